From an optimization exercise on the open Yosys and OpenROAD flow, aimed at small area, a short achievable clock period and few clock cycles per item; shortcuts taken in it are not production practice.
RTL that was checked went through simulation tests only; none was proved equivalent to the original.
Order is by start time. A run may have started before the one above it ended, and the first run may already hold edits.
Some runs may be left out. An edit can pass the tests and still lose a function that they never use.
For run 2, only the layout was checked, not whether the RTL still works.
Power is estimated from default activity; no workload was simulated.

**flow/config.mk**
```make
export PLATFORM = sky130hd
export DESIGN_NAME = ghash_acc
export DESIGN_NICKNAME = ghash_acc
export VERILOG_FILES = /design/flow/design.v
export SDC_FILE = /design/flow/constraint.sdc
export NUM_CORES = 4
export LEC_CHECK = 0
export CAP_MARGIN = 20
export CORE_MARGIN = 2
export CORE_UTILIZATION = 40
export PLACE_DENSITY = 0.6
export SLEW_MARGIN = 20
```
**flow/constraint.sdc**
```tcl
create_clock -name core_clock -period 10.0 [get_ports {clk}]
set_input_delay 2.0000 -clock core_clock [delete_from_list [all_inputs] [get_ports {clk}]]
set_output_delay 2.0000 -clock core_clock [all_outputs]
set_load 0.01 [all_outputs]
```
**flow/design.v**
```verilog
module ghash_acc (
    input  wire         clk,
    input  wire         rst,         
    input  wire         in_valid,
    output wire         in_ready,
    input  wire         in_first,
    input  wire         in_last,
    input  wire [127:0] in_h,
    input  wire [127:0] in_x,
    output wire         out_valid,
    input  wire         out_ready,
    output wire [127:0] out_tag
);
    localparam [1:0] S_IDLE = 2'd0,
                     S_MUL  = 2'd1,
                     S_DONE = 2'd2;
    localparam [127:0] R = {8'he1, 120'h0};
    reg [1:0]   fsm;
    reg [3:0]   cnt;         
    reg         last;        
    reg [127:0] h;           
    reg [127:0] y;           
    reg [127:0] a;           
    reg [127:0] z;           
    reg [127:0] v;           
    assign in_ready  = (fsm == S_IDLE);
    assign out_valid = (fsm == S_DONE);
    assign out_tag   = y;
    reg [127:0] z_n, v_n;
    integer i;
    always @(*) begin
        z_n = z;
        v_n = v;
        for (i = 0; i < 8; i = i + 1) begin
            if (a[127 - i])
                z_n = z_n ^ v_n;
            v_n = (v_n >> 1) ^ (v_n[0] ? R : 128'h0);
        end
    end
    always @(posedge clk) begin
        if (rst) begin
            fsm <= S_IDLE;
            cnt <= 4'd0;
        end else begin
            case (fsm)
                S_IDLE: begin
                    if (in_valid) begin
                        a    <= (in_first ? 128'h0 : y) ^ in_x;
                        v    <= in_first ? in_h : h;
                        if (in_first)
                            h <= in_h;
                        z    <= 128'h0;
                        last <= in_last;
                        cnt  <= 4'd0;
                        fsm  <= S_MUL;
                    end
                end
                S_MUL: begin
                    z   <= z_n;
                    v   <= v_n;
                    a   <= {a[119:0], 8'h00};
                    cnt <= cnt + 4'd1;
                    if (cnt == 4'd15) begin
                        y   <= z_n;
                        fsm <= last ? S_DONE : S_IDLE;
                    end
                end
                S_DONE: begin
                    if (out_ready)
                        fsm <= S_IDLE;
                end
                default: fsm <= S_IDLE;
            endcase
        end
    end
endmodule
```
**flow/run.sh**
```bash
#!/bin/bash
# synth_recipe.tcl (not shown) runs the flow's synth.tcl, then flattens the netlist and writes it again
# the make line also repeats each setting of config.mk as NAME=value (left out here)
make -C /OpenROAD-flow-scripts/flow DESIGN_CONFIG=/design/flow/config.mk WORK_HOME=/design/flow/orfs CLKGATE_MAP_FILE= SYNTH_SCRIPT=/design/flow/synth_recipe.tcl finish
```
==> results.json, run 1 <==
{
  "syn-cell-area_um2": 41150,
  "ys_async_sr_fraction": 0,
  "cts_made_buffers": 77,
  "drv.max_cap_violation_count": 0,
  "synth.most_common_cell": "sky130_fd_sc_hd__nand2_1",
  "skew_ns": 0.02761,
  "crit_buf_inv": 3,
  "place_area_um2": 45710,
  "cp.arrival_ns": 4.83,
  "syn_avg_cell_area_um2": 9.626,
  "grt_overflow_total": 0,
  "netlist_top_cells_area": "sky130_fd_sc_hd__edfxtp_1 47%, sky130_fd_sc_hd__xnor2_1 19%, sky130_fd_sc_hd__nand2_1 9.2%",
  "die-area_um2": 105500,
  "yosys.cell_types.count": 49,
  "layout-drive-gt1-share": 0.06546,
  "clkTransAtPathRegs_ns": 0.06,
  "grt_first_pass_wirelength_um": 181800,
  "remaining_drc_errors": 0,
  "number_of_enable_flip_flop_cells_after_synthesis": 641,
  "layout_worst_path_cycle_share": 0.4576,
  "first_global_vias": 28930,
  "fmax_mhz": 218.5,
  "antenna_nets_post_route": 0,
  "timing.final.hold_violations": 0,
  "clock_tree.buffer_depth": 3,
  "synthToLayoutAreaGrowth_pct": 17.19,
  "tritoncts": "done",
  "routed-via-count": 29260,
  "worst_ir_drop_vdd_mv": 0.1367,
  "port_buffers": 391,
  "globalplace.congestion": 0.7905,
  "critical-path-max-stage-delay_ns": 0.67,
  "r2r-start": "fsm[0]",
  "critPathLaunch": "rst",
  "cts_root_buf": "sky130_fd_sc_hd__clkbuf_16",
  "tritoncts_num_sinks": 647,
  "fin_nets": 4693,
  "worstPathCellList": "clkdlybuf4s50_1, nor3_4, buf_4, buf_12",
  "row_cnt": 117,
  "end_kind": "register",
  "final_cell_area_um2": 48220,
  "yosys_top_cell_by_area": "sky130_fd_sc_hd__edfxtp_1",
  "rsz0062_at_grt": "no",
  "worst-setup-path-type": "in2reg",
  "worst-slew-pin-transition_ns": 1.007,
  "grt_start_max_net_pins": 165,
  "post_drt_via_cell_ratio": 4.995,
  "post_synth_inst_count": 4275,
  "synth_nets": 4538,
  "global_route_usage_over_all_layers": 0.2210,
  "floorplan_die_height_um": 324.7,
  "detail_route.iter0.violations": 2451,
  "crit_cells": 4,
  "timing.hold.worst_path_depth": 2,
  "critical_path_peak_fanout": 131,
  "power.density_cell_area_nw_per_um2": 180.0,
  "hold_buf_count_cts": 0,
  "setup_viol_count_final": 0,
  "core_area_um2": 101900,
  "timing.final.crit_period_ns": 4.576,
  "totalWireLength_um": 118100,
  "startpoint_type": "primary input",
  "worst-r2r-setup-slack_ns": 6.43,
  "htree_num_levels": 3,
  "drt_pre_antenna_iters": 5,
  "yosys_register_bits": 647,
  "routed_wire_length_per_instance_um": 20.16,
  "ys_dominant_reg_cell": "sky130_fd_sc_hd__edfxtp_1",
  "outcome": "finished clean",
  "synth-seq-area-share": 0.4707,
  "p_leak_nw": 16.94,
  "worst_hold_start": "cnt[0]",
  "crit_family": "buffers and inverters",
  "ioPinCount": 392,
  "utilization": 0.4733,
  "slew_headroom": 0.3287,
  "synth_top_area_share": 0.4678,
  "critPathRequiredTime_ns": 10.26,
  "initial_utilization": 0.4039,
  "post_cts_buffers": 0,
  "clk-insertion-delay-late_ns": 0.65,
  "chipWidth_um": 324.7,
  "antenna_cells_inserted": 0,
  "estimated_wirelength_of_the_detail_placed_design_um": 72750,
  "hp-class": "reg2reg",
  "crit_slowest_cell": "sky130_fd_sc_hd__buf_4",
  "length_in_cells_of_the_worst_reg_to_reg_path": 6,
  "synth.cells.most_frequent": "1011 x sky130_fd_sc_hd__nand2_1, 885 x sky130_fd_sc_hd__xnor2_1, 641 x sky130_fd_sc_hd__edfxtp_1",
  "antenna_found_initial": 6,
  "cts.repair.resized": 0,
  "ys.warnings.count": 1,
  "final-max-slew-violation-count": 0
}
==> layer usage <==
layer | GRT usage | share of wire | up-vias
li1 | - | - | 13900
met1 | 0.3158 | 0.46 | 14240
met2 | 0.3496 | 0.46 | 966
met3 | 0.03456 | 0.064 | 144
met4 | 0.05525 | 0.021 | 10
met5 | 0 | 0.00053 | -
==> final cells by class <==
type,count,area (um2)
fill,9575,53670
multi-input combinational,3276,20350
sequential,647,19370
timing repair buffer,421,4244
clock buffer,89,2014
tap,1368,1712
clock inverter,51,503.0
inverter,7,26.28
==> worst min-delay path, stage by stage, from the launching register on <==
cell and delay (ns):
sky130_fd_sc_hd__dfxtp_1 0.37, sky130_fd_sc_hd__a21oi_1 0.08, sky130_fd_sc_hd__nor2_1 0.07
==> final timing paths <==
kind | to
worst min register to register | cnt[0]
worst max register to register | v[74]
worst min-delay path | cnt[0]
worst max-delay path | a[50]
==> sequential cells by signal, indices dropped and copies added, names as in the netlist <==
signal and flops:
a 128, cnt 4, fsm 2, h 128, last 1, v 128
y 128, z 128
==> per-stage QoR <==
| stage | setup slack (ns) | hold WS, ns | TNS [ns] | total power [mW] | std cells |
|---|---|---|---|---|---|
| 6_report | 5.424 | 0.5502 | 0 | 8.681 | 5859 |
| 4_1_cts | 5.498 | 0.5500 | 0 | 8.762 | 5859 |
| 2_1_floorplan | -1.690 | 0.4922 | -850.92 | 5.319 | 4275 |
| 3_5_place_dp | 4.831 | 0.5389 | 0 | 5.867 | 5719 |
| 5_1_grt | 5.328 | 0.5820 | 0 | 9.089 | 5859 |
| 3_3_place_gp | 4.863 | 0.5249 | 0 | 5.842 | 5719 |
==> power breakdown <==
group	total, mW	internal [mW]	leakage, nW	switching, mW
logic	2.27	1.08	9.66	1.19
clock network	2.86	1.68	1.21	1.18
registers	3.55	3.36	6.07	0.189
==> cells by family (layout without fill, tap and decap cells) <==
kind of cell	count (synthesis)	after routing	synth area share
fa+ha+maj	1	1	0.0003040
buf+inv	352	568	0.03582
simple gates	1818	1818	0.1836
mux	129	129	0.03530
xor+xnor	1160	1160	0.2517
compound gates	168	168	0.02265
flops	647	647	0.4707
==> placed cells by master (no fill, tap or decap), types with 8 or more instances in the layout <==
cell type / count
sky130_fd_sc_hd__nand2_1: 1011
sky130_fd_sc_hd__xnor2_1: 885
sky130_fd_sc_hd__edfxtp_1: 641
sky130_fd_sc_hd__nor2_1: 521
sky130_fd_sc_hd__clkdlybuf4s50_1: 390
sky130_fd_sc_hd__xor2_1: 260
sky130_fd_sc_hd__a21oi_1: 141
sky130_fd_sc_hd__nor2b_1: 129
sky130_fd_sc_hd__mux2_2: 129
sky130_fd_sc_hd__and2_1: 128
sky130_fd_sc_hd__clkbuf_16: 79
sky130_fd_sc_hd__buf_4: 22
sky130_fd_sc_hd__clkinv_1: 18
sky130_fd_sc_hd__clkbuf_1: 10
sky130_fd_sc_hd__clkinv_2: 10
sky130_fd_sc_hd__bufinv_16: 9
sky130_fd_sc_hd__clkinvlp_4: 8
sky130_fd_sc_hd__buf_12: 8
Testbench counts, summed over its fixed seeds: cycles 20,609, blocks 1,201.
==> run 2, diff against run 1 <==
==> flow/design.v (replaced) <==
module ghash_acc (
    input  wire         clk,
    input  wire         rst,         
    input  wire         in_valid,
    output wire         in_ready,
    input  wire         in_first,
    input  wire         in_last,
    input  wire [127:0] in_h,
    input  wire [127:0] in_x,
    output wire         out_valid,
    input  wire         out_ready,
    output wire [127:0] out_tag
);
    reg         rdy;         
    reg         pend;        
    reg         last_r;      
    reg         ov;          
    reg [127:0] x_r;         
    reg [254:0] tq;          
    reg [127:0] y;           
    reg [127:0] tag;         
    wire [127:0] hc, xc;
    genvar gi;
    generate for (gi = 0; gi < 128; gi = gi + 1) begin : g_bits
        assign hc[gi] = in_h[127 - gi];
        assign xc[gi] = in_x[127 - gi];
        assign out_tag[127 - gi] = tag[gi];
    end endgenerate
    wire [254:0] tq_n;
    assign tq_n[0] = hc[1] ^ hc[6] ^ hc[7] ^ hc[8] ^ hc[122];
    assign tq_n[1] = hc[2] ^ hc[7] ^ hc[8] ^ hc[9] ^ hc[123];
    assign tq_n[2] = hc[3] ^ hc[8] ^ hc[9] ^ hc[10] ^ hc[124];
    assign tq_n[3] = hc[4] ^ hc[9] ^ hc[10] ^ hc[11] ^ hc[125];
    assign tq_n[4] = hc[5] ^ hc[10] ^ hc[11] ^ hc[12] ^ hc[126];
    assign tq_n[5] = hc[6] ^ hc[11] ^ hc[12] ^ hc[13] ^ hc[127];
    assign tq_n[6] = hc[7] ^ hc[12] ^ hc[13] ^ hc[14];
    assign tq_n[7] = hc[8] ^ hc[13] ^ hc[14] ^ hc[15];
    assign tq_n[8] = hc[9] ^ hc[14] ^ hc[15] ^ hc[16];
    assign tq_n[9] = hc[10] ^ hc[15] ^ hc[16] ^ hc[17];
    assign tq_n[10] = hc[11] ^ hc[16] ^ hc[17] ^ hc[18];
    assign tq_n[11] = hc[12] ^ hc[17] ^ hc[18] ^ hc[19];
    assign tq_n[12] = hc[13] ^ hc[18] ^ hc[19] ^ hc[20];
    assign tq_n[13] = hc[14] ^ hc[19] ^ hc[20] ^ hc[21];
    assign tq_n[14] = hc[15] ^ hc[20] ^ hc[21] ^ hc[22];
    assign tq_n[15] = hc[16] ^ hc[21] ^ hc[22] ^ hc[23];
    assign tq_n[16] = hc[17] ^ hc[22] ^ hc[23] ^ hc[24];
    assign tq_n[17] = hc[18] ^ hc[23] ^ hc[24] ^ hc[25];
    assign tq_n[18] = hc[19] ^ hc[24] ^ hc[25] ^ hc[26];
    assign tq_n[19] = hc[20] ^ hc[25] ^ hc[26] ^ hc[27];
    assign tq_n[20] = hc[21] ^ hc[26] ^ hc[27] ^ hc[28];
    assign tq_n[21] = hc[22] ^ hc[27] ^ hc[28] ^ hc[29];
    assign tq_n[22] = hc[23] ^ hc[28] ^ hc[29] ^ hc[30];
    assign tq_n[23] = hc[24] ^ hc[29] ^ hc[30] ^ hc[31];
    assign tq_n[24] = hc[25] ^ hc[30] ^ hc[31] ^ hc[32];
    assign tq_n[25] = hc[26] ^ hc[31] ^ hc[32] ^ hc[33];
    assign tq_n[26] = hc[27] ^ hc[32] ^ hc[33] ^ hc[34];
    assign tq_n[27] = hc[28] ^ hc[33] ^ hc[34] ^ hc[35];
    assign tq_n[28] = hc[29] ^ hc[34] ^ hc[35] ^ hc[36];
    assign tq_n[29] = hc[30] ^ hc[35] ^ hc[36] ^ hc[37];
    assign tq_n[30] = hc[31] ^ hc[36] ^ hc[37] ^ hc[38];
    assign tq_n[31] = hc[32] ^ hc[37] ^ hc[38] ^ hc[39];
    assign tq_n[32] = hc[33] ^ hc[38] ^ hc[39] ^ hc[40];
    assign tq_n[33] = hc[34] ^ hc[39] ^ hc[40] ^ hc[41];
    assign tq_n[34] = hc[35] ^ hc[40] ^ hc[41] ^ hc[42];
    assign tq_n[35] = hc[36] ^ hc[41] ^ hc[42] ^ hc[43];
    assign tq_n[36] = hc[37] ^ hc[42] ^ hc[43] ^ hc[44];
    assign tq_n[37] = hc[38] ^ hc[43] ^ hc[44] ^ hc[45];
    assign tq_n[38] = hc[39] ^ hc[44] ^ hc[45] ^ hc[46];
    assign tq_n[39] = hc[40] ^ hc[45] ^ hc[46] ^ hc[47];
    assign tq_n[40] = hc[41] ^ hc[46] ^ hc[47] ^ hc[48];
    assign tq_n[41] = hc[42] ^ hc[47] ^ hc[48] ^ hc[49];
    assign tq_n[42] = hc[43] ^ hc[48] ^ hc[49] ^ hc[50];
    assign tq_n[43] = hc[44] ^ hc[49] ^ hc[50] ^ hc[51];
    assign tq_n[44] = hc[45] ^ hc[50] ^ hc[51] ^ hc[52];
    assign tq_n[45] = hc[46] ^ hc[51] ^ hc[52] ^ hc[53];
    assign tq_n[46] = hc[47] ^ hc[52] ^ hc[53] ^ hc[54];
    assign tq_n[47] = hc[48] ^ hc[53] ^ hc[54] ^ hc[55];
    assign tq_n[48] = hc[49] ^ hc[54] ^ hc[55] ^ hc[56];
    assign tq_n[49] = hc[50] ^ hc[55] ^ hc[56] ^ hc[57];
    assign tq_n[50] = hc[51] ^ hc[56] ^ hc[57] ^ hc[58];
    assign tq_n[51] = hc[52] ^ hc[57] ^ hc[58] ^ hc[59];
    assign tq_n[52] = hc[53] ^ hc[58] ^ hc[59] ^ hc[60];
    assign tq_n[53] = hc[54] ^ hc[59] ^ hc[60] ^ hc[61];
    assign tq_n[54] = hc[55] ^ hc[60] ^ hc[61] ^ hc[62];
    assign tq_n[55] = hc[56] ^ hc[61] ^ hc[62] ^ hc[63];
    assign tq_n[56] = hc[57] ^ hc[62] ^ hc[63] ^ hc[64];
    assign tq_n[57] = hc[58] ^ hc[63] ^ hc[64] ^ hc[65];
    assign tq_n[58] = hc[59] ^ hc[64] ^ hc[65] ^ hc[66];
    assign tq_n[59] = hc[60] ^ hc[65] ^ hc[66] ^ hc[67];
    assign tq_n[60] = hc[61] ^ hc[66] ^ hc[67] ^ hc[68];
    assign tq_n[61] = hc[62] ^ hc[67] ^ hc[68] ^ hc[69];
    assign tq_n[62] = hc[63] ^ hc[68] ^ hc[69] ^ hc[70];
    assign tq_n[63] = hc[64] ^ hc[69] ^ hc[70] ^ hc[71];
    assign tq_n[64] = hc[65] ^ hc[70] ^ hc[71] ^ hc[72];
    assign tq_n[65] = hc[66] ^ hc[71] ^ hc[72] ^ hc[73];
    assign tq_n[66] = hc[67] ^ hc[72] ^ hc[73] ^ hc[74];
    assign tq_n[67] = hc[68] ^ hc[73] ^ hc[74] ^ hc[75];
    assign tq_n[68] = hc[69] ^ hc[74] ^ hc[75] ^ hc[76];
    assign tq_n[69] = hc[70] ^ hc[75] ^ hc[76] ^ hc[77];
    assign tq_n[70] = hc[71] ^ hc[76] ^ hc[77] ^ hc[78];
    assign tq_n[71] = hc[72] ^ hc[77] ^ hc[78] ^ hc[79];
    assign tq_n[72] = hc[73] ^ hc[78] ^ hc[79] ^ hc[80];
    assign tq_n[73] = hc[74] ^ hc[79] ^ hc[80] ^ hc[81];
    assign tq_n[74] = hc[75] ^ hc[80] ^ hc[81] ^ hc[82];
    assign tq_n[75] = hc[76] ^ hc[81] ^ hc[82] ^ hc[83];
    assign tq_n[76] = hc[77] ^ hc[82] ^ hc[83] ^ hc[84];
    assign tq_n[77] = hc[78] ^ hc[83] ^ hc[84] ^ hc[85];
    assign tq_n[78] = hc[79] ^ hc[84] ^ hc[85] ^ hc[86];
    assign tq_n[79] = hc[80] ^ hc[85] ^ hc[86] ^ hc[87];
    assign tq_n[80] = hc[81] ^ hc[86] ^ hc[87] ^ hc[88];
    assign tq_n[81] = hc[82] ^ hc[87] ^ hc[88] ^ hc[89];
    assign tq_n[82] = hc[83] ^ hc[88] ^ hc[89] ^ hc[90];
    assign tq_n[83] = hc[84] ^ hc[89] ^ hc[90] ^ hc[91];
    assign tq_n[84] = hc[85] ^ hc[90] ^ hc[91] ^ hc[92];
    assign tq_n[85] = hc[86] ^ hc[91] ^ hc[92] ^ hc[93];
    assign tq_n[86] = hc[87] ^ hc[92] ^ hc[93] ^ hc[94];
    assign tq_n[87] = hc[88] ^ hc[93] ^ hc[94] ^ hc[95];
    assign tq_n[88] = hc[89] ^ hc[94] ^ hc[95] ^ hc[96];
    assign tq_n[89] = hc[90] ^ hc[95] ^ hc[96] ^ hc[97];
    assign tq_n[90] = hc[91] ^ hc[96] ^ hc[97] ^ hc[98];
    assign tq_n[91] = hc[92] ^ hc[97] ^ hc[98] ^ hc[99];
    assign tq_n[92] = hc[93] ^ hc[98] ^ hc[99] ^ hc[100];
    assign tq_n[93] = hc[94] ^ hc[99] ^ hc[100] ^ hc[101];
    assign tq_n[94] = hc[95] ^ hc[100] ^ hc[101] ^ hc[102];
    assign tq_n[95] = hc[96] ^ hc[101] ^ hc[102] ^ hc[103];
    assign tq_n[96] = hc[97] ^ hc[102] ^ hc[103] ^ hc[104];
    assign tq_n[97] = hc[98] ^ hc[103] ^ hc[104] ^ hc[105];
    assign tq_n[98] = hc[99] ^ hc[104] ^ hc[105] ^ hc[106];
    assign tq_n[99] = hc[100] ^ hc[105] ^ hc[106] ^ hc[107];
    assign tq_n[100] = hc[101] ^ hc[106] ^ hc[107] ^ hc[108];
    assign tq_n[101] = hc[102] ^ hc[107] ^ hc[108] ^ hc[109];
    assign tq_n[102] = hc[103] ^ hc[108] ^ hc[109] ^ hc[110];
    assign tq_n[103] = hc[104] ^ hc[109] ^ hc[110] ^ hc[111];
    assign tq_n[104] = hc[105] ^ hc[110] ^ hc[111] ^ hc[112];
    assign tq_n[105] = hc[106] ^ hc[111] ^ hc[112] ^ hc[113];
    assign tq_n[106] = hc[107] ^ hc[112] ^ hc[113] ^ hc[114];
    assign tq_n[107] = hc[108] ^ hc[113] ^ hc[114] ^ hc[115];
    assign tq_n[108] = hc[109] ^ hc[114] ^ hc[115] ^ hc[116];
    assign tq_n[109] = hc[110] ^ hc[115] ^ hc[116] ^ hc[117];
    assign tq_n[110] = hc[111] ^ hc[116] ^ hc[117] ^ hc[118];
    assign tq_n[111] = hc[112] ^ hc[117] ^ hc[118] ^ hc[119];
    assign tq_n[112] = hc[113] ^ hc[118] ^ hc[119] ^ hc[120];
    assign tq_n[113] = hc[114] ^ hc[119] ^ hc[120] ^ hc[121];
    assign tq_n[114] = hc[115] ^ hc[120] ^ hc[121] ^ hc[122];
    assign tq_n[115] = hc[116] ^ hc[121] ^ hc[122] ^ hc[123];
    assign tq_n[116] = hc[117] ^ hc[122] ^ hc[123] ^ hc[124];
    assign tq_n[117] = hc[118] ^ hc[123] ^ hc[124] ^ hc[125];
    assign tq_n[118] = hc[119] ^ hc[124] ^ hc[125] ^ hc[126];
    assign tq_n[119] = hc[120] ^ hc[125] ^ hc[126] ^ hc[127];
    assign tq_n[120] = hc[0] ^ hc[121] ^ hc[126] ^ hc[127];
    assign tq_n[121] = hc[1] ^ hc[122] ^ hc[127];
    assign tq_n[122] = hc[2] ^ hc[123];
    assign tq_n[123] = hc[3] ^ hc[124];
    assign tq_n[124] = hc[4] ^ hc[125];
    assign tq_n[125] = hc[5] ^ hc[126];
    assign tq_n[126] = hc[6] ^ hc[127];
    assign tq_n[127] = hc[7];
    assign tq_n[128] = hc[8];
    assign tq_n[129] = hc[9];
    assign tq_n[130] = hc[10];
    assign tq_n[131] = hc[11];
    assign tq_n[132] = hc[12];
    assign tq_n[133] = hc[13];
    assign tq_n[134] = hc[14];
    assign tq_n[135] = hc[15];
    assign tq_n[136] = hc[16];
    assign tq_n[137] = hc[17];
    assign tq_n[138] = hc[18];
    assign tq_n[139] = hc[19];
    assign tq_n[140] = hc[20];
    assign tq_n[141] = hc[21];
    assign tq_n[142] = hc[22];
    assign tq_n[143] = hc[23];
    assign tq_n[144] = hc[24];
    assign tq_n[145] = hc[25];
    assign tq_n[146] = hc[26];
    assign tq_n[147] = hc[27];
    assign tq_n[148] = hc[28];
    assign tq_n[149] = hc[29];
    assign tq_n[150] = hc[30];
    assign tq_n[151] = hc[31];
    assign tq_n[152] = hc[32];
    assign tq_n[153] = hc[33];
    assign tq_n[154] = hc[34];
    assign tq_n[155] = hc[35];
    assign tq_n[156] = hc[36];
    assign tq_n[157] = hc[37];
    assign tq_n[158] = hc[38];
    assign tq_n[159] = hc[39];
    assign tq_n[160] = hc[40];
    assign tq_n[161] = hc[41];
    assign tq_n[162] = hc[42];
    assign tq_n[163] = hc[43];
    assign tq_n[164] = hc[44];
    assign tq_n[165] = hc[45];
    assign tq_n[166] = hc[46];
    assign tq_n[167] = hc[47];
    assign tq_n[168] = hc[48];
    assign tq_n[169] = hc[49];
    assign tq_n[170] = hc[50];
    assign tq_n[171] = hc[51];
    assign tq_n[172] = hc[52];
    assign tq_n[173] = hc[53];
    assign tq_n[174] = hc[54];
    assign tq_n[175] = hc[55];
    assign tq_n[176] = hc[56];
    assign tq_n[177] = hc[57];
    assign tq_n[178] = hc[58];
    assign tq_n[179] = hc[59];
    assign tq_n[180] = hc[60];
    assign tq_n[181] = hc[61];
    assign tq_n[182] = hc[62];
    assign tq_n[183] = hc[63];
    assign tq_n[184] = hc[64];
    assign tq_n[185] = hc[65];
    assign tq_n[186] = hc[66];
    assign tq_n[187] = hc[67];
    assign tq_n[188] = hc[68];
    assign tq_n[189] = hc[69];
    assign tq_n[190] = hc[70];
    assign tq_n[191] = hc[71];
    assign tq_n[192] = hc[72];
    assign tq_n[193] = hc[73];
    assign tq_n[194] = hc[74];
    assign tq_n[195] = hc[75];
    assign tq_n[196] = hc[76];
    assign tq_n[197] = hc[77];
    assign tq_n[198] = hc[78];
    assign tq_n[199] = hc[79];
    assign tq_n[200] = hc[80];
    assign tq_n[201] = hc[81];
    assign tq_n[202] = hc[82];
    assign tq_n[203] = hc[83];
    assign tq_n[204] = hc[84];
    assign tq_n[205] = hc[85];
    assign tq_n[206] = hc[86];
    assign tq_n[207] = hc[87];
    assign tq_n[208] = hc[88];
    assign tq_n[209] = hc[89];
    assign tq_n[210] = hc[90];
    assign tq_n[211] = hc[91];
    assign tq_n[212] = hc[92];
    assign tq_n[213] = hc[93];
    assign tq_n[214] = hc[94];
    assign tq_n[215] = hc[95];
    assign tq_n[216] = hc[96];
    assign tq_n[217] = hc[97];
    assign tq_n[218] = hc[98];
    assign tq_n[219] = hc[99];
    assign tq_n[220] = hc[100];
    assign tq_n[221] = hc[101];
    assign tq_n[222] = hc[102];
    assign tq_n[223] = hc[103];
    assign tq_n[224] = hc[104];
    assign tq_n[225] = hc[105];
    assign tq_n[226] = hc[106];
    assign tq_n[227] = hc[107];
    assign tq_n[228] = hc[108];
    assign tq_n[229] = hc[109];
    assign tq_n[230] = hc[110];
    assign tq_n[231] = hc[111];
    assign tq_n[232] = hc[112];
    assign tq_n[233] = hc[113];
    assign tq_n[234] = hc[114];
    assign tq_n[235] = hc[115];
    assign tq_n[236] = hc[116];
    assign tq_n[237] = hc[117];
    assign tq_n[238] = hc[118];
    assign tq_n[239] = hc[119];
    assign tq_n[240] = hc[120];
    assign tq_n[241] = hc[121];
    assign tq_n[242] = hc[122];
    assign tq_n[243] = hc[123];
    assign tq_n[244] = hc[124];
    assign tq_n[245] = hc[125];
    assign tq_n[246] = hc[126];
    assign tq_n[247] = hc[127];
    assign tq_n[248] = hc[0];
    assign tq_n[249] = hc[1];
    assign tq_n[250] = hc[2];
    assign tq_n[251] = hc[3];
    assign tq_n[252] = hc[4];
    assign tq_n[253] = hc[5];
    assign tq_n[254] = hc[6];
    wire [127:0] a = y ^ x_r;
    wire [127:0] o;          
    ghash_tmvp #(.N(128)) u_mul (.t(tq), .v(a), .o(o));
    wire [127:0] c;          
    assign c[127:7] = o[120:0];
    assign c[0] = (a[0] & (tq[248])) ^ (a[1] & (tq[247])) ^ (a[2] & (tq[246])) ^ (a[3] & (tq[245])) ^ (a[4] & (tq[244])) ^ (a[5] & (tq[243])) ^ (a[6] & (tq[242])) ^ (a[7] & (tq[241])) ^ (a[8] & (tq[240])) ^ (a[9] & (tq[239])) ^ (a[10] & (tq[238])) ^ (a[11] & (tq[237])) ^ (a[12] & (tq[236])) ^ (a[13] & (tq[235])) ^ (a[14] & (tq[234])) ^ (a[15] & (tq[233])) ^ (a[16] & (tq[232])) ^ (a[17] & (tq[231])) ^ (a[18] & (tq[230])) ^ (a[19] & (tq[229])) ^ (a[20] & (tq[228])) ^ (a[21] & (tq[227])) ^ (a[22] & (tq[226])) ^ (a[23] & (tq[225])) ^ (a[24] & (tq[224])) ^ (a[25] & (tq[223])) ^ (a[26] & (tq[222])) ^ (a[27] & (tq[221])) ^ (a[28] & (tq[220])) ^ (a[29] & (tq[219])) ^ (a[30] & (tq[218])) ^ (a[31] & (tq[217])) ^ (a[32] & (tq[216])) ^ (a[33] & (tq[215])) ^ (a[34] & (tq[214])) ^ (a[35] & (tq[213])) ^ (a[36] & (tq[212])) ^ (a[37] & (tq[211])) ^ (a[38] & (tq[210])) ^ (a[39] & (tq[209])) ^ (a[40] & (tq[208])) ^ (a[41] & (tq[207])) ^ (a[42] & (tq[206])) ^ (a[43] & (tq[205])) ^ (a[44] & (tq[204])) ^ (a[45] & (tq[203])) ^ (a[46] & (tq[202])) ^ (a[47] & (tq[201])) ^ (a[48] & (tq[200])) ^ (a[49] & (tq[199])) ^ (a[50] & (tq[198])) ^ (a[51] & (tq[197])) ^ (a[52] & (tq[196])) ^ (a[53] & (tq[195])) ^ (a[54] & (tq[194])) ^ (a[55] & (tq[193])) ^ (a[56] & (tq[192])) ^ (a[57] & (tq[191])) ^ (a[58] & (tq[190])) ^ (a[59] & (tq[189])) ^ (a[60] & (tq[188])) ^ (a[61] & (tq[187])) ^ (a[62] & (tq[186])) ^ (a[63] & (tq[185])) ^ (a[64] & (tq[184])) ^ (a[65] & (tq[183])) ^ (a[66] & (tq[182])) ^ (a[67] & (tq[181])) ^ (a[68] & (tq[180])) ^ (a[69] & (tq[179])) ^ (a[70] & (tq[178])) ^ (a[71] & (tq[177])) ^ (a[72] & (tq[176])) ^ (a[73] & (tq[175])) ^ (a[74] & (tq[174])) ^ (a[75] & (tq[173])) ^ (a[76] & (tq[172])) ^ (a[77] & (tq[171])) ^ (a[78] & (tq[170])) ^ (a[79] & (tq[169])) ^ (a[80] & (tq[168])) ^ (a[81] & (tq[167])) ^ (a[82] & (tq[166])) ^ (a[83] & (tq[165])) ^ (a[84] & (tq[164])) ^ (a[85] & (tq[163])) ^ (a[86] & (tq[162])) ^ (a[87] & (tq[161])) ^ (a[88] & (tq[160])) ^ (a[89] & (tq[159])) ^ (a[90] & (tq[158])) ^ (a[91] & (tq[157])) ^ (a[92] & (tq[156])) ^ (a[93] & (tq[155])) ^ (a[94] & (tq[154])) ^ (a[95] & (tq[153])) ^ (a[96] & (tq[152])) ^ (a[97] & (tq[151])) ^ (a[98] & (tq[150])) ^ (a[99] & (tq[149])) ^ (a[100] & (tq[148])) ^ (a[101] & (tq[147])) ^ (a[102] & (tq[146])) ^ (a[103] & (tq[145])) ^ (a[104] & (tq[144])) ^ (a[105] & (tq[143])) ^ (a[106] & (tq[142])) ^ (a[107] & (tq[141])) ^ (a[108] & (tq[140])) ^ (a[109] & (tq[139])) ^ (a[110] & (tq[138])) ^ (a[111] & (tq[137])) ^ (a[112] & (tq[136])) ^ (a[113] & (tq[135])) ^ (a[114] & (tq[134])) ^ (a[115] & (tq[133])) ^ (a[116] & (tq[132])) ^ (a[117] & (tq[131])) ^ (a[118] & (tq[130])) ^ (a[119] & (tq[129])) ^ (a[120] & (tq[128])) ^ (a[121] & (tq[127])) ^ (a[122] & (tq[126])) ^ (a[123] & (tq[125])) ^ (a[124] & (tq[124])) ^ (a[125] & (tq[123])) ^ (a[126] & (tq[122])) ^ (a[127] & (tq[121]));
    assign c[1] = (a[0] & (tq[248] ^ tq[249] ^ tq[248])) ^ (a[1] & (tq[247] ^ tq[248])) ^ (a[2] & (tq[246] ^ tq[247])) ^ (a[3] & (tq[245] ^ tq[246])) ^ (a[4] & (tq[244] ^ tq[245])) ^ (a[5] & (tq[243] ^ tq[244])) ^ (a[6] & (tq[242] ^ tq[243])) ^ (a[7] & (tq[241] ^ tq[242])) ^ (a[8] & (tq[240] ^ tq[241])) ^ (a[9] & (tq[239] ^ tq[240])) ^ (a[10] & (tq[238] ^ tq[239])) ^ (a[11] & (tq[237] ^ tq[238])) ^ (a[12] & (tq[236] ^ tq[237])) ^ (a[13] & (tq[235] ^ tq[236])) ^ (a[14] & (tq[234] ^ tq[235])) ^ (a[15] & (tq[233] ^ tq[234])) ^ (a[16] & (tq[232] ^ tq[233])) ^ (a[17] & (tq[231] ^ tq[232])) ^ (a[18] & (tq[230] ^ tq[231])) ^ (a[19] & (tq[229] ^ tq[230])) ^ (a[20] & (tq[228] ^ tq[229])) ^ (a[21] & (tq[227] ^ tq[228])) ^ (a[22] & (tq[226] ^ tq[227])) ^ (a[23] & (tq[225] ^ tq[226])) ^ (a[24] & (tq[224] ^ tq[225])) ^ (a[25] & (tq[223] ^ tq[224])) ^ (a[26] & (tq[222] ^ tq[223])) ^ (a[27] & (tq[221] ^ tq[222])) ^ (a[28] & (tq[220] ^ tq[221])) ^ (a[29] & (tq[219] ^ tq[220])) ^ (a[30] & (tq[218] ^ tq[219])) ^ (a[31] & (tq[217] ^ tq[218])) ^ (a[32] & (tq[216] ^ tq[217])) ^ (a[33] & (tq[215] ^ tq[216])) ^ (a[34] & (tq[214] ^ tq[215])) ^ (a[35] & (tq[213] ^ tq[214])) ^ (a[36] & (tq[212] ^ tq[213])) ^ (a[37] & (tq[211] ^ tq[212])) ^ (a[38] & (tq[210] ^ tq[211])) ^ (a[39] & (tq[209] ^ tq[210])) ^ (a[40] & (tq[208] ^ tq[209])) ^ (a[41] & (tq[207] ^ tq[208])) ^ (a[42] & (tq[206] ^ tq[207])) ^ (a[43] & (tq[205] ^ tq[206])) ^ (a[44] & (tq[204] ^ tq[205])) ^ (a[45] & (tq[203] ^ tq[204])) ^ (a[46] & (tq[202] ^ tq[203])) ^ (a[47] & (tq[201] ^ tq[202])) ^ (a[48] & (tq[200] ^ tq[201])) ^ (a[49] & (tq[199] ^ tq[200])) ^ (a[50] & (tq[198] ^ tq[199])) ^ (a[51] & (tq[197] ^ tq[198])) ^ (a[52] & (tq[196] ^ tq[197])) ^ (a[53] & (tq[195] ^ tq[196])) ^ (a[54] & (tq[194] ^ tq[195])) ^ (a[55] & (tq[193] ^ tq[194])) ^ (a[56] & (tq[192] ^ tq[193])) ^ (a[57] & (tq[191] ^ tq[192])) ^ (a[58] & (tq[190] ^ tq[191])) ^ (a[59] & (tq[189] ^ tq[190])) ^ (a[60] & (tq[188] ^ tq[189])) ^ (a[61] & (tq[187] ^ tq[188])) ^ (a[62] & (tq[186] ^ tq[187])) ^ (a[63] & (tq[185] ^ tq[186])) ^ (a[64] & (tq[184] ^ tq[185])) ^ (a[65] & (tq[183] ^ tq[184])) ^ (a[66] & (tq[182] ^ tq[183])) ^ (a[67] & (tq[181] ^ tq[182])) ^ (a[68] & (tq[180] ^ tq[181])) ^ (a[69] & (tq[179] ^ tq[180])) ^ (a[70] & (tq[178] ^ tq[179])) ^ (a[71] & (tq[177] ^ tq[178])) ^ (a[72] & (tq[176] ^ tq[177])) ^ (a[73] & (tq[175] ^ tq[176])) ^ (a[74] & (tq[174] ^ tq[175])) ^ (a[75] & (tq[173] ^ tq[174])) ^ (a[76] & (tq[172] ^ tq[173])) ^ (a[77] & (tq[171] ^ tq[172])) ^ (a[78] & (tq[170] ^ tq[171])) ^ (a[79] & (tq[169] ^ tq[170])) ^ (a[80] & (tq[168] ^ tq[169])) ^ (a[81] & (tq[167] ^ tq[168])) ^ (a[82] & (tq[166] ^ tq[167])) ^ (a[83] & (tq[165] ^ tq[166])) ^ (a[84] & (tq[164] ^ tq[165])) ^ (a[85] & (tq[163] ^ tq[164])) ^ (a[86] & (tq[162] ^ tq[163])) ^ (a[87] & (tq[161] ^ tq[162])) ^ (a[88] & (tq[160] ^ tq[161])) ^ (a[89] & (tq[159] ^ tq[160])) ^ (a[90] & (tq[158] ^ tq[159])) ^ (a[91] & (tq[157] ^ tq[158])) ^ (a[92] & (tq[156] ^ tq[157])) ^ (a[93] & (tq[155] ^ tq[156])) ^ (a[94] & (tq[154] ^ tq[155])) ^ (a[95] & (tq[153] ^ tq[154])) ^ (a[96] & (tq[152] ^ tq[153])) ^ (a[97] & (tq[151] ^ tq[152])) ^ (a[98] & (tq[150] ^ tq[151])) ^ (a[99] & (tq[149] ^ tq[150])) ^ (a[100] & (tq[148] ^ tq[149])) ^ (a[101] & (tq[147] ^ tq[148])) ^ (a[102] & (tq[146] ^ tq[147])) ^ (a[103] & (tq[145] ^ tq[146])) ^ (a[104] & (tq[144] ^ tq[145])) ^ (a[105] & (tq[143] ^ tq[144])) ^ (a[106] & (tq[142] ^ tq[143])) ^ (a[107] & (tq[141] ^ tq[142])) ^ (a[108] & (tq[140] ^ tq[141])) ^ (a[109] & (tq[139] ^ tq[140])) ^ (a[110] & (tq[138] ^ tq[139])) ^ (a[111] & (tq[137] ^ tq[138])) ^ (a[112] & (tq[136] ^ tq[137])) ^ (a[113] & (tq[135] ^ tq[136])) ^ (a[114] & (tq[134] ^ tq[135])) ^ (a[115] & (tq[133] ^ tq[134])) ^ (a[116] & (tq[132] ^ tq[133])) ^ (a[117] & (tq[131] ^ tq[132])) ^ (a[118] & (tq[130] ^ tq[131])) ^ (a[119] & (tq[129] ^ tq[130])) ^ (a[120] & (tq[128] ^ tq[129])) ^ (a[121] & (tq[127] ^ tq[128])) ^ (a[122] & (tq[126] ^ tq[127])) ^ (a[123] & (tq[125] ^ tq[126])) ^ (a[124] & (tq[124] ^ tq[125])) ^ (a[125] & (tq[123] ^ tq[124])) ^ (a[126] & (tq[122] ^ tq[123])) ^ (a[127] & (tq[121] ^ tq[122]));
    assign c[2] = (a[0] & (tq[248] ^ tq[249] ^ tq[250] ^ tq[248] ^ tq[249])) ^ (a[1] & (tq[247] ^ tq[248] ^ tq[249] ^ tq[248])) ^ (a[2] & (tq[246] ^ tq[247] ^ tq[248])) ^ (a[3] & (tq[245] ^ tq[246] ^ tq[247])) ^ (a[4] & (tq[244] ^ tq[245] ^ tq[246])) ^ (a[5] & (tq[243] ^ tq[244] ^ tq[245])) ^ (a[6] & (tq[242] ^ tq[243] ^ tq[244])) ^ (a[7] & (tq[241] ^ tq[242] ^ tq[243])) ^ (a[8] & (tq[240] ^ tq[241] ^ tq[242])) ^ (a[9] & (tq[239] ^ tq[240] ^ tq[241])) ^ (a[10] & (tq[238] ^ tq[239] ^ tq[240])) ^ (a[11] & (tq[237] ^ tq[238] ^ tq[239])) ^ (a[12] & (tq[236] ^ tq[237] ^ tq[238])) ^ (a[13] & (tq[235] ^ tq[236] ^ tq[237])) ^ (a[14] & (tq[234] ^ tq[235] ^ tq[236])) ^ (a[15] & (tq[233] ^ tq[234] ^ tq[235])) ^ (a[16] & (tq[232] ^ tq[233] ^ tq[234])) ^ (a[17] & (tq[231] ^ tq[232] ^ tq[233])) ^ (a[18] & (tq[230] ^ tq[231] ^ tq[232])) ^ (a[19] & (tq[229] ^ tq[230] ^ tq[231])) ^ (a[20] & (tq[228] ^ tq[229] ^ tq[230])) ^ (a[21] & (tq[227] ^ tq[228] ^ tq[229])) ^ (a[22] & (tq[226] ^ tq[227] ^ tq[228])) ^ (a[23] & (tq[225] ^ tq[226] ^ tq[227])) ^ (a[24] & (tq[224] ^ tq[225] ^ tq[226])) ^ (a[25] & (tq[223] ^ tq[224] ^ tq[225])) ^ (a[26] & (tq[222] ^ tq[223] ^ tq[224])) ^ (a[27] & (tq[221] ^ tq[222] ^ tq[223])) ^ (a[28] & (tq[220] ^ tq[221] ^ tq[222])) ^ (a[29] & (tq[219] ^ tq[220] ^ tq[221])) ^ (a[30] & (tq[218] ^ tq[219] ^ tq[220])) ^ (a[31] & (tq[217] ^ tq[218] ^ tq[219])) ^ (a[32] & (tq[216] ^ tq[217] ^ tq[218])) ^ (a[33] & (tq[215] ^ tq[216] ^ tq[217])) ^ (a[34] & (tq[214] ^ tq[215] ^ tq[216])) ^ (a[35] & (tq[213] ^ tq[214] ^ tq[215])) ^ (a[36] & (tq[212] ^ tq[213] ^ tq[214])) ^ (a[37] & (tq[211] ^ tq[212] ^ tq[213])) ^ (a[38] & (tq[210] ^ tq[211] ^ tq[212])) ^ (a[39] & (tq[209] ^ tq[210] ^ tq[211])) ^ (a[40] & (tq[208] ^ tq[209] ^ tq[210])) ^ (a[41] & (tq[207] ^ tq[208] ^ tq[209])) ^ (a[42] & (tq[206] ^ tq[207] ^ tq[208])) ^ (a[43] & (tq[205] ^ tq[206] ^ tq[207])) ^ (a[44] & (tq[204] ^ tq[205] ^ tq[206])) ^ (a[45] & (tq[203] ^ tq[204] ^ tq[205])) ^ (a[46] & (tq[202] ^ tq[203] ^ tq[204])) ^ (a[47] & (tq[201] ^ tq[202] ^ tq[203])) ^ (a[48] & (tq[200] ^ tq[201] ^ tq[202])) ^ (a[49] & (tq[199] ^ tq[200] ^ tq[201])) ^ (a[50] & (tq[198] ^ tq[199] ^ tq[200])) ^ (a[51] & (tq[197] ^ tq[198] ^ tq[199])) ^ (a[52] & (tq[196] ^ tq[197] ^ tq[198])) ^ (a[53] & (tq[195] ^ tq[196] ^ tq[197])) ^ (a[54] & (tq[194] ^ tq[195] ^ tq[196])) ^ (a[55] & (tq[193] ^ tq[194] ^ tq[195])) ^ (a[56] & (tq[192] ^ tq[193] ^ tq[194])) ^ (a[57] & (tq[191] ^ tq[192] ^ tq[193])) ^ (a[58] & (tq[190] ^ tq[191] ^ tq[192])) ^ (a[59] & (tq[189] ^ tq[190] ^ tq[191])) ^ (a[60] & (tq[188] ^ tq[189] ^ tq[190])) ^ (a[61] & (tq[187] ^ tq[188] ^ tq[189])) ^ (a[62] & (tq[186] ^ tq[187] ^ tq[188])) ^ (a[63] & (tq[185] ^ tq[186] ^ tq[187])) ^ (a[64] & (tq[184] ^ tq[185] ^ tq[186])) ^ (a[65] & (tq[183] ^ tq[184] ^ tq[185])) ^ (a[66] & (tq[182] ^ tq[183] ^ tq[184])) ^ (a[67] & (tq[181] ^ tq[182] ^ tq[183])) ^ (a[68] & (tq[180] ^ tq[181] ^ tq[182])) ^ (a[69] & (tq[179] ^ tq[180] ^ tq[181])) ^ (a[70] & (tq[178] ^ tq[179] ^ tq[180])) ^ (a[71] & (tq[177] ^ tq[178] ^ tq[179])) ^ (a[72] & (tq[176] ^ tq[177] ^ tq[178])) ^ (a[73] & (tq[175] ^ tq[176] ^ tq[177])) ^ (a[74] & (tq[174] ^ tq[175] ^ tq[176])) ^ (a[75] & (tq[173] ^ tq[174] ^ tq[175])) ^ (a[76] & (tq[172] ^ tq[173] ^ tq[174])) ^ (a[77] & (tq[171] ^ tq[172] ^ tq[173])) ^ (a[78] & (tq[170] ^ tq[171] ^ tq[172])) ^ (a[79] & (tq[169] ^ tq[170] ^ tq[171])) ^ (a[80] & (tq[168] ^ tq[169] ^ tq[170])) ^ (a[81] & (tq[167] ^ tq[168] ^ tq[169])) ^ (a[82] & (tq[166] ^ tq[167] ^ tq[168])) ^ (a[83] & (tq[165] ^ tq[166] ^ tq[167])) ^ (a[84] & (tq[164] ^ tq[165] ^ tq[166])) ^ (a[85] & (tq[163] ^ tq[164] ^ tq[165])) ^ (a[86] & (tq[162] ^ tq[163] ^ tq[164])) ^ (a[87] & (tq[161] ^ tq[162] ^ tq[163])) ^ (a[88] & (tq[160] ^ tq[161] ^ tq[162])) ^ (a[89] & (tq[159] ^ tq[160] ^ tq[161])) ^ (a[90] & (tq[158] ^ tq[159] ^ tq[160])) ^ (a[91] & (tq[157] ^ tq[158] ^ tq[159])) ^ (a[92] & (tq[156] ^ tq[157] ^ tq[158])) ^ (a[93] & (tq[155] ^ tq[156] ^ tq[157])) ^ (a[94] & (tq[154] ^ tq[155] ^ tq[156])) ^ (a[95] & (tq[153] ^ tq[154] ^ tq[155])) ^ (a[96] & (tq[152] ^ tq[153] ^ tq[154])) ^ (a[97] & (tq[151] ^ tq[152] ^ tq[153])) ^ (a[98] & (tq[150] ^ tq[151] ^ tq[152])) ^ (a[99] & (tq[149] ^ tq[150] ^ tq[151])) ^ (a[100] & (tq[148] ^ tq[149] ^ tq[150])) ^ (a[101] & (tq[147] ^ tq[148] ^ tq[149])) ^ (a[102] & (tq[146] ^ tq[147] ^ tq[148])) ^ (a[103] & (tq[145] ^ tq[146] ^ tq[147])) ^ (a[104] & (tq[144] ^ tq[145] ^ tq[146])) ^ (a[105] & (tq[143] ^ tq[144] ^ tq[145])) ^ (a[106] & (tq[142] ^ tq[143] ^ tq[144])) ^ (a[107] & (tq[141] ^ tq[142] ^ tq[143])) ^ (a[108] & (tq[140] ^ tq[141] ^ tq[142])) ^ (a[109] & (tq[139] ^ tq[140] ^ tq[141])) ^ (a[110] & (tq[138] ^ tq[139] ^ tq[140])) ^ (a[111] & (tq[137] ^ tq[138] ^ tq[139])) ^ (a[112] & (tq[136] ^ tq[137] ^ tq[138])) ^ (a[113] & (tq[135] ^ tq[136] ^ tq[137])) ^ (a[114] & (tq[134] ^ tq[135] ^ tq[136])) ^ (a[115] & (tq[133] ^ tq[134] ^ tq[135])) ^ (a[116] & (tq[132] ^ tq[133] ^ tq[134])) ^ (a[117] & (tq[131] ^ tq[132] ^ tq[133])) ^ (a[118] & (tq[130] ^ tq[131] ^ tq[132])) ^ (a[119] & (tq[129] ^ tq[130] ^ tq[131])) ^ (a[120] & (tq[128] ^ tq[129] ^ tq[130])) ^ (a[121] & (tq[127] ^ tq[128] ^ tq[129])) ^ (a[122] & (tq[126] ^ tq[127] ^ tq[128])) ^ (a[123] & (tq[125] ^ tq[126] ^ tq[127])) ^ (a[124] & (tq[124] ^ tq[125] ^ tq[126])) ^ (a[125] & (tq[123] ^ tq[124] ^ tq[125])) ^ (a[126] & (tq[122] ^ tq[123] ^ tq[124])) ^ (a[127] & (tq[121] ^ tq[122] ^ tq[123]));
    assign c[3] = (a[0] & (tq[249] ^ tq[250] ^ tq[251] ^ tq[249] ^ tq[250])) ^ (a[1] & (tq[248] ^ tq[249] ^ tq[250] ^ tq[248] ^ tq[249])) ^ (a[2] & (tq[247] ^ tq[248] ^ tq[249] ^ tq[248])) ^ (a[3] & (tq[246] ^ tq[247] ^ tq[248])) ^ (a[4] & (tq[245] ^ tq[246] ^ tq[247])) ^ (a[5] & (tq[244] ^ tq[245] ^ tq[246])) ^ (a[6] & (tq[243] ^ tq[244] ^ tq[245])) ^ (a[7] & (tq[242] ^ tq[243] ^ tq[244])) ^ (a[8] & (tq[241] ^ tq[242] ^ tq[243])) ^ (a[9] & (tq[240] ^ tq[241] ^ tq[242])) ^ (a[10] & (tq[239] ^ tq[240] ^ tq[241])) ^ (a[11] & (tq[238] ^ tq[239] ^ tq[240])) ^ (a[12] & (tq[237] ^ tq[238] ^ tq[239])) ^ (a[13] & (tq[236] ^ tq[237] ^ tq[238])) ^ (a[14] & (tq[235] ^ tq[236] ^ tq[237])) ^ (a[15] & (tq[234] ^ tq[235] ^ tq[236])) ^ (a[16] & (tq[233] ^ tq[234] ^ tq[235])) ^ (a[17] & (tq[232] ^ tq[233] ^ tq[234])) ^ (a[18] & (tq[231] ^ tq[232] ^ tq[233])) ^ (a[19] & (tq[230] ^ tq[231] ^ tq[232])) ^ (a[20] & (tq[229] ^ tq[230] ^ tq[231])) ^ (a[21] & (tq[228] ^ tq[229] ^ tq[230])) ^ (a[22] & (tq[227] ^ tq[228] ^ tq[229])) ^ (a[23] & (tq[226] ^ tq[227] ^ tq[228])) ^ (a[24] & (tq[225] ^ tq[226] ^ tq[227])) ^ (a[25] & (tq[224] ^ tq[225] ^ tq[226])) ^ (a[26] & (tq[223] ^ tq[224] ^ tq[225])) ^ (a[27] & (tq[222] ^ tq[223] ^ tq[224])) ^ (a[28] & (tq[221] ^ tq[222] ^ tq[223])) ^ (a[29] & (tq[220] ^ tq[221] ^ tq[222])) ^ (a[30] & (tq[219] ^ tq[220] ^ tq[221])) ^ (a[31] & (tq[218] ^ tq[219] ^ tq[220])) ^ (a[32] & (tq[217] ^ tq[218] ^ tq[219])) ^ (a[33] & (tq[216] ^ tq[217] ^ tq[218])) ^ (a[34] & (tq[215] ^ tq[216] ^ tq[217])) ^ (a[35] & (tq[214] ^ tq[215] ^ tq[216])) ^ (a[36] & (tq[213] ^ tq[214] ^ tq[215])) ^ (a[37] & (tq[212] ^ tq[213] ^ tq[214])) ^ (a[38] & (tq[211] ^ tq[212] ^ tq[213])) ^ (a[39] & (tq[210] ^ tq[211] ^ tq[212])) ^ (a[40] & (tq[209] ^ tq[210] ^ tq[211])) ^ (a[41] & (tq[208] ^ tq[209] ^ tq[210])) ^ (a[42] & (tq[207] ^ tq[208] ^ tq[209])) ^ (a[43] & (tq[206] ^ tq[207] ^ tq[208])) ^ (a[44] & (tq[205] ^ tq[206] ^ tq[207])) ^ (a[45] & (tq[204] ^ tq[205] ^ tq[206])) ^ (a[46] & (tq[203] ^ tq[204] ^ tq[205])) ^ (a[47] & (tq[202] ^ tq[203] ^ tq[204])) ^ (a[48] & (tq[201] ^ tq[202] ^ tq[203])) ^ (a[49] & (tq[200] ^ tq[201] ^ tq[202])) ^ (a[50] & (tq[199] ^ tq[200] ^ tq[201])) ^ (a[51] & (tq[198] ^ tq[199] ^ tq[200])) ^ (a[52] & (tq[197] ^ tq[198] ^ tq[199])) ^ (a[53] & (tq[196] ^ tq[197] ^ tq[198])) ^ (a[54] & (tq[195] ^ tq[196] ^ tq[197])) ^ (a[55] & (tq[194] ^ tq[195] ^ tq[196])) ^ (a[56] & (tq[193] ^ tq[194] ^ tq[195])) ^ (a[57] & (tq[192] ^ tq[193] ^ tq[194])) ^ (a[58] & (tq[191] ^ tq[192] ^ tq[193])) ^ (a[59] & (tq[190] ^ tq[191] ^ tq[192])) ^ (a[60] & (tq[189] ^ tq[190] ^ tq[191])) ^ (a[61] & (tq[188] ^ tq[189] ^ tq[190])) ^ (a[62] & (tq[187] ^ tq[188] ^ tq[189])) ^ (a[63] & (tq[186] ^ tq[187] ^ tq[188])) ^ (a[64] & (tq[185] ^ tq[186] ^ tq[187])) ^ (a[65] & (tq[184] ^ tq[185] ^ tq[186])) ^ (a[66] & (tq[183] ^ tq[184] ^ tq[185])) ^ (a[67] & (tq[182] ^ tq[183] ^ tq[184])) ^ (a[68] & (tq[181] ^ tq[182] ^ tq[183])) ^ (a[69] & (tq[180] ^ tq[181] ^ tq[182])) ^ (a[70] & (tq[179] ^ tq[180] ^ tq[181])) ^ (a[71] & (tq[178] ^ tq[179] ^ tq[180])) ^ (a[72] & (tq[177] ^ tq[178] ^ tq[179])) ^ (a[73] & (tq[176] ^ tq[177] ^ tq[178])) ^ (a[74] & (tq[175] ^ tq[176] ^ tq[177])) ^ (a[75] & (tq[174] ^ tq[175] ^ tq[176])) ^ (a[76] & (tq[173] ^ tq[174] ^ tq[175])) ^ (a[77] & (tq[172] ^ tq[173] ^ tq[174])) ^ (a[78] & (tq[171] ^ tq[172] ^ tq[173])) ^ (a[79] & (tq[170] ^ tq[171] ^ tq[172])) ^ (a[80] & (tq[169] ^ tq[170] ^ tq[171])) ^ (a[81] & (tq[168] ^ tq[169] ^ tq[170])) ^ (a[82] & (tq[167] ^ tq[168] ^ tq[169])) ^ (a[83] & (tq[166] ^ tq[167] ^ tq[168])) ^ (a[84] & (tq[165] ^ tq[166] ^ tq[167])) ^ (a[85] & (tq[164] ^ tq[165] ^ tq[166])) ^ (a[86] & (tq[163] ^ tq[164] ^ tq[165])) ^ (a[87] & (tq[162] ^ tq[163] ^ tq[164])) ^ (a[88] & (tq[161] ^ tq[162] ^ tq[163])) ^ (a[89] & (tq[160] ^ tq[161] ^ tq[162])) ^ (a[90] & (tq[159] ^ tq[160] ^ tq[161])) ^ (a[91] & (tq[158] ^ tq[159] ^ tq[160])) ^ (a[92] & (tq[157] ^ tq[158] ^ tq[159])) ^ (a[93] & (tq[156] ^ tq[157] ^ tq[158])) ^ (a[94] & (tq[155] ^ tq[156] ^ tq[157])) ^ (a[95] & (tq[154] ^ tq[155] ^ tq[156])) ^ (a[96] & (tq[153] ^ tq[154] ^ tq[155])) ^ (a[97] & (tq[152] ^ tq[153] ^ tq[154])) ^ (a[98] & (tq[151] ^ tq[152] ^ tq[153])) ^ (a[99] & (tq[150] ^ tq[151] ^ tq[152])) ^ (a[100] & (tq[149] ^ tq[150] ^ tq[151])) ^ (a[101] & (tq[148] ^ tq[149] ^ tq[150])) ^ (a[102] & (tq[147] ^ tq[148] ^ tq[149])) ^ (a[103] & (tq[146] ^ tq[147] ^ tq[148])) ^ (a[104] & (tq[145] ^ tq[146] ^ tq[147])) ^ (a[105] & (tq[144] ^ tq[145] ^ tq[146])) ^ (a[106] & (tq[143] ^ tq[144] ^ tq[145])) ^ (a[107] & (tq[142] ^ tq[143] ^ tq[144])) ^ (a[108] & (tq[141] ^ tq[142] ^ tq[143])) ^ (a[109] & (tq[140] ^ tq[141] ^ tq[142])) ^ (a[110] & (tq[139] ^ tq[140] ^ tq[141])) ^ (a[111] & (tq[138] ^ tq[139] ^ tq[140])) ^ (a[112] & (tq[137] ^ tq[138] ^ tq[139])) ^ (a[113] & (tq[136] ^ tq[137] ^ tq[138])) ^ (a[114] & (tq[135] ^ tq[136] ^ tq[137])) ^ (a[115] & (tq[134] ^ tq[135] ^ tq[136])) ^ (a[116] & (tq[133] ^ tq[134] ^ tq[135])) ^ (a[117] & (tq[132] ^ tq[133] ^ tq[134])) ^ (a[118] & (tq[131] ^ tq[132] ^ tq[133])) ^ (a[119] & (tq[130] ^ tq[131] ^ tq[132])) ^ (a[120] & (tq[129] ^ tq[130] ^ tq[131])) ^ (a[121] & (tq[128] ^ tq[129] ^ tq[130])) ^ (a[122] & (tq[127] ^ tq[128] ^ tq[129])) ^ (a[123] & (tq[126] ^ tq[127] ^ tq[128])) ^ (a[124] & (tq[125] ^ tq[126] ^ tq[127])) ^ (a[125] & (tq[124] ^ tq[125] ^ tq[126])) ^ (a[126] & (tq[123] ^ tq[124] ^ tq[125])) ^ (a[127] & (tq[122] ^ tq[123] ^ tq[124]));
    assign c[4] = (a[0] & (tq[250] ^ tq[251] ^ tq[252] ^ tq[250] ^ tq[251])) ^ (a[1] & (tq[249] ^ tq[250] ^ tq[251] ^ tq[249] ^ tq[250])) ^ (a[2] & (tq[248] ^ tq[249] ^ tq[250] ^ tq[248] ^ tq[249])) ^ (a[3] & (tq[247] ^ tq[248] ^ tq[249] ^ tq[248])) ^ (a[4] & (tq[246] ^ tq[247] ^ tq[248])) ^ (a[5] & (tq[245] ^ tq[246] ^ tq[247])) ^ (a[6] & (tq[244] ^ tq[245] ^ tq[246])) ^ (a[7] & (tq[243] ^ tq[244] ^ tq[245])) ^ (a[8] & (tq[242] ^ tq[243] ^ tq[244])) ^ (a[9] & (tq[241] ^ tq[242] ^ tq[243])) ^ (a[10] & (tq[240] ^ tq[241] ^ tq[242])) ^ (a[11] & (tq[239] ^ tq[240] ^ tq[241])) ^ (a[12] & (tq[238] ^ tq[239] ^ tq[240])) ^ (a[13] & (tq[237] ^ tq[238] ^ tq[239])) ^ (a[14] & (tq[236] ^ tq[237] ^ tq[238])) ^ (a[15] & (tq[235] ^ tq[236] ^ tq[237])) ^ (a[16] & (tq[234] ^ tq[235] ^ tq[236])) ^ (a[17] & (tq[233] ^ tq[234] ^ tq[235])) ^ (a[18] & (tq[232] ^ tq[233] ^ tq[234])) ^ (a[19] & (tq[231] ^ tq[232] ^ tq[233])) ^ (a[20] & (tq[230] ^ tq[231] ^ tq[232])) ^ (a[21] & (tq[229] ^ tq[230] ^ tq[231])) ^ (a[22] & (tq[228] ^ tq[229] ^ tq[230])) ^ (a[23] & (tq[227] ^ tq[228] ^ tq[229])) ^ (a[24] & (tq[226] ^ tq[227] ^ tq[228])) ^ (a[25] & (tq[225] ^ tq[226] ^ tq[227])) ^ (a[26] & (tq[224] ^ tq[225] ^ tq[226])) ^ (a[27] & (tq[223] ^ tq[224] ^ tq[225])) ^ (a[28] & (tq[222] ^ tq[223] ^ tq[224])) ^ (a[29] & (tq[221] ^ tq[222] ^ tq[223])) ^ (a[30] & (tq[220] ^ tq[221] ^ tq[222])) ^ (a[31] & (tq[219] ^ tq[220] ^ tq[221])) ^ (a[32] & (tq[218] ^ tq[219] ^ tq[220])) ^ (a[33] & (tq[217] ^ tq[218] ^ tq[219])) ^ (a[34] & (tq[216] ^ tq[217] ^ tq[218])) ^ (a[35] & (tq[215] ^ tq[216] ^ tq[217])) ^ (a[36] & (tq[214] ^ tq[215] ^ tq[216])) ^ (a[37] & (tq[213] ^ tq[214] ^ tq[215])) ^ (a[38] & (tq[212] ^ tq[213] ^ tq[214])) ^ (a[39] & (tq[211] ^ tq[212] ^ tq[213])) ^ (a[40] & (tq[210] ^ tq[211] ^ tq[212])) ^ (a[41] & (tq[209] ^ tq[210] ^ tq[211])) ^ (a[42] & (tq[208] ^ tq[209] ^ tq[210])) ^ (a[43] & (tq[207] ^ tq[208] ^ tq[209])) ^ (a[44] & (tq[206] ^ tq[207] ^ tq[208])) ^ (a[45] & (tq[205] ^ tq[206] ^ tq[207])) ^ (a[46] & (tq[204] ^ tq[205] ^ tq[206])) ^ (a[47] & (tq[203] ^ tq[204] ^ tq[205])) ^ (a[48] & (tq[202] ^ tq[203] ^ tq[204])) ^ (a[49] & (tq[201] ^ tq[202] ^ tq[203])) ^ (a[50] & (tq[200] ^ tq[201] ^ tq[202])) ^ (a[51] & (tq[199] ^ tq[200] ^ tq[201])) ^ (a[52] & (tq[198] ^ tq[199] ^ tq[200])) ^ (a[53] & (tq[197] ^ tq[198] ^ tq[199])) ^ (a[54] & (tq[196] ^ tq[197] ^ tq[198])) ^ (a[55] & (tq[195] ^ tq[196] ^ tq[197])) ^ (a[56] & (tq[194] ^ tq[195] ^ tq[196])) ^ (a[57] & (tq[193] ^ tq[194] ^ tq[195])) ^ (a[58] & (tq[192] ^ tq[193] ^ tq[194])) ^ (a[59] & (tq[191] ^ tq[192] ^ tq[193])) ^ (a[60] & (tq[190] ^ tq[191] ^ tq[192])) ^ (a[61] & (tq[189] ^ tq[190] ^ tq[191])) ^ (a[62] & (tq[188] ^ tq[189] ^ tq[190])) ^ (a[63] & (tq[187] ^ tq[188] ^ tq[189])) ^ (a[64] & (tq[186] ^ tq[187] ^ tq[188])) ^ (a[65] & (tq[185] ^ tq[186] ^ tq[187])) ^ (a[66] & (tq[184] ^ tq[185] ^ tq[186])) ^ (a[67] & (tq[183] ^ tq[184] ^ tq[185])) ^ (a[68] & (tq[182] ^ tq[183] ^ tq[184])) ^ (a[69] & (tq[181] ^ tq[182] ^ tq[183])) ^ (a[70] & (tq[180] ^ tq[181] ^ tq[182])) ^ (a[71] & (tq[179] ^ tq[180] ^ tq[181])) ^ (a[72] & (tq[178] ^ tq[179] ^ tq[180])) ^ (a[73] & (tq[177] ^ tq[178] ^ tq[179])) ^ (a[74] & (tq[176] ^ tq[177] ^ tq[178])) ^ (a[75] & (tq[175] ^ tq[176] ^ tq[177])) ^ (a[76] & (tq[174] ^ tq[175] ^ tq[176])) ^ (a[77] & (tq[173] ^ tq[174] ^ tq[175])) ^ (a[78] & (tq[172] ^ tq[173] ^ tq[174])) ^ (a[79] & (tq[171] ^ tq[172] ^ tq[173])) ^ (a[80] & (tq[170] ^ tq[171] ^ tq[172])) ^ (a[81] & (tq[169] ^ tq[170] ^ tq[171])) ^ (a[82] & (tq[168] ^ tq[169] ^ tq[170])) ^ (a[83] & (tq[167] ^ tq[168] ^ tq[169])) ^ (a[84] & (tq[166] ^ tq[167] ^ tq[168])) ^ (a[85] & (tq[165] ^ tq[166] ^ tq[167])) ^ (a[86] & (tq[164] ^ tq[165] ^ tq[166])) ^ (a[87] & (tq[163] ^ tq[164] ^ tq[165])) ^ (a[88] & (tq[162] ^ tq[163] ^ tq[164])) ^ (a[89] & (tq[161] ^ tq[162] ^ tq[163])) ^ (a[90] & (tq[160] ^ tq[161] ^ tq[162])) ^ (a[91] & (tq[159] ^ tq[160] ^ tq[161])) ^ (a[92] & (tq[158] ^ tq[159] ^ tq[160])) ^ (a[93] & (tq[157] ^ tq[158] ^ tq[159])) ^ (a[94] & (tq[156] ^ tq[157] ^ tq[158])) ^ (a[95] & (tq[155] ^ tq[156] ^ tq[157])) ^ (a[96] & (tq[154] ^ tq[155] ^ tq[156])) ^ (a[97] & (tq[153] ^ tq[154] ^ tq[155])) ^ (a[98] & (tq[152] ^ tq[153] ^ tq[154])) ^ (a[99] & (tq[151] ^ tq[152] ^ tq[153])) ^ (a[100] & (tq[150] ^ tq[151] ^ tq[152])) ^ (a[101] & (tq[149] ^ tq[150] ^ tq[151])) ^ (a[102] & (tq[148] ^ tq[149] ^ tq[150])) ^ (a[103] & (tq[147] ^ tq[148] ^ tq[149])) ^ (a[104] & (tq[146] ^ tq[147] ^ tq[148])) ^ (a[105] & (tq[145] ^ tq[146] ^ tq[147])) ^ (a[106] & (tq[144] ^ tq[145] ^ tq[146])) ^ (a[107] & (tq[143] ^ tq[144] ^ tq[145])) ^ (a[108] & (tq[142] ^ tq[143] ^ tq[144])) ^ (a[109] & (tq[141] ^ tq[142] ^ tq[143])) ^ (a[110] & (tq[140] ^ tq[141] ^ tq[142])) ^ (a[111] & (tq[139] ^ tq[140] ^ tq[141])) ^ (a[112] & (tq[138] ^ tq[139] ^ tq[140])) ^ (a[113] & (tq[137] ^ tq[138] ^ tq[139])) ^ (a[114] & (tq[136] ^ tq[137] ^ tq[138])) ^ (a[115] & (tq[135] ^ tq[136] ^ tq[137])) ^ (a[116] & (tq[134] ^ tq[135] ^ tq[136])) ^ (a[117] & (tq[133] ^ tq[134] ^ tq[135])) ^ (a[118] & (tq[132] ^ tq[133] ^ tq[134])) ^ (a[119] & (tq[131] ^ tq[132] ^ tq[133])) ^ (a[120] & (tq[130] ^ tq[131] ^ tq[132])) ^ (a[121] & (tq[129] ^ tq[130] ^ tq[131])) ^ (a[122] & (tq[128] ^ tq[129] ^ tq[130])) ^ (a[123] & (tq[127] ^ tq[128] ^ tq[129])) ^ (a[124] & (tq[126] ^ tq[127] ^ tq[128])) ^ (a[125] & (tq[125] ^ tq[126] ^ tq[127])) ^ (a[126] & (tq[124] ^ tq[125] ^ tq[126])) ^ (a[127] & (tq[123] ^ tq[124] ^ tq[125]));
    assign c[5] = (a[0] & (tq[251] ^ tq[252] ^ tq[253] ^ tq[251] ^ tq[252])) ^ (a[1] & (tq[250] ^ tq[251] ^ tq[252] ^ tq[250] ^ tq[251])) ^ (a[2] & (tq[249] ^ tq[250] ^ tq[251] ^ tq[249] ^ tq[250])) ^ (a[3] & (tq[248] ^ tq[249] ^ tq[250] ^ tq[248] ^ tq[249])) ^ (a[4] & (tq[247] ^ tq[248] ^ tq[249] ^ tq[248])) ^ (a[5] & (tq[246] ^ tq[247] ^ tq[248])) ^ (a[6] & (tq[245] ^ tq[246] ^ tq[247])) ^ (a[7] & (tq[244] ^ tq[245] ^ tq[246])) ^ (a[8] & (tq[243] ^ tq[244] ^ tq[245])) ^ (a[9] & (tq[242] ^ tq[243] ^ tq[244])) ^ (a[10] & (tq[241] ^ tq[242] ^ tq[243])) ^ (a[11] & (tq[240] ^ tq[241] ^ tq[242])) ^ (a[12] & (tq[239] ^ tq[240] ^ tq[241])) ^ (a[13] & (tq[238] ^ tq[239] ^ tq[240])) ^ (a[14] & (tq[237] ^ tq[238] ^ tq[239])) ^ (a[15] & (tq[236] ^ tq[237] ^ tq[238])) ^ (a[16] & (tq[235] ^ tq[236] ^ tq[237])) ^ (a[17] & (tq[234] ^ tq[235] ^ tq[236])) ^ (a[18] & (tq[233] ^ tq[234] ^ tq[235])) ^ (a[19] & (tq[232] ^ tq[233] ^ tq[234])) ^ (a[20] & (tq[231] ^ tq[232] ^ tq[233])) ^ (a[21] & (tq[230] ^ tq[231] ^ tq[232])) ^ (a[22] & (tq[229] ^ tq[230] ^ tq[231])) ^ (a[23] & (tq[228] ^ tq[229] ^ tq[230])) ^ (a[24] & (tq[227] ^ tq[228] ^ tq[229])) ^ (a[25] & (tq[226] ^ tq[227] ^ tq[228])) ^ (a[26] & (tq[225] ^ tq[226] ^ tq[227])) ^ (a[27] & (tq[224] ^ tq[225] ^ tq[226])) ^ (a[28] & (tq[223] ^ tq[224] ^ tq[225])) ^ (a[29] & (tq[222] ^ tq[223] ^ tq[224])) ^ (a[30] & (tq[221] ^ tq[222] ^ tq[223])) ^ (a[31] & (tq[220] ^ tq[221] ^ tq[222])) ^ (a[32] & (tq[219] ^ tq[220] ^ tq[221])) ^ (a[33] & (tq[218] ^ tq[219] ^ tq[220])) ^ (a[34] & (tq[217] ^ tq[218] ^ tq[219])) ^ (a[35] & (tq[216] ^ tq[217] ^ tq[218])) ^ (a[36] & (tq[215] ^ tq[216] ^ tq[217])) ^ (a[37] & (tq[214] ^ tq[215] ^ tq[216])) ^ (a[38] & (tq[213] ^ tq[214] ^ tq[215])) ^ (a[39] & (tq[212] ^ tq[213] ^ tq[214])) ^ (a[40] & (tq[211] ^ tq[212] ^ tq[213])) ^ (a[41] & (tq[210] ^ tq[211] ^ tq[212])) ^ (a[42] & (tq[209] ^ tq[210] ^ tq[211])) ^ (a[43] & (tq[208] ^ tq[209] ^ tq[210])) ^ (a[44] & (tq[207] ^ tq[208] ^ tq[209])) ^ (a[45] & (tq[206] ^ tq[207] ^ tq[208])) ^ (a[46] & (tq[205] ^ tq[206] ^ tq[207])) ^ (a[47] & (tq[204] ^ tq[205] ^ tq[206])) ^ (a[48] & (tq[203] ^ tq[204] ^ tq[205])) ^ (a[49] & (tq[202] ^ tq[203] ^ tq[204])) ^ (a[50] & (tq[201] ^ tq[202] ^ tq[203])) ^ (a[51] & (tq[200] ^ tq[201] ^ tq[202])) ^ (a[52] & (tq[199] ^ tq[200] ^ tq[201])) ^ (a[53] & (tq[198] ^ tq[199] ^ tq[200])) ^ (a[54] & (tq[197] ^ tq[198] ^ tq[199])) ^ (a[55] & (tq[196] ^ tq[197] ^ tq[198])) ^ (a[56] & (tq[195] ^ tq[196] ^ tq[197])) ^ (a[57] & (tq[194] ^ tq[195] ^ tq[196])) ^ (a[58] & (tq[193] ^ tq[194] ^ tq[195])) ^ (a[59] & (tq[192] ^ tq[193] ^ tq[194])) ^ (a[60] & (tq[191] ^ tq[192] ^ tq[193])) ^ (a[61] & (tq[190] ^ tq[191] ^ tq[192])) ^ (a[62] & (tq[189] ^ tq[190] ^ tq[191])) ^ (a[63] & (tq[188] ^ tq[189] ^ tq[190])) ^ (a[64] & (tq[187] ^ tq[188] ^ tq[189])) ^ (a[65] & (tq[186] ^ tq[187] ^ tq[188])) ^ (a[66] & (tq[185] ^ tq[186] ^ tq[187])) ^ (a[67] & (tq[184] ^ tq[185] ^ tq[186])) ^ (a[68] & (tq[183] ^ tq[184] ^ tq[185])) ^ (a[69] & (tq[182] ^ tq[183] ^ tq[184])) ^ (a[70] & (tq[181] ^ tq[182] ^ tq[183])) ^ (a[71] & (tq[180] ^ tq[181] ^ tq[182])) ^ (a[72] & (tq[179] ^ tq[180] ^ tq[181])) ^ (a[73] & (tq[178] ^ tq[179] ^ tq[180])) ^ (a[74] & (tq[177] ^ tq[178] ^ tq[179])) ^ (a[75] & (tq[176] ^ tq[177] ^ tq[178])) ^ (a[76] & (tq[175] ^ tq[176] ^ tq[177])) ^ (a[77] & (tq[174] ^ tq[175] ^ tq[176])) ^ (a[78] & (tq[173] ^ tq[174] ^ tq[175])) ^ (a[79] & (tq[172] ^ tq[173] ^ tq[174])) ^ (a[80] & (tq[171] ^ tq[172] ^ tq[173])) ^ (a[81] & (tq[170] ^ tq[171] ^ tq[172])) ^ (a[82] & (tq[169] ^ tq[170] ^ tq[171])) ^ (a[83] & (tq[168] ^ tq[169] ^ tq[170])) ^ (a[84] & (tq[167] ^ tq[168] ^ tq[169])) ^ (a[85] & (tq[166] ^ tq[167] ^ tq[168])) ^ (a[86] & (tq[165] ^ tq[166] ^ tq[167])) ^ (a[87] & (tq[164] ^ tq[165] ^ tq[166])) ^ (a[88] & (tq[163] ^ tq[164] ^ tq[165])) ^ (a[89] & (tq[162] ^ tq[163] ^ tq[164])) ^ (a[90] & (tq[161] ^ tq[162] ^ tq[163])) ^ (a[91] & (tq[160] ^ tq[161] ^ tq[162])) ^ (a[92] & (tq[159] ^ tq[160] ^ tq[161])) ^ (a[93] & (tq[158] ^ tq[159] ^ tq[160])) ^ (a[94] & (tq[157] ^ tq[158] ^ tq[159])) ^ (a[95] & (tq[156] ^ tq[157] ^ tq[158])) ^ (a[96] & (tq[155] ^ tq[156] ^ tq[157])) ^ (a[97] & (tq[154] ^ tq[155] ^ tq[156])) ^ (a[98] & (tq[153] ^ tq[154] ^ tq[155])) ^ (a[99] & (tq[152] ^ tq[153] ^ tq[154])) ^ (a[100] & (tq[151] ^ tq[152] ^ tq[153])) ^ (a[101] & (tq[150] ^ tq[151] ^ tq[152])) ^ (a[102] & (tq[149] ^ tq[150] ^ tq[151])) ^ (a[103] & (tq[148] ^ tq[149] ^ tq[150])) ^ (a[104] & (tq[147] ^ tq[148] ^ tq[149])) ^ (a[105] & (tq[146] ^ tq[147] ^ tq[148])) ^ (a[106] & (tq[145] ^ tq[146] ^ tq[147])) ^ (a[107] & (tq[144] ^ tq[145] ^ tq[146])) ^ (a[108] & (tq[143] ^ tq[144] ^ tq[145])) ^ (a[109] & (tq[142] ^ tq[143] ^ tq[144])) ^ (a[110] & (tq[141] ^ tq[142] ^ tq[143])) ^ (a[111] & (tq[140] ^ tq[141] ^ tq[142])) ^ (a[112] & (tq[139] ^ tq[140] ^ tq[141])) ^ (a[113] & (tq[138] ^ tq[139] ^ tq[140])) ^ (a[114] & (tq[137] ^ tq[138] ^ tq[139])) ^ (a[115] & (tq[136] ^ tq[137] ^ tq[138])) ^ (a[116] & (tq[135] ^ tq[136] ^ tq[137])) ^ (a[117] & (tq[134] ^ tq[135] ^ tq[136])) ^ (a[118] & (tq[133] ^ tq[134] ^ tq[135])) ^ (a[119] & (tq[132] ^ tq[133] ^ tq[134])) ^ (a[120] & (tq[131] ^ tq[132] ^ tq[133])) ^ (a[121] & (tq[130] ^ tq[131] ^ tq[132])) ^ (a[122] & (tq[129] ^ tq[130] ^ tq[131])) ^ (a[123] & (tq[128] ^ tq[129] ^ tq[130])) ^ (a[124] & (tq[127] ^ tq[128] ^ tq[129])) ^ (a[125] & (tq[126] ^ tq[127] ^ tq[128])) ^ (a[126] & (tq[125] ^ tq[126] ^ tq[127])) ^ (a[127] & (tq[124] ^ tq[125] ^ tq[126]));
    assign c[6] = (a[0] & (tq[252] ^ tq[253] ^ tq[254] ^ tq[252] ^ tq[253])) ^ (a[1] & (tq[251] ^ tq[252] ^ tq[253] ^ tq[251] ^ tq[252])) ^ (a[2] & (tq[250] ^ tq[251] ^ tq[252] ^ tq[250] ^ tq[251])) ^ (a[3] & (tq[249] ^ tq[250] ^ tq[251] ^ tq[249] ^ tq[250])) ^ (a[4] & (tq[248] ^ tq[249] ^ tq[250] ^ tq[248] ^ tq[249])) ^ (a[5] & (tq[247] ^ tq[248] ^ tq[249] ^ tq[248])) ^ (a[6] & (tq[246] ^ tq[247] ^ tq[248])) ^ (a[7] & (tq[245] ^ tq[246] ^ tq[247])) ^ (a[8] & (tq[244] ^ tq[245] ^ tq[246])) ^ (a[9] & (tq[243] ^ tq[244] ^ tq[245])) ^ (a[10] & (tq[242] ^ tq[243] ^ tq[244])) ^ (a[11] & (tq[241] ^ tq[242] ^ tq[243])) ^ (a[12] & (tq[240] ^ tq[241] ^ tq[242])) ^ (a[13] & (tq[239] ^ tq[240] ^ tq[241])) ^ (a[14] & (tq[238] ^ tq[239] ^ tq[240])) ^ (a[15] & (tq[237] ^ tq[238] ^ tq[239])) ^ (a[16] & (tq[236] ^ tq[237] ^ tq[238])) ^ (a[17] & (tq[235] ^ tq[236] ^ tq[237])) ^ (a[18] & (tq[234] ^ tq[235] ^ tq[236])) ^ (a[19] & (tq[233] ^ tq[234] ^ tq[235])) ^ (a[20] & (tq[232] ^ tq[233] ^ tq[234])) ^ (a[21] & (tq[231] ^ tq[232] ^ tq[233])) ^ (a[22] & (tq[230] ^ tq[231] ^ tq[232])) ^ (a[23] & (tq[229] ^ tq[230] ^ tq[231])) ^ (a[24] & (tq[228] ^ tq[229] ^ tq[230])) ^ (a[25] & (tq[227] ^ tq[228] ^ tq[229])) ^ (a[26] & (tq[226] ^ tq[227] ^ tq[228])) ^ (a[27] & (tq[225] ^ tq[226] ^ tq[227])) ^ (a[28] & (tq[224] ^ tq[225] ^ tq[226])) ^ (a[29] & (tq[223] ^ tq[224] ^ tq[225])) ^ (a[30] & (tq[222] ^ tq[223] ^ tq[224])) ^ (a[31] & (tq[221] ^ tq[222] ^ tq[223])) ^ (a[32] & (tq[220] ^ tq[221] ^ tq[222])) ^ (a[33] & (tq[219] ^ tq[220] ^ tq[221])) ^ (a[34] & (tq[218] ^ tq[219] ^ tq[220])) ^ (a[35] & (tq[217] ^ tq[218] ^ tq[219])) ^ (a[36] & (tq[216] ^ tq[217] ^ tq[218])) ^ (a[37] & (tq[215] ^ tq[216] ^ tq[217])) ^ (a[38] & (tq[214] ^ tq[215] ^ tq[216])) ^ (a[39] & (tq[213] ^ tq[214] ^ tq[215])) ^ (a[40] & (tq[212] ^ tq[213] ^ tq[214])) ^ (a[41] & (tq[211] ^ tq[212] ^ tq[213])) ^ (a[42] & (tq[210] ^ tq[211] ^ tq[212])) ^ (a[43] & (tq[209] ^ tq[210] ^ tq[211])) ^ (a[44] & (tq[208] ^ tq[209] ^ tq[210])) ^ (a[45] & (tq[207] ^ tq[208] ^ tq[209])) ^ (a[46] & (tq[206] ^ tq[207] ^ tq[208])) ^ (a[47] & (tq[205] ^ tq[206] ^ tq[207])) ^ (a[48] & (tq[204] ^ tq[205] ^ tq[206])) ^ (a[49] & (tq[203] ^ tq[204] ^ tq[205])) ^ (a[50] & (tq[202] ^ tq[203] ^ tq[204])) ^ (a[51] & (tq[201] ^ tq[202] ^ tq[203])) ^ (a[52] & (tq[200] ^ tq[201] ^ tq[202])) ^ (a[53] & (tq[199] ^ tq[200] ^ tq[201])) ^ (a[54] & (tq[198] ^ tq[199] ^ tq[200])) ^ (a[55] & (tq[197] ^ tq[198] ^ tq[199])) ^ (a[56] & (tq[196] ^ tq[197] ^ tq[198])) ^ (a[57] & (tq[195] ^ tq[196] ^ tq[197])) ^ (a[58] & (tq[194] ^ tq[195] ^ tq[196])) ^ (a[59] & (tq[193] ^ tq[194] ^ tq[195])) ^ (a[60] & (tq[192] ^ tq[193] ^ tq[194])) ^ (a[61] & (tq[191] ^ tq[192] ^ tq[193])) ^ (a[62] & (tq[190] ^ tq[191] ^ tq[192])) ^ (a[63] & (tq[189] ^ tq[190] ^ tq[191])) ^ (a[64] & (tq[188] ^ tq[189] ^ tq[190])) ^ (a[65] & (tq[187] ^ tq[188] ^ tq[189])) ^ (a[66] & (tq[186] ^ tq[187] ^ tq[188])) ^ (a[67] & (tq[185] ^ tq[186] ^ tq[187])) ^ (a[68] & (tq[184] ^ tq[185] ^ tq[186])) ^ (a[69] & (tq[183] ^ tq[184] ^ tq[185])) ^ (a[70] & (tq[182] ^ tq[183] ^ tq[184])) ^ (a[71] & (tq[181] ^ tq[182] ^ tq[183])) ^ (a[72] & (tq[180] ^ tq[181] ^ tq[182])) ^ (a[73] & (tq[179] ^ tq[180] ^ tq[181])) ^ (a[74] & (tq[178] ^ tq[179] ^ tq[180])) ^ (a[75] & (tq[177] ^ tq[178] ^ tq[179])) ^ (a[76] & (tq[176] ^ tq[177] ^ tq[178])) ^ (a[77] & (tq[175] ^ tq[176] ^ tq[177])) ^ (a[78] & (tq[174] ^ tq[175] ^ tq[176])) ^ (a[79] & (tq[173] ^ tq[174] ^ tq[175])) ^ (a[80] & (tq[172] ^ tq[173] ^ tq[174])) ^ (a[81] & (tq[171] ^ tq[172] ^ tq[173])) ^ (a[82] & (tq[170] ^ tq[171] ^ tq[172])) ^ (a[83] & (tq[169] ^ tq[170] ^ tq[171])) ^ (a[84] & (tq[168] ^ tq[169] ^ tq[170])) ^ (a[85] & (tq[167] ^ tq[168] ^ tq[169])) ^ (a[86] & (tq[166] ^ tq[167] ^ tq[168])) ^ (a[87] & (tq[165] ^ tq[166] ^ tq[167])) ^ (a[88] & (tq[164] ^ tq[165] ^ tq[166])) ^ (a[89] & (tq[163] ^ tq[164] ^ tq[165])) ^ (a[90] & (tq[162] ^ tq[163] ^ tq[164])) ^ (a[91] & (tq[161] ^ tq[162] ^ tq[163])) ^ (a[92] & (tq[160] ^ tq[161] ^ tq[162])) ^ (a[93] & (tq[159] ^ tq[160] ^ tq[161])) ^ (a[94] & (tq[158] ^ tq[159] ^ tq[160])) ^ (a[95] & (tq[157] ^ tq[158] ^ tq[159])) ^ (a[96] & (tq[156] ^ tq[157] ^ tq[158])) ^ (a[97] & (tq[155] ^ tq[156] ^ tq[157])) ^ (a[98] & (tq[154] ^ tq[155] ^ tq[156])) ^ (a[99] & (tq[153] ^ tq[154] ^ tq[155])) ^ (a[100] & (tq[152] ^ tq[153] ^ tq[154])) ^ (a[101] & (tq[151] ^ tq[152] ^ tq[153])) ^ (a[102] & (tq[150] ^ tq[151] ^ tq[152])) ^ (a[103] & (tq[149] ^ tq[150] ^ tq[151])) ^ (a[104] & (tq[148] ^ tq[149] ^ tq[150])) ^ (a[105] & (tq[147] ^ tq[148] ^ tq[149])) ^ (a[106] & (tq[146] ^ tq[147] ^ tq[148])) ^ (a[107] & (tq[145] ^ tq[146] ^ tq[147])) ^ (a[108] & (tq[144] ^ tq[145] ^ tq[146])) ^ (a[109] & (tq[143] ^ tq[144] ^ tq[145])) ^ (a[110] & (tq[142] ^ tq[143] ^ tq[144])) ^ (a[111] & (tq[141] ^ tq[142] ^ tq[143])) ^ (a[112] & (tq[140] ^ tq[141] ^ tq[142])) ^ (a[113] & (tq[139] ^ tq[140] ^ tq[141])) ^ (a[114] & (tq[138] ^ tq[139] ^ tq[140])) ^ (a[115] & (tq[137] ^ tq[138] ^ tq[139])) ^ (a[116] & (tq[136] ^ tq[137] ^ tq[138])) ^ (a[117] & (tq[135] ^ tq[136] ^ tq[137])) ^ (a[118] & (tq[134] ^ tq[135] ^ tq[136])) ^ (a[119] & (tq[133] ^ tq[134] ^ tq[135])) ^ (a[120] & (tq[132] ^ tq[133] ^ tq[134])) ^ (a[121] & (tq[131] ^ tq[132] ^ tq[133])) ^ (a[122] & (tq[130] ^ tq[131] ^ tq[132])) ^ (a[123] & (tq[129] ^ tq[130] ^ tq[131])) ^ (a[124] & (tq[128] ^ tq[129] ^ tq[130])) ^ (a[125] & (tq[127] ^ tq[128] ^ tq[129])) ^ (a[126] & (tq[126] ^ tq[127] ^ tq[128])) ^ (a[127] & (tq[125] ^ tq[126] ^ tq[127]));
    wire acc  = in_valid & rdy & ~rst;
    wire fire = pend & ~(last_r & ov & ~out_ready);
    wire ld_t = fire & last_r;
    wire pend_n = acc | (pend & ~fire);
    wire last_n = acc ? in_last : last_r;
    wire ov_n   = ld_t | (ov & ~out_ready);
    assign in_ready  = rdy;
    assign out_valid = ov;
    always @(posedge clk) begin
        if (rdy)
            x_r <= xc;
        if (acc)
            last_r <= in_last;
        if (acc & in_first)
            tq <= tq_n;
        if (ld_t)
            tag <= c;
        if (rst)
            y <= 128'h0;
        else if (fire)
            y <= last_r ? 128'h0 : c;
        if (rst) begin
            rdy  <= 1'b1;
            pend <= 1'b0;
            ov   <= 1'b0;
        end else begin
            rdy  <= ~(pend_n & last_n & ov_n);
            pend <= pend_n;
            ov   <= ov_n;
        end
    end
endmodule
module ghash_tmvp #(parameter integer N = 128) (
    input  wire [2*N-2:0] t,
    input  wire [N-1:0]   v,
    output wire [N-1:0]   o
);
    generate if (N <= 8) begin : g_base
        genvar i;
        for (i = 0; i < N; i = i + 1) begin : g_row
            wire [N-1:0] row;
            genvar j;
            for (j = 0; j < N; j = j + 1) begin : g_col
                assign row[j] = t[i - j + N - 1] & v[j];
            end
            assign o[i] = ^row;
        end
    end else begin : g_split
        localparam integer H = N / 2;
        wire [3*H-2:0] s = t[3*H-2:0] ^ t[4*H-2:H];
        wire [H-1:0] p0, p1, p2;
        ghash_tmvp #(.N(H)) u0 (.t(t[3*H-2:H]), .v(v[H-1:0] ^ v[N-1:H]), .o(p0));
        ghash_tmvp #(.N(H)) u1 (.t(s[2*H-2:0]),  .v(v[N-1:H]),           .o(p1));
        ghash_tmvp #(.N(H)) u2 (.t(s[3*H-2:H]),  .v(v[H-1:0]),           .o(p2));
        assign o = {p0 ^ p2, p0 ^ p1};
    end endgenerate
endmodule
==> results.json, run 2 <==
{
  "timing.final.crit_period_ns": 7.467,
  "crit_buf_inv": 2,
  "rsz0062_at_grt": "no",
  "clk-insertion-delay-late_ns": 0.98,
  "layout_common_cells": "6099 x sky130_fd_sc_hd__xnor2_1, 5414 x sky130_fd_sc_hd__nor2_1, 1558 x sky130_fd_sc_hd__xor2_1",
  "synth_top_area_share": 0.4187,
  "port_buffers": 391,
  "number_of_enable_flip_flop_cells_after_synthesis": 511,
  "synth_compound_area_frac": 0.01646,
  "layout-drive-gt1-share": 0.1053,
  "floorplan_die_height_um": 580.9,
  "first_global_vias": 118700,
  "crit_family": "XOR/XNOR gates",
  "filler_cell_count": 33220,
  "synthToLayoutAreaGrowth_pct": 16.11,
  "grt_start_max_net_pins": 148,
  "startpoint_type": "register",
  "detail_route.iter0.violations": 22020,
  "drt_pre_antenna_iters": 10,
  "initial_utilization": 0.4024,
  "length_in_cells_of_the_worst_reg_to_reg_path": 13,
  "syn_avg_cell_area_um2": 8.126,
  "cp.arrival_ns": 8.01,
  "crit_cells": 13,
  "yosys_top_cell_by_area": "sky130_fd_sc_hd__xnor2_1",
  "mostFrequentLayoutCell": "sky130_fd_sc_hd__xnor2_1",
  "remaining_drc_errors": 0,
  "post_cts_buffers": 0,
  "syn-cell-area_um2": 133100,
  "netlist_top_cells_area": "sky130_fd_sc_hd__xnor2_1 42%, sky130_fd_sc_hd__nor2_1 15%, sky130_fd_sc_hd__edfxtp_1 12%",
  "grt_first_pass_wirelength_um": 1207000,
  "ioPinCount": 392,
  "worst-setup-path-type": "reg2reg",
  "yosys_register_bits": 643,
  "ys.warnings.count": 1,
  "die-area_um2": 337400,
  "hold_buf_count_cts": 0,
  "layout_worst_path_cycle_share": 0.7467,
  "global_route_usage_over_all_layers": 0.5402,
  "multi_input_area_um2": 115700,
  "final-instance-count-excl-fill": 21890,
  "ys_dominant_reg_cell": "sky130_fd_sc_hd__edfxtp_1",
  "grt_overflow_total": 0,
  "totalWireLength_um": 940500,
  "slew_headroom": 0.02808,
  "fmax_mhz": 133.9,
  "tritoncts_num_sinks": 643,
  "cts_root_buf": "sky130_fd_sc_hd__clkbuf_16",
  "layout.area.seq_um2": 17990,
  "row_cnt": 211,
  "antenna_found_initial": 88,
  "htree_num_levels": 3,
  "clkTransAtPathRegs_ns": 0.07,
  "synth_nets": 16640,
  "largest_register": "tq",
  "dpl.cell_count": 21670,
  "routed_wire_length_per_instance_um": 42.96,
  "post_synth_inst_count": 16380,
  "fin_hold_ws_ns": 0.4891,
  "end_kind": "register",
  "critPathRequiredTime_ns": 10.54,
  "tritoncts": "done",
  "skew_ns": 0.1588,
  "core_area_um2": 330800,
  "synth_comb_area_leader": "XOR/XNOR gates",
  "setup_viol_count_final": 0,
  "synth-seq-area-share": 0.1351,
  "adder_and_majority_cell_fraction_of_the_synthesized_area": 0,
  "fin_nets": 17670,
  "largest_register_ffs": 255,
  "synth.most_common_cell": "sky130_fd_sc_hd__xnor2_1",
  "synth.cells.most_frequent": "6364 x sky130_fd_sc_hd__xnor2_1, 5415 x sky130_fd_sc_hd__nor2_1, 1573 x sky130_fd_sc_hd__xor2_1",
  "timing.hold.worst_path_depth": 2,
  "routed-via-count": 129600,
  "cts.repair.resized": 0,
  "yosys.cell_types.count": 47,
  "crit_slowest_cell": "sky130_fd_sc_hd__xnor3_1",
  "synthMuxAreaShare": 0.0003102,
  "timing.final.hold_violations": 0,
  "worst-slew-pin-transition_ns": 1.457,
  "synthXorXnorAreaFrac": 0.6545,
  "drv.max_cap_violation_count": 0,
  "cts_made_buffers": 92,
  "hp-class": "reg2reg",
  "outcome": "finished clean",
  "chipWidth_um": 580.9,
  "ys_async_sr_fraction": 0,
  "antenna_nets_post_route": 0,
  "final.setup.tns_ns": 0,
  "clock_tree.buffer_depth": 4,
  "globalplace.congestion": 1.147,
  "estimated_wirelength_of_the_detail_placed_design_um": 747500,
  "critical_path_peak_fanout": 14,
  "synth_simple_gate_area_frac": 0.1760,
  "worstPathCellList": "xnor2_4, buf_4, xnor2_2, buf_4, xnor2_2, xnor2_4, xor2_2, nand2_1, xnor2_1, xnor2_1, xnor3_1, xnor3_1, xor2_1",
  "final-max-slew-violation-count": 0,
  "critical-path-max-stage-delay_ns": 1.19,
  "post_drt_via_cell_ratio": 5.918
}
## run 2: changes by cell type after synthesis, moves of 130 or more
cell                       change
sky130_fd_sc_hd__nand2_1     -633
sky130_fd_sc_hd__xnor3_1     +478
sky130_fd_sc_hd__xnor2_2     +272
sky130_fd_sc_hd__xnor2_1    +5479
sky130_fd_sc_hd__xor2_1     +1313
sky130_fd_sc_hd__edfxtp_1    -130
sky130_fd_sc_hd__nor2_1     +4893
## run 2: area by class of cell
class | count | share of cell area
inverters | 42 | 0.001020
clock inverters | 62 | 0.004533
multi-input cells | 15180 | 0.7487
repair buffers | 1451 | 0.07790
clock buffers | 103 | 0.01529
flip-flops and latches | 643 | 0.1164
well taps | 4366 | 0.03534
diodes | 49 | 0.0007933
## run 2: cell families (layout without fill, tap and decap cells)
kind of cell	count (synthesis)	in the layout
xor+xnor	8786	8786
other cells	0	49
buf+inv	561	1658
flops	643	643
mux	4	4
compound gates	320	320
simple gates	6068	6068
## run 2: through the flow
step / area [um2] / utilization / setup slack (ns)
final: 154600 / 0.4672 / 2.533
after global routing: 154500 / 0.4670 / 2.860
after CTS: 154100 / 0.4658 / 2.964
after detailed placement: 151000 / 0.4565 / 2.971
after global placement: 150500 / 0.4549 / 2.457
after floorplan: 133100 / - / 1.904
## run 2: path summary, 6_finish.rpt
| kind | startpoint | endpoint | slack [ns] |
|---|---|---|---|
| setup reg to reg | y[102] | tag[26] | 2.53 |
| hold / removal | y[0] | y[0] | 0.49 |
| setup / recovery | y[102] | tag[26] | 2.53 |
| hold reg to reg | y[0] | y[0] | 0.49 |
## run 2: routing by layer
metal  routed length [um]  up-vias  track usage
met5                  524        -      0.01021
met2               359800    10880       0.7287
li1                     -    52540            -
met3               131500     3394       0.2317
met4               121600       30       0.5592
met1               327100    62730       0.6154
## run 2: worst register-to-register path: stages (launching register included)
cell and delay, ns:
sky130_fd_sc_hd__dfxtp_1 0.62, sky130_fd_sc_hd__xnor2_4 0.75, sky130_fd_sc_hd__buf_4 0.43, sky130_fd_sc_hd__xnor2_2 0.12, sky130_fd_sc_hd__buf_4 0.27, sky130_fd_sc_hd__xnor2_2 0.67, sky130_fd_sc_hd__xnor2_4 0.28, sky130_fd_sc_hd__xor2_2 0.63
sky130_fd_sc_hd__nand2_1 0.15, sky130_fd_sc_hd__xnor2_1 0.24, sky130_fd_sc_hd__xnor2_1 0.17, sky130_fd_sc_hd__xnor3_1 0.68, sky130_fd_sc_hd__xnor3_1 1.20, sky130_fd_sc_hd__xor2_1 0.95
Power of run 2 is not shown: default switching activity piles up to over one toggle a cycle in this logic, so the estimate is an artifact.
==> run 3, diff against run 2 <==
==> flow/design.v (replaced) <==
module ghash_acc (
    input  wire         clk,
    input  wire         rst,         
    input  wire         in_valid,
    output wire         in_ready,
    input  wire         in_first,
    input  wire         in_last,
    input  wire [127:0] in_h,
    input  wire [127:0] in_x,
    output wire         out_valid,
    input  wire         out_ready,
    output wire [127:0] out_tag
);
    reg         rdy;         
    reg         pend;        
    reg         last_r;      
    reg         ov;          
    reg [127:0] x_r;         
    reg [254:0] tq;          
    reg [127:0] y;           
    reg [127:0] tag;         
    wire [127:0] hc, xc;
    genvar gi;
    generate for (gi = 0; gi < 128; gi = gi + 1) begin : g_bits
        assign hc[gi] = in_h[127 - gi];
        assign xc[gi] = in_x[127 - gi];
        assign out_tag[127 - gi] = tag[gi];
    end endgenerate
    wire [254:0] tq_n;
    assign tq_n[0] = hc[1] ^ hc[6] ^ hc[7] ^ hc[8] ^ hc[122];
    assign tq_n[1] = hc[2] ^ hc[7] ^ hc[8] ^ hc[9] ^ hc[123];
    assign tq_n[2] = hc[3] ^ hc[8] ^ hc[9] ^ hc[10] ^ hc[124];
    assign tq_n[3] = hc[4] ^ hc[9] ^ hc[10] ^ hc[11] ^ hc[125];
    assign tq_n[4] = hc[5] ^ hc[10] ^ hc[11] ^ hc[12] ^ hc[126];
    assign tq_n[5] = hc[6] ^ hc[11] ^ hc[12] ^ hc[13] ^ hc[127];
    assign tq_n[6] = hc[7] ^ hc[12] ^ hc[13] ^ hc[14];
    assign tq_n[7] = hc[8] ^ hc[13] ^ hc[14] ^ hc[15];
    assign tq_n[8] = hc[9] ^ hc[14] ^ hc[15] ^ hc[16];
    assign tq_n[9] = hc[10] ^ hc[15] ^ hc[16] ^ hc[17];
    assign tq_n[10] = hc[11] ^ hc[16] ^ hc[17] ^ hc[18];
    assign tq_n[11] = hc[12] ^ hc[17] ^ hc[18] ^ hc[19];
    assign tq_n[12] = hc[13] ^ hc[18] ^ hc[19] ^ hc[20];
    assign tq_n[13] = hc[14] ^ hc[19] ^ hc[20] ^ hc[21];
    assign tq_n[14] = hc[15] ^ hc[20] ^ hc[21] ^ hc[22];
    assign tq_n[15] = hc[16] ^ hc[21] ^ hc[22] ^ hc[23];
    assign tq_n[16] = hc[17] ^ hc[22] ^ hc[23] ^ hc[24];
    assign tq_n[17] = hc[18] ^ hc[23] ^ hc[24] ^ hc[25];
    assign tq_n[18] = hc[19] ^ hc[24] ^ hc[25] ^ hc[26];
    assign tq_n[19] = hc[20] ^ hc[25] ^ hc[26] ^ hc[27];
    assign tq_n[20] = hc[21] ^ hc[26] ^ hc[27] ^ hc[28];
    assign tq_n[21] = hc[22] ^ hc[27] ^ hc[28] ^ hc[29];
    assign tq_n[22] = hc[23] ^ hc[28] ^ hc[29] ^ hc[30];
    assign tq_n[23] = hc[24] ^ hc[29] ^ hc[30] ^ hc[31];
    assign tq_n[24] = hc[25] ^ hc[30] ^ hc[31] ^ hc[32];
    assign tq_n[25] = hc[26] ^ hc[31] ^ hc[32] ^ hc[33];
    assign tq_n[26] = hc[27] ^ hc[32] ^ hc[33] ^ hc[34];
    assign tq_n[27] = hc[28] ^ hc[33] ^ hc[34] ^ hc[35];
    assign tq_n[28] = hc[29] ^ hc[34] ^ hc[35] ^ hc[36];
    assign tq_n[29] = hc[30] ^ hc[35] ^ hc[36] ^ hc[37];
    assign tq_n[30] = hc[31] ^ hc[36] ^ hc[37] ^ hc[38];
    assign tq_n[31] = hc[32] ^ hc[37] ^ hc[38] ^ hc[39];
    assign tq_n[32] = hc[33] ^ hc[38] ^ hc[39] ^ hc[40];
    assign tq_n[33] = hc[34] ^ hc[39] ^ hc[40] ^ hc[41];
    assign tq_n[34] = hc[35] ^ hc[40] ^ hc[41] ^ hc[42];
    assign tq_n[35] = hc[36] ^ hc[41] ^ hc[42] ^ hc[43];
    assign tq_n[36] = hc[37] ^ hc[42] ^ hc[43] ^ hc[44];
    assign tq_n[37] = hc[38] ^ hc[43] ^ hc[44] ^ hc[45];
    assign tq_n[38] = hc[39] ^ hc[44] ^ hc[45] ^ hc[46];
    assign tq_n[39] = hc[40] ^ hc[45] ^ hc[46] ^ hc[47];
    assign tq_n[40] = hc[41] ^ hc[46] ^ hc[47] ^ hc[48];
    assign tq_n[41] = hc[42] ^ hc[47] ^ hc[48] ^ hc[49];
    assign tq_n[42] = hc[43] ^ hc[48] ^ hc[49] ^ hc[50];
    assign tq_n[43] = hc[44] ^ hc[49] ^ hc[50] ^ hc[51];
    assign tq_n[44] = hc[45] ^ hc[50] ^ hc[51] ^ hc[52];
    assign tq_n[45] = hc[46] ^ hc[51] ^ hc[52] ^ hc[53];
    assign tq_n[46] = hc[47] ^ hc[52] ^ hc[53] ^ hc[54];
    assign tq_n[47] = hc[48] ^ hc[53] ^ hc[54] ^ hc[55];
    assign tq_n[48] = hc[49] ^ hc[54] ^ hc[55] ^ hc[56];
    assign tq_n[49] = hc[50] ^ hc[55] ^ hc[56] ^ hc[57];
    assign tq_n[50] = hc[51] ^ hc[56] ^ hc[57] ^ hc[58];
    assign tq_n[51] = hc[52] ^ hc[57] ^ hc[58] ^ hc[59];
    assign tq_n[52] = hc[53] ^ hc[58] ^ hc[59] ^ hc[60];
    assign tq_n[53] = hc[54] ^ hc[59] ^ hc[60] ^ hc[61];
    assign tq_n[54] = hc[55] ^ hc[60] ^ hc[61] ^ hc[62];
    assign tq_n[55] = hc[56] ^ hc[61] ^ hc[62] ^ hc[63];
    assign tq_n[56] = hc[57] ^ hc[62] ^ hc[63] ^ hc[64];
    assign tq_n[57] = hc[58] ^ hc[63] ^ hc[64] ^ hc[65];
    assign tq_n[58] = hc[59] ^ hc[64] ^ hc[65] ^ hc[66];
    assign tq_n[59] = hc[60] ^ hc[65] ^ hc[66] ^ hc[67];
    assign tq_n[60] = hc[61] ^ hc[66] ^ hc[67] ^ hc[68];
    assign tq_n[61] = hc[62] ^ hc[67] ^ hc[68] ^ hc[69];
    assign tq_n[62] = hc[63] ^ hc[68] ^ hc[69] ^ hc[70];
    assign tq_n[63] = hc[64] ^ hc[69] ^ hc[70] ^ hc[71];
    assign tq_n[64] = hc[65] ^ hc[70] ^ hc[71] ^ hc[72];
    assign tq_n[65] = hc[66] ^ hc[71] ^ hc[72] ^ hc[73];
    assign tq_n[66] = hc[67] ^ hc[72] ^ hc[73] ^ hc[74];
    assign tq_n[67] = hc[68] ^ hc[73] ^ hc[74] ^ hc[75];
    assign tq_n[68] = hc[69] ^ hc[74] ^ hc[75] ^ hc[76];
    assign tq_n[69] = hc[70] ^ hc[75] ^ hc[76] ^ hc[77];
    assign tq_n[70] = hc[71] ^ hc[76] ^ hc[77] ^ hc[78];
    assign tq_n[71] = hc[72] ^ hc[77] ^ hc[78] ^ hc[79];
    assign tq_n[72] = hc[73] ^ hc[78] ^ hc[79] ^ hc[80];
    assign tq_n[73] = hc[74] ^ hc[79] ^ hc[80] ^ hc[81];
    assign tq_n[74] = hc[75] ^ hc[80] ^ hc[81] ^ hc[82];
    assign tq_n[75] = hc[76] ^ hc[81] ^ hc[82] ^ hc[83];
    assign tq_n[76] = hc[77] ^ hc[82] ^ hc[83] ^ hc[84];
    assign tq_n[77] = hc[78] ^ hc[83] ^ hc[84] ^ hc[85];
    assign tq_n[78] = hc[79] ^ hc[84] ^ hc[85] ^ hc[86];
    assign tq_n[79] = hc[80] ^ hc[85] ^ hc[86] ^ hc[87];
    assign tq_n[80] = hc[81] ^ hc[86] ^ hc[87] ^ hc[88];
    assign tq_n[81] = hc[82] ^ hc[87] ^ hc[88] ^ hc[89];
    assign tq_n[82] = hc[83] ^ hc[88] ^ hc[89] ^ hc[90];
    assign tq_n[83] = hc[84] ^ hc[89] ^ hc[90] ^ hc[91];
    assign tq_n[84] = hc[85] ^ hc[90] ^ hc[91] ^ hc[92];
    assign tq_n[85] = hc[86] ^ hc[91] ^ hc[92] ^ hc[93];
    assign tq_n[86] = hc[87] ^ hc[92] ^ hc[93] ^ hc[94];
    assign tq_n[87] = hc[88] ^ hc[93] ^ hc[94] ^ hc[95];
    assign tq_n[88] = hc[89] ^ hc[94] ^ hc[95] ^ hc[96];
    assign tq_n[89] = hc[90] ^ hc[95] ^ hc[96] ^ hc[97];
    assign tq_n[90] = hc[91] ^ hc[96] ^ hc[97] ^ hc[98];
    assign tq_n[91] = hc[92] ^ hc[97] ^ hc[98] ^ hc[99];
    assign tq_n[92] = hc[93] ^ hc[98] ^ hc[99] ^ hc[100];
    assign tq_n[93] = hc[94] ^ hc[99] ^ hc[100] ^ hc[101];
    assign tq_n[94] = hc[95] ^ hc[100] ^ hc[101] ^ hc[102];
    assign tq_n[95] = hc[96] ^ hc[101] ^ hc[102] ^ hc[103];
    assign tq_n[96] = hc[97] ^ hc[102] ^ hc[103] ^ hc[104];
    assign tq_n[97] = hc[98] ^ hc[103] ^ hc[104] ^ hc[105];
    assign tq_n[98] = hc[99] ^ hc[104] ^ hc[105] ^ hc[106];
    assign tq_n[99] = hc[100] ^ hc[105] ^ hc[106] ^ hc[107];
    assign tq_n[100] = hc[101] ^ hc[106] ^ hc[107] ^ hc[108];
    assign tq_n[101] = hc[102] ^ hc[107] ^ hc[108] ^ hc[109];
    assign tq_n[102] = hc[103] ^ hc[108] ^ hc[109] ^ hc[110];
    assign tq_n[103] = hc[104] ^ hc[109] ^ hc[110] ^ hc[111];
    assign tq_n[104] = hc[105] ^ hc[110] ^ hc[111] ^ hc[112];
    assign tq_n[105] = hc[106] ^ hc[111] ^ hc[112] ^ hc[113];
    assign tq_n[106] = hc[107] ^ hc[112] ^ hc[113] ^ hc[114];
    assign tq_n[107] = hc[108] ^ hc[113] ^ hc[114] ^ hc[115];
    assign tq_n[108] = hc[109] ^ hc[114] ^ hc[115] ^ hc[116];
    assign tq_n[109] = hc[110] ^ hc[115] ^ hc[116] ^ hc[117];
    assign tq_n[110] = hc[111] ^ hc[116] ^ hc[117] ^ hc[118];
    assign tq_n[111] = hc[112] ^ hc[117] ^ hc[118] ^ hc[119];
    assign tq_n[112] = hc[113] ^ hc[118] ^ hc[119] ^ hc[120];
    assign tq_n[113] = hc[114] ^ hc[119] ^ hc[120] ^ hc[121];
    assign tq_n[114] = hc[115] ^ hc[120] ^ hc[121] ^ hc[122];
    assign tq_n[115] = hc[116] ^ hc[121] ^ hc[122] ^ hc[123];
    assign tq_n[116] = hc[117] ^ hc[122] ^ hc[123] ^ hc[124];
    assign tq_n[117] = hc[118] ^ hc[123] ^ hc[124] ^ hc[125];
    assign tq_n[118] = hc[119] ^ hc[124] ^ hc[125] ^ hc[126];
    assign tq_n[119] = hc[120] ^ hc[125] ^ hc[126] ^ hc[127];
    assign tq_n[120] = hc[0] ^ hc[121] ^ hc[126] ^ hc[127];
    assign tq_n[121] = hc[1] ^ hc[122] ^ hc[127];
    assign tq_n[122] = hc[2] ^ hc[123];
    assign tq_n[123] = hc[3] ^ hc[124];
    assign tq_n[124] = hc[4] ^ hc[125];
    assign tq_n[125] = hc[5] ^ hc[126];
    assign tq_n[126] = hc[6] ^ hc[127];
    assign tq_n[127] = hc[7];
    assign tq_n[128] = hc[8];
    assign tq_n[129] = hc[9];
    assign tq_n[130] = hc[10];
    assign tq_n[131] = hc[11];
    assign tq_n[132] = hc[12];
    assign tq_n[133] = hc[13];
    assign tq_n[134] = hc[14];
    assign tq_n[135] = hc[15];
    assign tq_n[136] = hc[16];
    assign tq_n[137] = hc[17];
    assign tq_n[138] = hc[18];
    assign tq_n[139] = hc[19];
    assign tq_n[140] = hc[20];
    assign tq_n[141] = hc[21];
    assign tq_n[142] = hc[22];
    assign tq_n[143] = hc[23];
    assign tq_n[144] = hc[24];
    assign tq_n[145] = hc[25];
    assign tq_n[146] = hc[26];
    assign tq_n[147] = hc[27];
    assign tq_n[148] = hc[28];
    assign tq_n[149] = hc[29];
    assign tq_n[150] = hc[30];
    assign tq_n[151] = hc[31];
    assign tq_n[152] = hc[32];
    assign tq_n[153] = hc[33];
    assign tq_n[154] = hc[34];
    assign tq_n[155] = hc[35];
    assign tq_n[156] = hc[36];
    assign tq_n[157] = hc[37];
    assign tq_n[158] = hc[38];
    assign tq_n[159] = hc[39];
    assign tq_n[160] = hc[40];
    assign tq_n[161] = hc[41];
    assign tq_n[162] = hc[42];
    assign tq_n[163] = hc[43];
    assign tq_n[164] = hc[44];
    assign tq_n[165] = hc[45];
    assign tq_n[166] = hc[46];
    assign tq_n[167] = hc[47];
    assign tq_n[168] = hc[48];
    assign tq_n[169] = hc[49];
    assign tq_n[170] = hc[50];
    assign tq_n[171] = hc[51];
    assign tq_n[172] = hc[52];
    assign tq_n[173] = hc[53];
    assign tq_n[174] = hc[54];
    assign tq_n[175] = hc[55];
    assign tq_n[176] = hc[56];
    assign tq_n[177] = hc[57];
    assign tq_n[178] = hc[58];
    assign tq_n[179] = hc[59];
    assign tq_n[180] = hc[60];
    assign tq_n[181] = hc[61];
    assign tq_n[182] = hc[62];
    assign tq_n[183] = hc[63];
    assign tq_n[184] = hc[64];
    assign tq_n[185] = hc[65];
    assign tq_n[186] = hc[66];
    assign tq_n[187] = hc[67];
    assign tq_n[188] = hc[68];
    assign tq_n[189] = hc[69];
    assign tq_n[190] = hc[70];
    assign tq_n[191] = hc[71];
    assign tq_n[192] = hc[72];
    assign tq_n[193] = hc[73];
    assign tq_n[194] = hc[74];
    assign tq_n[195] = hc[75];
    assign tq_n[196] = hc[76];
    assign tq_n[197] = hc[77];
    assign tq_n[198] = hc[78];
    assign tq_n[199] = hc[79];
    assign tq_n[200] = hc[80];
    assign tq_n[201] = hc[81];
    assign tq_n[202] = hc[82];
    assign tq_n[203] = hc[83];
    assign tq_n[204] = hc[84];
    assign tq_n[205] = hc[85];
    assign tq_n[206] = hc[86];
    assign tq_n[207] = hc[87];
    assign tq_n[208] = hc[88];
    assign tq_n[209] = hc[89];
    assign tq_n[210] = hc[90];
    assign tq_n[211] = hc[91];
    assign tq_n[212] = hc[92];
    assign tq_n[213] = hc[93];
    assign tq_n[214] = hc[94];
    assign tq_n[215] = hc[95];
    assign tq_n[216] = hc[96];
    assign tq_n[217] = hc[97];
    assign tq_n[218] = hc[98];
    assign tq_n[219] = hc[99];
    assign tq_n[220] = hc[100];
    assign tq_n[221] = hc[101];
    assign tq_n[222] = hc[102];
    assign tq_n[223] = hc[103];
    assign tq_n[224] = hc[104];
    assign tq_n[225] = hc[105];
    assign tq_n[226] = hc[106];
    assign tq_n[227] = hc[107];
    assign tq_n[228] = hc[108];
    assign tq_n[229] = hc[109];
    assign tq_n[230] = hc[110];
    assign tq_n[231] = hc[111];
    assign tq_n[232] = hc[112];
    assign tq_n[233] = hc[113];
    assign tq_n[234] = hc[114];
    assign tq_n[235] = hc[115];
    assign tq_n[236] = hc[116];
    assign tq_n[237] = hc[117];
    assign tq_n[238] = hc[118];
    assign tq_n[239] = hc[119];
    assign tq_n[240] = hc[120];
    assign tq_n[241] = hc[121];
    assign tq_n[242] = hc[122];
    assign tq_n[243] = hc[123];
    assign tq_n[244] = hc[124];
    assign tq_n[245] = hc[125];
    assign tq_n[246] = hc[126];
    assign tq_n[247] = hc[127];
    assign tq_n[248] = hc[0];
    assign tq_n[249] = hc[1];
    assign tq_n[250] = hc[2];
    assign tq_n[251] = hc[3];
    assign tq_n[252] = hc[4];
    assign tq_n[253] = hc[5];
    assign tq_n[254] = hc[6];
    wire [127:0] a = y ^ x_r;
    wire [127:0] o;          
    ghash_tmvp #(.N(128)) u_mul (.t(tq), .v(a), .o(o));
    wire [127:0] c;          
    assign c[127:7] = o[120:0];
    assign c[0] = o[121];
    assign c[1] = o[121] ^ o[122] ^ (a[0] & (tq[248]));
    assign c[2] = o[121] ^ o[122] ^ o[123] ^ (a[0] & (tq[248] ^ tq[249])) ^ (a[1] & (tq[248]));
    assign c[3] = o[122] ^ o[123] ^ o[124] ^ (a[0] & (tq[249] ^ tq[250])) ^ (a[1] & (tq[248] ^ tq[249])) ^ (a[2] & (tq[248]));
    assign c[4] = o[123] ^ o[124] ^ o[125] ^ (a[0] & (tq[250] ^ tq[251])) ^ (a[1] & (tq[249] ^ tq[250])) ^ (a[2] & (tq[248] ^ tq[249])) ^ (a[3] & (tq[248]));
    assign c[5] = o[124] ^ o[125] ^ o[126] ^ (a[0] & (tq[251] ^ tq[252])) ^ (a[1] & (tq[250] ^ tq[251])) ^ (a[2] & (tq[249] ^ tq[250])) ^ (a[3] & (tq[248] ^ tq[249])) ^ (a[4] & (tq[248]));
    assign c[6] = o[125] ^ o[126] ^ o[127] ^ (a[0] & (tq[252] ^ tq[253])) ^ (a[1] & (tq[251] ^ tq[252])) ^ (a[2] & (tq[250] ^ tq[251])) ^ (a[3] & (tq[249] ^ tq[250])) ^ (a[4] & (tq[248] ^ tq[249])) ^ (a[5] & (tq[248]));
    wire acc  = in_valid & rdy & ~rst;
    wire fire = pend & ~(last_r & ov & ~out_ready);
    wire ld_t = fire & last_r;
    wire pend_n = acc | (pend & ~fire);
    wire last_n = acc ? in_last : last_r;
    wire ov_n   = ld_t | (ov & ~out_ready);
    assign in_ready  = rdy;
    assign out_valid = ov;
    always @(posedge clk) begin
        if (rdy)
            x_r <= xc;
        if (acc)
            last_r <= in_last;
        if (acc & in_first)
            tq <= tq_n;
        if (ld_t)
            tag <= c;
        if (rst)
            y <= 128'h0;
        else if (fire)
            y <= last_r ? 128'h0 : c;
        if (rst) begin
            rdy  <= 1'b1;
            pend <= 1'b0;
            ov   <= 1'b0;
        end else begin
            rdy  <= ~(pend_n & last_n & ov_n);
            pend <= pend_n;
            ov   <= ov_n;
        end
    end
endmodule
module ghash_tmvp #(parameter integer N = 128) (
    input  wire [2*N-2:0] t,
    input  wire [N-1:0]   v,
    output wire [N-1:0]   o
);
    generate if (N <= 8) begin : g_base
        genvar i;
        for (i = 0; i < N; i = i + 1) begin : g_row
            wire [N-1:0] row;
            genvar j;
            for (j = 0; j < N; j = j + 1) begin : g_col
                assign row[j] = t[i - j + N - 1] & v[j];
            end
            assign o[i] = ^row;
        end
    end else begin : g_split
        localparam integer H = N / 2;
        wire [3*H-2:0] s = t[3*H-2:0] ^ t[4*H-2:H];
        wire [H-1:0] p0, p1, p2;
        ghash_tmvp #(.N(H)) u0 (.t(t[3*H-2:H]), .v(v[H-1:0] ^ v[N-1:H]), .o(p0));
        ghash_tmvp #(.N(H)) u1 (.t(s[2*H-2:0]),  .v(v[N-1:H]),           .o(p1));
        ghash_tmvp #(.N(H)) u2 (.t(s[3*H-2:H]),  .v(v[H-1:0]),           .o(p2));
        assign o = {p0 ^ p2, p0 ^ p1};
    end endgenerate
endmodule
==> results.json, run 3 <==
{
  "post_drt_via_cell_ratio": 5.655,
  "timing.final.crit_period_ns": 7.500,
  "remaining_drc_errors": 0,
  "largest_register_ffs": 255,
  "synth.most_common_cell": "sky130_fd_sc_hd__xnor2_1",
  "grt_start_max_net_pins": 146,
  "critPathLaunch": "x_r[82]",
  "synth_top_area_share": 0.4794,
  "chipWidth_um": 543.1,
  "crit_family": "XOR/XNOR gates",
  "critical_path_peak_fanout": 11,
  "antenna_found_initial": 32,
  "cell_occurring_most_often_along_the_worst_timing_path": "sky130_fd_sc_hd__xnor2_4",
  "r2r-start": "x_r[82]",
  "slew_headroom": 0.06165,
  "routed_wire_length_per_instance_um": 33.94,
  "timing.hold.worst_path_depth": 2,
  "globalplace.congestion": 1.168,
  "clkTransAtPathRegs_ns": 0.06,
  "cts_root_buf": "sky130_fd_sc_hd__clkbuf_16",
  "yosys_top_cell_by_area": "sky130_fd_sc_hd__xnor2_1",
  "filler_cell_count": 28820,
  "worst_hold_start": "y[101]",
  "floorplan_die_height_um": 543.1,
  "grt_overflow_total": 0,
  "post_synth_inst_count": 14670,
  "length_in_cells_of_the_worst_reg_to_reg_path": 14,
  "rsz0062_at_grt": "no",
  "dpl.cell_count": 19350,
  "tritoncts_num_sinks": 643,
  "totalWireLength_um": 662600,
  "port_buffers": 391,
  "routed-via-count": 110400,
  "worst-r2r-setup-slack_ns": 2.50,
  "die-area_um2": 295000,
  "clk-insertion-delay-late_ns": 0.93,
  "layout-drive-gt1-share": 0.08939,
  "yosys.cell_types.count": 36,
  "end_kind": "register",
  "outcome": "finished clean",
  "global_route_usage_over_all_layers": 0.4357,
  "crit_slowest_cell": "sky130_fd_sc_hd__xnor2_4",
  "row_cnt": 197,
  "worst-slew-pin-transition_ns": 1.397,
  "mostFrequentLayoutCell": "sky130_fd_sc_hd__xnor2_1",
  "worstHoldEndpoint": "y[101]",
  "number_of_enable_flip_flop_cells_after_synthesis": 511,
  "layout_common_cells": "6188 x sky130_fd_sc_hd__xnor2_1, 4775 x sky130_fd_sc_hd__nor2_1, 1300 x sky130_fd_sc_hd__xor2_1",
  "final.setup.tns_ns": 0,
  "skew_ns": 0.1348,
  "cts_made_buffers": 87,
  "hp-class": "reg2reg",
  "ys_async_sr_fraction": 0,
  "syn_avg_cell_area_um2": 7.927,
  "synth.cells.most_frequent": "6364 x sky130_fd_sc_hd__xnor2_1, 4778 x sky130_fd_sc_hd__nor2_1, 1325 x sky130_fd_sc_hd__xor2_1",
  "cp.arrival_ns": 8.18,
  "drt_pre_antenna_iters": 7,
  "crit_buf_inv": 0,
  "critPathRequiredTime_ns": 10.68,
  "post_cts_buffers": 0,
  "ys_dominant_reg_cell": "sky130_fd_sc_hd__edfxtp_1",
  "synth-seq-area-share": 0.1547,
  "startpoint_type": "register",
  "layout_worst_path_cycle_share": 0.7500,
  "ys.warnings.count": 1,
  "ioPinCount": 392,
  "tritoncts": "done",
  "syn-cell-area_um2": 116300,
  "cts.repair.resized": 0,
  "drv.max_cap_violation_count": 0,
  "worstPathCellList": "xnor2_4, xnor2_4, xnor2_4, xnor2_4, xor2_2, nand2_1, xor2_1, xnor2_1, xnor3_1, xor2_1, xnor2_1, xnor2_1, nand3_1, a21oi_1",
  "initial_utilization": 0.4028,
  "regToRegEndpoint": "y[18]",
  "core_area_um2": 288600,
  "setup_viol_count_final": 0,
  "synthToLayoutAreaGrowth_pct": 15.36,
  "fin_nets": 15830,
  "fmax_mhz": 133.3,
  "htree_num_levels": 3,
  "synth_nets": 14930,
  "worst-setup-path-type": "reg2reg",
  "netlist_top_cells_area": "sky130_fd_sc_hd__xnor2_1 48%, sky130_fd_sc_hd__nor2_1 15%, sky130_fd_sc_hd__edfxtp_1 13%",
  "hold_buf_count_cts": 0,
  "final-max-slew-violation-count": 0,
  "yosys_register_bits": 643,
  "largest_register": "tq",
  "timing.final.hold_violations": 0,
  "antenna_nets_post_route": 0,
  "critical-path-max-stage-delay_ns": 0.90,
  "detail_route.iter0.violations": 18600,
  "final-instance-count-excl-fill": 19520,
  "estimated_wirelength_of_the_detail_placed_design_um": 526100,
  "first_global_vias": 100800,
  "clock_tree.buffer_depth": 4,
  "grt_first_pass_wirelength_um": 882800
}
run 3: cell types whose count changed in the layout (fill, tap and decap cells not counted), moves of 42 or more:
cell                       previous run  this run
sky130_fd_sc_hd__xor2_1            1558      1300
sky130_fd_sc_hd__nor2_1            5414      4775
sky130_fd_sc_hd__a22o_1             120         6
sky130_fd_sc_hd__nand3_1              4        77
sky130_fd_sc_hd__xnor3_1            484       103
sky130_fd_sc_hd__nand2_1            378       431
sky130_fd_sc_hd__nand2b_1           118        71
sky130_fd_sc_hd__o21ai_0             88         8
sky130_fd_sc_hd__xnor2_2            466       300
sky130_fd_sc_hd__nor2b_1            104        62
sky130_fd_sc_hd__buf_4             1035       792
sky130_fd_sc_hd__xnor2_1           6099      6188
run 3: layer usage:
metal,share of wire,global-route usage,vias to the layer above
met5,0.00080,0.005682,-
met4,0.11,0.3932,10
met3,0.14,0.1697,2293
met2,0.38,0.5916,8708
met1,0.36,0.5247,52830
li1,-,-,46580
run 3: layout make-up:
class	count	area (um2)	share of cell area
multi-input combinational	13630	98330	0.7332
clock buffer	102	2293	0.01710
sequential	643	17990	0.1342
inverter	14	52.55	0.0003918
timing repair buffer	1187	9915	0.07392
antenna	15	37.54	0.0002799
tap	3880	4855	0.03620
clock inverter	52	641.9	0.004786
run 3: worst reg2reg max path, delay by kind of cell (launching register included):
family,cells,cell delay [ns]
AOI/OAI and AO/OA,1,0.44
xor gates and xnor gates,11,5.75
DFF,1,0.51
and+or+nand+nor,2,0.57
run 3: kinds of logic (layout without fill, tap and decap cells):
logic type / count (synthesis) / in the layout / synth area share
xor+xnor: 8043 / 8043 / 0.6441
flops: 643 / 643 / 0.1547
buf+inv: 393 / 1355 / 0.01364
mux: 1 / 1 / 0.00009685
other cells: 0 / 15 / 0
compound gates: 161 / 161 / 0.008502
simple gates: 5426 / 5426 / 0.1790
run 3: worst max-delay path by stage:
| stage | slack [ns] | depth (start not counted) | to |
|---|---|---|---|
| floorplan | 1.51 | 5 | tag[0] |
| global placement | 2.83 | 15 | y[6] |
| detailed placement | 3.26 | 14 | y[18] |
| CTS | 3.08 | 14 | y[18] |
| global route | 2.85 | 14 | y[18] |
| finish | 2.50 | 14 | y[18] |
run 3: per-stage QoR:
stage | area (um2) | utilization | worst slack (ns) | hold slack, ns
after detailed placement | 130900 | 0.4534 | 3.257 | 0.4784
after global placement | 130700 | 0.4529 | 2.833 | 0.4737
final | 134100 | 0.4647 | 2.500 | 0.4874
after global routing | 134100 | 0.4646 | 2.853 | 0.5003
after CTS | 133800 | 0.4636 | 3.080 | 0.4862
after floorplan | 116300 | - | 1.515 | 0.4444
Testbench counts for the RTL of run 3, summed over its fixed seeds: cycles 1,231, blocks 1,201.
Power of run 3 is left out for the same reason.
==> run 4, diff against run 3 <==
==> flow/design.v (replaced) <==
module ghash_acc (
    input  wire         clk,
    input  wire         rst,         
    input  wire         in_valid,
    output wire         in_ready,
    input  wire         in_first,
    input  wire         in_last,
    input  wire [127:0] in_h,
    input  wire [127:0] in_x,
    output wire         out_valid,
    input  wire         out_ready,
    output wire [127:0] out_tag
);
    reg         rdy;         
    reg         xv;          
    reg         x_last;      
    reg         sv;          
    reg         s_last;      
    reg         ov;          
    reg [127:0] x_r;         
    reg [127:0] h_s;         
    reg [254:0] tq;          
    reg [127:0] st;          
    reg [127:0] tag;         
    wire [127:0] hc, xc;
    genvar gi;
    generate for (gi = 0; gi < 128; gi = gi + 1) begin : g_bits
        assign hc[gi] = in_h[127 - gi];
        assign xc[gi] = in_x[127 - gi];
        assign out_tag[127 - gi] = tag[gi];
    end endgenerate
    wire tag_ok = ~ov | out_ready;
    wire c_mul  = sv & ~s_last & xv;         
    wire [254:0] tq_n;
    assign tq_n[0] = h_s[1] ^ h_s[6] ^ h_s[7] ^ h_s[8] ^ h_s[122];
    assign tq_n[1] = h_s[2] ^ h_s[7] ^ h_s[8] ^ h_s[9] ^ h_s[123];
    assign tq_n[2] = h_s[3] ^ h_s[8] ^ h_s[9] ^ h_s[10] ^ h_s[124];
    assign tq_n[3] = h_s[4] ^ h_s[9] ^ h_s[10] ^ h_s[11] ^ h_s[125];
    assign tq_n[4] = h_s[5] ^ h_s[10] ^ h_s[11] ^ h_s[12] ^ h_s[126];
    assign tq_n[5] = h_s[6] ^ h_s[11] ^ h_s[12] ^ h_s[13] ^ h_s[127];
    assign tq_n[6] = h_s[7] ^ h_s[12] ^ h_s[13] ^ h_s[14];
    assign tq_n[7] = h_s[8] ^ h_s[13] ^ h_s[14] ^ h_s[15];
    assign tq_n[8] = h_s[9] ^ h_s[14] ^ h_s[15] ^ h_s[16];
    assign tq_n[9] = h_s[10] ^ h_s[15] ^ h_s[16] ^ h_s[17];
    assign tq_n[10] = h_s[11] ^ h_s[16] ^ h_s[17] ^ h_s[18];
    assign tq_n[11] = h_s[12] ^ h_s[17] ^ h_s[18] ^ h_s[19];
    assign tq_n[12] = h_s[13] ^ h_s[18] ^ h_s[19] ^ h_s[20];
    assign tq_n[13] = h_s[14] ^ h_s[19] ^ h_s[20] ^ h_s[21];
    assign tq_n[14] = h_s[15] ^ h_s[20] ^ h_s[21] ^ h_s[22];
    assign tq_n[15] = h_s[16] ^ h_s[21] ^ h_s[22] ^ h_s[23];
    assign tq_n[16] = h_s[17] ^ h_s[22] ^ h_s[23] ^ h_s[24];
    assign tq_n[17] = h_s[18] ^ h_s[23] ^ h_s[24] ^ h_s[25];
    assign tq_n[18] = h_s[19] ^ h_s[24] ^ h_s[25] ^ h_s[26];
    assign tq_n[19] = h_s[20] ^ h_s[25] ^ h_s[26] ^ h_s[27];
    assign tq_n[20] = h_s[21] ^ h_s[26] ^ h_s[27] ^ h_s[28];
    assign tq_n[21] = h_s[22] ^ h_s[27] ^ h_s[28] ^ h_s[29];
    assign tq_n[22] = h_s[23] ^ h_s[28] ^ h_s[29] ^ h_s[30];
    assign tq_n[23] = h_s[24] ^ h_s[29] ^ h_s[30] ^ h_s[31];
    assign tq_n[24] = h_s[25] ^ h_s[30] ^ h_s[31] ^ h_s[32];
    assign tq_n[25] = h_s[26] ^ h_s[31] ^ h_s[32] ^ h_s[33];
    assign tq_n[26] = h_s[27] ^ h_s[32] ^ h_s[33] ^ h_s[34];
    assign tq_n[27] = h_s[28] ^ h_s[33] ^ h_s[34] ^ h_s[35];
    assign tq_n[28] = h_s[29] ^ h_s[34] ^ h_s[35] ^ h_s[36];
    assign tq_n[29] = h_s[30] ^ h_s[35] ^ h_s[36] ^ h_s[37];
    assign tq_n[30] = h_s[31] ^ h_s[36] ^ h_s[37] ^ h_s[38];
    assign tq_n[31] = h_s[32] ^ h_s[37] ^ h_s[38] ^ h_s[39];
    assign tq_n[32] = h_s[33] ^ h_s[38] ^ h_s[39] ^ h_s[40];
    assign tq_n[33] = h_s[34] ^ h_s[39] ^ h_s[40] ^ h_s[41];
    assign tq_n[34] = h_s[35] ^ h_s[40] ^ h_s[41] ^ h_s[42];
    assign tq_n[35] = h_s[36] ^ h_s[41] ^ h_s[42] ^ h_s[43];
    assign tq_n[36] = h_s[37] ^ h_s[42] ^ h_s[43] ^ h_s[44];
    assign tq_n[37] = h_s[38] ^ h_s[43] ^ h_s[44] ^ h_s[45];
    assign tq_n[38] = h_s[39] ^ h_s[44] ^ h_s[45] ^ h_s[46];
    assign tq_n[39] = h_s[40] ^ h_s[45] ^ h_s[46] ^ h_s[47];
    assign tq_n[40] = h_s[41] ^ h_s[46] ^ h_s[47] ^ h_s[48];
    assign tq_n[41] = h_s[42] ^ h_s[47] ^ h_s[48] ^ h_s[49];
    assign tq_n[42] = h_s[43] ^ h_s[48] ^ h_s[49] ^ h_s[50];
    assign tq_n[43] = h_s[44] ^ h_s[49] ^ h_s[50] ^ h_s[51];
    assign tq_n[44] = h_s[45] ^ h_s[50] ^ h_s[51] ^ h_s[52];
    assign tq_n[45] = h_s[46] ^ h_s[51] ^ h_s[52] ^ h_s[53];
    assign tq_n[46] = h_s[47] ^ h_s[52] ^ h_s[53] ^ h_s[54];
    assign tq_n[47] = h_s[48] ^ h_s[53] ^ h_s[54] ^ h_s[55];
    assign tq_n[48] = h_s[49] ^ h_s[54] ^ h_s[55] ^ h_s[56];
    assign tq_n[49] = h_s[50] ^ h_s[55] ^ h_s[56] ^ h_s[57];
    assign tq_n[50] = h_s[51] ^ h_s[56] ^ h_s[57] ^ h_s[58];
    assign tq_n[51] = h_s[52] ^ h_s[57] ^ h_s[58] ^ h_s[59];
    assign tq_n[52] = h_s[53] ^ h_s[58] ^ h_s[59] ^ h_s[60];
    assign tq_n[53] = h_s[54] ^ h_s[59] ^ h_s[60] ^ h_s[61];
    assign tq_n[54] = h_s[55] ^ h_s[60] ^ h_s[61] ^ h_s[62];
    assign tq_n[55] = h_s[56] ^ h_s[61] ^ h_s[62] ^ h_s[63];
    assign tq_n[56] = h_s[57] ^ h_s[62] ^ h_s[63] ^ h_s[64];
    assign tq_n[57] = h_s[58] ^ h_s[63] ^ h_s[64] ^ h_s[65];
    assign tq_n[58] = h_s[59] ^ h_s[64] ^ h_s[65] ^ h_s[66];
    assign tq_n[59] = h_s[60] ^ h_s[65] ^ h_s[66] ^ h_s[67];
    assign tq_n[60] = h_s[61] ^ h_s[66] ^ h_s[67] ^ h_s[68];
    assign tq_n[61] = h_s[62] ^ h_s[67] ^ h_s[68] ^ h_s[69];
    assign tq_n[62] = h_s[63] ^ h_s[68] ^ h_s[69] ^ h_s[70];
    assign tq_n[63] = h_s[64] ^ h_s[69] ^ h_s[70] ^ h_s[71];
    assign tq_n[64] = h_s[65] ^ h_s[70] ^ h_s[71] ^ h_s[72];
    assign tq_n[65] = h_s[66] ^ h_s[71] ^ h_s[72] ^ h_s[73];
    assign tq_n[66] = h_s[67] ^ h_s[72] ^ h_s[73] ^ h_s[74];
    assign tq_n[67] = h_s[68] ^ h_s[73] ^ h_s[74] ^ h_s[75];
    assign tq_n[68] = h_s[69] ^ h_s[74] ^ h_s[75] ^ h_s[76];
    assign tq_n[69] = h_s[70] ^ h_s[75] ^ h_s[76] ^ h_s[77];
    assign tq_n[70] = h_s[71] ^ h_s[76] ^ h_s[77] ^ h_s[78];
    assign tq_n[71] = h_s[72] ^ h_s[77] ^ h_s[78] ^ h_s[79];
    assign tq_n[72] = h_s[73] ^ h_s[78] ^ h_s[79] ^ h_s[80];
    assign tq_n[73] = h_s[74] ^ h_s[79] ^ h_s[80] ^ h_s[81];
    assign tq_n[74] = h_s[75] ^ h_s[80] ^ h_s[81] ^ h_s[82];
    assign tq_n[75] = h_s[76] ^ h_s[81] ^ h_s[82] ^ h_s[83];
    assign tq_n[76] = h_s[77] ^ h_s[82] ^ h_s[83] ^ h_s[84];
    assign tq_n[77] = h_s[78] ^ h_s[83] ^ h_s[84] ^ h_s[85];
    assign tq_n[78] = h_s[79] ^ h_s[84] ^ h_s[85] ^ h_s[86];
    assign tq_n[79] = h_s[80] ^ h_s[85] ^ h_s[86] ^ h_s[87];
    assign tq_n[80] = h_s[81] ^ h_s[86] ^ h_s[87] ^ h_s[88];
    assign tq_n[81] = h_s[82] ^ h_s[87] ^ h_s[88] ^ h_s[89];
    assign tq_n[82] = h_s[83] ^ h_s[88] ^ h_s[89] ^ h_s[90];
    assign tq_n[83] = h_s[84] ^ h_s[89] ^ h_s[90] ^ h_s[91];
    assign tq_n[84] = h_s[85] ^ h_s[90] ^ h_s[91] ^ h_s[92];
    assign tq_n[85] = h_s[86] ^ h_s[91] ^ h_s[92] ^ h_s[93];
    assign tq_n[86] = h_s[87] ^ h_s[92] ^ h_s[93] ^ h_s[94];
    assign tq_n[87] = h_s[88] ^ h_s[93] ^ h_s[94] ^ h_s[95];
    assign tq_n[88] = h_s[89] ^ h_s[94] ^ h_s[95] ^ h_s[96];
    assign tq_n[89] = h_s[90] ^ h_s[95] ^ h_s[96] ^ h_s[97];
    assign tq_n[90] = h_s[91] ^ h_s[96] ^ h_s[97] ^ h_s[98];
    assign tq_n[91] = h_s[92] ^ h_s[97] ^ h_s[98] ^ h_s[99];
    assign tq_n[92] = h_s[93] ^ h_s[98] ^ h_s[99] ^ h_s[100];
    assign tq_n[93] = h_s[94] ^ h_s[99] ^ h_s[100] ^ h_s[101];
    assign tq_n[94] = h_s[95] ^ h_s[100] ^ h_s[101] ^ h_s[102];
    assign tq_n[95] = h_s[96] ^ h_s[101] ^ h_s[102] ^ h_s[103];
    assign tq_n[96] = h_s[97] ^ h_s[102] ^ h_s[103] ^ h_s[104];
    assign tq_n[97] = h_s[98] ^ h_s[103] ^ h_s[104] ^ h_s[105];
    assign tq_n[98] = h_s[99] ^ h_s[104] ^ h_s[105] ^ h_s[106];
    assign tq_n[99] = h_s[100] ^ h_s[105] ^ h_s[106] ^ h_s[107];
    assign tq_n[100] = h_s[101] ^ h_s[106] ^ h_s[107] ^ h_s[108];
    assign tq_n[101] = h_s[102] ^ h_s[107] ^ h_s[108] ^ h_s[109];
    assign tq_n[102] = h_s[103] ^ h_s[108] ^ h_s[109] ^ h_s[110];
    assign tq_n[103] = h_s[104] ^ h_s[109] ^ h_s[110] ^ h_s[111];
    assign tq_n[104] = h_s[105] ^ h_s[110] ^ h_s[111] ^ h_s[112];
    assign tq_n[105] = h_s[106] ^ h_s[111] ^ h_s[112] ^ h_s[113];
    assign tq_n[106] = h_s[107] ^ h_s[112] ^ h_s[113] ^ h_s[114];
    assign tq_n[107] = h_s[108] ^ h_s[113] ^ h_s[114] ^ h_s[115];
    assign tq_n[108] = h_s[109] ^ h_s[114] ^ h_s[115] ^ h_s[116];
    assign tq_n[109] = h_s[110] ^ h_s[115] ^ h_s[116] ^ h_s[117];
    assign tq_n[110] = h_s[111] ^ h_s[116] ^ h_s[117] ^ h_s[118];
    assign tq_n[111] = h_s[112] ^ h_s[117] ^ h_s[118] ^ h_s[119];
    assign tq_n[112] = h_s[113] ^ h_s[118] ^ h_s[119] ^ h_s[120];
    assign tq_n[113] = h_s[114] ^ h_s[119] ^ h_s[120] ^ h_s[121];
    assign tq_n[114] = h_s[115] ^ h_s[120] ^ h_s[121] ^ h_s[122];
    assign tq_n[115] = h_s[116] ^ h_s[121] ^ h_s[122] ^ h_s[123];
    assign tq_n[116] = h_s[117] ^ h_s[122] ^ h_s[123] ^ h_s[124];
    assign tq_n[117] = h_s[118] ^ h_s[123] ^ h_s[124] ^ h_s[125];
    assign tq_n[118] = h_s[119] ^ h_s[124] ^ h_s[125] ^ h_s[126];
    assign tq_n[119] = h_s[120] ^ h_s[125] ^ h_s[126] ^ h_s[127];
    assign tq_n[120] = h_s[0] ^ h_s[121] ^ h_s[126] ^ h_s[127];
    assign tq_n[121] = h_s[1] ^ h_s[122] ^ h_s[127];
    assign tq_n[122] = h_s[2] ^ h_s[123];
    assign tq_n[123] = h_s[3] ^ h_s[124];
    assign tq_n[124] = h_s[4] ^ h_s[125];
    assign tq_n[125] = h_s[5] ^ h_s[126];
    assign tq_n[126] = h_s[6] ^ h_s[127];
    assign tq_n[127] = h_s[7];
    assign tq_n[128] = h_s[8];
    assign tq_n[129] = h_s[9];
    assign tq_n[130] = h_s[10];
    assign tq_n[131] = h_s[11];
    assign tq_n[132] = h_s[12];
    assign tq_n[133] = h_s[13];
    assign tq_n[134] = h_s[14];
    assign tq_n[135] = h_s[15];
    assign tq_n[136] = h_s[16];
    assign tq_n[137] = h_s[17];
    assign tq_n[138] = h_s[18];
    assign tq_n[139] = h_s[19];
    assign tq_n[140] = h_s[20];
    assign tq_n[141] = h_s[21];
    assign tq_n[142] = h_s[22];
    assign tq_n[143] = h_s[23];
    assign tq_n[144] = h_s[24];
    assign tq_n[145] = h_s[25];
    assign tq_n[146] = h_s[26];
    assign tq_n[147] = h_s[27];
    assign tq_n[148] = h_s[28];
    assign tq_n[149] = h_s[29];
    assign tq_n[150] = h_s[30];
    assign tq_n[151] = h_s[31];
    assign tq_n[152] = h_s[32];
    assign tq_n[153] = h_s[33];
    assign tq_n[154] = h_s[34];
    assign tq_n[155] = h_s[35];
    assign tq_n[156] = h_s[36];
    assign tq_n[157] = h_s[37];
    assign tq_n[158] = h_s[38];
    assign tq_n[159] = h_s[39];
    assign tq_n[160] = h_s[40];
    assign tq_n[161] = h_s[41];
    assign tq_n[162] = h_s[42];
    assign tq_n[163] = h_s[43];
    assign tq_n[164] = h_s[44];
    assign tq_n[165] = h_s[45];
    assign tq_n[166] = h_s[46];
    assign tq_n[167] = h_s[47];
    assign tq_n[168] = h_s[48];
    assign tq_n[169] = h_s[49];
    assign tq_n[170] = h_s[50];
    assign tq_n[171] = h_s[51];
    assign tq_n[172] = h_s[52];
    assign tq_n[173] = h_s[53];
    assign tq_n[174] = h_s[54];
    assign tq_n[175] = h_s[55];
    assign tq_n[176] = h_s[56];
    assign tq_n[177] = h_s[57];
    assign tq_n[178] = h_s[58];
    assign tq_n[179] = h_s[59];
    assign tq_n[180] = h_s[60];
    assign tq_n[181] = h_s[61];
    assign tq_n[182] = h_s[62];
    assign tq_n[183] = h_s[63];
    assign tq_n[184] = h_s[64];
    assign tq_n[185] = h_s[65];
    assign tq_n[186] = h_s[66];
    assign tq_n[187] = h_s[67];
    assign tq_n[188] = h_s[68];
    assign tq_n[189] = h_s[69];
    assign tq_n[190] = h_s[70];
    assign tq_n[191] = h_s[71];
    assign tq_n[192] = h_s[72];
    assign tq_n[193] = h_s[73];
    assign tq_n[194] = h_s[74];
    assign tq_n[195] = h_s[75];
    assign tq_n[196] = h_s[76];
    assign tq_n[197] = h_s[77];
    assign tq_n[198] = h_s[78];
    assign tq_n[199] = h_s[79];
    assign tq_n[200] = h_s[80];
    assign tq_n[201] = h_s[81];
    assign tq_n[202] = h_s[82];
    assign tq_n[203] = h_s[83];
    assign tq_n[204] = h_s[84];
    assign tq_n[205] = h_s[85];
    assign tq_n[206] = h_s[86];
    assign tq_n[207] = h_s[87];
    assign tq_n[208] = h_s[88];
    assign tq_n[209] = h_s[89];
    assign tq_n[210] = h_s[90];
    assign tq_n[211] = h_s[91];
    assign tq_n[212] = h_s[92];
    assign tq_n[213] = h_s[93];
    assign tq_n[214] = h_s[94];
    assign tq_n[215] = h_s[95];
    assign tq_n[216] = h_s[96];
    assign tq_n[217] = h_s[97];
    assign tq_n[218] = h_s[98];
    assign tq_n[219] = h_s[99];
    assign tq_n[220] = h_s[100];
    assign tq_n[221] = h_s[101];
    assign tq_n[222] = h_s[102];
    assign tq_n[223] = h_s[103];
    assign tq_n[224] = h_s[104];
    assign tq_n[225] = h_s[105];
    assign tq_n[226] = h_s[106];
    assign tq_n[227] = h_s[107];
    assign tq_n[228] = h_s[108];
    assign tq_n[229] = h_s[109];
    assign tq_n[230] = h_s[110];
    assign tq_n[231] = h_s[111];
    assign tq_n[232] = h_s[112];
    assign tq_n[233] = h_s[113];
    assign tq_n[234] = h_s[114];
    assign tq_n[235] = h_s[115];
    assign tq_n[236] = h_s[116];
    assign tq_n[237] = h_s[117];
    assign tq_n[238] = h_s[118];
    assign tq_n[239] = h_s[119];
    assign tq_n[240] = h_s[120];
    assign tq_n[241] = h_s[121];
    assign tq_n[242] = h_s[122];
    assign tq_n[243] = h_s[123];
    assign tq_n[244] = h_s[124];
    assign tq_n[245] = h_s[125];
    assign tq_n[246] = h_s[126];
    assign tq_n[247] = h_s[127];
    assign tq_n[248] = h_s[0];
    assign tq_n[249] = h_s[1];
    assign tq_n[250] = h_s[2];
    assign tq_n[251] = h_s[3];
    assign tq_n[252] = h_s[4];
    assign tq_n[253] = h_s[5];
    assign tq_n[254] = h_s[6];
    wire [127:0] a = st;
    wire [127:0] xi = c_mul ? x_r : 128'h0;    
    wire [127:0] o;          
    ghash_tmvp #(.N(128)) u_mul (.t(tq), .v(a), .x({7'h0, xi[127:7]}), .o(o));
    wire [127:0] c;          
    assign c[127:7] = o[120:0];
    assign c[0] = o[121] ^ xi[0];
    assign c[1] = o[121] ^ o[122] ^ (a[0] & (tq[248])) ^ xi[1];
    assign c[2] = o[121] ^ o[122] ^ o[123] ^ (a[0] & (tq[248] ^ tq[249])) ^ (a[1] & (tq[248])) ^ xi[2];
    assign c[3] = o[122] ^ o[123] ^ o[124] ^ (a[0] & (tq[249] ^ tq[250])) ^ (a[1] & (tq[248] ^ tq[249])) ^ (a[2] & (tq[248])) ^ xi[3];
    assign c[4] = o[123] ^ o[124] ^ o[125] ^ (a[0] & (tq[250] ^ tq[251])) ^ (a[1] & (tq[249] ^ tq[250])) ^ (a[2] & (tq[248] ^ tq[249])) ^ (a[3] & (tq[248])) ^ xi[4];
    assign c[5] = o[124] ^ o[125] ^ o[126] ^ (a[0] & (tq[251] ^ tq[252])) ^ (a[1] & (tq[250] ^ tq[251])) ^ (a[2] & (tq[249] ^ tq[250])) ^ (a[3] & (tq[248] ^ tq[249])) ^ (a[4] & (tq[248])) ^ xi[5];
    assign c[6] = o[125] ^ o[126] ^ o[127] ^ (a[0] & (tq[252] ^ tq[253])) ^ (a[1] & (tq[251] ^ tq[252])) ^ (a[2] & (tq[250] ^ tq[251])) ^ (a[3] & (tq[249] ^ tq[250])) ^ (a[4] & (tq[248] ^ tq[249])) ^ (a[5] & (tq[248])) ^ xi[6];
    wire c_tag  = sv & s_last & tag_ok;      
    wire c_load = ~sv & xv;                  
    wire fold   = c_mul | ((c_tag | c_load) & xv);    
    wire ld_h   = (c_tag | c_load) & xv;     
    wire keep   = ~(c_mul | c_tag | c_load);
    wire acc    = in_valid & rdy & ~rst;
    wire xv_n   = acc | (xv & ~fold);
    wire sv_n   = c_mul | ld_h | (sv & keep);
    wire sl_n   = fold ? x_last : s_last;
    wire ov_n   = c_tag | (ov & ~out_ready);
    wire [127:0] st_q = (keep ? st : 128'h0) ^ (fold ? x_r : 128'h0);
    assign in_ready  = rdy;
    assign out_valid = ov;
    always @(posedge clk) begin
        if (rdy)
            x_r <= xc;
        if (acc) begin
            x_last <= in_last;
            if (in_first)
                h_s <= hc;
        end
        if (ld_h)
            tq <= tq_n;
        st <= c_mul ? c : st_q;
        if (c_tag)
            tag <= c;
        if (rst) begin
            rdy    <= 1'b1;
            xv     <= 1'b0;
            sv     <= 1'b0;
            s_last <= 1'b0;
            ov     <= 1'b0;
        end else begin
            rdy    <= ~(xv_n & sv_n & sl_n & ov_n);
            xv     <= xv_n;
            sv     <= sv_n;
            s_last <= sl_n;
            ov     <= ov_n;
        end
    end
endmodule
module ghash_tmvp #(parameter integer N = 128) (
    input  wire [2*N-2:0] t,
    input  wire [N-1:0]   v,
    input  wire [N-1:0]   x,
    output wire [N-1:0]   o
);
    generate if (N <= 8) begin : g_base
        genvar i;
        for (i = 0; i < N; i = i + 1) begin : g_row
            wire [N-1:0] row;
            genvar j;
            for (j = 0; j < N; j = j + 1) begin : g_col
                assign row[j] = t[i - j + N - 1] & v[j];
            end
            assign o[i] = (^row) ^ x[i];
        end
    end else begin : g_split
        localparam integer H = N / 2;
        wire [3*H-2:0] s = t[3*H-2:0] ^ t[4*H-2:H];
        wire [H-1:0] p0, p1, p2;
        ghash_tmvp #(.N(H)) u0 (.t(t[3*H-2:H]), .v(v[H-1:0] ^ v[N-1:H]), .x({H{1'b0}}), .o(p0));
        ghash_tmvp #(.N(H)) u1 (.t(s[2*H-2:0]),  .v(v[N-1:H]),           .x({H{1'b0}}), .o(p1));
        ghash_tmvp #(.N(H)) u2 (.t(s[3*H-2:H]),  .v(v[H-1:0]),           .x({H{1'b0}}), .o(p2));
        assign o = {p0 ^ (p2 ^ x[N-1:H]), p0 ^ (p1 ^ x[H-1:0])};
    end endgenerate
endmodule
--- a/flow/config.mk
+++ b/flow/config.mk
@@ -7,6 +7,7 @@
 export LEC_CHECK = 0
 export CAP_MARGIN = 20
 export CORE_MARGIN = 2
-export CORE_UTILIZATION = 40
-export PLACE_DENSITY = 0.6
+export CORE_UTILIZATION = 65
+export PLACE_DENSITY = 0.75
+export SETUP_SLACK_MARGIN = 5
 export SLEW_MARGIN = 20
==> results.json, run 4 <==
{
  "outcome": "aborted with a tool error",
  "stop_stage": "global routing",
  "firstError": "[ERROR GRT-0116] Global routing finished with congestion. Check the congestion regions in the DRC Viewer.",
  "yosys.cell_types.count": 34,
  "tritoncts_num_sinks": 773,
  "synth-seq-area-share": 0.1814,
  "global_route_usage_over_all_layers": 0.7511,
  "synth_nets": 15270,
  "ioPinCount": 392,
  "initial_utilization": 0.6525,
  "grt_overflow_total": 58,
  "first_global_vias": 125000,
  "synth.most_common_cell": "sky130_fd_sc_hd__xnor2_1",
  "ys_async_sr_fraction": 0,
  "synth_top_area_share": 0.4594,
  "netlist_top_cells_area": "sky130_fd_sc_hd__xnor2_1 46%, sky130_fd_sc_hd__edfxtp_1 16%, sky130_fd_sc_hd__nor2_1 12%",
  "post_synth_inst_count": 15000,
  "syn-cell-area_um2": 120600,
  "number_of_enable_flip_flop_cells_after_synthesis": 640,
  "globalplace.congestion": 1.238,
  "port_buffers": 391,
  "yosys_top_cell_by_area": "sky130_fd_sc_hd__xnor2_1",
  "hold_buf_count_cts": 0,
  "ys_dominant_reg_cell": "sky130_fd_sc_hd__edfxtp_1",
  "syn_avg_cell_area_um2": 8.038,
  "cts_made_buffers": 81,
  "row_cnt": 158,
  "synth.cells.most_frequent": "6326 x sky130_fd_sc_hd__xnor2_1, 3747 x sky130_fd_sc_hd__nor2_1, 1644 x sky130_fd_sc_hd__nand2_1",
  "cts_root_buf": "sky130_fd_sc_hd__clkbuf_16",
  "grt_first_pass_wirelength_um": 1008000,
  "estimated_wirelength_of_the_detail_placed_design_um": 516300,
  "htree_num_levels": 3,
  "yosys_register_bits": 773,
  "chipWidth_um": 434.8,
  "grt_start_max_net_pins": 154,
  "ys.warnings.count": 1,
  "floorplan_die_height_um": 434.8,
  "clock_tree.buffer_depth": 3
}
run 4: per-stage QoR:
stage	cells	worst slack (ns)	area, um2
floorplan	15000	4.871	120700
global placement	18100	2.997	131600
detailed placement	18110	3.690	131800
CTS	18450	4.901	141200
run 4: worst max path at each step:
stage,from,end,slack [ns],depth (start not counted)
CTS,tq[118],st[30],4.90,16
detailed placement,st[40],tag[111],3.69,12
global placement,st[40],st[5],3.00,15
floorplan,out_ready,st[100],4.87,8
run 4: cells by family after synthesis:
family	share of synthesized area
xor gates and xnor gates	0.6142
and+or+nand+nor	0.1752
DFF	0.1814
buffers and inverters	0.01748
AOI/OAI and AO/OA	0.01143
muxes	0.0002801
run 4: routing by layer:
layer / GRT usage / GRT overflow
met5: 0.2928 / 0
met4: 0.7482 / 24
met3: 0.5886 / 4
met2: 0.9154 / 30
met1: 0.7571 / 0
run 4: repair_timing:
item,in CTS
resized for setup,568
pin swaps,90
setup endpoints to repair,256
setup buffers,196
Testbench counts for the RTL of run 4, summed over its fixed seeds: cycles 1,239, blocks 1,201.
==> run 5, diff against run 4 <==
==> flow/config.mk (replaced) <==
export PLATFORM = sky130hd
export DESIGN_NAME = ghash_acc
export DESIGN_NICKNAME = ghash_acc
export VERILOG_FILES = /design/flow/design.v
export SDC_FILE = /design/flow/constraint.sdc
export NUM_CORES = 4
export LEC_CHECK = 0
export CAP_MARGIN = 30
export CORE_MARGIN = 2
export CORE_UTILIZATION = 55
export PLACE_DENSITY = 0.7
export SETUP_SLACK_MARGIN = 5
export SLEW_MARGIN = 40
==> results.json, run 5 <==
{
  "chipWidth_um": 472.3,
  "totalWireLength_um": 733600,
  "cts_root_buf": "sky130_fd_sc_hd__clkbuf_16",
  "critical_path_peak_fanout": 13,
  "tritoncts_num_sinks": 773,
  "tritoncts": "done",
  "filler_cell_count": 16820,
  "antenna_nets_post_route": 0,
  "worst-setup-path-type": "reg2reg",
  "critical-path-max-stage-delay_ns": 0.58,
  "r2r-start": "st[57]",
  "critPathRequiredTime_ns": 10.57,
  "layout_common_cells": "5498 x sky130_fd_sc_hd__xnor2_1, 3746 x sky130_fd_sc_hd__nor2_1, 1641 x sky130_fd_sc_hd__nand2_1",
  "critPathLaunch": "st[57]",
  "drv.max_cap_violation_count": 0,
  "htree_num_levels": 3,
  "startpoint_type": "register",
  "post_synth_inst_count": 15000,
  "core_area_um2": 217600,
  "yosys_register_bits": 773,
  "rsz0062_at_grt": "yes",
  "final.setup.tns_ns": 0,
  "largest_register_ffs": 255,
  "hp-class": "reg2reg",
  "grt_overflow_total": 0,
  "worst-slew-pin-transition_ns": 1.273,
  "worst-r2r-setup-slack_ns": 4.54,
  "timing.final.hold_violations": 0,
  "port_buffers": 391,
  "synth-seq-area-share": 0.1814,
  "yosys.cell_types.count": 34,
  "utilization": 0.7012,
  "grt_util_met2": 0.8061,
  "ys_dominant_reg_cell": "sky130_fd_sc_hd__edfxtp_1",
  "top_usage_layer": "met2",
  "skew_ns": 0.07921,
  "clock_tree.buffer_depth": 3,
  "globalplace.congestion": 1.190,
  "netlist_top_cells_area": "sky130_fd_sc_hd__xnor2_1 46%, sky130_fd_sc_hd__edfxtp_1 16%, sky130_fd_sc_hd__nor2_1 12%",
  "number_of_enable_flip_flop_cells_after_synthesis": 640,
  "ys_async_sr_fraction": 0,
  "die-area_um2": 223000,
  "global_route_usage_over_all_layers": 0.6271,
  "synth_nets": 15270,
  "end_kind": "register",
  "clkTransAtPathRegs_ns": 0.06,
  "length_in_cells_of_the_worst_reg_to_reg_path": 18,
  "mostFrequentLayoutCell": "sky130_fd_sc_hd__xnor2_1",
  "largest_register": "tq",
  "crit_slowest_cell": "sky130_fd_sc_hd__xnor3_1",
  "timing.hold.worst_path_depth": 2,
  "routed_wire_length_per_instance_um": 38.09,
  "worstPathCellList": "clkbuf_8, xnor2_2, buf_4, xnor2_2, buf_4, xnor2_4, buf_4, nor2_1, xor2_1, xnor2_1, xnor2_1, xnor2_2, xnor2_2, xnor2_4, xnor2_4, xnor3_1, nand2_1, nand2_1",
  "grt_start_max_net_pins": 155,
  "syn-cell-area_um2": 120600,
  "drt_pre_antenna_iters": 10,
  "floorplan_die_height_um": 472.3,
  "synthToLayoutAreaGrowth_pct": 26.51,
  "outcome": "finished clean",
  "detail_route.iter0.violations": 24270,
  "initial_utilization": 0.5543,
  "grt.met1_usage": 0.6864,
  "fmax_mhz": 183.0,
  "clk-insertion-delay-late_ns": 0.84,
  "slew_headroom": 0.1483,
  "ioPinCount": 392,
  "gr-usage-met3": 0.3886,
  "antenna_found_initial": 38,
  "setup_viol_count_final": 0,
  "layout-drive-gt1-share": 0.1679,
  "crit_family": "XOR/XNOR gates",
  "fin_nets": 16570,
  "remaining_drc_errors": 0,
  "yosys_top_cell_by_area": "sky130_fd_sc_hd__xnor2_1",
  "final-max-slew-violation-count": 0,
  "synth.most_common_cell": "sky130_fd_sc_hd__xnor2_1",
  "cp.arrival_ns": 6.04,
  "post_drt_via_cell_ratio": 6.402,
  "ys.warnings.count": 1,
  "cell_occurring_most_often_along_the_worst_timing_path": "sky130_fd_sc_hd__xnor2_2",
  "routed-via-count": 123300,
  "synth.cells.most_frequent": "6326 x sky130_fd_sc_hd__xnor2_1, 3747 x sky130_fd_sc_hd__nor2_1, 1644 x sky130_fd_sc_hd__nand2_1",
  "cts_made_buffers": 89,
  "estimated_wirelength_of_the_detail_placed_design_um": 565300,
  "row_cnt": 171,
  "synth_top_area_share": 0.4594,
  "syn_avg_cell_area_um2": 8.038,
  "dpl.cell_count": 18600,
  "final-instance-count-excl-fill": 19260,
  "cp-endpoint": "st[92]",
  "crit_buf_inv": 4,
  "grt_first_pass_wirelength_um": 955700,
  "timing.final.crit_period_ns": 5.464,
  "regToRegEndpoint": "st[92]",
  "layout_worst_path_cycle_share": 0.5464,
  "crit_cells": 18,
  "first_global_vias": 109100
}
run 5: cell counts after synthesis:
Identical to the previous run, type by type.
run 5: kinds of logic after synthesis:
| logic type | after synthesis | synth area share |
|---|---|---|
| buffers and inverters | 482 | 0.01748 |
| XOR/XNOR | 8029 | 0.6142 |
| AO/OA/AOI/OAI | 182 | 0.01143 |
| AND/OR/NAND/NOR | 5535 | 0.1752 |
| flip-flops | 773 | 0.1814 |
| multiplexers | 3 | 0.0002801 |
run 5: worst min path at each step:
| stage | startpoint | to | slack [ns] |
|---|---|---|---|
| after global routing | h_s[0] | tq[248] | 0.52 |
| after CTS | st[20] | st[20] | 0.48 |
| after detailed placement | st[20] | st[20] | 0.46 |
| after floorplan | h_s[0] | tq[248] | 0.45 |
| after global placement | st[20] | st[20] | 0.46 |
| final | st[20] | st[20] | 0.51 |
run 5: tightest hold or removal path: cells and delay by family (launching register included):
family	cells	cell delay, ns
AOI/OAI and AO/OA	1	0.07
DFF	1	0.35
and+or+nand+nor	1	0.06
run 5: metrics by stage:
stage | hold WS (ns) | setup slack [ns] | cell area (um2)
floorplan | 0.4473 | 4.871 | 120700
global placement | 0.4621 | 2.666 | 133400
detailed placement | 0.4601 | 3.737 | 136200
CTS | 0.4796 | 4.869 | 146300
global route | 0.5180 | 4.709 | 152500
finish | 0.5076 | 4.536 | 152600
run 5: layout make-up:
| type | count | area (um2) | share of cell area |
|---|---|---|---|
| Tap cell | 2854 | 3571 | 0.02340 |
| Antenna cell | 28 | 70.07 | 0.0004592 |
| Sequential cell | 773 | 21930 | 0.1437 |
| Multi-Input combinational cell | 13750 | 108200 | 0.7092 |
| Inverter | 13 | 52.55 | 0.0003444 |
| Clock buffer | 114 | 2434 | 0.01595 |
| Timing Repair Buffer | 1678 | 15720 | 0.1030 |
| Clock inverter | 48 | 599.3 | 0.003928 |
run 5: per-layer routing:
metal | vias to the layer above | share of wire | routed length, um
met1 | 57430 | 0.31 | 229200
li1 | 48420 | - | -
met3 | 4358 | 0.19 | 139400
met5 | - | 0.0052 | 3842
met2 | 13030 | 0.36 | 265600
met4 | 58 | 0.13 | 95580
run 5: repair_timing:
| action | in CTS | in global routing |
|---|---|---|
| setup buffers | 228 | 228 |
| hold buffers | 0 | 0 |
| setup endpoints to repair | 256 | 219 |
| resized for setup | 605 | 402 |
| cloned | 1 | 0 |
| pin swaps | 117 | 130 |
Power of run 5 is left out for the same reason.
==> run 6, diff against run 5 <==
--- a/flow/config.mk
+++ b/flow/config.mk
@@ -7,7 +7,7 @@
 export LEC_CHECK = 0
 export CAP_MARGIN = 30
 export CORE_MARGIN = 2
-export CORE_UTILIZATION = 55
-export PLACE_DENSITY = 0.7
+export CORE_UTILIZATION = 45
+export PLACE_DENSITY = 0.65
 export SETUP_SLACK_MARGIN = 5
 export SLEW_MARGIN = 40
==> results.json, run 6 <==
{
  "row_cnt": 190,
  "totalWireLength_um": 753700,
  "antenna_found_initial": 42,
  "crit_buf_inv": 2,
  "first_global_vias": 105500,
  "worst-setup-path-type": "reg2reg",
  "clkTransAtPathRegs_ns": 0.10,
  "rsz0062_at_grt": "yes",
  "synth.cells.most_frequent": "6326 x sky130_fd_sc_hd__xnor2_1, 3747 x sky130_fd_sc_hd__nor2_1, 1644 x sky130_fd_sc_hd__nand2_1",
  "synth-seq-area-share": 0.1814,
  "final-max-slew-violation-count": 0,
  "grt_first_pass_wirelength_um": 982700,
  "largest_register": "tq",
  "hp-class": "reg2reg",
  "number_of_enable_flip_flop_cells_after_synthesis": 640,
  "multi_input_area_um2": 108700,
  "grt_overflow_total": 0,
  "syn-cell-area_um2": 120600,
  "setup_ws_ns": 4.520,
  "cell_occurring_most_often_along_the_worst_timing_path": "sky130_fd_sc_hd__xnor2_1",
  "yosys_top_cell_by_area": "sky130_fd_sc_hd__xnor2_1",
  "cp.arrival_ns": 6.03,
  "htree_num_levels": 3,
  "fmax_mhz": 182.5,
  "ys.warnings.count": 1,
  "yosys_register_bits": 773,
  "final.setup.tns_ns": 0,
  "end_kind": "register",
  "post_synth_inst_count": 15000,
  "drv.max_cap_violation_count": 0,
  "tritoncts_num_sinks": 773,
  "die-area_um2": 272200,
  "largest_register_ffs": 255,
  "ys_dominant_reg_cell": "sky130_fd_sc_hd__edfxtp_1",
  "cts_root_buf": "sky130_fd_sc_hd__clkbuf_16",
  "layout_worst_path_cycle_share": 0.5480,
  "estimated_wirelength_of_the_detail_placed_design_um": 608000,
  "yosys.cell_types.count": 34,
  "crit_slowest_cell": "sky130_fd_sc_hd__xnor2_1",
  "floorplan_die_height_um": 521.7,
  "ys_async_sr_fraction": 0,
  "skew_ns": 0.09604,
  "outcome": "finished clean",
  "global_route_usage_over_all_layers": 0.5363,
  "drt_pre_antenna_iters": 8,
  "layout_common_cells": "5442 x sky130_fd_sc_hd__xnor2_1, 3746 x sky130_fd_sc_hd__nor2_1, 1642 x sky130_fd_sc_hd__nand2_1",
  "worstPathCellList": "buf_12, xnor2_2, buf_4, xnor2_1, xor2_1, nor2_1, xnor2_1, xnor2_1, xnor2_1, xnor2_1, xnor2_1, xnor2_2, xnor2_4, xnor2_1, nand2_1, nand2_1",
  "ioPinCount": 392,
  "clock_tree.buffer_depth": 3,
  "fin_hold_ws_ns": 0.5075,
  "layout.area.seq_um2": 21960,
  "detail_route.iter0.violations": 18570,
  "critical-path-max-stage-delay_ns": 0.74,
  "fin_nets": 16490,
  "synth_nets": 15270,
  "cts_made_buffers": 85,
  "globalplace.congestion": 1.146,
  "remaining_drc_errors": 0,
  "slew_headroom": 0.2236,
  "mostFrequentLayoutCell": "sky130_fd_sc_hd__xnor2_1",
  "critPathRequiredTime_ns": 10.55,
  "synth.most_common_cell": "sky130_fd_sc_hd__xnor2_1",
  "layout-drive-gt1-share": 0.1697,
  "synthToLayoutAreaGrowth_pct": 26.97,
  "timing.final.hold_violations": 0,
  "syn_avg_cell_area_um2": 8.038,
  "chipWidth_um": 521.7,
  "timing.final.crit_period_ns": 5.480,
  "filler_cell_count": 24560,
  "synth_top_area_share": 0.4594,
  "tritoncts": "done",
  "worst-slew-pin-transition_ns": 1.156,
  "port_buffers": 391,
  "routed-via-count": 116400,
  "initial_utilization": 0.4514,
  "antenna_nets_post_route": 0,
  "crit_family": "XOR/XNOR gates",
  "grt_start_max_net_pins": 137,
  "preCtsSetupSlack_ns": 3.563,
  "critical_path_peak_fanout": 8,
  "core_area_um2": 267200,
  "startpoint_type": "register",
  "setup_viol_count_final": 0,
  "post_drt_via_cell_ratio": 5.858,
  "routed_wire_length_per_instance_um": 37.92,
  "clk-insertion-delay-late_ns": 0.82,
  "netlist_top_cells_area": "sky130_fd_sc_hd__xnor2_1 46%, sky130_fd_sc_hd__edfxtp_1 16%, sky130_fd_sc_hd__nor2_1 12%"
}
-- run 6: cell counts after synthesis --
No cell type changed its count.
-- run 6: final cells by class --
class	instances	share of cell area
multi-input cells	13750	0.7098
repair buffers	1609	0.09849
clock buffers	102	0.01457
well taps	3552	0.02902
diodes	24	0.0003922
flip-flops and latches	773	0.1434
clock inverters	54	0.004020
inverters	13	0.0003432
-- run 6: worst register-to-register path: stages, from the launching register on --
cell and delay [ns]:
sky130_fd_sc_hd__edfxtp_1 0.41, sky130_fd_sc_hd__buf_12 0.18, sky130_fd_sc_hd__xnor2_2 0.13, sky130_fd_sc_hd__buf_4 0.22, sky130_fd_sc_hd__xnor2_1 0.76, sky130_fd_sc_hd__xor2_1 0.74, sky130_fd_sc_hd__nor2_1 0.12, sky130_fd_sc_hd__xnor2_1 0.23
sky130_fd_sc_hd__xnor2_1 0.16, sky130_fd_sc_hd__xnor2_1 0.17, sky130_fd_sc_hd__xnor2_1 0.13, sky130_fd_sc_hd__xnor2_1 0.56, sky130_fd_sc_hd__xnor2_2 0.28, sky130_fd_sc_hd__xnor2_4 0.55, sky130_fd_sc_hd__xnor2_1 0.19, sky130_fd_sc_hd__nand2_1 0.12
sky130_fd_sc_hd__nand2_1 0.31
-- run 6: repair_timing --
action	CTS	global route
gates resized for setup	676	405
setup endpoints to repair	256	227
hold buffers	0	0
setup buffers	241	143
pin swaps	98	99
gates cloned	0	0
-- run 6: cells by family after synthesis --
| logic type | after synthesis | share of synthesized area |
|---|---|---|
| DFF | 773 | 0.1814 |
| buffers and inverters | 482 | 0.01748 |
| xor gates and xnor gates | 8029 | 0.6142 |
| muxes | 3 | 0.0002801 |
| and+or+nand+nor | 5535 | 0.1752 |
| AOI/OAI and AO/OA | 182 | 0.01143 |
-- run 6: worst paths after layout --
path,from,to,slack (ns),cells after the start
max,tq[138],st[116],4.52,16
min,st[122],st[122],0.51,2
max reg2reg,tq[138],st[116],4.52,16
min reg2reg,st[122],st[122],0.51,2
-- run 6: per-layer routing --
layer / track usage / routed length, um / part of all wire
met5: 0.005441 / 383 / 0.00051
met4: 0.4838 / 85420 / 0.11
met3: 0.2149 / 108200 / 0.14
met2: 0.7256 / 291900 / 0.39
met1: 0.6462 / 267900 / 0.36
-- run 6: per-stage QoR --
| stage | cells | instance area (um2) | utilization |
|---|---|---|---|
| final | 19880 | 153100 | 0.5731 |
| after global routing | 19860 | 153100 | 0.5729 |
| after CTS | 19710 | 148200 | 0.5548 |
| after detailed placement | 19310 | 137800 | 0.5158 |
| after global placement | 19300 | 134500 | 0.5033 |
| after floorplan | 15000 | 120700 | - |
Power of run 6 is left out for the same reason.
==> run 7, diff against run 6 <==
--- a/flow/config.mk
+++ b/flow/config.mk
@@ -7,7 +7,7 @@
 export LEC_CHECK = 0
 export CAP_MARGIN = 30
 export CORE_MARGIN = 2
-export CORE_UTILIZATION = 45
-export PLACE_DENSITY = 0.65
+export CORE_UTILIZATION = 55
+export PLACE_DENSITY = 0.8
 export SETUP_SLACK_MARGIN = 5
 export SLEW_MARGIN = 40
==> results.json, run 7 <==
{
  "outcome": "aborted with a tool error",
  "stop_stage": "global routing",
  "firstError": "[ERROR GRT-0232] Routing congestion too high. Check the congestion heatmap in the GUI.",
  "preCtsSetupSlack_ns": 3.875,
  "ys_async_sr_fraction": 0,
  "synth.most_common_cell": "sky130_fd_sc_hd__xnor2_1",
  "ys_dominant_reg_cell": "sky130_fd_sc_hd__edfxtp_1",
  "grt_start_max_net_pins": 128,
  "floorplan_die_height_um": 472.3,
  "clock_tree.buffer_depth": 3,
  "grt_overflow_total": 29,
  "initial_utilization": 0.5543,
  "cts_root_buf": "sky130_fd_sc_hd__clkbuf_16",
  "hold_buf_count_cts": 0,
  "synth_nets": 15270,
  "yosys_register_bits": 773,
  "row_cnt": 171,
  "number_of_enable_flip_flop_cells_after_synthesis": 640,
  "htree_num_levels": 3,
  "estimated_wirelength_of_the_detail_placed_design_um": 575700,
  "worst_endpoint_kind": "register input",
  "tritoncts_num_sinks": 773,
  "ioPinCount": 392,
  "netlist_top_cells_area": "sky130_fd_sc_hd__xnor2_1 46%, sky130_fd_sc_hd__edfxtp_1 16%, sky130_fd_sc_hd__nor2_1 12%",
  "syn-cell-area_um2": 120600,
  "synth-seq-area-share": 0.1814,
  "port_buffers": 391,
  "synth_top_area_share": 0.4594,
  "grt-worst-endpoint": "st[26]$_DFF_P_/D",
  "cts_made_buffers": 86,
  "chipWidth_um": 472.3,
  "ys.warnings.count": 1,
  "syn_avg_cell_area_um2": 8.038,
  "yosys_top_cell_by_area": "sky130_fd_sc_hd__xnor2_1",
  "yosys.cell_types.count": 34,
  "globalplace.congestion": 1.205,
  "global_route_usage_over_all_layers": 0.6976,
  "synth.cells.most_frequent": "6326 x sky130_fd_sc_hd__xnor2_1, 3747 x sky130_fd_sc_hd__nor2_1, 1644 x sky130_fd_sc_hd__nand2_1",
  "post_synth_inst_count": 15000
}
-- run 7: repair_timing --
action	in CTS
setup buffers	181
endpoints found under the setup margin	256
gates resized for setup	521
pin swaps	85
-- run 7: kinds of logic after synthesis --
| logic type | synth area share |
|---|---|
| muxes | 0.0002801 |
| DFF | 0.1814 |
| and+or+nand+nor | 0.1752 |
| buffers and inverters | 0.01748 |
| AOI/OAI and AO/OA | 0.01143 |
| xor gates and xnor gates | 0.6142 |
-- run 7: per-layer routing --
layer / overflow / track usage
met1: 1 / 0.7289
met2: 16 / 0.8652
met3: 0 / 0.5120
met4: 12 / 0.6689
met5: 0 / 0.1921
-- run 7: worst max-delay path by stage --
stage	end	start	slack, ns	cells past startpoint
4_1_cts	st[2]	tq[137]	4.82	16
2_1_floorplan	st[100]	out_ready	4.87	8
3_3_place_gp	st[6]	st[87]	3.32	15
3_5_place_dp	st[6]	st[71]	3.88	15
-- run 7: metrics by stage --
step	util	area (um2)	cells
floorplan	-	120700	15000
global placement	0.6123	133200	18580
CTS	0.6649	144700	18930
detailed placement	0.6235	135700	18600
==> run 8, diff against run 7 <==
--- a/flow/design.v
+++ b/flow/design.v
@@ -290,16 +290,17 @@
     wire [127:0] a = st;
     wire [127:0] xi = c_mul ? x_r : 128'h0;    
     wire [127:0] o;          
-    ghash_tmvp #(.N(128)) u_mul (.t(tq), .v(a), .x({7'h0, xi[127:7]}), .o(o));
+    wire [111:0] lo;     
+    ghash_tmvp #(.N(128)) u_mul (.t(tq), .v(a), .x({7'h0, xi[127:7]}), .o(o), .lo(lo));
     wire [127:0] c;          
     assign c[127:7] = o[120:0];
-    assign c[0] = o[121] ^ xi[0];
-    assign c[1] = o[121] ^ o[122] ^ (a[0] & (tq[248])) ^ xi[1];
-    assign c[2] = o[121] ^ o[122] ^ o[123] ^ (a[0] & (tq[248] ^ tq[249])) ^ (a[1] & (tq[248])) ^ xi[2];
-    assign c[3] = o[122] ^ o[123] ^ o[124] ^ (a[0] & (tq[249] ^ tq[250])) ^ (a[1] & (tq[248] ^ tq[249])) ^ (a[2] & (tq[248])) ^ xi[3];
-    assign c[4] = o[123] ^ o[124] ^ o[125] ^ (a[0] & (tq[250] ^ tq[251])) ^ (a[1] & (tq[249] ^ tq[250])) ^ (a[2] & (tq[248] ^ tq[249])) ^ (a[3] & (tq[248])) ^ xi[4];
-    assign c[5] = o[124] ^ o[125] ^ o[126] ^ (a[0] & (tq[251] ^ tq[252])) ^ (a[1] & (tq[250] ^ tq[251])) ^ (a[2] & (tq[249] ^ tq[250])) ^ (a[3] & (tq[248] ^ tq[249])) ^ (a[4] & (tq[248])) ^ xi[5];
-    assign c[6] = o[125] ^ o[126] ^ o[127] ^ (a[0] & (tq[252] ^ tq[253])) ^ (a[1] & (tq[251] ^ tq[252])) ^ (a[2] & (tq[250] ^ tq[251])) ^ (a[3] & (tq[249] ^ tq[250])) ^ (a[4] & (tq[248] ^ tq[249])) ^ (a[5] & (tq[248])) ^ xi[6];
+    assign c[0] = (((lo[0] ^ lo[105]) ^ ((lo[84] ^ lo[7]) ^ (lo[14] ^ lo[28]))) ^ (((lo[49] ^ lo[56]) ^ (lo[77] ^ lo[91])) ^ ((lo[98] ^ (xi[0] ^ lo[21])) ^ ((lo[35] ^ lo[42]) ^ (lo[63] ^ lo[70])))));
+    assign c[1] = (((((lo[64] ^ lo[71]) ^ lo[0]) ^ (lo[105] ^ lo[1])) ^ ((lo[106] ^ (lo[85] ^ lo[7])) ^ ((lo[14] ^ lo[28]) ^ (lo[49] ^ lo[56])))) ^ ((((lo[77] ^ lo[91]) ^ (lo[98] ^ lo[8])) ^ ((lo[15] ^ lo[29]) ^ (lo[50] ^ lo[57]))) ^ (((lo[78] ^ lo[92]) ^ (lo[99] ^ ((xi[1] ^ (a[0] & (tq[248]))) ^ lo[21]))) ^ (((lo[35] ^ lo[42]) ^ (lo[63] ^ lo[70])) ^ ((lo[84] ^ lo[22]) ^ (lo[36] ^ lo[43]))))));
+    assign c[2] = (((((lo[99] ^ lo[9]) ^ (lo[16] ^ lo[30])) ^ ((lo[51] ^ lo[58]) ^ (lo[79] ^ lo[93]))) ^ (((lo[100] ^ (((a[1] & (tq[248])) ^ (xi[2] ^ (a[0] & (tq[248] ^ tq[249])))) ^ lo[21])) ^ ((lo[35] ^ lo[42]) ^ (lo[63] ^ lo[70]))) ^ (((lo[84] ^ lo[22]) ^ (lo[36] ^ lo[43])) ^ ((lo[64] ^ lo[71]) ^ (lo[85] ^ lo[23]))))) ^ (((((lo[37] ^ lo[44]) ^ (lo[65] ^ lo[72])) ^ (lo[0] ^ lo[105])) ^ ((lo[1] ^ lo[106]) ^ (lo[2] ^ lo[107]))) ^ ((((lo[86] ^ lo[7]) ^ (lo[14] ^ lo[28])) ^ ((lo[49] ^ lo[56]) ^ (lo[77] ^ lo[91]))) ^ (((lo[98] ^ lo[8]) ^ (lo[15] ^ lo[29])) ^ ((lo[50] ^ lo[57]) ^ (lo[78] ^ lo[92]))))));
+    assign c[3] = (((((lo[100] ^ lo[10]) ^ (lo[17] ^ lo[31])) ^ ((lo[52] ^ lo[59]) ^ (lo[80] ^ lo[94]))) ^ (((lo[101] ^ (((xi[3] ^ (a[0] & (tq[249] ^ tq[250]))) ^ ((a[1] & (tq[248] ^ tq[249])) ^ (a[2] & (tq[248])))) ^ lo[22])) ^ ((lo[36] ^ lo[43]) ^ (lo[64] ^ lo[71]))) ^ (((lo[85] ^ lo[23]) ^ (lo[37] ^ lo[44])) ^ ((lo[65] ^ lo[72]) ^ (lo[86] ^ lo[24]))))) ^ (((((lo[38] ^ lo[45]) ^ (lo[66] ^ lo[73])) ^ (lo[1] ^ lo[106])) ^ ((lo[2] ^ lo[107]) ^ (lo[3] ^ lo[108]))) ^ ((((lo[87] ^ lo[8]) ^ (lo[15] ^ lo[29])) ^ ((lo[50] ^ lo[57]) ^ (lo[78] ^ lo[92]))) ^ (((lo[99] ^ lo[9]) ^ (lo[16] ^ lo[30])) ^ ((lo[51] ^ lo[58]) ^ (lo[79] ^ lo[93]))))));
+    assign c[4] = (((((lo[101] ^ lo[11]) ^ (lo[18] ^ lo[32])) ^ ((lo[53] ^ lo[60]) ^ (lo[81] ^ lo[95]))) ^ (((lo[102] ^ ((((a[1] & (tq[249] ^ tq[250])) ^ (a[2] & (tq[248] ^ tq[249]))) ^ ((a[3] & (tq[248])) ^ (xi[4] ^ (a[0] & (tq[250] ^ tq[251]))))) ^ lo[23])) ^ ((lo[37] ^ lo[44]) ^ (lo[65] ^ lo[72]))) ^ (((lo[86] ^ lo[24]) ^ (lo[38] ^ lo[45])) ^ ((lo[66] ^ lo[73]) ^ (lo[87] ^ lo[25]))))) ^ (((((lo[39] ^ lo[46]) ^ (lo[67] ^ lo[74])) ^ (lo[2] ^ lo[107])) ^ ((lo[3] ^ lo[108]) ^ (lo[4] ^ lo[109]))) ^ ((((lo[88] ^ lo[9]) ^ (lo[16] ^ lo[30])) ^ ((lo[51] ^ lo[58]) ^ (lo[79] ^ lo[93]))) ^ (((lo[100] ^ lo[10]) ^ (lo[17] ^ lo[31])) ^ ((lo[52] ^ lo[59]) ^ (lo[80] ^ lo[94]))))));
+    assign c[5] = (((((lo[102] ^ lo[12]) ^ (lo[19] ^ lo[33])) ^ ((lo[54] ^ lo[61]) ^ (lo[82] ^ lo[96]))) ^ (((lo[103] ^ ((((a[3] & (tq[248] ^ tq[249])) ^ (a[4] & (tq[248]))) ^ ((xi[5] ^ (a[0] & (tq[251] ^ tq[252]))) ^ ((a[1] & (tq[250] ^ tq[251])) ^ (a[2] & (tq[249] ^ tq[250]))))) ^ lo[24])) ^ ((lo[38] ^ lo[45]) ^ (lo[66] ^ lo[73]))) ^ (((lo[87] ^ lo[25]) ^ (lo[39] ^ lo[46])) ^ ((lo[67] ^ lo[74]) ^ (lo[88] ^ lo[26]))))) ^ (((((lo[40] ^ lo[47]) ^ (lo[68] ^ lo[75])) ^ (lo[3] ^ lo[108])) ^ ((lo[4] ^ lo[109]) ^ (lo[5] ^ lo[110]))) ^ ((((lo[89] ^ lo[10]) ^ (lo[17] ^ lo[31])) ^ ((lo[52] ^ lo[59]) ^ (lo[80] ^ lo[94]))) ^ (((lo[101] ^ lo[11]) ^ (lo[18] ^ lo[32])) ^ ((lo[53] ^ lo[60]) ^ (lo[81] ^ lo[95]))))));
+    assign c[6] = (((((lo[103] ^ lo[13]) ^ (lo[20] ^ lo[34])) ^ ((lo[55] ^ lo[62]) ^ (lo[83] ^ lo[97]))) ^ (((lo[104] ^ ((((a[5] & (tq[248])) ^ (xi[6] ^ (a[0] & (tq[252] ^ tq[253])))) ^ (((a[1] & (tq[251] ^ tq[252])) ^ (a[2] & (tq[250] ^ tq[251]))) ^ ((a[3] & (tq[249] ^ tq[250])) ^ (a[4] & (tq[248] ^ tq[249]))))) ^ lo[25])) ^ ((lo[39] ^ lo[46]) ^ (lo[67] ^ lo[74]))) ^ (((lo[88] ^ lo[26]) ^ (lo[40] ^ lo[47])) ^ ((lo[68] ^ lo[75]) ^ (lo[89] ^ lo[27]))))) ^ (((((lo[41] ^ lo[48]) ^ (lo[69] ^ lo[76])) ^ (lo[4] ^ lo[109])) ^ ((lo[5] ^ lo[110]) ^ (lo[6] ^ lo[111]))) ^ ((((lo[90] ^ lo[11]) ^ (lo[18] ^ lo[32])) ^ ((lo[53] ^ lo[60]) ^ (lo[81] ^ lo[95]))) ^ (((lo[102] ^ lo[12]) ^ (lo[19] ^ lo[33])) ^ ((lo[54] ^ lo[61]) ^ (lo[82] ^ lo[96]))))));
     wire c_tag  = sv & s_last & tag_ok;      
     wire c_load = ~sv & xv;                  
     wire fold   = c_mul | ((c_tag | c_load) & xv);    
@@ -345,7 +346,8 @@
     input  wire [2*N-2:0] t,
     input  wire [N-1:0]   v,
     input  wire [N-1:0]   x,
-    output wire [N-1:0]   o
+    output wire [N-1:0]   o,
+    output wire [7*(N/8)-1:0] lo
 );
     generate if (N <= 8) begin : g_base
         genvar i;
@@ -357,13 +359,16 @@
             end
             assign o[i] = (^row) ^ x[i];
         end
+        assign lo = o[N-1:N-7];
     end else begin : g_split
         localparam integer H = N / 2;
         wire [3*H-2:0] s = t[3*H-2:0] ^ t[4*H-2:H];
         wire [H-1:0] p0, p1, p2;
-        ghash_tmvp #(.N(H)) u0 (.t(t[3*H-2:H]), .v(v[H-1:0] ^ v[N-1:H]), .x({H{1'b0}}), .o(p0));
-        ghash_tmvp #(.N(H)) u1 (.t(s[2*H-2:0]),  .v(v[N-1:H]),           .x({H{1'b0}}), .o(p1));
-        ghash_tmvp #(.N(H)) u2 (.t(s[3*H-2:H]),  .v(v[H-1:0]),           .x({H{1'b0}}), .o(p2));
+        wire [7*(H/8)-1:0] l0, l1, l2;
+        ghash_tmvp #(.N(H)) u0 (.t(t[3*H-2:H]), .v(v[H-1:0] ^ v[N-1:H]), .x({H{1'b0}}), .o(p0), .lo(l0));
+        ghash_tmvp #(.N(H)) u1 (.t(s[2*H-2:0]),  .v(v[N-1:H]),           .x({H{1'b0}}), .o(p1), .lo(l1));
+        ghash_tmvp #(.N(H)) u2 (.t(s[3*H-2:H]),  .v(v[H-1:0]),           .x({H{1'b0}}), .o(p2), .lo(l2));
         assign o = {p0 ^ (p2 ^ x[N-1:H]), p0 ^ (p1 ^ x[H-1:0])};
+        assign lo = {l2, l0};
     end endgenerate
 endmodule
--- a/flow/config.mk
+++ b/flow/config.mk
@@ -7,7 +7,7 @@
 export LEC_CHECK = 0
 export CAP_MARGIN = 30
 export CORE_MARGIN = 2
-export CORE_UTILIZATION = 55
-export PLACE_DENSITY = 0.8
+export CORE_UTILIZATION = 45
+export PLACE_DENSITY = 0.65
 export SETUP_SLACK_MARGIN = 5
 export SLEW_MARGIN = 40
==> results.json, run 8 <==
{
  "port_buffers": 391,
  "worst-setup-path-type": "reg2reg",
  "floorplan_die_height_um": 520.7,
  "chipWidth_um": 520.7,
  "crit_slowest_cell": "sky130_fd_sc_hd__dfxtp_1",
  "worst-r2r-setup-slack_ns": 4.66,
  "post_drt_via_cell_ratio": 5.862,
  "critPathRequiredTime_ns": 10.46,
  "synth.most_common_cell": "sky130_fd_sc_hd__xnor2_1",
  "hp-class": "reg2reg",
  "number_of_enable_flip_flop_cells_after_synthesis": 640,
  "startpoint_type": "register",
  "post_synth_inst_count": 15030,
  "initial_utilization": 0.4528,
  "cp.arrival_ns": 5.79,
  "cts_made_buffers": 86,
  "setup_viol_count_final": 0,
  "ys_dominant_reg_cell": "sky130_fd_sc_hd__edfxtp_1",
  "timing.final.crit_period_ns": 5.336,
  "synth.cells.most_frequent": "6467 x sky130_fd_sc_hd__xnor2_1, 3816 x sky130_fd_sc_hd__nor2_1, 1563 x sky130_fd_sc_hd__nand2_1",
  "routed_wire_length_per_instance_um": 34.73,
  "outcome": "finished clean",
  "synth-seq-area-share": 0.1821,
  "globalplace.congestion": 1.176,
  "largest_register_ffs": 255,
  "layout-drive-gt1-share": 0.1604,
  "length_in_cells_of_the_worst_reg_to_reg_path": 15,
  "tritoncts": "done",
  "crit_buf_inv": 3,
  "end_kind": "register",
  "clock_tree.buffer_depth": 3,
  "grt_overflow_total": 0,
  "preCtsSetupSlack_ns": 3.688,
  "final.setup.tns_ns": 0,
  "crit_cells": 15,
  "mostFrequentLayoutCell": "sky130_fd_sc_hd__xnor2_1",
  "layout_worst_path_cycle_share": 0.5336,
  "tritoncts_num_sinks": 773,
  "global_route_usage_over_all_layers": 0.4915,
  "r2r-start": "st[66]",
  "syn-cell-area_um2": 120200,
  "first_global_vias": 104200,
  "yosys.cell_types.count": 40,
  "clk-insertion-delay-late_ns": 0.79,
  "setup_ws_ns": 4.664,
  "cell_occurring_most_often_along_the_worst_timing_path": "sky130_fd_sc_hd__xnor2_2",
  "layout.area.seq_um2": 21920,
  "synth_top_area_share": 0.4714,
  "routed-via-count": 116900,
  "netlist_top_cells_area": "sky130_fd_sc_hd__xnor2_1 47%, sky130_fd_sc_hd__edfxtp_1 16%, sky130_fd_sc_hd__nor2_1 12%",
  "critPathLaunch": "st[66]",
  "final-max-slew-violation-count": 0,
  "grt_first_pass_wirelength_um": 913400,
  "cp-endpoint": "tag[59]",
  "synthToLayoutAreaGrowth_pct": 26.22,
  "fin_hold_ws_ns": 0.4773,
  "core_area_um2": 265300,
  "syn_avg_cell_area_um2": 7.992,
  "skew_ns": 0.08683,
  "die-area_um2": 271200,
  "crit_family": "XOR/XNOR gates",
  "antenna_found_initial": 35,
  "multi_input_area_um2": 107100,
  "htree_num_levels": 3,
  "largest_register": "tq",
  "antenna_nets_post_route": 0,
  "filler_cell_count": 23930,
  "clkTransAtPathRegs_ns": 0.07,
  "layout_common_cells": "5626 x sky130_fd_sc_hd__xnor2_1, 3816 x sky130_fd_sc_hd__nor2_1, 1562 x sky130_fd_sc_hd__nand2_1",
  "fmax_mhz": 187.4,
  "dpl.cell_count": 19340,
  "critical-path-max-stage-delay_ns": 0.62,
  "estimated_wirelength_of_the_detail_placed_design_um": 547000,
  "ys.warnings.count": 1,
  "totalWireLength_um": 692500,
  "drv.max_cap_violation_count": 0,
  "timing.final.hold_violations": 0,
  "drt_pre_antenna_iters": 13,
  "ys_async_sr_fraction": 0,
  "synth_nets": 15300,
  "slew_headroom": 0.2358,
  "hold_buf_count_cts": 0,
  "final-instance-count-excl-fill": 19940,
  "cts_root_buf": "sky130_fd_sc_hd__clkbuf_16",
  "detail_route.iter0.violations": 19430,
  "row_cnt": 189,
  "ioPinCount": 392,
  "remaining_drc_errors": 0,
  "worstPathCellList": "buf_4, xnor2_2, buf_4, xnor2_1, buf_4, xnor2_2, nor2_1, xor2_1, xnor2_1, xnor2_2, xnor2_2, xnor2_2, xor2_1, xnor2_4, xnor2_2",
  "worst-slew-pin-transition_ns": 1.138,
  "yosys_register_bits": 773,
  "fin_nets": 16580,
  "regToRegEndpoint": "tag[59]",
  "yosys_top_cell_by_area": "sky130_fd_sc_hd__xnor2_1",
  "rsz0062_at_grt": "yes",
  "grt_start_max_net_pins": 119,
  "critical_path_peak_fanout": 12
}
==> run 8: changes by cell type after synthesis, moves of 25 or more <==
cell	delta
sky130_fd_sc_hd__nor2_1	+69
sky130_fd_sc_hd__clkbuf_1	+25
sky130_fd_sc_hd__buf_2	-34
sky130_fd_sc_hd__xnor2_2	-65
sky130_fd_sc_hd__nor2b_1	+25
sky130_fd_sc_hd__nand2_1	-81
sky130_fd_sc_hd__xnor2_1	+141
==> run 8: kinds of logic (layout without fill, tap and decap cells) <==
family / after synthesis / in the layout / synth area share
flops: 773 / 773 / 0.1821
compound gates: 179 / 179 / 0.01131
simple gates: 5539 / 5539 / 0.1764
mux: 4 / 4 / 0.0003645
buf+inv: 468 / 1815 / 0.01655
other cells: 0 / 27 / 0
fa+ha+maj: 1 / 1 / 0.00008331
xor+xnor: 8070 / 8071 / 0.6132
==> run 8: repair_timing <==
item / in CTS / in global routing
pin swaps: 98 / 113
setup endpoints to repair: 256 / 242
cloned: 0 / 2
gates resized for setup: 474 / 493
setup buffers: 201 / 214
==> run 8: worst min-delay path by stage <==
stage,from,endpoint,cells past startpoint
2_1_floorplan,h_s[0],tq[248],0
3_3_place_gp,st[116],st[116],2
3_5_place_dp,st[116],st[116],2
4_1_cts,st[116],st[116],2
5_1_grt,st[116],st[116],2
6_report,st[116],st[116],2
==> run 8: metrics by stage <==
step,cell area (um2),utilization
6_report,151700,0.5716
5_1_grt,151600,0.5714
4_1_cts,145400,0.5479
3_5_place_dp,137000,0.5162
3_3_place_gp,133900,0.5047
2_1_floorplan,120200,-
==> run 8: routing by layer <==
metal,up-vias,GRT usage,part of all wire
met5,-,0.03370,0.0020
met1,55600,0.5817,0.35
met3,2747,0.2351,0.16
met4,36,0.4359,0.12
li1,48460,-,-
met2,10070,0.6495,0.37
==> run 8: area by class of cell <==
cell class	count	share of cell area
Clock inverter	58	0.003713
Tap cell	3533	0.02915
Antenna cell	27	0.0004455
Timing Repair Buffer	1647	0.1007
Inverter	11	0.0002970
Multi-Input combinational cell	13790	0.7065
Sequential cell	773	0.1445
Clock buffer	99	0.01465
==> run 8: worst min-delay path: cells and delay by family (launching register included) <==
family / cells / cell delay [ns]
simple gates: 1 / 0.06
compound gates: 1 / 0.07
flops: 1 / 0.33
Testbench counts for the RTL of run 8, summed over its fixed seeds: cycles 1,239, blocks 1,201.
Power of run 8 is left out for the same reason.
==> run 9, diff against run 8 <==
==> flow/design.v: back to that of run 4 <==
--- a/flow/config.mk
+++ b/flow/config.mk
@@ -5,9 +5,9 @@
 export SDC_FILE = /design/flow/constraint.sdc
 export NUM_CORES = 4
 export LEC_CHECK = 0
-export CAP_MARGIN = 30
+export CAP_MARGIN = 25
 export CORE_MARGIN = 2
 export CORE_UTILIZATION = 45
 export PLACE_DENSITY = 0.65
 export SETUP_SLACK_MARGIN = 5
-export SLEW_MARGIN = 40
+export SLEW_MARGIN = 30
==> results.json, run 9 <==
{
  "synth_top_area_share": 0.4594,
  "mostFrequentLayoutCell": "sky130_fd_sc_hd__xnor2_1",
  "fin_nets": 16550,
  "tritoncts_num_sinks": 773,
  "hold_buf_count_cts": 0,
  "remaining_drc_errors": 0,
  "netlist_top_cells_area": "sky130_fd_sc_hd__xnor2_1 46%, sky130_fd_sc_hd__edfxtp_1 16%, sky130_fd_sc_hd__nor2_1 12%",
  "cts_made_buffers": 85,
  "floorplan_die_height_um": 521.7,
  "met2RoutedLength_um": 293000,
  "synth_nets": 15270,
  "chipWidth_um": 521.7,
  "port_buffers": 391,
  "detail_route.iter0.violations": 18390,
  "route.met3.wl_um": 108400,
  "yosys_register_bits": 773,
  "core_area_um2": 267200,
  "layout_common_cells": "5487 x sky130_fd_sc_hd__xnor2_1, 3746 x sky130_fd_sc_hd__nor2_1, 1641 x sky130_fd_sc_hd__nand2_1",
  "syn_avg_cell_area_um2": 8.038,
  "grt_start_max_net_pins": 137,
  "final-max-slew-violation-count": 0,
  "filler_cell_count": 24420,
  "worst-slew-pin-transition_ns": 1.190,
  "crit_slowest_cell": "sky130_fd_sc_hd__xnor3_2",
  "synthToLayoutAreaGrowth_pct": 27.21,
  "drv.max_cap_violation_count": 0,
  "worstPathCellList": "buf_6, xnor2_4, buf_12, xnor2_4, buf_4, buf_4, xnor2_4, nand2_1, xnor3_1, xnor3_2, xnor2_1, xnor3_1, xnor3_1, xnor3_2, xnor2_2, xnor2_2, a21o_1, a221o_1",
  "grt_overflow_total": 0,
  "place_area_um2": 135600,
  "cts_root_buf": "sky130_fd_sc_hd__clkbuf_16",
  "synth.most_common_cell": "sky130_fd_sc_hd__xnor2_1",
  "estimated_wirelength_of_the_detail_placed_design_um": 607300,
  "clk-insertion-delay-late_ns": 0.79,
  "skew_ns": 0.07145,
  "tritoncts": "done",
  "cp.arrival_ns": 5.94,
  "fin_hold_ws_ns": 0.5176,
  "yosys_top_cell_by_area": "sky130_fd_sc_hd__xnor2_1",
  "outcome": "finished clean",
  "crit_buf_inv": 4,
  "setup_viol_count_final": 0,
  "largest_register": "tq",
  "post_drt_via_cell_ratio": 5.834,
  "worst-setup-path-type": "reg2reg",
  "synth.cells.most_frequent": "6326 x sky130_fd_sc_hd__xnor2_1, 3747 x sky130_fd_sc_hd__nor2_1, 1644 x sky130_fd_sc_hd__nand2_1",
  "antenna_found_initial": 38,
  "row_cnt": 190,
  "hp-class": "reg2reg",
  "initial_utilization": 0.4514,
  "number_of_enable_flip_flop_cells_after_synthesis": 640,
  "fmax_mhz": 188.2,
  "layout_worst_path_cycle_share": 0.5313,
  "antenna_nets_post_route": 0,
  "routed-via-count": 116300,
  "routed_wire_length_per_instance_um": 37.83,
  "end_kind": "register",
  "yosys.cell_types.count": 34,
  "largest_register_ffs": 255,
  "slew_headroom": 0.2008,
  "met1_length_um": 267200,
  "ys_dominant_reg_cell": "sky130_fd_sc_hd__edfxtp_1",
  "critical-path-max-stage-delay_ns": 0.51,
  "highest-signal-layer": "met5",
  "global_route_usage_over_all_layers": 0.5369,
  "critical_path_peak_fanout": 15,
  "ys_async_sr_fraction": 0,
  "final_cell_area_um2": 153400,
  "crit_family": "XOR/XNOR gates",
  "layout.area.seq_um2": 21960,
  "drt_pre_antenna_iters": 8,
  "startpoint_type": "register",
  "synth-seq-area-share": 0.1814,
  "htree_num_levels": 3,
  "ioPinCount": 392,
  "clkTransAtPathRegs_ns": 0.06,
  "timing.final.crit_period_ns": 5.313,
  "ys.warnings.count": 1,
  "timing.final.hold_violations": 0,
  "grt_first_pass_wirelength_um": 984100,
  "post_synth_inst_count": 15000,
  "final.setup.tns_ns": 0,
  "die-area_um2": 272200,
  "dpl.cell_count": 19300,
  "totalWireLength_um": 754200,
  "critPathRequiredTime_ns": 10.63,
  "final-instance-count-excl-fill": 19940,
  "multi_input_area_um2": 108400,
  "clock_tree.buffer_depth": 3,
  "first_global_vias": 105000,
  "globalplace.congestion": 1.146,
  "rsz0062_at_grt": "yes",
  "layout-drive-gt1-share": 0.1697,
  "syn-cell-area_um2": 120600
}
## run 9: routing by layer
layer | vias to the layer above | global-route usage
met5 | - | 0.0001755
met4 | 24 | 0.4773
met3 | 2516 | 0.2048
met2 | 9440 | 0.7307
met1 | 55960 | 0.6530
li1 | 48370 | -
## run 9: cell families (layout without fill, tap and decap cells)
kind of cell | Yosys count | after routing | synth area share
compound gates | 182 | 182 | 0.01143
buf+inv | 482 | 1837 | 0.01748
simple gates | 5535 | 5535 | 0.1752
mux | 3 | 3 | 0.0002801
xor+xnor | 8029 | 8029 | 0.6142
other cells | 0 | 26 | 0
flops | 773 | 773 | 0.1814
## run 9: worst paths after layout
kind / from / endpoint / slack, ns / depth (start not counted)
hold reg to reg: h_s[4] / tq[252] / 0.52 / 0
hold / removal: h_s[4] / tq[252] / 0.52 / 0
setup reg to reg: tq[130] / st[2] / 4.69 / 18
setup / recovery: tq[130] / st[2] / 4.69 / 18
## run 9: layout make-up
class                      count  share of cell area
multi-input combinational  13750              0.7062
sequential                   773              0.1431
timing repair buffer        1666              0.1028
tap                         3552             0.02897
clock buffer                 108             0.01496
clock inverter                50            0.003205
antenna                       26           0.0004241
inverter                      13           0.0003425
## run 9: what timing repair did
item,in CTS,in global routing
setup endpoints to repair,256,224
pin swaps,113,104
setup buffers,264,187
gates resized for setup,943,400
## run 9: through the flow
stage	setup slack, ns	util
4_1_cts	4.806	0.5550
5_1_grt	4.711	0.5740
6_report	4.687	0.5742
3_5_place_dp	3.474	0.5074
2_1_floorplan	4.871	-
3_3_place_gp	2.481	0.5033
Testbench counts for the RTL of run 9, summed over its fixed seeds: cycles 1,239, blocks 1,201.
Power of run 9 is left out for the same reason.

static timing again, ports no longer ideal:
The results above use ideal ports. As a check the final layouts listed here were re-extracted and re-timed, cells and wires unchanged. Step 1: set_driving_cell puts a clkbuf_16 on clk and a buf_2 on each other input, an assumption about the parent block. Step 2, shift: input delay + t, output delay - t, t = (earliest + latest rising clock arrival at the registers) / 2. This alone moves slack from input paths to output paths. Three values: no drivers, after step 1, after step 2; two values: the first two.
run | t (ns) | setup WS [ns] | worst hold slack (ns) | worst setup path at the end | latest minus earliest clock arrival (ns)
run 1 | 0.705 | 5.424 / 5.471 / 4.766 | 0.550 / 0.550 / 0.550 | input to register | 0.030 / 0.030
run 2 | 1.017 | 2.533 / 2.533 / 2.533 | 0.489 / 0.489 / 0.489 | register to register | 0.159 / 0.159
run 3 | 0.971 | 2.500 / 2.500 / 2.500 | 0.487 / 0.487 / 0.487 | register to register | 0.135 / 0.134
run 5 | 0.895 | 4.536 / 4.536 / 4.312 | 0.508 / 0.508 / 0.508 | input to register | 0.079 / 0.079
run 6 | 0.858 | 4.520 / 4.520 / 4.054 | 0.507 / 0.507 / 0.507 | input to register | 0.096 / 0.096
run 8 | 0.861 | 4.664 / 4.664 / 4.118 | 0.477 / 0.477 / 0.477 | input to register | 0.089 / 0.089
run 9 | 0.843 | 4.687 / 4.687 / 4.067 | 0.518 / 0.518 / 0.518 | input to register | 0.074 / 0.075
After both steps setup and hold are still met in every run listed. The setup slack of run 1, which loses most, moves by +0.047 ns with the drivers and by -0.658 ns with both steps.
